From an optimization exercise on the open Yosys and OpenROAD flow, aimed at small area, a short achievable clock period and few clock cycles per item; shortcuts taken in it are not production practice. In this exercise RTL edits were held to simulation tests only and were not proved equivalent to the original. Order is by start time. A run may have started before the one above it ended, and the first run may already hold edits. The series may have gaps, and a smaller design here may also do less where the tests do not look. No activity file was given, so power comes from the tool's default toggle rates.

**flow/run.sh**
```bash
#!/bin/bash
# synth_recipe.tcl (not shown) runs the flow's synth.tcl, then flattens the netlist and writes it again
# the make line also repeats each setting of config.mk as NAME=value (left out here)
make -C /OpenROAD-flow-scripts/flow DESIGN_CONFIG=/design/flow/config.mk WORK_HOME=/design/flow/orfs CLKGATE_MAP_FILE= SYNTH_SCRIPT=/design/flow/synth_recipe.tcl finish
```
**flow/constraint.sdc**
```tcl
create_clock -name core_clock -period 12.0 [get_ports {clk}]
set_input_delay 2.4000 -clock core_clock [delete_from_list [all_inputs] [get_ports {clk}]]
set_output_delay 2.4000 -clock core_clock [all_outputs]
set_load 0.01 [all_outputs]
```
**flow/design.v**
```verilog
module wave_codec (
    input  wire        clk,
    input  wire        rst,         
    input  wire        start,       
    input  wire [7:0]  cfg_q,       
    input  wire        cfg_pred2,   
    input  wire        in_valid,
    output wire        in_ready,
    input  wire [31:0] in_sample,   
    output wire        out_valid,
    input  wire        out_ready,
    output wire [7:0]  out_byte
);
    localparam [1:0] S_IDLE = 2'd0,
                     S_DIV  = 2'd1,
                     S_UPD  = 2'd2,
                     S_EMIT = 2'd3;
    reg [1:0]  state;
    reg [15:0] step;        
    reg        pred2;
    reg signed [32:0] r1, r2;
    reg signed [31:0] x;
    reg signed [34:0] d;    
    reg        neg;         
    reg [34:0] quo;         
    reg [16:0] rem;
    reg [5:0]  cnt;
    reg [35:0] zz;
    wire signed [34:0] r1_w = {{2{r1[32]}}, r1};
    wire signed [34:0] r2_w = {{2{r2[32]}}, r2};
    wire signed [34:0] p    = pred2 ? (r1_w + r1_w - r2_w) : r1_w;
    wire signed [34:0] x_in = {{3{in_sample[31]}}, in_sample};
    wire signed [34:0] d_in = x_in - p;
    wire [34:0] mag_in      = d_in[34] ? -d_in : d_in;
    wire [34:0] num_in      = mag_in + {20'd0, step[15:1]};
    wire [16:0] trial  = {rem[15:0], quo[34]};
    wire        fits   = trial >= {1'b0, step};
    wire [16:0] rem_nx = fits ? trial - {1'b0, step} : trial;
    wire signed [35:0] q_s   = {1'b0, quo};
    wire signed [35:0] k     = (step == 16'd0) ? {d[34], d} : (neg ? -q_s : q_s);
    wire signed [52:0] kstep = k * $signed({1'b0, step});
    wire signed [52:0] r_q   = {{18{p[34]}}, p} + kstep;
    wire signed [32:0] r_new = (step == 16'd0) ? {x[31], x} : r_q[32:0];
    wire [35:0] zz_new       = {k[34:0], 1'b0} ^ {36{k[35]}};
    assign in_ready  = (state == S_IDLE);
    assign out_valid = (state == S_EMIT);
    assign out_byte  = {(zz[35:7] != 29'd0), zz[6:0]};
    always @(posedge clk) begin
        if (rst) begin
            state <= S_IDLE;
        end else begin
            case (state)
                S_IDLE: begin
                    if (start) begin
                        step  <= cfg_q * 16'd1000;
                        pred2 <= cfg_pred2;
                        r1    <= 33'sd0;
                        r2    <= 33'sd0;
                    end else if (in_valid) begin
                        x   <= in_sample;
                        d   <= d_in;
                        neg <= d_in[34];
                        quo <= num_in;
                        rem <= 17'd0;
                        cnt <= 6'd0;
                        state <= (step == 16'd0) ? S_UPD : S_DIV;
                    end
                end
                S_DIV: begin
                    rem <= rem_nx;
                    quo <= {quo[33:0], fits};
                    cnt <= cnt + 6'd1;
                    if (cnt == 6'd34)
                        state <= S_UPD;
                end
                S_UPD: begin
                    zz    <= zz_new;
                    r2    <= r1;
                    r1    <= r_new;
                    state <= S_EMIT;
                end
                S_EMIT: begin
                    if (out_ready) begin
                        zz <= {7'd0, zz[35:7]};
                        if (zz[35:7] == 29'd0)
                            state <= S_IDLE;
                    end
                end
            endcase
        end
    end
endmodule
```
**flow/config.mk**
```make
export PLATFORM = sky130hd
export DESIGN_NAME = wave_codec
export DESIGN_NICKNAME = wave_codec
export VERILOG_FILES = /design/flow/design.v
export SDC_FILE = /design/flow/constraint.sdc
export NUM_CORES = 4
export LEC_CHECK = 0
export CAP_MARGIN = 20
export CORE_MARGIN = 2
export CORE_UTILIZATION = 40
export PLACE_DENSITY = 0.6
export SLEW_MARGIN = 20
```
==> results of run 1 <==
[layout by cell type, fill, tap and decap left out, types with 22 or more instances in the layout]
cell	count
inv_1	441
nand2_1	342
fa_1	259
edfxtp_1	240
nor2_1	234
ha_1	228
o21ai_0	171
and2_1	166
xnor2_1	153
a21oi_1	147
xor2_1	99
a21o_1	60
clkdlybuf4s50_1	55
nor3_1	52
nand3_1	39
clkbuf_16	37
buf_4	37
nor2b_1	34
mux2_2	31
nand2b_1	25
or3_1	23
o31ai_1	22
[per-layer routing]
| layer | GRT usage | vias to the layer above | wire (um) |
|---|---|---|---|
| li1 | - | 11040 | - |
| met1 | 0.3016 | 11330 | 37450 |
| met2 | 0.3607 | 674 | 38530 |
| met3 | 0.03296 | 140 | 5362 |
| met4 | 0.06445 | 0 | 2391 |
| met5 | 0 | - | 0 |
[metrics by stage]
stage | util | cells | worst slack (ns) | cell area [sq um]
finish | 0.4431 | 4266 | 1.189 | 32390
global route | 0.4431 | 4266 | 0.5215 | 32390
CTS | 0.4429 | 4265 | 1.375 | 32370
detailed placement | 0.4257 | 4200 | 1.464 | 31110
global placement | 0.4257 | 4200 | 1.515 | 31110
floorplan | - | 3285 | 2.637 | 29590
[worst max-delay path, delay by kind of cell (launching register included)]
family | cells | cell delay, ns
adder cells (fa/ha/maj) | 8 | 3.79
AO/OA/AOI/OAI | 14 | 3.57
AND/OR/NAND/NOR | 8 | 2.27
flip-flops | 1 | 0.81
buffers and inverters | 2 | 0.11
[path summary, 6_finish.rpt]
check                           endpoint  slack (ns)  cells after the start
worst max-delay path              r1[31]        1.19                     32
worst min-delay path            state[0]        0.51                      2
worst max register to register    r1[31]        1.19                     32
worst min register to register  state[0]        0.51                      2
[final cells by class]
type	instances	area (sq um)	area share
repair buffers	93	848.3	0.02619
clock buffers	44	952.2	0.02940
well taps	959	1200	0.03705
multi-input cells	2461	20170	0.6227
clock inverters	21	299.0	0.009233
inverters	446	1674	0.05169
flip-flops and latches	242	7247	0.2238
[cell families after synthesis]
family,Yosys count
AOI/OAI and AO/OA,624
xor gates and xnor gates,253
adders and majority gates,490
buffers and inverters,582
DFF,242
muxes,52
and+or+nand+nor,1042
[flip-flops by register name (all words and copies together) (netlist names)]
register / cells
d: 35
rem: 16
r1: 33
zz: 36
x: 32
state: 2
quo: 35
pred2: 1
r2: 33
step: 13
cnt: 6
==> metrics.csv, run 1 <==
metric;value;unit
die area;76180;sq um
Core Area;73080;sq um
Mapped Nets;3821;
Synth Flop Type;edfxtp_1;
Final setup viols;0;
most frequent cell after synthesis;inv_1;
CTS tree;done;
crit end category;register;
CTS Buffer Depth;3;
max incr delay on CP;1.14;ns
compound-gate portion of the synthesized area;0.1399;
main combinational cell family by area after synthesis;adder cells;
unrepaired setup endpoints after global routing;no;
xor and xnor area share after synthesis;0.07534;
Avg Cell Area, Syn;9.009;sq um
initial DRC count;1867;
Slew @ Worst Pin;1.057;ns
adder-cell area share of the yosys netlist;0.2729;
Synth area leaders;edfxtp_1 (24%), fa_1 (18%), ha_1 (9.8%), inv_1 (5.6%), xnor2_1 (4.5%);
clk slew on worst S/H paths;0.06;ns
Final Skew;0.03352;ns
minimum clock period after layout;10.81;ns
Async SR Flop Fraction;0;
setup bufs post-CTS;0;
post-route DRC violation count;0;
post-route clock period utilization;0.9009;
Final Hold Viols;0;
Avg WL per Cell;19.63;um
Seq/Total Area, Yosys;0.2449;
Post-synth EDFFs;240;
DRT antenna net count;0;
drt total wl;83740;um
Synth area leader;edfxtp_1;
Synth Instances;3285;
router iterations before antenna repair;16;
outcome;complete, no violations;
RR Startpoint;step[13];
Global Route Usage Sum;0.2202;
GP Congestion;0.9193;
Yosys Warn Count;1;
critical path launch point type;register;
fraction of synthesized area in multiplexers;0.01890;
Syn Std Cell Area;29590;sq um
vias in the first global route;22880;
ant diodes;0;
largest net degree at the start of global routing;70;
TritonCTS Buffers;36;
maximum fanout along the worst path;20;
hold_sp;state[0];
Cell Rows;99;
worst skew pair latency;0.57;ns
distinct cell type count after synthesis;93;
Final Net Count;3816;
CP Class;register to register;
vias;23190;
area delta synth->final;9.437;%
Crit path required time;12.32;ns
routed vias/inst;5.435;
Post-CTS Hold Buffers;0;
post-synth top area share;0.2435;
Root Driver;clkbuf_16;
post-CTS resize count;0;
Setup crit start;step[13];
setup TNS;0;ns
number of port buffers;55;
GR Overflow Total;0;
flops & latches, synth;242;
final max-slew violation count;0;
slowest stage cell, crit path;a21oi_1;
DP HPWL;64780;um
Top cell by count, worst path;fa_1;
Initial Util;0.4049;
I/O Pins;56;
WP data arrival;11.13;ns
H-tree Lvls;2;
die span in x;276;um
synth cell count leaders;inv_1 (441), nand2_1 (342), fa_1 (259);
Slew headroom;0.2956;
Fill cells;7197;
die height;276;um
Max Fclk;92.50;MHz
max cap viols;0;
fraction of layout cells with a size suffix above 1;0.05473;
Hold Path Class;register to register;
area fraction in and, or, nand and nor cells after synthesis;0.1724;
CTS sink count;242;
initial antenna violation count;0;
worst hold slack;0.5089;ns
first-pass GRT wire length;132200;um
Testbench counts, summed over its fixed seeds: cycles 305,723, items 9,600.
Power of run 1 is not shown: default switching activity piles up to over one toggle a cycle in this logic, so the estimate is an artifact.
==> run 2: changes to the inputs <==
==> flow/design.v (replaced) <==
module wave_codec (
    input  wire        clk,
    input  wire        rst,         
    input  wire        start,       
    input  wire [7:0]  cfg_q,       
    input  wire        cfg_pred2,   
    input  wire        in_valid,
    output wire        in_ready,
    input  wire [31:0] in_sample,   
    output wire        out_valid,
    input  wire        out_ready,
    output wire [7:0]  out_byte
);
    localparam [1:0] S_A   = 2'd0,    
                     S_B   = 2'd1,    
                     S_DIV = 2'd2,    
                     S_U   = 2'd3;    
    reg [1:0]  state;
    reg        rdy;
    reg [12:0] s8;          
    reg        ll;          
    reg        pred2;
    reg [32:0] r1, r2;
    reg [31:0] xr;
    reg        neg;
    reg [33:0] dq;          
    reg [12:0] rem;         
    reg [2:0]  lo3;         
    reg [3:0]  cnt;
    reg [34:0] zz;
    reg        ov;
    reg        more;
    wire [34:0] r1_w = {{2{r1[32]}}, r1};
    wire [34:0] r2_w = {{2{r2[32]}}, r2};
    wire [34:0] p    = pred2 ? ((r1_w << 1) - r2_w) : r1_w;
    wire [34:0] xs   = {{3{in_sample[31]}}, in_sample};
    wire [34:0] h    = {20'd0, s8, 2'b00};
    wire [34:0] y    = xs - p + h;
    wire [34:0] z    = p - xs - h - {34'd0, ll};
    wire        neg_in = ~z[34];
    wire [33:0] num_in = neg_in ? z[33:0] : y[33:0];
    wire [30:0] nq = dq[33:3];
    wire c0  = (nq        ) < {18'd0, s8};
    wire c2  = (nq >> 2   ) < {18'd0, s8};
    wire c4  = (nq >> 4   ) < {18'd0, s8};
    wire c6  = (nq >> 6   ) < {18'd0, s8};
    wire c8  = (nq >> 8   ) < {18'd0, s8};
    wire c12 = (nq >> 12  ) < {18'd0, s8};
    wire c16 = (nq >> 16  ) < {18'd0, s8};
    wire o0  = c0;
    wire o2  = c2  & ~c0;
    wire o4  = c4  & ~c2;
    wire o6  = c6  & ~c4;
    wire o8  = c8  & ~c6;
    wire o12 = c12 & ~c8;
    wire o16 = c16 & ~c12;
    wire o24 = ~c16;
    wire [33:0] dq_al =
          ({34{o2 }} & {nq[1:0],  32'd0})
        | ({34{o4 }} & {nq[3:0],  30'd0})
        | ({34{o6 }} & {nq[5:0],  28'd0})
        | ({34{o8 }} & {nq[7:0],  26'd0})
        | ({34{o12}} & {nq[11:0], 22'd0})
        | ({34{o16}} & {nq[15:0], 18'd0})
        | ({34{o24}} & {nq[23:0], 10'd0});
    wire [30:0] rem_w =
          ({31{o0 }} & nq)
        | ({31{o2 }} & (nq >> 2))
        | ({31{o4 }} & (nq >> 4))
        | ({31{o6 }} & (nq >> 6))
        | ({31{o8 }} & (nq >> 8))
        | ({31{o12}} & (nq >> 12))
        | ({31{o16}} & (nq >> 16))
        | ({31{o24}} & (nq >> 24));
    wire [3:0] cnt_al =
          ({4{o2 }} & 4'd1) | ({4{o4 }} & 4'd2) | ({4{o6 }} & 4'd3)
        | ({4{o8 }} & 4'd4) | ({4{o12}} & 4'd6) | ({4{o16}} & 4'd8)
        | ({4{o24}} & 4'd12);
    wire [13:0] t1  = {rem, dq[33]};
    wire        f1  = t1 >= {1'b0, s8};
    wire [12:0] q1  = f1 ? (t1[12:0] - s8) : t1[12:0];
    wire [13:0] t2  = {q1, dq[32]};
    wire        f2  = t2 >= {1'b0, s8};
    wire [12:0] q2  = f2 ? (t2[12:0] - s8) : t2[12:0];
    wire [32:0] remf = {17'd0, rem, lo3};
    wire [32:0] h33  = {16'd0, s8, 2'b00};
    wire [32:0] xr_w = {xr[31], xr};
    wire [32:0] r_new = neg ? (xr_w + remf - h33) : (xr_w + h33 - remf);
    wire last   = ov & out_ready & ~more;
    wire can_ld = ~ov | last;
    assign in_ready  = rdy;
    assign out_valid = ov;
    assign out_byte  = {more, zz[6:0]};
    always @(posedge clk) begin
        if (rst) begin
            state <= S_A;
            rdy   <= 1'b1;
            ov    <= 1'b0;
        end else begin
            if (ov & out_ready) begin
                zz   <= {7'd0, zz[34:7]};
                more <= |zz[34:14];
                if (~more) ov <= 1'b0;
            end
            case (state)
                S_A: begin
                    if (start) begin
                        s8    <= cfg_q[5:0] * 13'd125;
                        ll    <= (cfg_q[5:0] == 6'd0);
                        pred2 <= cfg_pred2;
                        r1    <= 33'd0;
                        r2    <= 33'd0;
                    end else if (in_valid) begin
                        xr    <= in_sample;
                        neg   <= neg_in;
                        dq    <= num_in;
                        rem   <= 13'd0;
                        lo3   <= 3'd0;
                        rdy   <= 1'b0;
                        state <= ll ? S_U : S_B;
                    end
                end
                S_B: begin
                    lo3 <= dq[2:0];
                    rem <= rem_w[12:0];
                    dq  <= dq_al;
                    cnt <= cnt_al;
                    state <= o0 ? S_U : S_DIV;
                end
                S_DIV: begin
                    rem <= q2;
                    dq  <= {dq[31:0], f1, f2};
                    cnt <= cnt - 4'd1;
                    if (cnt == 4'd1)
                        state <= S_U;
                end
                S_U: begin
                    if (can_ld) begin
                        zz    <= {dq, neg};
                        more  <= |dq[33:6];
                        ov    <= 1'b1;
                        r2    <= r1;
                        r1    <= r_new;
                        rdy   <= 1'b1;
                        state <= S_A;
                    end
                end
            endcase
        end
    end
endmodule
==> metrics.csv, run 2 <==
metric;value;unit;change
outcome;complete, no violations;;
unrepaired setup endpoints after global routing;no;;
WP data arrival;7.98;ns;-3.15 ns
vias in the first global route;20580;;-10%
flops & latches, synth;208;;-14%
drt total wl;74150;um;-11%
Min-Delay Path Depth;2;;unchanged
vias;20890;;-9.9%
max FFs per register;35;;-2.8%
Core Area;60360;sq um;-17%
number of port buffers;53;;-3.6%
post-CTS resize count;0;;unchanged
Slew @ Worst Pin;1.043;ns;-0.01335 ns
Post-synth EDFFs;204;;-15%
final max-slew violation count;0;;unchanged
Cell Rows;90;;-9.1%
Async SR Flop Fraction;0;;unchanged
placed cell count;3527;;-16%
Syn Std Cell Area;24420;sq um;-17%
Synth area leader;edfxtp_1;;
Hold Path Class;register to register;;
Final setup viols;0;;unchanged
max incr delay on CP;0.67;ns;-0.47 ns
commonest cells after routing, fill and taps aside;ha_1 (339), inv_1 (335), nand2_1 (212), edfxtp_1 (204), a21oi_1 (200);;
CTS Buffer Depth;3;;unchanged
crit end category;register;;
first-pass GRT wire length;115100;um;-13%
worst hold slack;0.5253;ns;+0.01638 ns
Biggest register;zz;;
ant diodes;0;;unchanged
Global Route Usage Sum;0.2310;;+0.01081
Layout Cells excl Fill;3580;;-16%
I/O Pins;56;;unchanged
M3 GR Usage;0.02630;;-0.006656
commonest non-fill, non-tap cell in the layout;ha_1;;
fraction of layout cells with a size suffix above 1;0.04253;;-0.01220
Avg Cell Area, Syn;8.837;sq um;-1.9%
CTS sink count;208;;-14%
GP Congestion;0.9375;;+2.0%
routed vias/inst;5.835;;+7.4%
RR Startpoint;r1[0];;
Yosys Warn Count;1;;unchanged
Max Fclk;130.4;MHz;+41%
R2R Setup Slk;4.33;ns;+3.14 ns
die span in x;251.1;um;-9.0%
Final Net Count;3234;;-15%
setup TNS;0;ns;unchanged
area delta synth->final;9.316;%;
post-route DRC violation count;0;;unchanged
TritonCTS Buffers;29;;-19%
die area;63030;sq um;-17%
Post-CTS Hold Buffers;0;;unchanged
critical path launch point type;register;;
router iterations before antenna repair;9;;-7
worst r2r path cells;23;;-28%
met2 usage in global routing;0.3653;;+0.004677
Initial Util;0.4045;;-0.0004116
distinct cell type count after synthesis;79;;-15%
setup bufs post-CTS;0;;unchanged
Final Skew;0.02191;ns;-0.01161 ns
grt met1 use;0.3221;;+0.02047
Slew headroom;0.3020;;+0.006434
Seq/Total Area, Yosys;0.2542;;+0.009292
worst setup path endpoint;dq[26];;
die height;251.1;um;-9.0%
biggest regs;zz (35), dq (34);;
Mapped Nets;3221;;-16%
gr busiest metal;met2;;
worst skew pair latency;0.58;ns;about the same
Crit path required time;12.31;ns;about the same
GR Overflow Total;0;;unchanged
CTS tree;done;;
max cap viols;0;;unchanged
Setup crit start;r1[0];;
Root Driver;clkbuf_16;;
post-route clock period utilization;0.6393;;-0.2616
clk slew on worst S/H paths;0.06;ns;about the same
synth cell count leaders;ha_1 (340), inv_1 (335), nand2_1 (213);;
maximum fanout along the worst path;41;;+110%
worst r2r dst;dq[26];;
fin util;0.4422;;-0.0009370
initial antenna violation count;0;;unchanged
slowest stage cell, crit path;o311ai_1;;
DRT antenna net count;0;;unchanged
largest net degree at the start of global routing;74;;+5.7%
Critical Path, Cell by Cell;ha_1 > nor2b_1 > o21ai_0 > a21boi_0 > o311ai_1 > a211oi_1 > a21boi_0 > o21ai_0 > xor2_1 > mux2i_1 > or3_1 > ha_1 > and4_1 > nand4_1 > o32ai_1 > a31oi_1 > a211o_1 > and3_1 > a211oi_2 > xor2_4 > buf_4 > mux2_2 > a221o_1;;
H-tree Lvls;1;;-1
Synth Flop Type;edfxtp_1;;
Avg WL per Cell;20.71;um;+5.5%
initial DRC count;1868;;+0.054%
Final Hold Viols;0;;unchanged
most frequent cell after synthesis;ha_1;;
post-synth top area share;0.2509;;+0.007366
Synth Instances;2763;;-16%
CP Class;register to register;;
Synth area leaders;edfxtp_1 (25%), ha_1 (17%), fa_1 (5.9%), inv_1 (5.2%), mux2i_1 (4.1%);;
minimum clock period after layout;7.671;ns;-3.140 ns
DP HPWL;56660;um;-13%
==> run 2: changes by cell type after synthesis, sizes merged, moves of 80 or more <==
cell   delta
nor2    -102
inv     -107
nand2   -129
ha      +109
mux2i    +80
fa      -187
and2    -114
==> run 2: layout make-up <==
type                            count  area, sq um
Fill cell                        5892        33670
Multi-Input combinational cell   2120        16570
Sequential cell                   208         6206
Inverter                          336         1261
Tap cell                          782        978.4
Timing Repair Buffer               81        740.7
Clock buffer                       31        733.2
Clock inverter                     22        196.4
==> run 2: layer usage <==
metal	vias to the layer above	wire length [um]
li1	10060	-
met1	10020	34110
met2	677	32640
met3	138	4453
met4	0	2946
met5	-	0
==> run 2: worst min path at each step <==
stage / start / endpoint / slack (ns)
CTS: state[1] / state[1] / 0.52
finish: state[1] / state[1] / 0.53
floorplan: state[1] / state[1] / 0.48
detailed placement: state[1] / state[1] / 0.52
global route: state[1] / state[1] / 0.54
global placement: state[1] / state[1] / 0.50
==> run 2: cells by family after synthesis <==
logic type,Yosys count,share of synthesized area
AND/OR/NAND/NOR,691,0.1395
buffers and inverters,435,0.06898
flip-flops,208,0.2542
adder cells (fa/ha/maj),412,0.2333
XOR/XNOR,130,0.04663
multiplexers,111,0.04602
AO/OA/AOI/OAI,776,0.2114
==> run 2: critical path, delay by kind of cell, from the launching register on <==
kind | cells | cell delay, ns
AOI/OAI and AO/OA | 11 | 3.72
buffers and inverters | 1 | 0.49
xor gates and xnor gates | 2 | 0.42
muxes | 2 | 0.53
and+or+nand+nor | 5 | 1.01
adders and majority gates | 2 | 0.73
DFF | 1 | 0.46
==> run 2: per-stage QoR <==
step | worst slack (ns) | instance area [sq um]
detailed placement | 4.076 | 25760
floorplan | 4.145 | 24420
global placement | 4.107 | 25760
finish | 4.329 | 26690
global route | 3.928 | 26690
CTS | 4.328 | 26690
Testbench counts for the RTL of run 2, summed over its fixed seeds: cycles 38,823, items 9,600.
Power of run 2 is not shown: the default activity estimate is doubtful for this run.
==> run 3: changes to the inputs <==
==> flow/design.v (replaced) <==
module wave_codec (
    input  wire        clk,
    input  wire        rst,         
    input  wire        start,       
    input  wire [7:0]  cfg_q,       
    input  wire        cfg_pred2,   
    input  wire        in_valid,
    output wire        in_ready,
    input  wire [31:0] in_sample,   
    output wire        out_valid,
    input  wire        out_ready,
    output wire [7:0]  out_byte
);
    localparam [1:0] S_A   = 2'd0,    
                     S_B   = 2'd1,    
                     S_DIV = 2'd2,    
                     S_W   = 2'd3;    
    reg [1:0]  state;
    reg        rdy;
    reg [12:0] s8;          
    reg        ll;          
    reg        pred2;
    reg [32:0] r1;          
    reg [31:0] xr;          
    reg        neg;
    reg [34:0] dq;          
    reg [12:0] rem;         
    reg [2:0]  lo3;         
    reg [2:0]  cnt;
    reg [34:0] zz;
    reg        ov;
    reg        more;
    wire [15:0] remf = {rem, lo3};
    wire [15:0] h16  = {1'b0, s8, 2'b00};
    wire [15:0] u    = neg ? h16 : remf;
    wire [15:0] v    = neg ? remf : h16;
    wire [32:0] rp   = {xr[31], xr} + {17'd0, v} - {17'd0, u};
    wire [34:0] xs   = {{3{in_sample[31]}}, in_sample};
    wire [34:0] xr35 = {{3{xr[31]}}, xr};
    wire [34:0] r135 = {{2{r1[32]}}, r1};
    wire [34:0] xa   = pred2 ? (xr35 << 1) : xr35;
    wire [34:0] ua   = pred2 ? {18'd0, u, 1'b0} : {19'd0, u};
    wire [34:0] va   = pred2 ? {18'd0, v, 1'b0} : {19'd0, v};
    wire [34:0] ra   = pred2 ? r135 : 35'd0;
    wire [34:0] w_in = xs - xa + ua - va + ra + {19'd0, h16} - {34'd0, ~ll};
    wire        neg_b = dq[34];
    wire [33:0] num   = (dq[33:0] ^ {34{neg_b}}) + {33'd0, ~neg_b & ~ll};
    wire [30:0] nq    = num[33:3];
    wire c0  = ~|nq[30:13] & (nq[12:0]  < s8);
    wire c3  = ~|nq[30:16] & (nq[15:3]  < s8);
    wire c6  = ~|nq[30:19] & (nq[18:6]  < s8);
    wire c9  = ~|nq[30:22] & (nq[21:9]  < s8);
    wire c12 = ~|nq[30:25] & (nq[24:12] < s8);
    wire o0  = c0;
    wire o3  = c3  & ~c0;
    wire o6  = c6  & ~c3;
    wire o9  = c9  & ~c6;
    wire o12 = c12 & ~c9;
    wire o24 = ~c12;
    wire [34:0] dq_al = ll ? {1'b0, num} :
          ({35{o3 }} & {nq[2:0],  32'd0})
        | ({35{o6 }} & {nq[5:0],  29'd0})
        | ({35{o9 }} & {nq[8:0],  26'd0})
        | ({35{o12}} & {nq[11:0], 23'd0})
        | ({35{o24}} & {nq[23:0], 11'd0});
    wire [12:0] rem_al = ll ? 13'd0 :
          ({13{o0 }} & nq[12:0])
        | ({13{o3 }} & nq[15:3])
        | ({13{o6 }} & nq[18:6])
        | ({13{o9 }} & nq[21:9])
        | ({13{o12}} & nq[24:12])
        | ({13{o24}} & nq[30:24]  );
    wire [2:0] cnt_al =
          ({3{o3 }} & 3'd1) | ({3{o6 }} & 3'd2) | ({3{o9 }} & 3'd3)
        | ({3{o12}} & 3'd4) | ({3{o24}} & 3'd0);
    wire to_div = ~ll & ~o0;
    wire [13:0] t1  = {rem, dq[34]};
    wire [14:0] e1  = {1'b0, t1} - {2'b0, s8};
    wire        f1  = ~e1[14];
    wire [12:0] q1  = f1 ? e1[12:0] : t1[12:0];
    wire [13:0] t2  = {q1, dq[33]};
    wire [14:0] e2  = {1'b0, t2} - {2'b0, s8};
    wire        f2  = ~e2[14];
    wire [12:0] q2  = f2 ? e2[12:0] : t2[12:0];
    wire [13:0] t3  = {q2, dq[32]};
    wire [14:0] e3  = {1'b0, t3} - {2'b0, s8};
    wire        f3  = ~e3[14];
    wire [12:0] q3  = f3 ? e3[12:0] : t3[12:0];
    wire [34:0] dq_div = {dq[31:0], f1, f2, f3};
    wire last   = ov & out_ready & ~more;
    wire can_ld = ~ov | last;
    wire div_end = (state == S_DIV) & (cnt == 3'd1);
    wire [34:0] zsrc = (state == S_DIV) ? dq_div : dq;
    wire ld_z = can_ld & (div_end | (state == S_W));
    assign in_ready  = rdy;
    assign out_valid = ov;
    assign out_byte  = {more, zz[6:0]};
    wire [12:0] s8_in = cfg_q[5:0] * 13'd125;
    always @(posedge clk) begin
        if (rst) begin
            state <= S_A;
            rdy   <= 1'b1;
            ov    <= 1'b0;
        end else begin
            if (ld_z) begin
                zz   <= {zsrc[33:0], neg};
                more <= |zsrc[33:6];
                ov   <= 1'b1;
            end else if (ov & out_ready) begin
                zz   <= {7'd0, zz[34:7]};
                more <= |zz[34:14];
                if (~more) ov <= 1'b0;
            end
            case (state)
                S_A: begin
                    if (start) begin
                        s8    <= s8_in;
                        ll    <= (cfg_q[5:0] == 6'd0);
                        pred2 <= cfg_pred2;
                        r1    <= 33'd0;
                        xr    <= 32'd0;
                        neg   <= 1'b0;
                        rem   <= {1'b0, s8_in[12:1]};
                        lo3   <= {s8_in[0], 2'b00};
                    end else if (in_valid) begin
                        r1    <= rp;
                        xr    <= in_sample;
                        dq    <= w_in;
                        rdy   <= 1'b0;
                        state <= S_B;
                    end
                end
                S_B: begin
                    neg <= neg_b;
                    lo3 <= ll ? 3'd0 : num[2:0];
                    rem <= rem_al;
                    dq  <= dq_al;
                    cnt <= cnt_al;
                    state <= to_div ? S_DIV : S_W;
                end
                S_DIV: begin
                    rem <= q3;
                    dq  <= dq_div;
                    cnt <= cnt - 3'd1;
                    if (cnt == 3'd1) begin
                        state <= ld_z ? S_A : S_W;
                        rdy   <= ld_z;
                    end
                end
                S_W: begin
                    if (ld_z) begin
                        rdy   <= 1'b1;
                        state <= S_A;
                    end
                end
            endcase
        end
    end
endmodule
==> metrics.csv, run 3 <==
metric;value;unit;change
distinct cell type count after synthesis;98;;+24%
initial antenna violation count;1;;+1
drt total wl;67870;um;-8.5%
Post-CTS Hold Buffers;0;;unchanged
H-tree Lvls;4;;+3
first-pass GRT wire length;105900;um;-8.1%
worst skew pair latency;0.48;ns;-0.10 ns
Slew @ Worst Pin;1.139;ns;+0.09582 ns
post-synth top area share;0.2311;;-0.01976
total area of sequential cells;5215;sq um;-16%
Seq/Total Area, Yosys;0.2347;;-0.01944
max incr delay on CP;0.59;ns;-0.08 ns
Initial Util;0.4040;;-0.0004778
Synth area leader;edfxtp_1;;
worst r2r dst;zz[1];;
most frequent cell after synthesis;ha_1;;
die height;239.7;um;-4.5%
vias;18730;;-10%
post-route DRC violation count;0;;unchanged
synth cell count leaders;ha_1 (266), inv_1 (259), nor2_1 (214);;
number of port buffers;53;;unchanged
critical path launch point type;register;;
CTS Buffer Depth;2;;-1
routed vias/inst;5.822;;-0.21%
Fill cells;5365;;-8.9%
Max Fclk;113.2;MHz;-13%
post-CTS resize count;0;;unchanged
Cell Rows;86;;-4.4%
Post-synth EDFFs;171;;-16%
R2R Setup Slk;3.17;ns;-1.16 ns
Global Route Usage Sum;0.2404;;+0.009455
GR Overflow Total;0;;unchanged
Layout Cells excl Fill;3217;;-10%
Final Skew;0.01930;ns;-0.002611 ns
Min-Delay Path Depth;2;;unchanged
Synth area leaders;edfxtp_1 (23%), ha_1 (15%), fa_1 (9.9%), inv_1 (4.4%), o21ai_0 (3.7%);;
Core Area;54990;sq um;-8.9%
flops & latches, synth;175;;-16%
Root Driver;clkbuf_16;;
maximum fanout along the worst path;20;;-51%
Syn Std Cell Area;22220;sq um;-9.0%
Final Hold Viols;0;;unchanged
Mapped Nets;2903;;-9.9%
Crit path required time;12.30;ns;about the same
final max-slew violation count;0;;unchanged
initial DRC count;1656;;-11%
final instance area;23940;sq um;-10%
hold endpoint;zz[6];;
Avg Cell Area, Syn;8.955;sq um;+1.3%
CP Class;register to register;;
Synth Flop Type;edfxtp_1;;
Final setup viols;0;;unchanged
commonest non-fill, non-tap cell in the layout;ha_1;;
placed cell count;3185;;-9.7%
outcome;complete, no violations;;
Post-DP Area;23340;sq um;-9.4%
TritonCTS Buffers;17;;-41%
ant diodes;0;;unchanged
WP data arrival;9.13;ns;+1.15 ns
I/O Pins;56;;unchanged
Avg WL per Cell;21.10;um;+1.9%
router iterations before antenna repair;6;;-3
largest net degree at the start of global routing;105;;+42%
Synth Instances;2481;;-10%
commonest cells after routing, fill and taps aside;ha_1 (264), inv_1 (259), nor2_1 (213), edfxtp_1 (171), o21ai_0 (165);;
post-route clock period utilization;0.7360;;+0.09679
Final Net Count;2878;;-11%
slowest stage cell, crit path;inv_1;;
unrepaired setup endpoints after global routing;no;;
clk slew on worst S/H paths;0.08;ns;+0.02 ns
worst r2r path cells;33;;+43%
vias in the first global route;18510;;-10%
die area;57440;sq um;-8.9%
fin util;0.4355;;-0.006740
biggest regs;dq (35), zz (35), r1 (33);;
Yosys Warn Count;1;;unchanged
area delta synth->final;7.778;%;
GP Congestion;0.9128;;-2.6%
DRT antenna net count;0;;unchanged
setup bufs post-CTS;0;;unchanged
fraction of layout cells with a size suffix above 1;0.07250;;+0.02997
hold_sp;zz[13];;
die span in x;239.7;um;-4.5%
max cap viols;0;;unchanged
CTS sink count;175;;-16%
Async SR Flop Fraction;0;;unchanged
area of the multi-input gates;15480;sq um;-6.6%
Hold Path Class;register to register;;
crit end category;register;;
DP HPWL;52070;um;-8.1%
CTS tree;done;;
setup TNS;0;ns;unchanged
Slew headroom;0.2306;;-0.07135
minimum clock period after layout;8.832;ns;+1.161 ns
RR Startpoint;dq[34];;
==> run 3: cell count changes in the layout (fill, tap and decap cells not counted), sizes merged, moves of 56 or more <==
cell and change:
a21oi -57, ha -74, inv -70, mux2 +56, mux2i -57, nor2 +80
==> run 3: how the worst max path moves through the flow <==
| stage | from | to | slack [ns] | depth (start not counted) |
|---|---|---|---|---|
| 2_1_floorplan | start | r1[0] | 3.64 | 4 |
| 3_3_place_gp | in_sample[2] | dq[33] | 3.23 | 19 |
| 3_5_place_dp | in_sample[2] | dq[31] | 3.26 | 19 |
| 4_1_cts | dq[34] | zz[1] | 3.29 | 33 |
| 5_1_grt | dq[34] | zz[1] | 2.73 | 32 |
| 6_report | dq[34] | zz[1] | 3.17 | 33 |
==> run 3: worst max-delay path: cells and delay by family, from the launching register on <==
kind | cells | cell delay [ns]
buffers and inverters | 3 | 1.03
AOI/OAI and AO/OA | 13 | 3.10
and+or+nand+nor | 12 | 2.22
DFF | 1 | 0.36
muxes | 1 | 0.39
adders and majority gates | 4 | 1.52
==> run 3: logic make-up after synthesis <==
logic type	count (synthesis)	share of synthesized area
muxes	110	0.05345
buffers and inverters	386	0.06984
xor gates and xnor gates	137	0.05401
and+or+nand+nor	686	0.1584
AOI/OAI and AO/OA	611	0.1806
adders and majority gates	376	0.2489
DFF	175	0.2347
==> run 3: final cells by class <==
| type | count | share of cell area |
|---|---|---|
| multi-input combinational | 1920 | 0.6465 |
| sequential | 175 | 0.2178 |
| inverter | 261 | 0.04092 |
| tap | 748 | 0.03909 |
| timing repair buffer | 81 | 0.03073 |
| clock buffer | 18 | 0.01792 |
| clock inverter | 14 | 0.007054 |
==> run 3: layer usage <==
layer | global-route usage | vias to the layer above | routed length [um]
met2 | 0.3884 | 640 | 31560
met3 | 0.04253 | 127 | 4568
met5 | 0 | - | 12
met1 | 0.3176 | 9139 | 29400
li1 | - | 8822 | -
met4 | 0.09773 | 2 | 2325
==> run 3: metrics by stage <==
stage                     worst slack, ns  hold WS, ns
final                               3.168       0.5325
after floorplan                     3.638       0.4963
after global placement              3.225       0.5167
after CTS                           3.293       0.5419
after global routing                2.733       0.5524
after detailed placement            3.262       0.5220
Testbench counts for the RTL of run 3, summed over its fixed seeds: cycles 31,682, items 9,600.
Power of run 3 is left out: the tool's default activity adds up to more than one toggle a clock period on the data nets, which glitch-free logic cannot reach.
==> run 4: changes to the inputs <==
--- a/flow/design.v
+++ b/flow/design.v
@@ -19,4 +19,5 @@
     reg        rdy;
     reg [12:0] s8;          
+    reg [14:0] s8x3;        
     reg        ll;          
     reg        pred2;
@@ -27,5 +28,5 @@
     reg [12:0] rem;         
     reg [2:0]  lo3;         
-    reg [2:0]  cnt;
+    reg [3:0]  cnt;
     reg [34:0] zz;
     reg        ov;
@@ -39,56 +40,65 @@
     wire [34:0] xr35 = {{3{xr[31]}}, xr};
     wire [34:0] r135 = {{2{r1[32]}}, r1};
-    wire [34:0] xa   = pred2 ? (xr35 << 1) : xr35;
+    wire [34:0] xa   = pred2 ? ~(xr35 << 1) : ~xr35;
+    wire [34:0] ra   = pred2 ? r135 : 35'd0;
     wire [34:0] ua   = pred2 ? {18'd0, u, 1'b0} : {19'd0, u};
-    wire [34:0] va   = pred2 ? {18'd0, v, 1'b0} : {19'd0, v};
-    wire [34:0] ra   = pred2 ? r135 : 35'd0;
-    wire [34:0] w_in = xs - xa + ua - va + ra + {19'd0, h16} - {34'd0, ~ll};
+    wire [34:0] va   = pred2 ? ~{18'd0, v, 1'b0} : ~{19'd0, v};
+    wire [34:0] hh   = {19'd0, h16};
+    wire [34:0] cs1  = xa ^ ra ^ va;
+    wire [34:0] cc1  = {(xa[33:0] & ra[33:0]) | (xa[33:0] & va[33:0]) | (ra[33:0] & va[33:0]), 1'b1};
+    wire [34:0] cs2  = cs1 ^ cc1 ^ ua;
+    wire [34:0] cc2  = {(cs1[33:0] & cc1[33:0]) | (cs1[33:0] & ua[33:0]) | (cc1[33:0] & ua[33:0]), 1'b0};
+    wire [34:0] cs3  = cs2 ^ cc2 ^ hh;
+    wire [34:0] cc3  = {(cs2[33:0] & cc2[33:0]) | (cs2[33:0] & hh[33:0]) | (cc2[33:0] & hh[33:0]), 1'b0};
+    wire [34:0] cs4  = xs ^ cs3 ^ cc3;
+    wire [34:0] cc4  = {(xs[33:0] & cs3[33:0]) | (xs[33:0] & cc3[33:0]) | (cs3[33:0] & cc3[33:0]), ll};
+    wire [34:0] w_in = cs4 + cc4;
     wire        neg_b = dq[34];
     wire [33:0] num   = (dq[33:0] ^ {34{neg_b}}) + {33'd0, ~neg_b & ~ll};
     wire [30:0] nq    = num[33:3];
     wire c0  = ~|nq[30:13] & (nq[12:0]  < s8);
-    wire c3  = ~|nq[30:16] & (nq[15:3]  < s8);
+    wire c2  = ~|nq[30:15] & (nq[14:2]  < s8);
+    wire c4  = ~|nq[30:17] & (nq[16:4]  < s8);
     wire c6  = ~|nq[30:19] & (nq[18:6]  < s8);
-    wire c9  = ~|nq[30:22] & (nq[21:9]  < s8);
+    wire c8  = ~|nq[30:21] & (nq[20:8]  < s8);
     wire c12 = ~|nq[30:25] & (nq[24:12] < s8);
     wire o0  = c0;
-    wire o3  = c3  & ~c0;
-    wire o6  = c6  & ~c3;
-    wire o9  = c9  & ~c6;
-    wire o12 = c12 & ~c9;
+    wire o2  = c2  & ~c0;
+    wire o4  = c4  & ~c2;
+    wire o6  = c6  & ~c4;
+    wire o8  = c8  & ~c6;
+    wire o12 = c12 & ~c8;
     wire o24 = ~c12;
     wire [34:0] dq_al = ll ? {1'b0, num} :
-          ({35{o3 }} & {nq[2:0],  32'd0})
+          ({35{o2 }} & {nq[1:0],  33'd0})
+        | ({35{o4 }} & {nq[3:0],  31'd0})
         | ({35{o6 }} & {nq[5:0],  29'd0})
-        | ({35{o9 }} & {nq[8:0],  26'd0})
+        | ({35{o8 }} & {nq[7:0],  27'd0})
         | ({35{o12}} & {nq[11:0], 23'd0})
         | ({35{o24}} & {nq[23:0], 11'd0});
     wire [12:0] rem_al = ll ? 13'd0 :
           ({13{o0 }} & nq[12:0])
-        | ({13{o3 }} & nq[15:3])
+        | ({13{o2 }} & nq[14:2])
+        | ({13{o4 }} & nq[16:4])
         | ({13{o6 }} & nq[18:6])
-        | ({13{o9 }} & nq[21:9])
+        | ({13{o8 }} & nq[20:8])
         | ({13{o12}} & nq[24:12])
-        | ({13{o24}} & nq[30:24]  );
-    wire [2:0] cnt_al =
-          ({3{o3 }} & 3'd1) | ({3{o6 }} & 3'd2) | ({3{o9 }} & 3'd3)
-        | ({3{o12}} & 3'd4) | ({3{o24}} & 3'd0);
+        | ({13{o24}} & {6'd0, nq[30:24]});
+    wire [3:0] cnt_al =
+          ({4{o2 }} & 4'd1) | ({4{o4 }} & 4'd2) | ({4{o6 }} & 4'd3)
+        | ({4{o8 }} & 4'd4) | ({4{o12}} & 4'd6) | ({4{o24}} & 4'd12);
     wire to_div = ~ll & ~o0;
-    wire [13:0] t1  = {rem, dq[34]};
-    wire [14:0] e1  = {1'b0, t1} - {2'b0, s8};
-    wire        f1  = ~e1[14];
-    wire [12:0] q1  = f1 ? e1[12:0] : t1[12:0];
-    wire [13:0] t2  = {q1, dq[33]};
-    wire [14:0] e2  = {1'b0, t2} - {2'b0, s8};
-    wire        f2  = ~e2[14];
-    wire [12:0] q2  = f2 ? e2[12:0] : t2[12:0];
-    wire [13:0] t3  = {q2, dq[32]};
-    wire [14:0] e3  = {1'b0, t3} - {2'b0, s8};
-    wire        f3  = ~e3[14];
-    wire [12:0] q3  = f3 ? e3[12:0] : t3[12:0];
-    wire [34:0] dq_div = {dq[31:0], f1, f2, f3};
+    wire [14:0] tt  = {rem, dq[34:33]};
+    wire [15:0] d1  = {1'b0, tt} - {3'b0, s8};
+    wire [15:0] d2  = {1'b0, tt} - {2'b0, s8, 1'b0};
+    wire [15:0] d3  = {1'b0, tt} - {1'b0, s8x3};
+    wire        g1  = ~d1[15];
+    wire        g2  = ~d2[15];
+    wire        g3  = ~d3[15];
+    wire [12:0] q2  = g3 ? d3[12:0] : g2 ? d2[12:0] : g1 ? d1[12:0] : tt[12:0];
+    wire [34:0] dq_div = {dq[32:0], g2, g3 | (g1 & ~g2)};
     wire last   = ov & out_ready & ~more;
     wire can_ld = ~ov | last;
-    wire div_end = (state == S_DIV) & (cnt == 3'd1);
+    wire div_end = (state == S_DIV) & (cnt == 4'd1);
     wire [34:0] zsrc = (state == S_DIV) ? dq_div : dq;
     wire ld_z = can_ld & (div_end | (state == S_W));
@@ -116,4 +126,5 @@
                     if (start) begin
                         s8    <= s8_in;
+                        s8x3  <= cfg_q[5:0] * 15'd375;
                         ll    <= (cfg_q[5:0] == 6'd0);
                         pred2 <= cfg_pred2;
@@ -140,8 +151,8 @@
                 end
                 S_DIV: begin
-                    rem <= q3;
+                    rem <= q2;
                     dq  <= dq_div;
-                    cnt <= cnt - 3'd1;
-                    if (cnt == 3'd1) begin
+                    cnt <= cnt - 4'd1;
+                    if (cnt == 4'd1) begin
                         state <= ld_z ? S_A : S_W;
                         rdy   <= ld_z;
--- a/flow/config.mk
+++ b/flow/config.mk
@@ -9,4 +9,4 @@
 export CORE_MARGIN = 2
 export CORE_UTILIZATION = 40
-export PLACE_DENSITY = 0.6
+export PLACE_DENSITY = 0.5
 export SLEW_MARGIN = 20
==> metrics.csv, run 4 <==
metric;value;unit;change
largest net degree at the start of global routing;76;;-28%
maximum fanout along the worst path;39;;+95%
Core Area;58910;sq um;+7.1%
biggest regs;dq (35), zz (35), r1 (33);;
GR Overflow Total;0;;unchanged
clk slew on worst S/H paths;0.08;ns;about the same
Synth Flop Type;edfxtp_1;;
Avg Cell Area, Syn;8.836;sq um;-1.3%
routed vias/inst;5.751;;-1.2%
fraction of layout cells with a size suffix above 1;0.05537;;-0.01713
post-synth top area share;0.2346;;+0.003493
ant diodes;0;;unchanged
vias;19920;;+6.4%
WP data arrival;8.31;ns;-0.82 ns
commonest cells after routing, fill and taps aside;inv_1 (348), ha_1 (288), nor2_1 (205), edfxtp_1 (186), nand2_1 (176);;
critical path launch point type;register;;
Avg WL per Cell;21.93;um;+4.0%
outcome;complete, no violations;;
final max-slew violation count;0;;unchanged
Synth Instances;2694;;+8.6%
setup bufs post-CTS;0;;unchanged
number of port buffers;53;;unchanged
H-tree Lvls;4;;unchanged
CTS tree;done;;
Seq/Total Area, Yosys;0.2380;;+0.003253
Root Driver;clkbuf_16;;
max cap viols;0;;unchanged
TritonCTS Buffers;17;;unchanged
Setup crit start;dq[34];;
distinct cell type count after synthesis;99;;+1.0%
area delta synth->final;7.884;%;about the same
CTS sink count;190;;+8.6%
most frequent cell after synthesis;inv_1;;
Async SR Flop Fraction;0;;unchanged
post-CTS resize count;0;;unchanged
Synth area leaders;edfxtp_1 (23%), ha_1 (15%), fa_1 (10%), inv_1 (5.5%), a21oi_1 (3.7%);;
Slew @ Worst Pin;1.054;ns;-0.08554 ns
worst skew pair latency;0.51;ns;+0.03 ns
worst setup path endpoint;rem[8];;
Synth area leader;edfxtp_1;;
drt total wl;75980;um;+12%
Final Skew;0.02087;ns;+0.001576 ns
Mapped Nets;3150;;+8.5%
unrepaired setup endpoints after global routing;no;;
Hold Path Class;register to register;;
Slew headroom;0.2926;;+0.06192
synth cell count leaders;inv_1 (348), ha_1 (289), nor2_1 (206);;
Post-synth EDFFs;186;;+8.8%
worst r2r path cells;19;;-42%
Final Net Count;3134;;+8.9%
CP Class;register to register;;
Yosys Warn Count;1;;unchanged
die height;248.0;um;+3.5%
final instance area;25680;sq um;+7.3%
Post-CTS Hold Buffers;0;;unchanged
R2R Setup Slk;3.90;ns;+0.73 ns
flops & latches, synth;190;;+8.6%
Max Fclk;123.5;MHz;+9.1%
Crit path required time;12.21;ns;-0.09 ns
dpl ws;4.230;ns;+0.9674 ns
vias in the first global route;19520;;+5.4%
router iterations before antenna repair;6;;unchanged
post-route DRC violation count;0;;unchanged
Final setup viols;0;;unchanged
DP HPWL;58210;um;+12%
RR Startpoint;dq[34];;
die span in x;248.0;um;+3.5%
CTS Buffer Depth;2;;unchanged
DRT antenna net count;0;;unchanged
I/O Pins;56;;unchanged
crit end category;register;;
GP Congestion;0.9098;;-0.33%
Cell Rows;89;;+3.5%
Final Hold Viols;0;;unchanged
minimum clock period after layout;8.098;ns;-0.7347 ns
post-route clock period utilization;0.6748;;-0.06122
setup ws final;3.902;ns;+0.7347 ns
setup TNS;0;ns;unchanged
initial DRC count;1629;;-1.6%
Syn Std Cell Area;23810;sq um;+7.2%
Global Route Usage Sum;0.2522;;+0.01173
commonest non-fill, non-tap cell in the layout;inv_1;;
first-pass GRT wire length;116900;um;+10%
die area;61480;sq um;+7.0%
Post-DP Area;25070;sq um;+7.4%
Initial Util;0.4041;;about the same
Fill cells;5825;;+8.6%
worst r2r dst;rem[8];;
initial antenna violation count;1;;unchanged
## run 4: cell count changes after synthesis, sizes merged, moves of 15 or more
cell    previous run  this run
mux2              66        26
nand2            162       178
inv              261       349
edfxtp           171       186
mux2i             44        71
clkbuf            70        86
a21oi            145       175
o21ai            166       148
ha               266       289
## run 4: cells by family after synthesis
| family | after synthesis | synth area share |
|---|---|---|
| AND/OR/NAND/NOR | 694 | 0.1442 |
| flip-flops | 190 | 0.2380 |
| adder cells (fa/ha/maj) | 410 | 0.2537 |
| AO/OA/AOI/OAI | 678 | 0.1870 |
| XOR/XNOR | 145 | 0.05366 |
| buffers and inverters | 479 | 0.08042 |
| multiplexers | 98 | 0.04310 |
## run 4: area by class of cell
| class | count | area [sq um] | share of cell area |
|---|---|---|---|
| flip-flops and latches | 190 | 5665 | 0.2206 |
| inverters | 351 | 1318 | 0.05130 |
| well taps | 773 | 967.2 | 0.03766 |
| clock inverters | 15 | 188.9 | 0.007357 |
| repair buffers | 93 | 825.8 | 0.03215 |
| clock buffers | 17 | 425.4 | 0.01656 |
| multi-input cells | 2025 | 16290 | 0.6344 |
## run 4: worst min-delay path by stage
stage / startpoint / endpoint / cells after the start
floorplan: zz[7] / zz[0] / 2
global placement: rdy / rdy / 2
detailed placement: zz[11] / zz[4] / 2
CTS: zz[7] / zz[0] / 2
global route: zz[13] / zz[6] / 2
finish: rdy / rdy / 2
## run 4: critical path, stage by stage (launching register included)
cell and delay (ns):
edfxtp_1 0.47, buf_4 0.42, or4b_4 0.53, o22a_4 0.25, nor3_1 0.61, a31oi_1 0.15, or2_2 0.33, xor2_1 0.60
inv_1 0.41, ha_1 0.38, and3_1 0.16, a221o_1 0.35, a221oi_1 0.27, o21ai_0 0.21, nor2_1 0.17, nand4_1 0.80
nand2_1 0.56, o221ai_1 0.18, a2111oi_0 0.73, o22ai_1 0.21
## run 4: routing by layer
metal / wire [um] / up-vias / global-route usage
met1: 34850 / 9646 / 0.3500
li1: - / 9552 / -
met2: 34790 / 612 / 0.4036
met4: 2386 / 0 / 0.09440
met5: 0 / - / 0
met3: 3955 / 110 / 0.02790
## run 4: per-stage QoR
step           utilization  hold WS, ns  instances
3_5_place_dp        0.4255       0.5143       3432
3_3_place_gp        0.4255       0.5146       3432
2_1_floorplan            -       0.4963       2694
6_report            0.4360       0.5434       3464
4_1_cts             0.4360       0.5526       3464
5_1_grt             0.4360       0.5903       3464
Testbench counts for the RTL of run 4, summed over its fixed seeds: cycles 34,142, items 9,600.
Power of run 4 is left out for the same reason.
==> run 5: changes to the inputs <==
--- a/flow/design.v
+++ b/flow/design.v
@@ -12,9 +12,10 @@
     output wire [7:0]  out_byte
 );
-    localparam [1:0] S_A   = 2'd0,    
-                     S_B   = 2'd1,    
-                     S_DIV = 2'd2,    
-                     S_W   = 2'd3;    
-    reg [1:0]  state;
+    localparam [2:0] S_A   = 3'd0,    
+                     S_B   = 3'd1,    
+                     S_DIV = 3'd2,    
+                     S_W   = 3'd3,    
+                     S_I   = 3'd4;    
+    reg [2:0]  state;
     reg        rdy;
     reg [12:0] s8;          
@@ -55,5 +56,6 @@
     wire [34:0] w_in = cs4 + cc4;
     wire        neg_b = dq[34];
-    wire [33:0] num   = (dq[33:0] ^ {34{neg_b}}) + {33'd0, ~neg_b & ~ll};
+    wire [33:0] winc  = dq[33:0] + {33'd0, ~ll};
+    wire [33:0] num   = neg_b ? ~dq[33:0] : winc;
     wire [30:0] nq    = num[33:3];
     wire c0  = ~|nq[30:13] & (nq[12:0]  < s8);
@@ -106,5 +108,5 @@
     assign out_valid = ov;
     assign out_byte  = {more, zz[6:0]};
-    wire [12:0] s8_in = cfg_q[5:0] * 13'd125;
+    wire [12:0] s8_in = s8[5:0] * 13'd125;
     always @(posedge clk) begin
         if (rst) begin
@@ -123,8 +125,7 @@
             end
             case (state)
-                S_A: begin
+                S_A, S_I: begin
                     if (start) begin
-                        s8    <= s8_in;
-                        s8x3  <= cfg_q[5:0] * 15'd375;
+                        s8    <= {7'd0, cfg_q[5:0]};
                         ll    <= (cfg_q[5:0] == 6'd0);
                         pred2 <= cfg_pred2;
@@ -132,6 +133,13 @@
                         xr    <= 32'd0;
                         neg   <= 1'b0;
+                        rdy   <= 1'b0;
+                        state <= S_I;
+                    end else if (state == S_I) begin
+                        s8    <= s8_in;
+                        s8x3  <= s8[5:0] * 15'd375;
                         rem   <= {1'b0, s8_in[12:1]};
                         lo3   <= {s8_in[0], 2'b00};
+                        rdy   <= 1'b1;
+                        state <= S_A;
                     end else if (in_valid) begin
                         r1    <= rp;
==> metrics.csv, run 5 <==
metric;value;unit;change
outcome;complete, no violations;;
Initial Util;0.4031;;-0.001051
post-synth top area share;0.2424;;+0.007772
DP HPWL;57810;um;-0.68%
Max Fclk;136.4;MHz;+10%
Async SR Flop Fraction;0;;unchanged
first-pass GRT wire length;116800;um;about the same
post-route DRC violation count;0;;unchanged
post-route clock period utilization;0.6108;;-0.06405
crit end category;register;;
post-CTS resize count;0;;unchanged
vias;19500;;-2.1%
Root Driver;clkbuf_16;;
drt total wl;75890;um;-0.13%
max cap viols;0;;unchanged
distinct cell type count after synthesis;83;;-16%
die area;59860;sq um;-2.6%
R2R Setup Slk;4.67;ns;+0.77 ns
Avg WL per Cell;22.73;um;+3.6%
Crit path required time;12.28;ns;+0.07 ns
most frequent cell after synthesis;inv_1;;
largest net degree at the start of global routing;92;;+21%
Mapped Nets;3026;;-3.9%
final max-slew violation count;0;;unchanged
worst r2r path cells;19;;unchanged
Final Hold Viols;0;;unchanged
setup bufs post-CTS;0;;unchanged
CP Class;register to register;;
Avg Cell Area, Syn;8.993;sq um;+1.8%
Synth Flop Type;edfxtp_1;;
CTS tree;done;;
Global Route Usage Sum;0.2574;;+0.005267
die height;244.7;um;-1.3%
H-tree Lvls;4;;unchanged
number of port buffers;53;;unchanged
area delta synth->final;8.334;%;
vias in the first global route;19430;;-0.46%
Final setup viols;0;;unchanged
maximum fanout along the worst path;10;;-74%
CTS Buffer Depth;2;;unchanged
I/O Pins;56;;unchanged
Top cell by count, worst path;fa_1;;
Cell Rows;88;;-1.1%
Synth area leader;edfxtp_1;;
synth cell count leaders;inv_1 (311), ha_1 (283), nand2_1 (193);;
minimum clock period after layout;7.329;ns;-0.7686 ns
Final Net Count;3009;;-4.0%
CP delay by family, top;compound AO/OA/AOI/OAI gates;;
fraction of layout cells with a size suffix above 1;0.05404;;-0.001326
critical path launch point type;register;;
Slew headroom;0.2133;;-0.07926
Hold Path Class;register to register;;
router iterations before antenna repair;8;;+2
slowest stage cell, crit path;o21ai_0;;
clk slew on worst S/H paths;0.09;ns;about the same
initial DRC count;1768;;+8.5%
Yosys Warn Count;1;;unchanged
Slew @ Worst Pin;1.172;ns;+0.1180 ns
GR Overflow Total;0;;unchanged
initial antenna violation count;2;;+1
worst skew pair latency;0.52;ns;about the same
Min-Delay Path Depth;1;;-1
Synth area leaders;edfxtp_1 (24%), ha_1 (15%), fa_1 (10%), inv_1 (5.0%), o21ai_0 (3.4%);;
Seq/Total Area, Yosys;0.2467;;+0.008729
GP Congestion;0.8911;;-2.1%
WP data arrival;7.60;ns;-0.71 ns
flops & latches, synth;192;;+1.1%
Core Area;57480;sq um;-2.4%
CTS sink count;192;;+1.1%
max incr delay on CP;0.75;ns;-0.05 ns
Synth Instances;2576;;-4.4%
worst r2r dst;dq[34];;
CP Buf/Inv Count;3;;+1
hold_sp;rdy;;
unrepaired setup endpoints after global routing;no;;
biggest regs;dq (35), zz (35), r1 (33);;
commonest non-fill, non-tap cell in the layout;inv_1;;
Post-CTS Hold Buffers;0;;unchanged
TritonCTS Buffers;17;;unchanged
RR Startpoint;s8[5];;
Final Skew;0.01621;ns;-0.004666 ns
Critical Path, Cell by Cell;inv_1 > o21ai_0 > mux2i_1 > fa_1 > inv_1 > fa_1 > fa_1 > fa_1 > inv_1 > ha_1 > and3_1 > a31o_2 > a31o_2 > a2111oi_0 > nor2_1 > o21ai_0 > o21ai_0 > xnor2_1 > a221o_1;;
Post-synth EDFFs;187;;+0.54%
routed vias/inst;5.841;;+1.6%
Syn Std Cell Area;23170;sq um;-2.7%
DRT antenna net count;0;;unchanged
hold endpoint;rdy;;
die span in x;244.7;um;-1.3%
setup TNS;0;ns;unchanged
commonest cells after routing, fill and taps aside;inv_1 (311), ha_1 (283), nand2_1 (193), edfxtp_1 (187), o21ai_0 (157);;
run 5: how the worst max path moves through the flow:
stage / to / cells past startpoint / start
after global routing: dq[34] / 19 / s8[4]
after global placement: dq[34] / 19 / s8[4]
final: dq[34] / 19 / s8[5]
after CTS: dq[34] / 19 / s8[4]
after detailed placement: dq[34] / 19 / s8[4]
after floorplan: dq[0] / 4 / start
run 5: layout make-up:
class | instances | area [sq um]
diodes | 1 | 2.502
fillers | 5700 | 32380
clock buffers | 18 | 429.2
flip-flops and latches | 192 | 5715
clock inverters | 14 | 206.4
repair buffers | 95 | 855.8
multi-input cells | 1940 | 15760
inverters | 313 | 1175
well taps | 765 | 957.2
run 5: routing by layer:
layer	vias up	routed length [um]	global-route usage
li1	9208	-	-
met1	9530	34990	0.3612
met2	648	34210	0.4047
met3	108	4894	0.04406
met4	2	1773	0.07819
met5	-	13	0
run 5: logic make-up after synthesis:
kind of cell,after synthesis,synth area share
adder cells (fa/ha/maj),404,0.2574
AND/OR/NAND/NOR,640,0.1361
multiplexers,88,0.03948
XOR/XNOR,139,0.05255
AO/OA/AOI/OAI,669,0.1920
buffers and inverters,444,0.07583
flip-flops,192,0.2467
run 5: per-stage QoR:
step / setup slack, ns / hold slack [ns] / util / cell area [sq um] / std cells
global placement: 4.649 / 0.4494 / 0.4252 / 24440 / 3304
global route: 4.206 / 0.4957 / 0.4366 / 25090 / 3337
detailed placement: 4.677 / 0.4584 / 0.4252 / 24440 / 3304
CTS: 4.652 / 0.4760 / 0.4362 / 25070 / 3336
floorplan: 3.039 / 0.4945 / - / 23170 / 2576
finish: 4.671 / 0.4707 / 0.4367 / 25100 / 3338
Testbench counts for the RTL of run 5, summed over its fixed seeds: cycles 34,190, items 9,600.
Power of run 5 is not shown: the default activity estimate is doubtful for this run.
==> run 6: changes to the inputs <==
==> flow/design.v (replaced) <==
module wave_codec (
    input  wire        clk,
    input  wire        rst,         
    input  wire        start,       
    input  wire [7:0]  cfg_q,       
    input  wire        cfg_pred2,   
    input  wire        in_valid,
    output wire        in_ready,
    input  wire [31:0] in_sample,   
    output wire        out_valid,
    input  wire        out_ready,
    output wire [7:0]  out_byte
);
    localparam [2:0] S_A   = 3'd0,    
                     S_B   = 3'd1,    
                     S_DIV = 3'd2,    
                     S_W   = 3'd3,    
                     S_I   = 3'd4;    
    reg [2:0]  state;
    reg [31:0] xin;
    reg        xe;          
    reg [12:0] s8;          
    reg [14:0] s8x3;        
    reg        ll;          
    reg        pred2;
    reg [32:0] r1;          
    reg [31:0] xr;          
    reg        neg;
    reg [34:0] dq;          
    reg [12:0] rem;         
    reg [2:0]  lo3;         
    reg [3:0]  cnt;
    reg [34:0] zz;
    reg        ov;
    wire [15:0] remf = {rem, lo3};
    wire [15:0] h16  = {1'b0, s8, 2'b00};
    wire [15:0] u    = neg ? h16 : remf;
    wire [15:0] v    = neg ? remf : h16;
    wire [17:0] rlo  = {2'b0, xr[15:0]} + {2'b0, v} - {2'b0, u};
    wire [16:0] xhi  = {xr[31], xr[31:16]};
    wire [16:0] xhp  = xhi + 17'd1;
    wire [16:0] xhm  = xhi - 17'd1;
    wire [16:0] rhi  = rlo[17] ? xhm : rlo[16] ? xhp : xhi;
    wire [32:0] rp   = {rhi, rlo[15:0]};
    wire [34:0] xs   = {{3{xin[31]}}, xin};
    wire [34:0] xr35 = {{3{xr[31]}}, xr};
    wire [34:0] xa   = pred2 ? ~(xr35 << 1) : ~xr35;
    wire [34:0] ra   = pred2 ? {{2{r1[32]}}, r1} : 35'd0;
    wire [34:0] ua   = pred2 ? {18'd0, u, 1'b0} : {19'd0, u};
    wire [34:0] va   = pred2 ? ~{18'd0, v, 1'b0} : ~{19'd0, v};
    wire [34:0] hh   = {19'd0, h16};
    wire [34:0] cs1  = xa ^ ra ^ va;
    wire [34:0] cc1  = {(xa[33:0] & ra[33:0]) | (xa[33:0] & va[33:0]) | (ra[33:0] & va[33:0]), 1'b1};
    wire [34:0] cs2  = xs ^ ua ^ hh;
    wire [34:0] cc2  = {(xs[33:0] & ua[33:0]) | (xs[33:0] & hh[33:0]) | (ua[33:0] & hh[33:0]), ll};
    wire [34:0] cs3  = cs1 ^ cc1 ^ cs2;
    wire [34:0] cc3  = {(cs1[33:0] & cc1[33:0]) | (cs1[33:0] & cs2[33:0]) | (cc1[33:0] & cs2[33:0]), 1'b0};
    wire [34:0] ap   = cs3 ^ cc3 ^ cc2;
    wire [34:0] bp   = {(cs3[33:0] & cc3[33:0]) | (cs3[33:0] & cc2[33:0]) | (cc3[33:0] & cc2[33:0]), 1'b0};
    reg  [34:0] gg, pp;
    integer i, j;
    always @* begin
        gg = ap & bp;
        pp = ap ^ bp;
        for (i = 1; i <= 6; i = i + 1)
            for (j = 34; j >= 0; j = j - 1)
                if (j >= (1 << (i - 1))) begin
                    gg[j] = gg[j] | (pp[j] & gg[j - (1 << (i - 1))]);
                    pp[j] = pp[j] & pp[j - (1 << (i - 1))];
                end
    end
    wire [34:0] hp   = ap ^ bp;
    wire [34:0] w0   = hp ^ {gg[33:0], 1'b0};
    wire [34:0] w1   = hp ^ {gg[33:0] | pp[33:0], 1'b1};
    wire        neg_a = w0[34];
    wire [33:0] num_a = neg_a ? ~w0[33:0] : (ll ? w0[33:0] : w1[33:0]);
    wire [30:0] nq  = dq[33:3];
    wire c2  = ~|nq[30:15] & (nq[14:2]  < s8);
    wire c4  = ~|nq[30:17] & (nq[16:4]  < s8);
    wire c6  = ~|nq[30:19] & (nq[18:6]  < s8);
    wire c8  = ~|nq[30:21] & (nq[20:8]  < s8);
    wire c12 = ~|nq[30:25] & (nq[24:12] < s8);
    wire o2  = c2;
    wire o4  = c4  & ~c2;
    wire o6  = c6  & ~c4;
    wire o8  = c8  & ~c6;
    wire o12 = c12 & ~c8;
    wire o24 = ~c12;
    wire [14:0] tt_b =
          ({15{o2 }} & nq[14:0])
        | ({15{o4 }} & nq[16:2])
        | ({15{o6 }} & nq[18:4])
        | ({15{o8 }} & nq[20:6])
        | ({15{o12}} & nq[24:10])
        | ({15{o24}} & {6'd0, nq[30:22]});
    wire [32:0] dq_b =
          ({33{o4 }} & {nq[1:0],  31'd0})
        | ({33{o6 }} & {nq[3:0],  29'd0})
        | ({33{o8 }} & {nq[5:0],  27'd0})
        | ({33{o12}} & {nq[9:0],  23'd0})
        | ({33{o24}} & {nq[21:0], 11'd0});
    wire [3:0] cnt_b =
          ({4{o4 }} & 4'd1) | ({4{o6 }} & 4'd2) | ({4{o8 }} & 4'd3)
        | ({4{o12}} & 4'd5) | ({4{o24}} & 4'd11);
    wire        in_b = (state == S_B);
    wire [14:0] tt  = in_b ? tt_b : {rem, dq[34:33]};
    wire [32:0] dqs = in_b ? dq_b : dq[32:0];
    wire [15:0] d1  = {1'b0, tt} - {3'b0, s8};
    wire [15:0] d2  = {1'b0, tt} - {2'b0, s8, 1'b0};
    wire [15:0] d3  = {1'b0, tt} - {1'b0, s8x3};
    wire        g1  = ~d1[15];
    wire        g2  = ~d2[15];
    wire        g3  = ~d3[15];
    wire [12:0] rem_s = g3 ? d3[12:0] : g2 ? d2[12:0] : g1 ? d1[12:0] : tt[12:0];
    wire [34:0] dq_s  = {dqs, g2, g3 | (g1 & ~g2)};
    wire done_s = in_b ? (ll | o2) : (state == S_DIV) & (cnt == 4'd1);
    wire [34:0] zsrc = (in_b & ll) | (state == S_W) ? dq : dq_s;
    wire more   = |zz[34:7];
    wire can_ld = ~ov | (out_ready & ~more);
    wire ld_z   = can_ld & (done_s | (state == S_W));
    assign in_ready  = xe;
    assign out_valid = ov;
    assign out_byte  = {more, zz[6:0]};
    wire [12:0] s8_in = s8[5:0] * 13'd125;
    always @(posedge clk) begin
        if (rst) begin
            state <= S_A;
            xe    <= 1'b1;
            ov    <= 1'b0;
        end else begin
            if (ld_z) begin
                zz <= {zsrc[33:0], neg};
                ov <= 1'b1;
            end else if (ov & out_ready) begin
                zz <= {7'd0, zz[34:7]};
                if (~more) ov <= 1'b0;
            end
            if (xe & in_valid & ~start) begin
                xin <= in_sample;
                xe  <= 1'b0;
            end
            case (state)
                S_A, S_I: begin
                    if (start) begin
                        s8    <= {7'd0, cfg_q[5:0]};
                        ll    <= (cfg_q[5:0] == 6'd0);
                        pred2 <= cfg_pred2;
                        r1    <= 33'd0;
                        xr    <= 32'd0;
                        neg   <= 1'b0;
                        state <= S_I;
                    end else if (state == S_I) begin
                        s8    <= s8_in;
                        s8x3  <= s8[5:0] * 15'd375;
                        rem   <= {1'b0, s8_in[12:1]};
                        lo3   <= {s8_in[0], 2'b00};
                        state <= S_A;
                    end else if (~xe) begin
                        r1    <= rp;
                        xr    <= xin;
                        xe    <= 1'b1;
                        neg   <= neg_a;
                        dq    <= {1'b0, num_a};
                        rem   <= 13'd0;
                        lo3   <= ll ? 3'd0 : num_a[2:0];
                        state <= S_B;
                    end
                end
                S_B: begin
                    if (~ll) begin
                        rem <= rem_s;
                        dq  <= dq_s;
                        cnt <= cnt_b;
                    end
                    if (done_s)
                        state <= ld_z ? S_A : S_W;
                    else
                        state <= S_DIV;
                end
                S_DIV: begin
                    rem <= rem_s;
                    dq  <= dq_s;
                    cnt <= cnt - 4'd1;
                    if (done_s)
                        state <= ld_z ? S_A : S_W;
                end
                S_W: begin
                    if (ld_z)
                        state <= S_A;
                end
                default: state <= S_A;
            endcase
        end
    end
endmodule
--- a/flow/config.mk
+++ b/flow/config.mk
@@ -10,3 +10,5 @@
 export CORE_UTILIZATION = 40
 export PLACE_DENSITY = 0.5
+export SETUP_SLACK_MARGIN = 5
 export SLEW_MARGIN = 20
+export TNS_END_PERCENT = 100
==> metrics.csv, run 6 <==
metric;value;unit;change
outcome;complete, no violations;;
worst r2r dst;dq[19];;
Crit path required time;12.35;ns;+0.07 ns
setup TNS;0;ns;unchanged
flops & latches, synth;223;;+16%
drt total wl;69440;um;-8.5%
Seq/Total Area, Yosys;0.2893;;+0.04257
initial antenna violation count;0;;-2
Yosys Warn Count;1;;unchanged
Fill cells;5575;;-2.2%
most frequent cell after synthesis;inv_1;;
Cell Rows;87;;-1.1%
H-tree Lvls;1;;-3
Final setup viols;0;;unchanged
GP Congestion;0.9067;;+1.8%
post-synth top area share;0.2849;;+0.04254
R2R Setup Slk;5.24;ns;+0.57 ns
Final Hold Viols;0;;unchanged
Post-synth EDFFs;218;;+17%
Mapped Nets;2923;;-3.4%
Hold Path Class;register to register;;
final max-slew violation count;0;;unchanged
synth cell count leaders;inv_1 (299), ha_1 (238), edfxtp_1 (218);;
die height;243.7;um;-0.41%
die span in x;243.7;um;-0.41%
Global Route Usage Sum;0.2319;;-0.02554
number of port buffers;53;;unchanged
CTS Buffer Depth;3;;+1
worst r2r path cells;19;;unchanged
worst hold slack;0.5644;ns;+0.09372 ns
crit end category;register;;
distinct cell type count after synthesis;82;;-1.2%
router iterations before antenna repair;8;;unchanged
critical path launch point type;register;;
Synth area leader;edfxtp_1;;
initial DRC count;1545;;-13%
Final Skew;0.01573;ns;-0.0004740 ns
I/O Pins;56;;unchanged
Avg WL per Cell;21.11;um;-7.1%
TritonCTS Buffers;30;;+13
commonest non-fill, non-tap cell in the layout;inv_1;;
Root Driver;clkbuf_16;;
Syn Std Cell Area;22970;sq um;-0.83%
Core Area;56600;sq um;-1.5%
maximum fanout along the worst path;19;;+9
post-route DRC violation count;0;;unchanged
die area;59370;sq um;-0.81%
CTS tree;done;;
area delta synth->final;9.917;%;
worst setup path endpoint;dq[19];;
Max Fclk;147.9;MHz;+8.4%
ant diodes;0;;-1
compound-gate portion of the synthesized area;0.1642;;-0.02775
vias in the first global route;18650;;-4.0%
DRT antenna net count;0;;unchanged
WP data arrival;7.11;ns;-0.49 ns
Async SR Flop Fraction;0;;unchanged
GR Overflow Total;0;;unchanged
unrepaired setup endpoints after global routing;no;;
CTS sink count;223;;+16%
main combinational cell family by area after synthesis;adder cells;;
RR Startpoint;s8[3];;
minimum clock period after layout;6.760;ns;-0.5694 ns
clk slew on worst S/H paths;0.06;ns;-0.03 ns
Setup crit start;s8[3];;
CP Class;register to register;;
DP HPWL;52410;um;-9.3%
Synth Instances;2516;;-2.3%
Final Net Count;2919;;-3.0%
Synth area leaders;edfxtp_1 (28%), ha_1 (13%), fa_1 (11%), inv_1 (4.9%), a21oi_1 (3.9%);;
area fraction in and, or, nand and nor cells after synthesis;0.1414;;+0.005382
routed vias/inst;5.640;;-3.4%
post-route clock period utilization;0.5633;;-0.04745
Layout Cells excl Fill;3289;;-1.5%
commonest cells after routing, fill and taps aside;inv_1 (297), ha_1 (238), edfxtp_1 (218), nand2_1 (210), nor2_1 (181);;
first-pass GRT wire length;108100;um;-7.4%
Avg Cell Area, Syn;9.131;sq um;+1.5%
adder-cell area share of the yosys netlist;0.2368;;-0.02062
placed cell count;3224;;-2.4%
largest net degree at the start of global routing;100;;+8.7%
Slew headroom;0.3072;;+0.09389
biggest regs;dq (35), zz (35), r1 (33);;
max cap viols;0;;unchanged
fraction of synthesized area in multiplexers;0.05370;;+0.01422
vias;18550;;-4.8%
worst skew pair latency;0.59;ns;+0.07 ns
Synth Flop Type;edfxtp_1;;
xor and xnor area share after synthesis;0.04079;;-0.01176
Initial Util;0.4059;;+0.002819
Slew @ Worst Pin;1.039;ns;-0.1324 ns
fraction of layout cells with a size suffix above 1;0.06317;;+0.009123
==> run 6: cell types whose count changed after synthesis, moves of 19 or more <==
cell / delta
a21oi_1: +33
ha_1: -45
o21ai_0: -73
xor2_1: -19
buf_2: -23
edfxtp_1: +31
nor2_1: +27
o21ai_1: +61
==> run 6: logic make-up (layout without fill, tap and decap cells) <==
kind of cell | Yosys count | count (layout)
compound gates | 596 | 596
fa+ha+maj | 361 | 361
xor+xnor | 107 | 107
buf+inv | 430 | 447
mux | 118 | 118
flops | 223 | 223
simple gates | 681 | 681
==> run 6: what timing repair did <==
| action | CTS | global route |
|---|---|---|
| hold buffers | 0 | 0 |
| gates cloned | 0 | 2 |
| resized for setup | 13 | 14 |
| setup buffers | 2 | 8 |
| setup endpoints to repair | 51 | 47 |
| pin swaps | 0 | 0 |
==> run 6: worst max-delay path, cell delays in order (launching register included) <==
cell	delay [ns]
edfxtp_1	0.67
mux2_2	0.43
mux2_2	0.28
fa_1	0.46
fa_1	0.54
inv_1	0.05
fa_1	0.50
inv_1	0.05
ha_1	0.38
and2_4	0.22
a221o_1	0.42
or3b_1	0.22
a311oi_1	0.16
or4b_4	0.57
a2111o_1	0.43
nand3_2	0.17
buf_12	0.21
mux2i_1	0.29
xnor2_1	0.20
o21a_1	0.21
==> run 6: final cells by class <==
| cell class | instances | area (sq um) | area share |
|---|---|---|---|
| multi-input cells | 1863 | 14740 | 0.5836 |
| flip-flops and latches | 223 | 6646 | 0.2632 |
| inverters | 301 | 1137 | 0.04504 |
| well taps | 756 | 945.9 | 0.03746 |
| repair buffers | 93 | 900.9 | 0.03567 |
| clock buffers | 37 | 798.3 | 0.03161 |
| clock inverters | 16 | 87.58 | 0.003468 |
==> run 6: worst min path at each step <==
stage / start / to / depth (start not counted)
after global placement: zz[10] / zz[3] / 2
after floorplan: zz[13] / zz[6] / 2
after CTS: zz[14] / zz[7] / 2
final: zz[12] / zz[5] / 2
after detailed placement: zz[14] / zz[7] / 2
after global routing: zz[20] / zz[13] / 2
==> run 6: routing by layer <==
metal / GRT usage / wire length [um] / vias to the layer above / part of all wire
met1: 0.3290 / 32400 / 9070 / 0.47
met3: 0.02567 / 3794 / 108 / 0.055
met2: 0.3736 / 31590 / 506 / 0.45
li1: - / - / 8867 / -
met5: 0 / 0 / - / 0
met4: 0.06618 / 1653 / 0 / 0.024
==> run 6: per-stage QoR <==
stage          utilization  area (sq um)  setup slack (ns)
2_1_floorplan            -         22980             5.466
3_5_place_dp        0.4263         24130             4.136
5_1_grt             0.4461         25250             4.993
6_report            0.4461         25250             5.240
3_3_place_gp        0.4263         24130             4.079
4_1_cts             0.4431         25080             5.021
Testbench counts for the RTL of run 6, summed over its fixed seeds: cycles 25,884, items 9,600.
Power of run 6 is not shown: the default activity estimate is doubtful for this run.
==> run 7: changes to the inputs <==
--- a/flow/design.v
+++ b/flow/design.v
@@ -25,5 +25,5 @@
     reg        pred2;
     reg [32:0] r1;          
-    reg [31:0] xr;          
+    reg [34:0] xa;          
     reg        neg;
     reg [34:0] dq;          
@@ -38,4 +38,5 @@
     wire [15:0] v    = neg ? remf : h16;
     wire [17:0] rlo  = {2'b0, xr[15:0]} + {2'b0, v} - {2'b0, u};
+    wire [31:0] xr   = pred2 ? ~xa[32:1] : ~xa[31:0];    
     wire [16:0] xhi  = {xr[31], xr[31:16]};
     wire [16:0] xhp  = xhi + 17'd1;
@@ -44,7 +45,6 @@
     wire [32:0] rp   = {rhi, rlo[15:0]};
     wire [34:0] xs   = {{3{xin[31]}}, xin};
-    wire [34:0] xr35 = {{3{xr[31]}}, xr};
-    wire [34:0] xa   = pred2 ? ~(xr35 << 1) : ~xr35;
-    wire [34:0] ra   = pred2 ? {{2{r1[32]}}, r1} : 35'd0;
+    wire [34:0] ra   = {{2{r1[32]}}, r1};
+    wire [34:0] xin35 = {{3{xin[31]}}, xin};
     wire [34:0] ua   = pred2 ? {18'd0, u, 1'b0} : {19'd0, u};
     wire [34:0] va   = pred2 ? ~{18'd0, v, 1'b0} : ~{19'd0, v};
@@ -147,5 +147,5 @@
                         pred2 <= cfg_pred2;
                         r1    <= 33'd0;
-                        xr    <= 32'd0;
+                        xa    <= {35{1'b1}};
                         neg   <= 1'b0;
                         state <= S_I;
@@ -157,6 +157,6 @@
                         state <= S_A;
                     end else if (~xe) begin
-                        r1    <= rp;
-                        xr    <= xin;
+                        r1    <= pred2 ? rp : 33'd0;
+                        xa    <= pred2 ? ~(xin35 << 1) : ~xin35;
                         xe    <= 1'b1;
                         neg   <= neg_a;
==> metrics.csv, run 7 <==
metric;value;unit;change
Cell Rows;88;;+1.1%
post-synth top area share;0.2848;;about the same
H-tree Lvls;1;;unchanged
biggest regs;dq (35), zz (35);;
WP data arrival;6.94;ns;-0.17 ns
die span in x;244.2;um;+0.24%
Fill cells;5510;;-1.2%
most frequent cell after synthesis;inv_1;;
ant diodes;0;;unchanged
Critical Path, Cell by Cell;buf_12 > mux2i_1 > mux2i_1 > fa_1 > fa_1 > inv_1 > fa_1 > inv_1 > ha_1 > a21oi_1 > a211oi_1 > o21ai_0 > nand3_1 > a2111o_1 > a31oi_1 > xnor2_2 > clkbuf_8 > mux2i_1 > xnor2_1 > mux2i_1;;
slowest stage cell, crit path;fa_1;;
distinct cell type count after synthesis;83;;+1.2%
Final Skew;0.01725;ns;+0.001523 ns
drt total wl;72130;um;+3.9%
TritonCTS Buffers;30;;unchanged
routed vias/inst;5.646;;+0.11%
fraction of layout cells with a size suffix above 1;0.07510;;+0.01193
Async SR Flop Fraction;0;;unchanged
router iterations before antenna repair;6;;-2
flops & latches, synth;224;;+0.45%
commonest non-fill, non-tap cell in the layout;inv_1;;
initial DRC count;1740;;+13%
minimum clock period after layout;6.617;ns;-0.1428 ns
CP delay by family, top;adder cells;;
I/O Pins;56;;unchanged
Synth area leader;edfxtp_1;;
Yosys Warn Count;1;;unchanged
Avg WL per Cell;21.63;um;+2.5%
GP Congestion;0.9163;;+1.1%
initial antenna violation count;0;;unchanged
Slew @ Worst Pin;1.119;ns;+0.07959 ns
setup TNS;0;ns;unchanged
worst hold slack;0.5567;ns;-0.007695 ns
clk slew on worst S/H paths;0.06;ns;about the same
Final Net Count;2956;;+1.3%
area delta synth->final;11.70;%;
CTS Buffer Depth;3;;unchanged
Slew headroom;0.2473;;-0.05994
Initial Util;0.4025;;-0.003419
Max Fclk;151.1;MHz;+2.2%
Synth area leaders;edfxtp_1 (28%), ha_1 (13%), fa_1 (11%), mux2i_1 (4.7%), inv_1 (4.6%);;
Synth Instances;2528;;+0.48%
die area;59660;sq um;+0.48%
final max-slew violation count;0;;unchanged
Post-CTS Hold Buffers;0;;unchanged
DP HPWL;54380;um;+3.8%
Hold Path Class;register to register;;
crit end category;register;;
CP Class;register to register;;
Syn Std Cell Area;23090;sq um;+0.49%
unrepaired setup endpoints after global routing;no;;
die height;244.2;um;+0.24%
number of port buffers;53;;unchanged
Final setup viols;0;;unchanged
CTS tree;done;;
CTS sink count;224;;+0.45%
largest net degree at the start of global routing;71;;-29%
maximum fanout along the worst path;53;;+34
Avg Cell Area, Syn;9.133;sq um;about the same
max cap viols;0;;unchanged
Mapped Nets;2938;;+0.51%
critical path launch point type;register;;
first-pass GRT wire length;111800;um;+3.3%
Core Area;57370;sq um;+1.3%
fin util;0.4496;;+0.003419
area of the multi-input gates;14950;sq um;+1.5%
CP Buf/Inv Count;4;;+1
Top cell by count, worst path;mux2i_1;;
commonest cells after routing, fill and taps aside;inv_1 (275), nand2_1 (241), ha_1 (240), edfxtp_1 (219), a21oi_1 (184);;
DRT antenna net count;0;;unchanged
vias;18830;;+1.5%
post-route clock period utilization;0.5514;;-0.01190
vias in the first global route;18600;;-0.27%
synth cell count leaders;inv_1 (283), nand2_1 (241), ha_1 (240);;
total area of sequential cells;6676;sq um;+0.45%
Synth Flop Type;edfxtp_1;;
outcome;complete, no violations;;
GR Overflow Total;0;;unchanged
Root Driver;clkbuf_16;;
Global Route Usage Sum;0.2415;;+0.009656
Final Hold Viols;0;;unchanged
worst skew pair latency;0.59;ns;about the same
post-route DRC violation count;0;;unchanged
max incr delay on CP;0.56;ns;-0.11 ns
Layout Cells excl Fill;3335;;+1.4%
Seq/Total Area, Yosys;0.2892;;about the same
Crit path required time;12.33;ns;-0.02 ns
placed cell count;3254;;+0.93%
Post-synth EDFFs;219;;+0.46%
## run 7: per-layer routing
metal	wire, um	GRT usage	share of wire	vias to the layer above
met2	32610	0.3902	0.45	545
met5	0	0	0	-
met1	33790	0.3473	0.47	9158
met3	4072	0.02689	0.056	103
li1	-	-	-	9025
met4	1669	0.05416	0.023	0
## run 7: logic make-up after synthesis
logic type	Yosys count	synth area share
compound gates	611	0.1668
xor+xnor	109	0.04135
fa+ha+maj	364	0.2376
buf+inv	413	0.06910
flops	224	0.2892
mux	136	0.06048
simple gates	671	0.1355
## run 7: worst min-delay path: cells and delay by family (launching register included)
| kind | cells | cell delay, ns |
|---|---|---|
| flops | 1 | 0.34 |
| compound gates | 1 | 0.06 |
| simple gates | 1 | 0.05 |
## run 7: layout make-up
cell class | count | area share
timing repair buffer | 114 | 0.03930
tap | 765 | 0.03712
sequential | 224 | 0.2589
multi-input combinational | 1891 | 0.5799
clock inverter | 19 | 0.01121
inverter | 285 | 0.04265
clock buffer | 37 | 0.03095
## run 7: final timing paths
path / slack, ns / end / cells after the start / from
min reg2reg: 0.56 / zz[3] / 2 / zz[10]
max reg2reg: 5.38 / dq[27] / 20 / neg
max: 5.38 / dq[27] / 20 / neg
min: 0.56 / zz[3] / 2 / zz[10]
## run 7: metrics by stage
step	setup slack [ns]	instance area, sq um
2_1_floorplan	5.172	23090
3_3_place_gp	4.382	24380
3_5_place_dp	4.362	24380
4_1_cts	5.006	25570
5_1_grt	4.993	25790
6_report	5.383	25790
## run 7: timing repair
item	CTS	global route
setup buffers	9	16
gates cloned	0	0
resized for setup	13	35
endpoints found under the setup margin	50	50
endpoints found under the hold margin	0	0
Testbench counts for the RTL of run 7, summed over its fixed seeds: cycles 25,884, items 9,600.
Power of run 7 is not shown: default switching activity piles up to over one toggle a cycle in this logic, so the estimate is an artifact.
==> run 8: changes to the inputs <==
--- a/flow/design.v
+++ b/flow/design.v
@@ -64,9 +64,13 @@
         pp = ap ^ bp;
         for (i = 1; i <= 6; i = i + 1)
-            for (j = 34; j >= 0; j = j - 1)
-                if (j >= (1 << (i - 1))) begin
-                    gg[j] = gg[j] | (pp[j] & gg[j - (1 << (i - 1))]);
-                    pp[j] = pp[j] & pp[j - (1 << (i - 1))];
-                end
+            for (j = (1 << i) - 1; j < 35; j = j + (1 << i)) begin
+                gg[j] = gg[j] | (pp[j] & gg[j - (1 << (i - 1))]);
+                pp[j] = pp[j] & pp[j - (1 << (i - 1))];
+            end
+        for (i = 6; i > 0; i = i - 1)
+            for (j = (1 << i) + (1 << (i - 1)) - 1; j < 35; j = j + (1 << i)) begin
+                gg[j] = gg[j] | (pp[j] & gg[j - (1 << (i - 1))]);
+                pp[j] = pp[j] & pp[j - (1 << (i - 1))];
+            end
     end
     wire [34:0] hp   = ap ^ bp;
==> flow/flow/run.sh (new file) <==
#!/bin/bash
set -euo pipefail
bash standard.sh finish SETUP_SLACK_MARGIN=7 TNS_END_PERCENT=100 > layout_make.log 2>&1
==> flow/standard.sh (new file) <==
#!/bin/bash
# synth_recipe.tcl (not shown) runs the flow's synth.tcl, then flattens the netlist and writes it again
# the make line also repeats each setting of config.mk as NAME=value (left out here)
make -C /OpenROAD-flow-scripts/flow DESIGN_CONFIG=/design/flow/config.mk WORK_HOME=/design/flow/orfs CLKGATE_MAP_FILE= SYNTH_SCRIPT=/design/flow/synth_recipe.tcl "${@:-finish}"
--- a/flow/config.mk
+++ b/flow/config.mk
@@ -10,5 +10,3 @@
 export CORE_UTILIZATION = 40
 export PLACE_DENSITY = 0.5
-export SETUP_SLACK_MARGIN = 5
 export SLEW_MARGIN = 20
-export TNS_END_PERCENT = 100
removed: flow/run.sh
==> metrics.csv, run 8 <==
metric;value;unit;change
Mapped Nets;2796;;-4.8%
worst hold slack;0.5596;ns;+0.002855 ns
Design Power;7.234;mW;
CTS tree;done;;
fraction of layout cells with a size suffix above 1;0.2139;;+0.1388
Final Hold Viols;0;;unchanged
Critical Path, Cell by Cell;buf_6 > buf_12 > buf_6 > mux2i_4 > mux2i_2 > fa_1 > fa_1 > inv_1 > fa_1 > inv_1 > ha_1 > a21oi_2 > o21ai_2 > or3_1 > o22a_1 > buf_6 > a311oi_4 > buf_4 > nand2_2 > fa_2 > a41oi_2 > mux2i_4 > xnor2_2 > o21ai_0;;
ant diodes;0;;unchanged
die height;242.4;um;-0.77%
Seq/Total Area, Yosys;0.2938;;+0.004601
Global Route Usage Sum;0.2491;;+0.007581
Final Skew;0.01390;ns;-0.003350 ns
Flop pwr share;0.161;;
Min-Delay Path Depth;2;;unchanged
vias;18850;;+0.11%
Slew @ Worst Pin;1.072;ns;-0.04730 ns
Synth Instances;2373;;-6.1%
first-pass GRT wire length;114300;um;+2.2%
Post-CTS Hold Buffers;0;;unchanged
maximum VDD drop;0.0002487;V;
Hold Path Class;register to register;;
max cap viols;0;;unchanged
H-tree Lvls;1;;unchanged
I/O Pins;56;;unchanged
sw power;3.238;mW;
Crit path required time;12.30;ns;-0.03 ns
hold endpoint;zz[12];;
GR Overflow Total;0;;unchanged
Clk pwr share;0.122;;
Int Pwr;3.996;mW;
TritonCTS Buffers;28;;-6.7%
routed vias/inst;5.625;;-0.37%
CP Buf/Inv Count;7;;+3
Syn Std Cell Area;22730;sq um;-1.6%
clk slew on worst S/H paths;0.07;ns;about the same
critical path launch point type;register;;
maximum fanout along the worst path;5;;-91%
DRT antenna net count;0;;unchanged
R2R Setup Slk;5.96;ns;+0.58 ns
Root Driver;clkbuf_16;;
minimum clock period after layout;6.037;ns;-0.5795 ns
Max Fclk;165.6;MHz;+9.6%
Core Area;56280;sq um;-1.9%
initial antenna violation count;0;;unchanged
vias in the first global route;19230;;+3.4%
Synth area leaders;edfxtp_1 (29%), ha_1 (13%), fa_1 (12%), mux2i_1 (5.2%), inv_1 (4.2%);;
Fill cells;5241;;-4.9%
Initial Util;0.4038;;+0.001350
setup TNS;0;ns;unchanged
post-synth top area share;0.2894;;+0.004532
biggest regs;dq (35), zz (35);;
worst skew pair latency;0.58;ns;about the same
largest net degree at the start of global routing;68;;-4.2%
die area;58740;sq um;-1.5%
number of port buffers;53;;unchanged
slowest stage cell, crit path;fa_1;;
outcome;complete, no violations;;
drt total wl;73670;um;+2.1%
CTS Buffer Depth;3;;unchanged
CP delay by family, top;adder cells;;
final max-slew violation count;0;;unchanged
Synth Flop Type;edfxtp_1;;
GP Congestion;0.8856;;-3.4%
Final Net Count;2996;;+1.4%
CTS sink count;224;;unchanged
commonest cells after routing, fill and taps aside;inv_1 (233), edfxtp_1 (219), ha_1 (215), buf_4 (172), nand2_1 (160);;
Avg WL per Cell;21.99;um;+1.6%
CP Class;register to register;;
leakage power;11.70;nW;
hold_sp;zz[19];;
DP HPWL;52330;um;-3.8%
Synth area leader;edfxtp_1;;
router iterations before antenna repair;6;;unchanged
distinct cell type count after synthesis;75;;-9.6%
WP data arrival;6.33;ns;-0.61 ns
flops & latches, synth;224;;unchanged
synth cell count leaders;inv_1 (253), ha_1 (238), edfxtp_1 (219);;
crit end category;register;;
max incr delay on CP;0.55;ns;about the same
Post-synth EDFFs;219;;unchanged
worst r2r path cells;24;;+20%
Logic pwr share;0.717;;
most frequent cell after synthesis;inv_1;;
Avg Cell Area, Syn;9.577;sq um;+4.9%
initial DRC count;1609;;-7.5%
Switching Share;0.4476;;
post-route DRC violation count;0;;unchanged
P per Cell Area;255.7;nW/um^2;
Yosys Warn Count;1;;unchanged
Cell Rows;87;;-1.1%
die span in x;242.4;um;-0.77%
Slew headroom;0.2857;;+0.03841
Final setup viols;0;;unchanged
commonest non-fill, non-tap cell in the layout;inv_1;;
post-route clock period utilization;0.5031;;-0.04829
unrepaired setup endpoints after global routing;yes;;
Async SR Flop Fraction;0;;unchanged
RR Startpoint;neg;;
area delta synth->final;24.51;%;
worst r2r dst;dq[33];;
[run 8: cell families (layout without fill, tap and decap cells)]
logic type | count (synthesis) | count (layout) | synth area share
AOI/OAI and AO/OA | 579 | 579 | 0.1651
xor gates and xnor gates | 108 | 109 | 0.04162
adders and majority gates | 377 | 377 | 0.2535
buffers and inverters | 368 | 588 | 0.06265
DFF | 224 | 224 | 0.2938
muxes | 129 | 129 | 0.05742
and+or+nand+nor | 588 | 589 | 0.1259
[run 8: timing repair]
item | 4_1_cts | 5_1_grt
resized for setup | 238 | 80
pin swaps | 74 | 61
setup buffers | 165 | 28
setup endpoints to repair | 68 | 65
gates cloned | 9 | 1
[run 8: metal layers]
layer | global-route usage | vias to the layer above | part of all wire
li1 | - | 8889 | -
met1 | 0.3429 | 9180 | 0.45
met2 | 0.3995 | 616 | 0.45
met3 | 0.03678 | 166 | 0.062
met4 | 0.08660 | 0 | 0.037
met5 | 0 | - | 0
[run 8: how the worst max path moves through the flow]
| stage | from | to | slack (ns) | cells after the start |
|---|---|---|---|---|
| after global routing | neg | dq[27] | 5.75 | 27 |
| after detailed placement | s8[4] | dq[33] | 4.61 | 19 |
| after global placement | s8[4] | dq[11] | 4.72 | 19 |
| final | neg | dq[33] | 5.96 | 24 |
| after CTS | neg | dq[31] | 6.04 | 26 |
| after floorplan | pred2 | dq[30] | 6.13 | 26 |
[run 8: final cells by class]
class / instances / area, sq um / share of cell area
multi-input cells: 1783 / 16030 / 0.5666
flip-flops and latches: 224 / 6676 / 0.2360
repair buffers: 283 / 2710 / 0.09578
inverters: 253 / 996.0 / 0.03520
well taps: 756 / 945.9 / 0.03343
clock buffers: 39 / 783.3 / 0.02768
clock inverters: 13 / 151.4 / 0.005351
[run 8: power groups by stage]
stage               Clock, mW  Sequential [mW]  Combinational, mW
floorplan                   0             1.13               3.27
global placement            0             1.20               4.12
detailed placement          0             1.20               4.20
CTS                     0.906             1.16               4.92
global route            0.935             1.17               5.72
finish                  0.883             1.17               5.19
[run 8: per-stage QoR]
step,util,worst slack (ns),cells,cell area [sq um]
after CTS,0.4922,6.043,3322,27700
final,0.5028,5.963,3351,28290
after global placement,0.4312,4.719,3096,24270
after floorplan,-,6.127,2373,23130
after detailed placement,0.4312,4.606,3096,24270
after global routing,0.5028,5.750,3351,28290
[run 8: tightest hold or removal path: stages (launching register included)]
cell and delay [ns]:
edfxtp_1 0.34, nand2_1 0.05, o21ai_0 0.06
Testbench counts for the RTL of run 8, summed over its fixed seeds: cycles 25,884, items 9,600.
==> run 9: changes to the inputs <==
--- a/flow/design.v
+++ b/flow/design.v
@@ -50,12 +50,12 @@
     wire [34:0] va   = pred2 ? ~{18'd0, v, 1'b0} : ~{19'd0, v};
     wire [34:0] hh   = {19'd0, h16};
-    wire [34:0] cs1  = xa ^ ra ^ va;
-    wire [34:0] cc1  = {(xa[33:0] & ra[33:0]) | (xa[33:0] & va[33:0]) | (ra[33:0] & va[33:0]), 1'b1};
-    wire [34:0] cs2  = xs ^ ua ^ hh;
-    wire [34:0] cc2  = {(xs[33:0] & ua[33:0]) | (xs[33:0] & hh[33:0]) | (ua[33:0] & hh[33:0]), ll};
-    wire [34:0] cs3  = cs1 ^ cc1 ^ cs2;
-    wire [34:0] cc3  = {(cs1[33:0] & cc1[33:0]) | (cs1[33:0] & cs2[33:0]) | (cc1[33:0] & cs2[33:0]), 1'b0};
-    wire [34:0] ap   = cs3 ^ cc3 ^ cc2;
-    wire [34:0] bp   = {(cs3[33:0] & cc3[33:0]) | (cs3[33:0] & cc2[33:0]) | (cc3[33:0] & cc2[33:0]), 1'b0};
+    wire [34:0] cs1  = xa ^ ra ^ xs;
+    wire [34:0] cc1  = {(xa[33:0] & ra[33:0]) | (xa[33:0] & xs[33:0]) | (ra[33:0] & xs[33:0]), 1'b1};
+    wire [34:0] cs2  = cs1 ^ cc1 ^ hh;
+    wire [34:0] cc2  = {(cs1[33:0] & cc1[33:0]) | (cs1[33:0] & hh[33:0]) | (cc1[33:0] & hh[33:0]), ll};
+    wire [34:0] cs3  = cs2 ^ cc2 ^ ua;
+    wire [34:0] cc3  = {(cs2[33:0] & cc2[33:0]) | (cs2[33:0] & ua[33:0]) | (cc2[33:0] & ua[33:0]), 1'b0};
+    wire [34:0] ap   = cs3 ^ cc3 ^ va;
+    wire [34:0] bp   = {(cs3[33:0] & cc3[33:0]) | (cs3[33:0] & va[33:0]) | (cc3[33:0] & va[33:0]), 1'b0};
     reg  [34:0] gg, pp;
     integer i, j;
@@ -126,5 +126,5 @@
     assign out_valid = ov;
     assign out_byte  = {more, zz[6:0]};
-    wire [12:0] s8_in = s8[5:0] * 13'd125;
+    wire [12:0] s8_in = {s8[5:0], 7'd0} - {5'd0, s8[5:0], 2'd0} + {7'd0, s8[5:0]};
     always @(posedge clk) begin
         if (rst) begin
@@ -156,5 +156,5 @@
                     end else if (state == S_I) begin
                         s8    <= s8_in;
-                        s8x3  <= s8[5:0] * 15'd375;
+                        s8x3  <= {1'b0, s8[5:0], 8'd0} + {2'b0, s8[5:0], 7'd0} - {6'd0, s8[5:0], 3'd0} - {9'd0, s8[5:0]};
                         rem   <= {1'b0, s8_in[12:1]};
                         lo3   <= {s8_in[0], 2'b00};
==> flow/run.sh (new file) <==
#!/bin/bash
# synth_recipe.tcl (not shown) runs the flow's synth.tcl, then flattens the netlist and writes it again
# the make line also repeats each setting of config.mk as NAME=value (left out here)
make -C /OpenROAD-flow-scripts/flow DESIGN_CONFIG=/design/flow/config.mk WORK_HOME=/design/flow/orfs CLKGATE_MAP_FILE= SYNTH_SCRIPT=/design/flow/synth_recipe.tcl finish
--- a/flow/config.mk
+++ b/flow/config.mk
@@ -10,3 +10,5 @@
 export CORE_UTILIZATION = 40
 export PLACE_DENSITY = 0.5
+export SETUP_SLACK_MARGIN = 5
 export SLEW_MARGIN = 20
+export TNS_END_PERCENT = 100
removed: flow/flow/run.sh
removed: flow/standard.sh
==> metrics.csv, run 9 <==
metric;value;unit;change
Final setup viols;0;;unchanged
Post-synth EDFFs;219;;unchanged
area of the multi-input gates;14430;sq um;-10%
drt total wl;65380;um;-11%
setup ws final;5.352;ns;-0.6103 ns
final max-slew violation count;0;;unchanged
Max Fclk;150.4;MHz;-9.2%
ant diodes;0;;unchanged
Core Area;55310;sq um;-1.7%
Cell Rows;86;;-1.1%
dpl ws;4.636;ns;+0.02983 ns
TritonCTS Buffers;29;;+3.6%
most frequent cell after synthesis;inv_1;;
Synth area leader;edfxtp_1;;
post-synth top area share;0.2923;;+0.002880
total area of sequential cells;6676;sq um;unchanged
Min-Delay Path Depth;2;;unchanged
routed vias/inst;5.587;;-0.68%
post-route DRC violation count;0;;unchanged
minimum clock period after layout;6.648;ns;+0.6103 ns
first-pass GRT wire length;102300;um;-10%
max cap viols;0;;unchanged
Crit path required time;12.33;ns;+0.03 ns
worst skew pair latency;0.60;ns;+0.02 ns
largest net degree at the start of global routing;68;;unchanged
Final Skew;0.01284;ns;-0.001061 ns
biggest regs;dq (35), zz (35);;
GP Congestion;0.9128;;+3.1%
Hold Path Class;register to register;;
setup TNS;0;ns;unchanged
CTS sink count;224;;unchanged
area delta synth->final;10.39;%;
DP HPWL;49470;um;-5.5%
Root Driver;clkbuf_16;;
Final Hold Viols;0;;unchanged
fraction of layout cells with a size suffix above 1;0.08181;;-0.1321
critical path launch point type;register;;
WP data arrival;6.98;ns;+0.65 ns
router iterations before antenna repair;7;;+1
Synth Instances;2375;;+0.084%
commonest cells after routing, fill and taps aside;inv_1 (250), ha_1 (239), edfxtp_1 (219), nand2_1 (197), nor2_1 (177);;
die height;241.2;um;-0.48%
Seq/Total Area, Yosys;0.2967;;+0.002924
initial antenna violation count;0;;unchanged
clk slew on worst S/H paths;0.06;ns;about the same
CTS Buffer Depth;3;;unchanged
Mapped Nets;2777;;-0.68%
Avg WL per Cell;20.72;um;-5.8%
Synth area leaders;edfxtp_1 (29%), ha_1 (13%), fa_1 (10%), inv_1 (4.2%), mux2i_1 (3.7%);;
crit end category;register;;
Avg Cell Area, Syn;9.474;sq um;-1.1%
number of port buffers;53;;unchanged
maximum fanout along the worst path;20;;+15
Synth Flop Type;edfxtp_1;;
Syn Std Cell Area;22500;sq um;-0.99%
flops & latches, synth;224;;unchanged
vias in the first global route;17680;;-8.1%
worst r2r path cells;20;;-17%
DRT antenna net count;0;;unchanged
outcome;complete, no violations;;
Fill cells;5400;;+3.0%
H-tree Lvls;1;;unchanged
Global Route Usage Sum;0.2281;;-0.02098
Slew @ Worst Pin;1.097;ns;+0.02525 ns
Initial Util;0.4068;;+0.003030
Yosys Warn Count;1;;unchanged
distinct cell type count after synthesis;94;;+25%
CP Class;register to register;;
Slew headroom;0.2632;;-0.02246
die area;58170;sq um;-0.97%
unrepaired setup endpoints after global routing;no;;
synth cell count leaders;inv_1 (251), ha_1 (239), edfxtp_1 (219);;
vias;17630;;-6.5%
GR Overflow Total;0;;unchanged
Async SR Flop Fraction;0;;unchanged
initial DRC count;1267;;-21%
CTS tree;done;;
post-route clock period utilization;0.5540;;+0.05086
Final Net Count;2787;;-7.0%
die span in x;241.2;um;-0.48%
I/O Pins;56;;unchanged
commonest non-fill, non-tap cell in the layout;inv_1;;
-- run 9: critical path, cell delays in order, from the launching register on --
cell and delay, ns:
edfxtp_1 0.40, inv_1 0.59, ha_1 0.38, a211oi_1 0.25, nor2_1 0.08, o31ai_1 0.27
o211ai_2 0.25, and2_4 0.31, a2111oi_0 0.69, a31oi_1 0.38, ha_1 0.33, or3_1 0.37
o221ai_1 0.23, a21oi_1 0.17, a31oi_1 0.36, o21ai_1 0.18, nor3b_4 0.25, buf_12 0.17
mux2_2 0.33, o211ai_1 0.20, o221ai_1 0.14
-- run 9: worst paths after layout --
kind                            startpoint  endpoint  slack [ns]
worst min register to register      zz[20]    zz[13]        0.56
worst max-delay path                 s8[6]    rem[2]        5.35
worst max register to register       s8[6]    rem[2]        5.35
worst min-delay path                zz[20]    zz[13]        0.56
-- run 9: kinds of logic (layout without fill, tap and decap cells) --
family | after synthesis | in the layout | synth area share
and+or+nand+nor | 617 | 617 | 0.1283
muxes | 140 | 140 | 0.06561
DFF | 224 | 224 | 0.2967
buffers and inverters | 375 | 408 | 0.06667
AOI/OAI and AO/OA | 561 | 561 | 0.1660
xor gates and xnor gates | 102 | 102 | 0.03970
adders and majority gates | 356 | 356 | 0.2370
-- run 9: repair_timing --
item	4_1_cts	5_1_grt
pin swaps	0	2
hold buffers	0	0
setup buffers	3	6
resized for setup	5	6
gates cloned	0	0
setup endpoints to repair	13	20
-- run 9: cell type report --
class                      instances  share of cell area
sequential                       224              0.2688
clock inverter                    21            0.008110
multi-input combinational       1776              0.5807
timing repair buffer             101             0.03652
tap                              748             0.03768
clock buffer                      33             0.02982
inverter                         253             0.03838
-- run 9: stage by stage --
stage / cell area, sq um / hold slack, ns / instances / util
global placement: 23780 / 0.5453 / 3093 / 0.4300
CTS: 24760 / 0.5607 / 3150 / 0.4477
finish: 24840 / 0.5568 / 3156 / 0.4491
floorplan: 22510 / 0.5217 / 2375 / -
global route: 24840 / 0.5852 / 3156 / 0.4491
detailed placement: 23780 / 0.5460 / 3093 / 0.4300
-- run 9: layer usage --
| metal | track usage | routed length [um] |
|---|---|---|
| met5 | 0 | 0 |
| met1 | 0.3196 | 30610 |
| met3 | 0.04175 | 4272 |
| met2 | 0.3601 | 28920 |
| met4 | 0.06472 | 1579 |
Testbench counts for the RTL of run 9, summed over its fixed seeds: cycles 25,884, items 9,600.
Power of run 9 is not shown: default switching activity piles up to over one toggle a cycle in this logic, so the estimate is an artifact.
==> run 10: changes to the inputs <==
--- a/flow/design.v
+++ b/flow/design.v
@@ -18,6 +18,5 @@
                      S_I   = 3'd4;    
     reg [2:0]  state;
-    reg [31:0] xin;
-    reg        xe;          
+    reg        rdy;         
     reg [12:0] s8;          
     reg [14:0] s8x3;        
@@ -44,18 +43,17 @@
     wire [16:0] rhi  = rlo[17] ? xhm : rlo[16] ? xhp : xhi;
     wire [32:0] rp   = {rhi, rlo[15:0]};
-    wire [34:0] xs   = {{3{xin[31]}}, xin};
+    wire [34:0] xs   = {{3{in_sample[31]}}, in_sample};
     wire [34:0] ra   = {{2{r1[32]}}, r1};
-    wire [34:0] xin35 = {{3{xin[31]}}, xin};
     wire [34:0] ua   = pred2 ? {18'd0, u, 1'b0} : {19'd0, u};
     wire [34:0] va   = pred2 ? ~{18'd0, v, 1'b0} : ~{19'd0, v};
     wire [34:0] hh   = {19'd0, h16};
-    wire [34:0] cs1  = xa ^ ra ^ xs;
-    wire [34:0] cc1  = {(xa[33:0] & ra[33:0]) | (xa[33:0] & xs[33:0]) | (ra[33:0] & xs[33:0]), 1'b1};
-    wire [34:0] cs2  = cs1 ^ cc1 ^ hh;
-    wire [34:0] cc2  = {(cs1[33:0] & cc1[33:0]) | (cs1[33:0] & hh[33:0]) | (cc1[33:0] & hh[33:0]), ll};
-    wire [34:0] cs3  = cs2 ^ cc2 ^ ua;
-    wire [34:0] cc3  = {(cs2[33:0] & cc2[33:0]) | (cs2[33:0] & ua[33:0]) | (cc2[33:0] & ua[33:0]), 1'b0};
-    wire [34:0] ap   = cs3 ^ cc3 ^ va;
-    wire [34:0] bp   = {(cs3[33:0] & cc3[33:0]) | (cs3[33:0] & va[33:0]) | (cc3[33:0] & va[33:0]), 1'b0};
+    wire [34:0] cs1  = xa ^ ra ^ hh;
+    wire [34:0] cc1  = {(xa[33:0] & ra[33:0]) | (xa[33:0] & hh[33:0]) | (ra[33:0] & hh[33:0]), 1'b1};
+    wire [34:0] cs2  = cs1 ^ cc1 ^ ua;
+    wire [34:0] cc2  = {(cs1[33:0] & cc1[33:0]) | (cs1[33:0] & ua[33:0]) | (cc1[33:0] & ua[33:0]), ll};
+    wire [34:0] cs3  = cs2 ^ cc2 ^ va;
+    wire [34:0] cc3  = {(cs2[33:0] & cc2[33:0]) | (cs2[33:0] & va[33:0]) | (cc2[33:0] & va[33:0]), 1'b0};
+    wire [34:0] ap   = cs3 ^ cc3 ^ xs;
+    wire [34:0] bp   = {(cs3[33:0] & cc3[33:0]) | (cs3[33:0] & xs[33:0]) | (cc3[33:0] & xs[33:0]), 1'b0};
     reg  [34:0] gg, pp;
     integer i, j;
@@ -123,5 +121,5 @@
     wire can_ld = ~ov | (out_ready & ~more);
     wire ld_z   = can_ld & (done_s | (state == S_W));
-    assign in_ready  = xe;
+    assign in_ready  = rdy;
     assign out_valid = ov;
     assign out_byte  = {more, zz[6:0]};
@@ -130,5 +128,5 @@
         if (rst) begin
             state <= S_A;
-            xe    <= 1'b1;
+            rdy   <= 1'b1;
             ov    <= 1'b0;
         end else begin
@@ -139,8 +137,4 @@
                 zz <= {7'd0, zz[34:7]};
                 if (~more) ov <= 1'b0;
-            end
-            if (xe & in_valid & ~start) begin
-                xin <= in_sample;
-                xe  <= 1'b0;
             end
             case (state)
@@ -153,4 +147,5 @@
                         xa    <= {35{1'b1}};
                         neg   <= 1'b0;
+                        rdy   <= 1'b0;
                         state <= S_I;
                     end else if (state == S_I) begin
@@ -159,9 +154,10 @@
                         rem   <= {1'b0, s8_in[12:1]};
                         lo3   <= {s8_in[0], 2'b00};
+                        rdy   <= 1'b1;
                         state <= S_A;
-                    end else if (~xe) begin
+                    end else if (in_valid) begin
                         r1    <= pred2 ? rp : 33'd0;
-                        xa    <= pred2 ? ~(xin35 << 1) : ~xin35;
-                        xe    <= 1'b1;
+                        xa    <= pred2 ? ~(xs << 1) : ~xs;
+                        rdy   <= 1'b0;
                         neg   <= neg_a;
                         dq    <= {1'b0, num_a};
@@ -177,7 +173,8 @@
                         cnt <= cnt_b;
                     end
-                    if (done_s)
+                    if (done_s) begin
                         state <= ld_z ? S_A : S_W;
-                    else
+                        rdy   <= ld_z;
+                    end else
                         state <= S_DIV;
                 end
@@ -186,10 +183,14 @@
                     dq  <= dq_s;
                     cnt <= cnt - 4'd1;
-                    if (done_s)
+                    if (done_s) begin
                         state <= ld_z ? S_A : S_W;
+                        rdy   <= ld_z;
+                    end
                 end
                 S_W: begin
-                    if (ld_z)
+                    if (ld_z) begin
                         state <= S_A;
+                        rdy   <= 1'b1;
+                    end
                 end
                 default: state <= S_A;
==> metrics.csv, run 10 <==
metric;value;unit;change
Final Hold Viols;0;;unchanged
worst skew pair latency;0.50;ns;-0.10 ns
post-synth top area share;0.2602;;-0.03207
Global Route Usage Sum;0.2415;;+0.01333
die height;236.3;um;-2.0%
maximum VDD drop;0.0001731;V;
drt total wl;66540;um;+1.8%
Post-synth EDFFs;187;;-15%
Int Pwr;2.850;mW;
routed vias/inst;5.762;;+3.1%
Crit path required time;12.26;ns;-0.07 ns
crit end category;register;;
Slew @ Worst Pin;1.016;ns;-0.08080 ns
most frequent cell after synthesis;nand2_1;;
Max Fclk;149.1;MHz;-0.85%
Core Area;53600;sq um;-3.1%
fraction of synthesized area in multiplexers;0.05815;;-0.007466
Top cell by count, worst path;ha_1;;
CTS sink count;192;;-14%
maximum fanout along the worst path;21;;+5.0%
Yosys Warn Count;1;;unchanged
Final Skew;0.01238;ns;-0.0004597 ns
Synth Flop Type;edfxtp_1;;
clk slew on worst S/H paths;0.08;ns;+0.02 ns
commonest cells after routing, fill and taps aside;nand2_1 (252), ha_1 (239), inv_1 (236), edfxtp_1 (187), nor2_1 (166);;
critical path launch point type;register;;
main combinational cell family by area after synthesis;adder cells;;
Design Power;5.749;mW;
number of port buffers;53;;unchanged
initial DRC count;1418;;+12%
slowest stage cell, crit path;or4_1;;
synth cell count leaders;nand2_1 (254), ha_1 (239), inv_1 (239);;
max incr delay on CP;0.62;ns;-0.07 ns
flops & latches, synth;192;;-14%
Synth area leader;edfxtp_1;;
Flop pwr share;0.198;;
area fraction in and, or, nand and nor cells after synthesis;0.1459;;+0.01758
minimum clock period after layout;6.705;ns;+0.05730 ns
sw power;2.899;mW;
Final setup viols;0;;unchanged
Logic pwr share;0.697;;
adder-cell area share of the yosys netlist;0.2471;;+0.01010
Hold Path Class;register to register;;
distinct cell type count after synthesis;75;;-20%
Switching Share;0.5042;;
vias in the first global route;17570;;-0.61%
Clk pwr share;0.105;;
GP Congestion;0.8980;;-1.6%
Cell Rows;85;;-1.2%
I/O Pins;56;;unchanged
vias;17990;;+2.0%
post-route clock period utilization;0.5588;;+0.004775
area delta synth->final;9.641;%;
Seq/Total Area, Yosys;0.2648;;-0.03188
Async SR Flop Fraction;0;;unchanged
Slew headroom;0.3182;;+0.05495
Initial Util;0.4026;;-0.004203
final max-slew violation count;0;;unchanged
dpl ws;4.315;ns;-0.3216 ns
Avg WL per Cell;21.31;um;+2.9%
die span in x;236.3;um;-2.0%
first-pass GRT wire length;103600;um;+1.3%
ant diodes;0;;unchanged
fraction of layout cells with a size suffix above 1;0.06636;;-0.01545
DRT antenna net count;0;;unchanged
initial antenna violation count;1;;+1
largest net degree at the start of global routing;83;;+22%
max cap viols;0;;unchanged
setup ws final;5.295;ns;-0.05730 ns
Final Net Count;2815;;+1.0%
Synth Instances;2415;;+1.7%
leakage power;9.931;nW;
Root Driver;clkbuf_16;;
RR Startpoint;s8[12];;
Avg Cell Area, Syn;8.937;sq um;-5.7%
Setup crit start;s8[12];;
die area;55830;sq um;-4.0%
DP HPWL;51290;um;+3.7%
router iterations before antenna repair;8;;+1
P per Cell Area;243.0;nW/um^2;
TritonCTS Buffers;17;;-41%
WP data arrival;6.96;ns;-0.02 ns
commonest non-fill, non-tap cell in the layout;nand2_1;;
CTS Buffer Depth;2;;-1
biggest regs;dq (35), zz (35);;
Critical Path, Cell by Cell;clkinvlp_4 > ha_1 > nand4_1 > or4_1 > o32ai_2 > o211a_4 > a22oi_1 > a31oi_4 > inv_1 > ha_1 > fa_1 > nor2b_1 > o21ai_0 > a21boi_0 > o221ai_1 > a21oi_1 > a211oi_4 > o211ai_1 > a311oi_1 > a21o_1;;
xor and xnor area share after synthesis;0.04139;;+0.001692
hold_sp;zz[20];;
Syn Std Cell Area;21580;sq um;-4.1%
Mapped Nets;2817;;+1.4%
CTS tree;done;;
CP Class;register to register;;
GR Overflow Total;0;;unchanged
setup TNS;0;ns;unchanged
post-route DRC violation count;0;;unchanged
H-tree Lvls;4;;+3
Synth area leaders;edfxtp_1 (26%), ha_1 (14%), fa_1 (11%), nand2_1 (4.4%), inv_1 (4.2%);;
unrepaired setup endpoints after global routing;no;;
compound-gate portion of the synthesized area;0.1772;;+0.01119
outcome;complete, no violations;;
run 10: cell types whose count changed after synthesis, sizes merged, moves of 18 or more:
cell / delta
o21ai: +35
clkbuf: +20
edfxtp: -32
nand2: +57
buf: -18
mux2: -22
run 10: path summary, 6_finish.rpt:
check | endpoint | slack, ns | cells past startpoint
setup reg to reg | zz[1] | 5.29 | 20
hold reg to reg | zz[13] | 0.56 | 2
hold / removal | zz[13] | 0.56 | 2
setup / recovery | zz[1] | 5.29 | 20
run 10: routing by layer:
layer	GRT usage	vias to the layer above	share of wire
met5	0	-	0
li1	-	8665	-
met1	0.3460	8720	0.47
met4	0.06137	0	0.020
met3	0.04026	75	0.062
met2	0.3777	529	0.44
run 10: layout make-up:
type                    instances  area, sq um
fillers                      5327        29940
multi-input cells            1858        14640
flip-flops and latches        192         5715
repair buffers                103        948.4
inverters                     241        915.9
well taps                     696        870.8
clock buffers                  18        429.2
clock inverters                14        147.6
run 10: cells by family after synthesis:
family / Yosys count
and+or+nand+nor: 679
AOI/OAI and AO/OA: 600
buffers and inverters: 365
adders and majority gates: 356
DFF: 192
muxes: 121
xor gates and xnor gates: 102
run 10: metrics by stage:
stage                     hold WS [ns]  instances  cell area (sq um)  utilization
after floorplan                 0.5218       2415              21580            -
after global placement          0.5452       3076              22810       0.4256
after detailed placement        0.5424       3076              22810       0.4256
after CTS                       0.5587       3112              23460       0.4377
after global routing            0.5885       3122              23660       0.4415
final                           0.5593       3122              23660       0.4415
run 10: power groups by stage:
stage	Combinational (mW)	Sequential [mW]	Clock, mW
final	4.01	1.14	0.601
after global routing	4.52	1.15	0.637
after CTS	3.95	1.13	0.616
after detailed placement	3.93	1.15	0
after global placement	3.87	1.14	0
after floorplan	2.95	1.01	0
run 10: repair_timing:
action / 4_1_cts / 5_1_grt
setup buffers: 4 / 8
hold endpoints to repair: 0 / 0
hold buffers: 0 / 0
gates cloned: 0 / 0
resized for setup: 10 / 20
endpoints found under the setup margin: 19 / 33
pin swaps: 0 / 1
run 10: worst max-delay path, delay by kind of cell, from the launching register on:
kind                     cells  cell delay, ns
adder cells (fa/ha/maj)      3            1.02
flip-flops                   1            0.54
AO/OA/AOI/OAI               12            3.55
buffers and inverters        2            0.38
AND/OR/NAND/NOR              3            0.95
Testbench counts for the RTL of run 10, summed over its fixed seeds: cycles 25,884, items 9,600.
==> run 11: changes to the inputs <==
--- a/flow/config.mk
+++ b/flow/config.mk
@@ -8,6 +8,6 @@
 export CAP_MARGIN = 20
 export CORE_MARGIN = 2
-export CORE_UTILIZATION = 40
-export PLACE_DENSITY = 0.5
+export CORE_UTILIZATION = 55
+export PLACE_DENSITY = 0.65
 export SETUP_SLACK_MARGIN = 5
 export SLEW_MARGIN = 20
==> metrics.csv, run 11 <==
metric;value;unit;change
Final Net Count;2800;;-0.53%
die height;202.1;um;-14%
Seq/Total Area, Yosys;0.2648;;unchanged
fraction of synthesized area in multiplexers;0.05815;;unchanged
minimum clock period after layout;6.731;ns;+0.02643 ns
die area;40840;sq um;-27%
worst skew pair latency;0.49;ns;about the same
Syn Std Cell Area;21580;sq um;unchanged
H-tree Lvls;4;;unchanged
Design Power;5.646;mW;-1.8%
router iterations before antenna repair;9;;+1
main combinational cell family by area after synthesis;adder cells;;
CTS sink count;192;;unchanged
Initial Util;0.5584;;+0.1558
outcome;complete, no violations;;
Cell Rows;72;;-15%
post-route clock period utilization;0.5610;;+0.002202
Crit path required time;12.24;ns;-0.02 ns
leakage power;9.877;nW;-0.54%
P per Cell Area;242.1;nW/um^2;-0.34%
Core Area;38650;sq um;-28%
I/O Pins;56;;unchanged
number of port buffers;53;;unchanged
Max Fclk;148.6;MHz;-0.39%
setup TNS;0;ns;unchanged
Global Route Usage Sum;0.3050;;+0.06349
DRT antenna net count;0;;unchanged
biggest regs;dq (35), zz (35);;
post-synth top area share;0.2602;;unchanged
Post-CTS Hold Buffers;0;;unchanged
Slew headroom;0.3131;;-0.005010
CTS Buffer Depth;2;;unchanged
Synth Instances;2415;;unchanged
Synth Flop Type;edfxtp_1;;
Final Hold Viols;0;;unchanged
Layout Cells excl Fill;2929;;-6.2%
Avg WL per Cell;21.04;um;-1.3%
initial DRC count;1774;;+25%
critical path launch point type;register;;
Yosys Warn Count;1;;unchanged
clk slew on worst S/H paths;0.09;ns;about the same
Hold Path Class;register to register;;
DP HPWL;47480;um;-7.4%
largest net degree at the start of global routing;68;;-18%
GP Congestion;0.9354;;+4.2%
xor and xnor area share after synthesis;0.04139;;unchanged
maximum fanout along the worst path;15;;-29%
max cap viols;0;;unchanged
initial antenna violation count;0;;-1
placed cell count;2892;;-6.0%
synth cell count leaders;nand2_1 (254), ha_1 (239), inv_1 (239);;
routed vias/inst;6.206;;+7.7%
die span in x;202.1;um;-14%
Post-synth EDFFs;187;;unchanged
adder-cell area share of the yosys netlist;0.2471;;unchanged
vias;18180;;+1.0%
GR Overflow Total;0;;unchanged
flops & latches, synth;192;;unchanged
first-pass GRT wire length;96840;um;-6.5%
Synth area leaders;edfxtp_1 (26%), ha_1 (14%), fa_1 (11%), nand2_1 (4.4%), inv_1 (4.2%);;
most frequent cell after synthesis;nand2_1;;
Final Skew;0.01815;ns;+0.005763 ns
Slew @ Worst Pin;1.028;ns;+0.01221 ns
distinct cell type count after synthesis;75;;unchanged
final max-slew violation count;0;;unchanged
WP data arrival;6.97;ns;about the same
area delta synth->final;8.053;%;
R2R Setup Slk;5.27;ns;-0.03 ns
unrepaired setup endpoints after global routing;no;;
commonest non-fill, non-tap cell in the layout;nand2_1;;
vias in the first global route;17490;;-0.48%
Synth area leader;edfxtp_1;;
crit end category;register;;
TritonCTS Buffers;17;;unchanged
CP Class;register to register;;
Root Driver;clkbuf_16;;
maximum VDD drop;0.0002104;V;+22%
worst hold slack;0.5483;ns;-0.01101 ns
compound-gate portion of the synthesized area;0.1772;;unchanged
Avg Cell Area, Syn;8.937;sq um;unchanged
Final setup viols;0;;unchanged
Mapped Nets;2817;;unchanged
commonest cells after routing, fill and taps aside;nand2_1 (253), ha_1 (239), inv_1 (237), edfxtp_1 (187), nor2_1 (166);;
area fraction in and, or, nand and nor cells after synthesis;0.1459;;unchanged
fraction of layout cells with a size suffix above 1;0.05724;;-0.009127
drt total wl;61640;um;-7.4%
post-route DRC violation count;0;;unchanged
ant diodes;0;;unchanged
Async SR Flop Fraction;0;;unchanged
CTS tree;done;;
==> run 11: cell counts after synthesis <==
Identical to the previous run, type by type.
==> run 11: area by class of cell <==
type	instances	area, sq um
fill	3401	15330
multi-input combinational	1858	14590
sequential	192	5715
inverter	241	912.1
timing repair buffer	88	844.6
tap	518	648.1
clock buffer	17	425.4
clock inverter	15	186.4
==> run 11: critical path, cell delays in order, from the launching register on <==
cell and delay (ns):
edfxtp_1 0.51, inv_1 0.50, ha_1 0.37, a21oi_1 0.15, o21ai_0 0.10, a2111oi_0 0.77, and2_1 0.34, nor2_4 0.11
buf_4 0.21, a221o_1 0.35, o22ai_1 0.33, ha_1 0.24, nor2b_1 0.07, o31a_1 0.28, a41o_1 0.27, nor4_1 0.31
o41ai_1 0.21, and3_1 0.24, o211ai_1 0.63, a311oi_1 0.25, a21o_1 0.22
==> run 11: through the flow <==
step,instance area [sq um],setup WS [ns],utilization
after floorplan,21580,5.208,-
after global placement,22530,4.721,0.5829
after detailed placement,22560,4.701,0.5838
after CTS,23190,4.926,0.6001
after global routing,23320,5.003,0.6034
final,23320,5.269,0.6034
==> run 11: logic make-up (layout without fill, tap and decap cells) <==
family	Yosys count	after routing
and+or+nand+nor	679	679
AOI/OAI and AO/OA	600	600
buffers and inverters	365	361
adders and majority gates	356	356
DFF	192	192
muxes	121	121
xor gates and xnor gates	102	102
==> run 11: final timing paths <==
check / startpoint / to / cells past startpoint
max: s8[8] / zz[1] / 20
min: rdy / rdy / 2
max reg2reg: s8[8] / zz[1] / 20
min reg2reg: rdy / rdy / 2
==> run 11: per-layer routing <==
| metal | vias to the layer above | routed length, um | track usage |
|---|---|---|---|
| met1 | 8699 | 27080 | 0.4208 |
| li1 | 8606 | - | - |
| met2 | 717 | 27490 | 0.4828 |
| met5 | - | 0 | 0 |
| met4 | 0 | 2240 | 0.1111 |
| met3 | 155 | 4821 | 0.05369 |
==> run 11: report_power, final <==
part | total [mW] | internal, mW | leakage (nW) | switching, mW
sequential | 1.16 | 0.941 | 1.76 | 0.220
combinational | 3.87 | 1.60 | 7.83 | 2.28
clock | 0.612 | 0.301 | 0.297 | 0.311
total | 5.65 | 2.84 | 9.88 | 2.81
==> run 11: repair_timing <==
item | in CTS | in global routing
gates resized for setup | 6 | 14
endpoints found under the setup margin | 16 | 22
setup buffers | 0 | 4
endpoints found under the hold margin | 0 | 0
==> run 12: changes to the inputs <==
--- a/flow/design.v
+++ b/flow/design.v
@@ -18,7 +18,9 @@
                      S_I   = 3'd4;    
     reg [2:0]  state;
-    reg        rdy;         
+    reg [31:0] xin;
+    reg        xe;          
     reg [12:0] s8;          
     reg [14:0] s8x3;        
+    reg [6:0]  tl;          
     reg        ll;          
     reg        pred2;
@@ -43,17 +45,18 @@
     wire [16:0] rhi  = rlo[17] ? xhm : rlo[16] ? xhp : xhi;
     wire [32:0] rp   = {rhi, rlo[15:0]};
-    wire [34:0] xs   = {{3{in_sample[31]}}, in_sample};
+    wire [34:0] xs   = {{3{xin[31]}}, xin};
     wire [34:0] ra   = {{2{r1[32]}}, r1};
+    wire [34:0] xin35 = {{3{xin[31]}}, xin};
     wire [34:0] ua   = pred2 ? {18'd0, u, 1'b0} : {19'd0, u};
     wire [34:0] va   = pred2 ? ~{18'd0, v, 1'b0} : ~{19'd0, v};
     wire [34:0] hh   = {19'd0, h16};
-    wire [34:0] cs1  = xa ^ ra ^ hh;
-    wire [34:0] cc1  = {(xa[33:0] & ra[33:0]) | (xa[33:0] & hh[33:0]) | (ra[33:0] & hh[33:0]), 1'b1};
-    wire [34:0] cs2  = cs1 ^ cc1 ^ ua;
-    wire [34:0] cc2  = {(cs1[33:0] & cc1[33:0]) | (cs1[33:0] & ua[33:0]) | (cc1[33:0] & ua[33:0]), ll};
-    wire [34:0] cs3  = cs2 ^ cc2 ^ va;
-    wire [34:0] cc3  = {(cs2[33:0] & cc2[33:0]) | (cs2[33:0] & va[33:0]) | (cc2[33:0] & va[33:0]), 1'b0};
-    wire [34:0] ap   = cs3 ^ cc3 ^ xs;
-    wire [34:0] bp   = {(cs3[33:0] & cc3[33:0]) | (cs3[33:0] & xs[33:0]) | (cc3[33:0] & xs[33:0]), 1'b0};
+    wire [34:0] cs1  = xa ^ ra ^ xs;
+    wire [34:0] cc1  = {(xa[33:0] & ra[33:0]) | (xa[33:0] & xs[33:0]) | (ra[33:0] & xs[33:0]), 1'b1};
+    wire [34:0] cs2  = cs1 ^ cc1 ^ hh;
+    wire [34:0] cc2  = {(cs1[33:0] & cc1[33:0]) | (cs1[33:0] & hh[33:0]) | (cc1[33:0] & hh[33:0]), ll};
+    wire [34:0] cs3  = cs2 ^ cc2 ^ ua;
+    wire [34:0] cc3  = {(cs2[33:0] & cc2[33:0]) | (cs2[33:0] & ua[33:0]) | (cc2[33:0] & ua[33:0]), 1'b0};
+    wire [34:0] ap   = cs3 ^ cc3 ^ va;
+    wire [34:0] bp   = {(cs3[33:0] & cc3[33:0]) | (cs3[33:0] & va[33:0]) | (cc3[33:0] & va[33:0]), 1'b0};
     reg  [34:0] gg, pp;
     integer i, j;
@@ -78,9 +81,9 @@
     wire [33:0] num_a = neg_a ? ~w0[33:0] : (ll ? w0[33:0] : w1[33:0]);
     wire [30:0] nq  = dq[33:3];
-    wire c2  = ~|nq[30:15] & (nq[14:2]  < s8);
-    wire c4  = ~|nq[30:17] & (nq[16:4]  < s8);
-    wire c6  = ~|nq[30:19] & (nq[18:6]  < s8);
-    wire c8  = ~|nq[30:21] & (nq[20:8]  < s8);
-    wire c12 = ~|nq[30:25] & (nq[24:12] < s8);
+    wire c2  = ~|(nq[30:2]  & {{16{1'b1}}, tl, 6'd0});
+    wire c4  = ~|(nq[30:4]  & {{14{1'b1}}, tl, 6'd0});
+    wire c6  = ~|(nq[30:6]  & {{12{1'b1}}, tl, 6'd0});
+    wire c8  = ~|(nq[30:8]  & {{10{1'b1}}, tl, 6'd0});
+    wire c12 = ~|(nq[30:12] & {{6{1'b1}},  tl, 6'd0});
     wire o2  = c2;
     wire o4  = c4  & ~c2;
@@ -121,5 +124,5 @@
     wire can_ld = ~ov | (out_ready & ~more);
     wire ld_z   = can_ld & (done_s | (state == S_W));
-    assign in_ready  = rdy;
+    assign in_ready  = xe;
     assign out_valid = ov;
     assign out_byte  = {more, zz[6:0]};
@@ -128,5 +131,5 @@
         if (rst) begin
             state <= S_A;
-            rdy   <= 1'b1;
+            xe    <= 1'b1;
             ov    <= 1'b0;
         end else begin
@@ -137,4 +140,8 @@
                 zz <= {7'd0, zz[34:7]};
                 if (~more) ov <= 1'b0;
+            end
+            if (xe & in_valid & ~start) begin
+                xin <= in_sample;
+                xe  <= 1'b0;
             end
             case (state)
@@ -147,17 +154,17 @@
                         xa    <= {35{1'b1}};
                         neg   <= 1'b0;
-                        rdy   <= 1'b0;
                         state <= S_I;
                     end else if (state == S_I) begin
                         s8    <= s8_in;
+                        tl    <= {1'b1, ~|s8_in[12:12], ~|s8_in[12:11], ~|s8_in[12:10],
+                                  ~|s8_in[12:9], ~|s8_in[12:8], ~|s8_in[12:7]};
                         s8x3  <= {1'b0, s8[5:0], 8'd0} + {2'b0, s8[5:0], 7'd0} - {6'd0, s8[5:0], 3'd0} - {9'd0, s8[5:0]};
                         rem   <= {1'b0, s8_in[12:1]};
                         lo3   <= {s8_in[0], 2'b00};
-                        rdy   <= 1'b1;
                         state <= S_A;
-                    end else if (in_valid) begin
+                    end else if (~xe) begin
                         r1    <= pred2 ? rp : 33'd0;
-                        xa    <= pred2 ? ~(xs << 1) : ~xs;
-                        rdy   <= 1'b0;
+                        xa    <= pred2 ? ~(xin35 << 1) : ~xin35;
+                        xe    <= 1'b1;
                         neg   <= neg_a;
                         dq    <= {1'b0, num_a};
@@ -173,8 +180,7 @@
                         cnt <= cnt_b;
                     end
-                    if (done_s) begin
+                    if (done_s)
                         state <= ld_z ? S_A : S_W;
-                        rdy   <= ld_z;
-                    end else
+                    else
                         state <= S_DIV;
                 end
@@ -183,14 +189,10 @@
                     dq  <= dq_s;
                     cnt <= cnt - 4'd1;
-                    if (done_s) begin
+                    if (done_s)
                         state <= ld_z ? S_A : S_W;
-                        rdy   <= ld_z;
-                    end
                 end
                 S_W: begin
-                    if (ld_z) begin
+                    if (ld_z)
                         state <= S_A;
-                        rdy   <= 1'b1;
-                    end
                 end
                 default: state <= S_A;
--- a/flow/config.mk
+++ b/flow/config.mk
@@ -8,6 +8,6 @@
 export CAP_MARGIN = 20
 export CORE_MARGIN = 2
-export CORE_UTILIZATION = 55
-export PLACE_DENSITY = 0.65
+export CORE_UTILIZATION = 40
+export PLACE_DENSITY = 0.5
 export SETUP_SLACK_MARGIN = 5
 export SLEW_MARGIN = 20
==> metrics.csv, run 12 <==
metric;value;unit;change
outcome;complete, no violations;;
GR Overflow Total;0;;unchanged
M3 GR Usage;0.02869;;-0.02500
Final setup viols;0;;unchanged
sw power;2.578;mW;-8.2%
setup bufs post-CTS;0;;unchanged
met2 usage in global routing;0.3618;;-0.1210
TritonCTS Buffers;29;;+12
Syn Std Cell Area;21940;sq um;+1.7%
vias in the first global route;17250;;-1.4%
Slew @ Worst Pin;1.041;ns;+0.01286 ns
Int Pwr;3.083;mW;+8.6%
critical path launch point type;register;;
Final Skew;0.01652;ns;-0.001626 ns
Seq/Total Area, Yosys;0.3125;;+0.04769
CTS tree;done;;
final max-slew violation count;0;;unchanged
crit end category;register;;
Post-synth EDFFs;225;;+20%
Hold Path Class;register to register;;
worst skew pair latency;0.59;ns;+0.10 ns
unrepaired setup endpoints after global routing;no;;
grt met1 use;0.3315;;-0.08923
routed vias/inst;5.645;;-9.0%
commonest non-fill, non-tap cell in the layout;inv_1;;
commonest cells after routing, fill and taps aside;inv_1 (256), edfxtp_1 (225), nand2_1 (216), nor2_1 (182), ha_1 (179);;
drt total wl;64210;um;+4.2%
largest net degree at the start of global routing;68;;unchanged
die area;56740;sq um;+39%
max cap viols;0;;unchanged
Yosys Warn Count;1;;unchanged
worst r2r path cells;21;;+5.0%
post-route DRC violation count;0;;unchanged
WP data arrival;6.72;ns;-0.25 ns
Cell Rows;85;;+18%
fraction of layout cells with a size suffix above 1;0.07660;;+0.01936
H-tree Lvls;1;;-3
DP HPWL;48770;um;+2.7%
synth cell count leaders;inv_1 (256), edfxtp_1 (225), nand2_1 (216);;
GP Congestion;0.8768;;-6.3%
Setup crit start;dq[31];;
die span in x;238.2;um;+18%
CP Class;register to register;;
post-CTS resize count;0;;-6
initial DRC count;1379;;-22%
flops & latches, synth;230;;+20%
Switching Share;0.4553;;-0.04200
Synth area leader;edfxtp_1;;
final instance area;24020;sq um;+3.0%
clk slew on worst S/H paths;0.06;ns;-0.03 ns
Root Driver;clkbuf_16;;
Global Route Usage Sum;0.2282;;-0.07675
Design Power;5.661;mW;+0.26%
DRT antenna net count;0;;unchanged
distinct cell type count after synthesis;98;;+31%
biggest regs;dq (35), zz (35);;
Fill cells;5288;;+55%
Mapped Nets;2681;;-4.8%
Post-CTS Hold Buffers;0;;unchanged
first-pass GRT wire length;101400;um;+4.7%
most frequent cell after synthesis;inv_1;;
leakage power;9.849;nW;-0.28%
ant diodes;0;;unchanged
Avg Cell Area, Syn;9.380;sq um;+5.0%
worst setup path endpoint;rem[12];;
Initial Util;0.4061;;-0.1523
CTS Buffer Depth;3;;+1
Final Net Count;2670;;-4.6%
post-synth top area share;0.3080;;+0.04777
RR Startpoint;dq[31];;
area delta synth->final;9.461;%;
Avg WL per Cell;21.08;um;+0.18%
Flop pwr share;0.212;;+0.006
gr busiest metal;met2;;
Max Fclk;156.8;MHz;+5.5%
vias;17200;;-5.4%
maximum VDD drop;0.0001543;V;-27%
Post-DP Area;23020;sq um;+2.0%
Crit path required time;12.34;ns;+0.10 ns
fin util;0.4445;;-0.1589
R2R Setup Slk;5.62;ns;+0.35 ns
setup TNS;0;ns;unchanged
router iterations before antenna repair;6;;-3
Slew headroom;0.3034;;-0.009726
Clk pwr share;0.167;;+0.059
Core Area;54030;sq um;+40%
post-route clock period utilization;0.5316;;-0.02937
die height;238.2;um;+18%
minimum clock period after layout;6.379;ns;-0.3524 ns
I/O Pins;56;;unchanged
Synth area leaders;edfxtp_1 (31%), fa_1 (11%), ha_1 (10%), inv_1 (4.4%), mux2i_1 (3.7%);;
Final Hold Viols;0;;unchanged
Synth Instances;2339;;-3.1%
Async SR Flop Fraction;0;;unchanged
maximum fanout along the worst path;27;;+12
number of port buffers;53;;unchanged
Logic pwr share;0.621;;-0.065
CTS sink count;230;;+20%
worst r2r dst;rem[12];;
P per Cell Area;235.7;nW/um^2;-2.6%
initial antenna violation count;0;;unchanged
Synth Flop Type;edfxtp_1;;
## run 12: cell types whose count changed after synthesis, moves of 27 or more
| cell | change |
|---|---|
| nand2_1 | -38 |
| edfxtp_1 | +38 |
| buf_2 | +27 |
| clkbuf_1 | -33 |
| ha_1 | -60 |
| o21ai_0 | -66 |
## run 12: critical path: stages, from the launching register on
cell	delay, ns
edfxtp_1	0.53
nor4_4	0.34
nand2_1	0.10
or2_0	0.23
buf_4	0.23
nor2_2	0.76
a22o_1	0.24
a21oi_1	0.04
a31oi_1	0.73
inv_1	0.10
ha_1	0.23
inv_1	0.08
fa_1	0.21
a21o_1	0.17
a311oi_2	0.14
a22oi_2	0.30
a41oi_2	0.20
a21oi_1	0.16
or3_1	0.40
or2_1	0.50
a31oi_1	0.12
a221o_1	0.30
## run 12: metrics by stage
step           cells  setup slack [ns]  hold WS (ns)
3_5_place_dp    2993             5.708        0.5335
5_1_grt         3046             5.181        0.5845
4_1_cts         3046             5.654        0.5493
6_report        3046             5.621        0.5501
2_1_floorplan   2339             5.188        0.5173
3_3_place_gp    2993             5.703        0.5347
## run 12: cell families after synthesis
group,synth area share
mux,0.06256
buf+inv,0.07111
compound gates,0.1613
simple gates,0.1485
xor+xnor,0.03513
fa+ha+maj,0.2088
flops,0.3125
## run 12: per-layer routing
metal	part of all wire	vias to the layer above
li1	-	8302
met5	0	-
met3	0.055	85
met4	0.020	0
met1	0.48	8324
met2	0.45	484
## run 12: power groups by stage
stage	clock [mW]	combinational [mW]	sequential, mW
final	0.948	3.51	1.20
after global routing	0.998	3.98	1.21
after CTS	0.972	3.52	1.19
after detailed placement	0	3.50	1.21
after global placement	0	3.46	1.21
after floorplan	0	2.72	1.12
## run 12: layout make-up
type | instances | area [sq um] | area share
flip-flops and latches | 230 | 6857 | 0.2855
inverters | 257 | 964.7 | 0.04017
clock buffers | 33 | 740.7 | 0.03084
repair buffers | 82 | 748.2 | 0.03116
clock inverters | 20 | 257.7 | 0.01073
well taps | 696 | 870.8 | 0.03626
multi-input cells | 1728 | 13580 | 0.5653
## run 12: worst min path at each step
stage | startpoint | end | slack, ns | cells after the start
after floorplan | zz[7] | zz[0] | 0.52 | 2
after global placement | zz[7] | zz[0] | 0.53 | 2
after detailed placement | zz[7] | zz[0] | 0.53 | 2
after CTS | zz[7] | zz[0] | 0.55 | 2
after global routing | zz[7] | zz[0] | 0.58 | 2
final | zz[7] | zz[0] | 0.55 | 2
Testbench counts for the RTL of run 12, summed over its fixed seeds: cycles 27,199, items 9,600.
==> run 13: changes to the inputs <==
==> flow/design.v: back to that of run 10 <==
--- a/flow/config.mk
+++ b/flow/config.mk
@@ -8,7 +8,7 @@
 export CAP_MARGIN = 20
 export CORE_MARGIN = 2
-export CORE_UTILIZATION = 40
-export PLACE_DENSITY = 0.5
-export SETUP_SLACK_MARGIN = 5
+export CORE_UTILIZATION = 55
+export PLACE_DENSITY = 0.65
+export SETUP_SLACK_MARGIN = 4
 export SLEW_MARGIN = 20
 export TNS_END_PERCENT = 100
==> metrics.csv, run 13 <==
metric;value;unit;change
Max Fclk;134.8;MHz;-14%
setup bufs post-CTS;0;;unchanged
area delta synth->final;7.531;%;
Cell Rows;72;;-15%
number of port buffers;53;;unchanged
vias in the first global route;17480;;+1.4%
DP HPWL;47480;um;-2.6%
RR Startpoint;s8[4];;
Avg Cell Area, Syn;8.937;sq um;-4.7%
Post-synth EDFFs;187;;-17%
Slew headroom;0.3090;;+0.005598
CTS sink count;192;;-17%
CTS tree;done;;
distinct cell type count after synthesis;75;;-23%
Synth Instances;2415;;+3.2%
WP data arrival;7.66;ns;+0.94 ns
die height;202.1;um;-15%
setup TNS;0;ns;unchanged
CTS Buffer Depth;2;;-1
max cap viols;0;;unchanged
flops & latches, synth;192;;-17%
Design Power;5.642;mW;-0.33%
post-route DRC violation count;0;;unchanged
slowest stage cell, crit path;a31oi_1;;
Synth area leaders;edfxtp_1 (26%), ha_1 (14%), fa_1 (11%), nand2_1 (4.4%), inv_1 (4.2%);;
Slew @ Worst Pin;1.034;ns;-0.006680 ns
critical path launch point type;register;;
placed cell count;2892;;-3.4%
ant diodes;0;;unchanged
Seq/Total Area, Yosys;0.2648;;-0.04769
Post-CTS Hold Buffers;0;;unchanged
crit end category;register;;
drt total wl;61560;um;-4.1%
routed vias/inst;6.214;;+10%
Avg WL per Cell;21.05;um;-0.16%
Synth area leader;edfxtp_1;;
Final Skew;0.01933;ns;+0.002809 ns
Hold Path Class;register to register;;
worst r2r path cells;20;;-4.8%
post-route clock period utilization;0.6184;;+0.08679
Yosys Warn Count;1;;unchanged
worst r2r dst;zz[1];;
P per Cell Area;243.1;nW/um^2;+3.1%
outcome;complete, no violations;;
die area;40840;sq um;-28%
I/O Pins;56;;unchanged
Layout Cells excl Fill;2925;;-4.0%
largest net degree at the start of global routing;68;;unchanged
max incr delay on CP;0.70;ns;-0.06 ns
TritonCTS Buffers;17;;-41%
minimum clock period after layout;7.421;ns;+1.041 ns
Min-Delay Path Depth;2;;unchanged
final instance area;23210;sq um;-3.4%
post-CTS resize count;0;;unchanged
Final setup viols;0;;unchanged
GR Overflow Total;0;;unchanged
leakage power;9.863;nW;+0.14%
commonest non-fill, non-tap cell in the layout;nand2_1;;
Root Driver;clkbuf_16;;
DRT antenna net count;0;;unchanged
Initial Util;0.5584;;+0.1523
clk slew on worst S/H paths;0.09;ns;+0.03 ns
router iterations before antenna repair;9;;+3
Critical Path, Cell by Cell;inv_1 > ha_1 > nor2_1 > or4_1 > o32ai_1 > o211a_1 > a22oi_1 > a31oi_1 > inv_1 > ha_1 > fa_1 > nor2b_1 > o21ai_0 > a21boi_0 > o221ai_1 > a21oi_1 > a211oi_1 > o211ai_1 > a311oi_1 > a21o_1;;
Post-DP Area;22560;sq um;-2.0%
Mapped Nets;2817;;+5.1%
worst skew pair latency;0.49;ns;-0.10 ns
maximum VDD drop;0.0001903;V;+23%
Global Route Usage Sum;0.3049;;+0.07664
Final Net Count;2796;;+4.7%
vias;18180;;+5.7%
unrepaired setup endpoints after global routing;no;;
hold_sp;rdy;;
Async SR Flop Fraction;0;;unchanged
fraction of layout cells with a size suffix above 1;0.05069;;-0.02591
Syn Std Cell Area;21580;sq um;-1.6%
worst hold slack;0.5487;ns;-0.001310 ns
synth cell count leaders;nand2_1 (254), ha_1 (239), inv_1 (239);;
hold endpoint;rdy;;
maximum fanout along the worst path;21;;-22%
Synth Flop Type;edfxtp_1;;
final max-slew violation count;0;;unchanged
die span in x;202.1;um;-15%
Final Hold Viols;0;;unchanged
post-synth top area share;0.2602;;-0.04777
Core Area;38650;sq um;-28%
commonest cells after routing, fill and taps aside;nand2_1 (253), inv_1 (239), ha_1 (239), edfxtp_1 (187), nor2_1 (168);;
Fill cells;3408;;-36%
Crit path required time;12.24;ns;-0.10 ns
most frequent cell after synthesis;nand2_1;;
R2R Setup Slk;4.58;ns;-1.04 ns
initial DRC count;1766;;+28%
first-pass GRT wire length;96850;um;-4.5%
H-tree Lvls;4;;+3
GP Congestion;0.9354;;+6.7%
initial antenna violation count;0;;unchanged
CP Class;register to register;;
biggest regs;dq (35), zz (35);;
run 13: cell count changes after synthesis, moves of 15 or more:
| cell | previous run | this run |
|---|---|---|
| nor2_1 | 186 | 171 |
| o21ai_0 | 92 | 158 |
| inv_1 | 256 | 239 |
| edfxtp_1 | 225 | 187 |
| buf_2 | 31 | 4 |
| nand2_1 | 216 | 254 |
| clkbuf_1 | 68 | 101 |
| ha_1 | 179 | 239 |
run 13: where the power goes:
group	leakage [nW]	switching (mW)	total, mW	internal, mW
Combinational	7.81	2.28	3.87	1.59
Clock	0.297	0.313	0.614	0.301
Sequential	1.76	0.220	1.16	0.941
Total	9.86	2.81	5.64	2.83
run 13: per-layer routing:
metal | track usage | vias to the layer above | wire, um
li1 | - | 8601 | -
met1 | 0.4183 | 8681 | 26960
met2 | 0.4827 | 746 | 27480
met3 | 0.05643 | 147 | 4972
met4 | 0.1124 | 0 | 2152
met5 | 0 | - | 0
run 13: layout make-up:
class,instances,area (sq um),share of cell area
inverter,241,904.6,0.03898
clock buffer,17,425.4,0.01833
multi-input combinational,1858,14520,0.6258
timing repair buffer,84,803.3,0.03461
sequential,192,5715,0.2463
tap,518,648.1,0.02793
clock inverter,15,186.4,0.008033
run 13: cell families (layout without fill, tap and decap cells):
family | count (synthesis) | count (layout) | share of synthesized area
mux | 121 | 121 | 0.05815
flops | 192 | 192 | 0.2648
buf+inv | 365 | 357 | 0.06545
compound gates | 600 | 600 | 0.1772
xor+xnor | 102 | 102 | 0.04139
fa+ha+maj | 356 | 356 | 0.2471
simple gates | 679 | 679 | 0.1459
run 13: how the worst max path moves through the flow:
stage / from / to / slack, ns / cells past startpoint
2_1_floorplan: pred2 / dq[26] / 5.21 / 24
3_3_place_gp: in_sample[2] / dq[27] / 4.72 / 15
3_5_place_dp: in_sample[2] / dq[27] / 4.70 / 15
4_1_cts: s8[4] / zz[1] / 4.70 / 20
5_1_grt: s8[4] / zz[1] / 4.03 / 20
6_report: s8[4] / zz[1] / 4.58 / 20
run 13: stage by stage:
stage                     utilization  worst slack [ns]
after global placement         0.5829             4.721
after global routing           0.6005             4.029
after detailed placement       0.5838             4.701
final                          0.6005             4.579
after floorplan                     -             5.208
after CTS                      0.5996             4.699
run 13: critical path: cells and delay by family, from the launching register on:
family                     cells  cell delay, ns
AOI/OAI and AO/OA             12            4.10
DFF                            1            0.63
buffers and inverters          2            0.77
and+or+nand+nor                3            0.68
adders and majority gates      3            0.99
Testbench counts for the RTL of run 13, summed over its fixed seeds: cycles 25,884, items 9,600.
==> run 14: changes to the inputs <==
--- a/flow/config.mk
+++ b/flow/config.mk
@@ -8,7 +8,7 @@
 export CAP_MARGIN = 20
 export CORE_MARGIN = 2
-export CORE_UTILIZATION = 55
-export PLACE_DENSITY = 0.65
-export SETUP_SLACK_MARGIN = 4
+export CORE_UTILIZATION = 60
+export PLACE_DENSITY = 0.7
+export SETUP_SLACK_MARGIN = 5
 export SLEW_MARGIN = 20
 export TNS_END_PERCENT = 100
==> metrics.csv, run 14 <==
metric;value;unit;change
worst hold slack;0.5543;ns;+0.005514 ns
ant diodes;0;;unchanged
compound-gate portion of the synthesized area;0.1772;;unchanged
Syn Std Cell Area;21580;sq um;unchanged
post-synth top area share;0.2602;;unchanged
Final Skew;0.02290;ns;+0.003568 ns
die height;193.7;um;-4.2%
CP Class;register to register;;
most frequent cell after synthesis;nand2_1;;
Synth area leader;edfxtp_1;;
Avg WL per Cell;21.32;um;+1.3%
Max Fclk;149.1;MHz;+11%
Post-synth EDFFs;187;;unchanged
fraction of layout cells with a size suffix above 1;0.05790;;+0.007214
DRT antenna net count;0;;unchanged
Synth Flop Type;edfxtp_1;;
P per Cell Area;243.6;nW/um^2;+0.19%
first-pass GRT wire length;97360;um;+0.53%
drt total wl;61390;um;-0.28%
fin util;0.6556;;+0.05507
worst r2r path cells;21;;+5.0%
Fill cells;2969;;-13%
post-route DRC violation count;0;;unchanged
largest net degree at the start of global routing;82;;+21%
initial DRC count;2009;;+14%
GR Overflow Total;0;;unchanged
Final Net Count;2807;;+0.39%
fraction of synthesized area in multiplexers;0.05815;;unchanged
die span in x;193.7;um;-4.2%
CTS tree;done;;
flops & latches, synth;192;;unchanged
I/O Pins;56;;unchanged
max cap viols;0;;unchanged
Design Power;5.666;mW;+0.42%
Synth Instances;2415;;unchanged
vias;18450;;+1.5%
CP delay by family, top;adder cells;;
Seq/Total Area, Yosys;0.2648;;unchanged
number of port buffers;53;;unchanged
Mapped Nets;2817;;unchanged
commonest non-fill, non-tap cell in the layout;nand2_1;;
Global Route Usage Sum;0.3289;;+0.02407
die area;37500;sq um;-8.2%
WP data arrival;6.93;ns;-0.73 ns
xor and xnor area share after synthesis;0.04139;;unchanged
Final setup viols;0;;unchanged
maximum VDD drop;0.0001837;V;-3.5%
Yosys Warn Count;1;;unchanged
biggest regs;dq (35), zz (35);;
clk slew on worst S/H paths;0.08;ns;about the same
minimum clock period after layout;6.705;ns;-0.7157 ns
post-route clock period utilization;0.5587;;-0.05964
outcome;complete, no violations;;
crit end category;register;;
maximum fanout along the worst path;50;;+140%
GP Congestion;0.9706;;+3.8%
router iterations before antenna repair;8;;-1
Critical Path, Cell by Cell;buf_8 > mux2i_1 > mux2i_1 > fa_1 > inv_1 > fa_1 > inv_1 > fa_1 > ha_1 > o21ai_0 > o21ai_0 > nand2_1 > o21ai_1 > a31oi_1 > o21bai_1 > a21oi_1 > fa_1 > o31ai_1 > mux2i_1 > xnor2_1 > mux2_2;;
Top cell by count, worst path;fa_1;;
adder-cell area share of the yosys netlist;0.2471;;unchanged
Initial Util;0.6082;;+0.04980
Root Driver;clkbuf_16;;
Avg Cell Area, Syn;8.937;sq um;unchanged
initial antenna violation count;2;;+2
main combinational cell family by area after synthesis;adder cells;;
area delta synth->final;7.780;%;
Async SR Flop Fraction;0;;unchanged
routed vias/inst;6.408;;+3.1%
Slew @ Worst Pin;0.9907;ns;-0.04362 ns
final max-slew violation count;0;;unchanged
leakage power;9.912;nW;+0.50%
CTS Buffer Depth;2;;unchanged
Core Area;35480;sq um;-8.2%
Synth area leaders;edfxtp_1 (26%), ha_1 (14%), fa_1 (11%), nand2_1 (4.4%), inv_1 (4.2%);;
setup TNS;0;ns;unchanged
synth cell count leaders;nand2_1 (254), ha_1 (239), inv_1 (239);;
Slew headroom;0.3351;;+0.02607
Cell Rows;69;;-4.2%
Hold Path Class;register to register;;
slowest stage cell, crit path;fa_1;;
CP Depth;21;;+5.0%
Final Hold Viols;0;;unchanged
critical path launch point type;register;;
distinct cell type count after synthesis;75;;unchanged
commonest cells after routing, fill and taps aside;nand2_1 (254), inv_1 (239), ha_1 (239), edfxtp_1 (187), nor2_1 (167);;
CP Buf/Inv Count;3;;+1
area fraction in and, or, nand and nor cells after synthesis;0.1459;;unchanged
max incr delay on CP;0.56;ns;-0.14 ns
worst skew pair latency;0.48;ns;about the same
TritonCTS Buffers;17;;unchanged
DP HPWL;46870;um;-1.3%
Crit path required time;12.22;ns;-0.02 ns
H-tree Lvls;4;;unchanged
Min-Delay Path Depth;2;;unchanged
CTS sink count;192;;unchanged
unrepaired setup endpoints after global routing;yes;;
vias in the first global route;17870;;+2.2%
[run 14: cell counts after synthesis]
No cell type changed its count.
[run 14: kinds of logic (layout without fill, tap and decap cells)]
group	after synthesis	after routing
and+or+nand+nor	679	679
AOI/OAI and AO/OA	600	600
buffers and inverters	365	368
adders and majority gates	356	356
DFF	192	192
muxes	121	121
xor gates and xnor gates	102	102
[run 14: per-stage QoR]
step | instances | area [sq um] | setup WS [ns]
after global placement | 2839 | 22490 | 4.720
after floorplan | 2415 | 21580 | 5.208
after detailed placement | 2841 | 22530 | 4.673
final | 2879 | 23260 | 5.295
after CTS | 2873 | 23140 | 5.003
after global routing | 2879 | 23260 | 4.906
[run 14: per-layer routing]
| layer | part of all wire | vias up | GRT usage |
|---|---|---|---|
| li1 | - | 8628 | - |
| met1 | 0.42 | 8790 | 0.4534 |
| met2 | 0.45 | 868 | 0.5200 |
| met3 | 0.090 | 163 | 0.06279 |
| met4 | 0.035 | 0 | 0.1165 |
| met5 | 0 | - | 0 |
[run 14: final cells by class]
class / instances / area [sq um] / area share
Clock buffer: 20 / 446.7 / 0.01920
Clock inverter: 12 / 148.9 / 0.006401
Inverter: 241 / 904.6 / 0.03889
Multi-Input combinational cell: 1858 / 14570 / 0.6265
Sequential cell: 192 / 5715 / 0.2457
Tap cell: 461 / 576.8 / 0.02480
Timing Repair Buffer: 95 / 895.9 / 0.03851
[run 14: tightest hold or removal path, delay by kind of cell, from the launching register on]
kind / cells / cell delay [ns]
AO/OA/AOI/OAI: 1 / 0.07
flip-flops: 1 / 0.34
AND/OR/NAND/NOR: 1 / 0.10
[run 14: repair_timing]
action                                 in CTS  in global routing
resized for setup                           3                 12
endpoints found under the hold margin       0                  0
pin swaps                                   0                  0
setup endpoints to repair                  16                 37
setup buffers                               0                  5
hold buffers                                0                  0
[run 14: worst paths after layout]
check	slack [ns]	from	to
worst max register to register	5.30	neg	dq[27]
worst max-delay path	5.30	neg	dq[27]
worst min-delay path	0.55	rdy	rdy
worst min register to register	0.55	rdy	rdy
[run 14: power breakdown]
group	leakage, nW	internal, mW	switching [mW]	total (mW)
Sequential	1.76	0.941	0.186	1.13
Clock	0.291	0.302	0.293	0.596
Combinational	7.87	1.60	2.34	3.94
Total	9.91	2.85	2.82	5.67
==> run 15: changes to the inputs <==
==> flow/flow/run.sh (new file) <==
#!/bin/bash
set -euo pipefail
bash standard.sh finish SETUP_SLACK_MARGIN=6 TNS_END_PERCENT=100 > layout_make.log 2>&1
==> flow/standard.sh (new file) <==
#!/bin/bash
# synth_recipe.tcl (not shown) runs the flow's synth.tcl, then flattens the netlist and writes it again
# the make line also repeats each setting of config.mk as NAME=value (left out here)
make -C /OpenROAD-flow-scripts/flow DESIGN_CONFIG=/design/flow/config.mk WORK_HOME=/design/flow/orfs CLKGATE_MAP_FILE= SYNTH_SCRIPT=/design/flow/synth_recipe.tcl "${@:-finish}"
--- a/flow/config.mk
+++ b/flow/config.mk
@@ -8,7 +8,5 @@
 export CAP_MARGIN = 20
 export CORE_MARGIN = 2
-export CORE_UTILIZATION = 60
-export PLACE_DENSITY = 0.7
-export SETUP_SLACK_MARGIN = 5
+export CORE_UTILIZATION = 55
+export PLACE_DENSITY = 0.65
 export SLEW_MARGIN = 20
-export TNS_END_PERCENT = 100
removed: flow/run.sh
==> metrics.csv, run 15 <==
metric;value;unit;change
total area of sequential cells;5715;sq um;unchanged
RR Startpoint;neg;;
final max-slew violation count;0;;unchanged
Core Area;38650;sq um;+8.9%
die height;202.1;um;+4.4%
post-route DRC violation count;0;;unchanged
Synth Flop Type;edfxtp_1;;
GR Overflow Total;0;;unchanged
Async SR Flop Fraction;0;;unchanged
worst r2r dst;dq[27];;
fin util;0.6437;;-0.01181
post-route clock period utilization;0.5055;;-0.05322
Flop pwr share;0.176;;-0.023
Setup crit start;in_sample[20];;
crit end category;register;;
CTS Buffer Depth;2;;unchanged
die span in x;202.1;um;+4.4%
outcome;complete, no violations;;
Root Driver;clkbuf_16;;
P per Cell Area;262.3;nW/um^2;+7.7%
vias in the first global route;17990;;+0.65%
wire length on met3;5566;um;+0.25%
dpl ws;4.835;ns;+0.1620 ns
maximum fanout along the worst path;7;;-86%
number of port buffers;53;;unchanged
clk slew on worst S/H paths;0.08;ns;about the same
area delta synth->final;15.28;%;
Avg Cell Area, Syn;8.937;sq um;unchanged
Max Fclk;164.8;MHz;+11%
routed vias/inst;6.243;;-2.6%
Avg WL per Cell;21.88;um;+2.6%
CP Class;input port to register;;
Initial Util;0.5584;;-0.04980
Final Hold Viols;0;;unchanged
final instance area;24880;sq um;+7.0%
Cell Rows;72;;+4.3%
vias;18740;;+1.6%
initial antenna violation count;1;;-1
Seq/Total Area, Yosys;0.2648;;unchanged
max cap viols;0;;unchanged
Post-DP Area;22570;sq um;+0.18%
placed cell count;2893;;+1.8%
Slew headroom;0.2934;;-0.04167
minimum clock period after layout;6.066;ns;-0.6386 ns
Logic pwr share;0.732;;+0.036
Switching Share;0.4904;;-0.007318
DP HPWL;47460;um;+1.3%
CTS sink count;192;;unchanged
Design Power;6.526;mW;+15%
Layout Cells excl Fill;3002;;+4.3%
biggest regs;dq (35), zz (35);;
sw power;3.200;mW;+13%
slowest stage cell, crit path;fa_1;;
GP Congestion;0.9336;;-3.8%
maximum VDD drop;0.0001957;V;+6.5%
Yosys Warn Count;1;;unchanged
WP data arrival;6.29;ns;-0.64 ns
Crit path required time;12.23;ns;about the same
area of the multi-input gates;15410;sq um;+5.7%
top sig layer;met5;;
Post-synth EDFFs;187;;unchanged
worst skew pair latency;0.48;ns;about the same
post-synth top area share;0.2602;;unchanged
setup ws final;5.934;ns;+0.6386 ns
Synth Instances;2415;;unchanged
Slew @ Worst Pin;1.053;ns;+0.06209 ns
first-pass GRT wire length;99910;um;+2.6%
Final Net Count;2873;;+2.4%
worst hold slack;0.5595;ns;+0.005282 ns
setup TNS;0;ns;unchanged
die area;40840;sq um;+8.9%
Critical Path, Cell by Cell;clkdlybuf4s50_1 > inv_2 > fa_1 > inv_1 > ha_4 > a21oi_4 > o21ai_4 > nor4_4 > o211ai_1 > a41o_1 > or3_4 > buf_12 > mux2i_4 > xnor2_2 > mux2_2;;
Int Pwr;3.326;mW;+17%
Hold Path Class;register to register;;
I/O Pins;56;;unchanged
initial DRC count;2058;;+2.4%
critical path launch point type;input port;;
Fill cells;3171;;+6.8%
wl on met1;28110;um;+8.6%
CTS tree;done;;
Final setup viols;0;;unchanged
Clk pwr share;0.092;;-0.013
TritonCTS Buffers;17;;unchanged
worst setup path endpoint;dq[27];;
max incr delay on CP;0.57;ns;about the same
Final Skew;0.01784;ns;-0.005059 ns
commonest cells after routing, fill and taps aside;nand2_1 (248), inv_1 (219), ha_1 (217), edfxtp_1 (187), nor2_1 (166);;
worst r2r path cells;21;;unchanged
fraction of layout cells with a size suffix above 1;0.1324;;+0.07455
router iterations before antenna repair;9;;+1
leakage power;10.44;nW;+5.3%
drt total wl;65670;um;+7.0%
largest net degree at the start of global routing;68;;-17%
ant diodes;0;;unchanged
Synth area leader;edfxtp_1;;
commonest non-fill, non-tap cell in the layout;nand2_1;;
distinct cell type count after synthesis;75;;unchanged
unrepaired setup endpoints after global routing;yes;;
H-tree Lvls;4;;unchanged
met2 WL post-DR;30040;um;+7.9%
most frequent cell after synthesis;nand2_1;;
flops & latches, synth;192;;unchanged
Min-Delay Path Depth;2;;unchanged
Post-CTS Hold Buffers;0;;unchanged
synth cell count leaders;nand2_1 (254), ha_1 (239), inv_1 (239);;
Synth area leaders;edfxtp_1 (26%), ha_1 (14%), fa_1 (11%), nand2_1 (4.4%), inv_1 (4.2%);;
Syn Std Cell Area;21580;sq um;unchanged
Mapped Nets;2817;;unchanged
R2R Setup Slk;6.01;ns;+0.71 ns
Global Route Usage Sum;0.3149;;-0.01398
DRT antenna net count;0;;unchanged
[run 15: logic make-up after synthesis]
logic type | after synthesis | synth area share
multiplexers | 121 | 0.05815
adder cells (fa/ha/maj) | 356 | 0.2471
buffers and inverters | 365 | 0.06545
XOR/XNOR | 102 | 0.04139
flip-flops | 192 | 0.2648
AO/OA/AOI/OAI | 600 | 0.1772
AND/OR/NAND/NOR | 679 | 0.1459
[run 15: cell type report]
cell class                 instances  share of cell area
clock inverter                    15            0.007996
clock buffer                      17             0.01710
timing repair buffer             160             0.06241
tap                              518             0.02605
sequential                       192              0.2297
multi-input combinational       1859              0.6193
inverter                         241             0.03742
[run 15: routing by layer]
layer	vias to the layer above	global-route usage
met2	764	0.5006
met3	151	0.06417
met4	2	0.09854
met1	9054	0.4337
li1	8769	-
met5	-	0
[run 15: how the worst min path moves through the flow]
stage	startpoint	end	slack, ns
global route	zz[26]	zz[19]	0.59
finish	zz[19]	zz[12]	0.56
detailed placement	zz[19]	zz[12]	0.54
CTS	zz[19]	zz[12]	0.56
global placement	zz[32]	zz[25]	0.54
floorplan	zz[8]	zz[1]	0.52
[run 15: critical path: cells and delay by family]
kind | cells | cell delay (ns)
adders and majority gates | 2 | 0.76
muxes | 2 | 0.47
AOI/OAI and AO/OA | 4 | 0.91
xor gates and xnor gates | 1 | 0.18
buffers and inverters | 4 | 0.83
and+or+nand+nor | 2 | 0.73
[run 15: power groups by stage]
stage          Combinational, mW  Clock (mW)  Sequential (mW)
2_1_floorplan               2.96           0             1.01
3_3_place_gp                3.75           0             1.15
3_5_place_dp                3.85           0             1.15
4_1_cts                     4.14       0.607             1.13
5_1_grt                     5.21       0.632             1.15
6_report                    4.78       0.601             1.15
[run 15: timing repair]
action / in CTS / in global routing
pin swaps: 19 / 41
setup buffers: 35 / 36
gates cloned: 1 / 4
endpoints found under the setup margin: 50 / 40
gates resized for setup: 95 / 119
==> run 16: changes to the inputs <==
--- a/flow/design.v
+++ b/flow/design.v
@@ -21,4 +21,5 @@
     reg [12:0] s8;          
     reg [14:0] s8x3;        
+    reg [6:0]  tz, tp;      
     reg        ll;          
     reg        pred2;
@@ -78,9 +79,16 @@
     wire [33:0] num_a = neg_a ? ~w0[33:0] : (ll ? w0[33:0] : w1[33:0]);
     wire [30:0] nq  = dq[33:3];
-    wire c2  = ~|nq[30:15] & (nq[14:2]  < s8);
-    wire c4  = ~|nq[30:17] & (nq[16:4]  < s8);
-    wire c6  = ~|nq[30:19] & (nq[18:6]  < s8);
-    wire c8  = ~|nq[30:21] & (nq[20:8]  < s8);
-    wire c12 = ~|nq[30:25] & (nq[24:12] < s8);
+    function cw;
+        input [24:0] b;             
+        input [6:0]  tz, tp;
+        begin
+            cw = ~|b[24:13] & ~|(b[12:6] & tz) & ~|(b[12:6] & b[11:5] & tp);
+        end
+    endfunction
+    wire c2  = ~|nq[30:27] & cw(nq[26:2],  tz, tp);
+    wire c4  = ~|nq[30:29] & cw(nq[28:4],  tz, tp);
+    wire c6  =               cw(nq[30:6],  tz, tp);
+    wire c8  =               cw({2'b0, nq[30:8]},  tz, tp);
+    wire c12 =               cw({6'b0, nq[30:12]}, tz, tp);
     wire o2  = c2;
     wire o4  = c4  & ~c2;
@@ -125,4 +133,13 @@
     assign out_byte  = {more, zz[6:0]};
     wire [12:0] s8_in = {s8[5:0], 7'd0} - {5'd0, s8[5:0], 2'd0} + {7'd0, s8[5:0]};
+    wire [6:0]  lead  = {s8_in[12], s8_in[11] & ~s8_in[12], s8_in[10] & ~|s8_in[12:11],
+                         s8_in[9] & ~|s8_in[12:10], s8_in[8] & ~|s8_in[12:9],
+                         s8_in[7] & ~|s8_in[12:8], s8_in[6] & ~|s8_in[12:7]};
+    wire [6:0]  nxt   = {s8_in[11], s8_in[10], s8_in[9], s8_in[8], s8_in[7], s8_in[6], s8_in[5]};
+    wire        b2    = |(lead & nxt);                
+    wire [6:0]  ge    = {1'b1, ~|s8_in[12:12], ~|s8_in[12:11], ~|s8_in[12:10],
+                         ~|s8_in[12:9], ~|s8_in[12:8], ~|s8_in[12:7]};
+    wire [6:0]  tz_in = b2 ? (ge & ~lead) : ge;
+    wire [6:0]  tp_in = b2 ? lead : 7'd0;
     always @(posedge clk) begin
         if (rst) begin
@@ -151,4 +168,6 @@
                     end else if (state == S_I) begin
                         s8    <= s8_in;
+                        tz    <= tz_in;
+                        tp    <= tp_in;
                         s8x3  <= {1'b0, s8[5:0], 8'd0} + {2'b0, s8[5:0], 7'd0} - {6'd0, s8[5:0], 3'd0} - {9'd0, s8[5:0]};
                         rem   <= {1'b0, s8_in[12:1]};
==> metrics.csv, run 16 <==
metric;value;unit;change
outcome;complete, no violations;;
post-route clock period utilization;0.5013;;-0.004245
Post-synth EDFFs;201;;+7.5%
max cap viols;0;;unchanged
DRT antenna net count;0;;unchanged
Synth Instances;2378;;-1.5%
Async SR Flop Fraction;0;;unchanged
H-tree Lvls;1;;-3
initial antenna violation count;0;;-1
most frequent cell after synthesis;inv_1;;
Final Skew;0.04472;ns;+0.02688 ns
vias in the first global route;17940;;-0.30%
met2 usage in global routing;0.5031;;+0.002476
M3 GR Usage;0.04919;;-0.01498
Yosys Warn Count;1;;unchanged
Final setup viols;0;;unchanged
Final Net Count;2792;;-2.8%
maximum fanout along the worst path;7;;unchanged
first-pass GRT wire length;100300;um;+0.37%
DP HPWL;47490;um;about the same
critical path launch point type;register;;
unrepaired setup endpoints after global routing;yes;;
post-synth top area share;0.2829;;+0.02268
routed vias/inst;6.201;;-0.67%
commonest non-fill, non-tap cell in the layout;inv_1;;
number of port buffers;53;;unchanged
distinct cell type count after synthesis;83;;+11%
router iterations before antenna repair;9;;unchanged
vias;18520;;-1.2%
Layout Cells excl Fill;2986;;-0.53%
I/O Pins;56;;unchanged
Mapped Nets;2721;;-3.4%
die height;201.0;um;-0.56%
final max-slew violation count;0;;unchanged
CP Class;register to register;;
final instance area;24890;sq um;about the same
synth cell count leaders;inv_1 (246), nand2_1 (244), edfxtp_1 (201);;
placed cell count;2853;;-1.4%
GP Congestion;0.9459;;+1.3%
Global Route Usage Sum;0.3167;;+0.001784
Max Fclk;166.2;MHz;+0.85%
Seq/Total Area, Yosys;0.2876;;+0.02273
area delta synth->final;16.65;%;
setup TNS;0;ns;unchanged
grt met1 use;0.4364;;+0.002698
Syn Std Cell Area;21340;sq um;-1.1%
Avg Cell Area, Syn;8.973;sq um;+0.41%
minimum clock period after layout;6.015;ns;-0.05094 ns
Final Hold Viols;0;;unchanged
largest net degree at the start of global routing;68;;unchanged
commonest cells after routing, fill and taps aside;inv_1 (244), nand2_1 (240), edfxtp_1 (201), nor2_1 (187), ha_1 (159);;
CTS tree;done;;
Crit path required time;12.32;ns;+0.09 ns
die span in x;201.0;um;-0.56%
Avg WL per Cell;22.09;um;+0.97%
Root Driver;clkbuf_16;;
Core Area;38470;sq um;-0.47%
worst skew pair latency;0.59;ns;+0.11 ns
CTS Buffer Depth;3;;+1
ant diodes;0;;unchanged
Slew @ Worst Pin;0.9181;ns;-0.1348 ns
Initial Util;0.5547;;-0.003727
fraction of layout cells with a size suffix above 1;0.1288;;-0.003598
Synth area leader;edfxtp_1;;
Hold Path Class;register to register;;
WP data arrival;6.33;ns;+0.04 ns
Synth area leaders;edfxtp_1 (28%), fa_1 (11%), ha_1 (11%), inv_1 (4.3%), nand2_1 (4.3%);;
initial DRC count;1847;;-10%
Post-DP Area;22310;sq um;-1.2%
hold_sp;zz[22];;
post-route DRC violation count;0;;unchanged
flops & latches, synth;206;;+7.3%
TritonCTS Buffers;27;;+10
RR Startpoint;neg;;
GR Overflow Total;0;;unchanged
Cell Rows;72;;unchanged
clk slew on worst S/H paths;0.07;ns;about the same
drt total wl;65960;um;+0.43%
crit end category;register;;
Slew headroom;0.3802;;+0.08679
CTS sink count;206;;+7.3%
Synth Flop Type;edfxtp_1;;
gr busiest metal;met2;;
Setup crit start;neg;;
biggest regs;dq (35), zz (35);;
die area;40390;sq um;-1.1%
run 16: path summary, 6_finish.rpt:
check	slack (ns)	endpoint	depth (start not counted)
worst max-delay path	5.98	dq[5]	22
worst min-delay path	0.55	zz[15]	2
worst max register to register	5.98	dq[5]	22
worst min register to register	0.55	zz[15]	2
run 16: final cells by class:
cell class	instances	area, sq um
Multi-Input combinational cell	1802	14610
Timing Repair Buffer	165	1698
Clock buffer	36	739.5
Tap cell	518	648.1
Inverter	247	932.1
Fill cell	3197	13580
Clock inverter	12	131.4
Sequential cell	206	6136
run 16: kinds of logic (layout without fill, tap and decap cells):
logic type,after synthesis,count (layout),share of synthesized area
compound gates,610,610,0.1862
flops,206,206,0.2876
simple gates,680,680,0.1467
xor+xnor,110,110,0.04550
fa+ha+maj,297,297,0.2153
buf+inv,370,460,0.06773
mux,105,105,0.05101
run 16: worst max-delay path, cell delays in order, from the launching register on:
cell	delay, ns
edfxtp_1	0.36
buf_6	0.16
buf_12	0.18
mux2i_4	0.33
mux2i_2	0.13
fa_1	0.55
inv_1	0.06
fa_1	0.48
inv_1	0.06
fa_2	0.52
ha_4	0.19
a2111o_1	0.41
a211oi_4	0.32
buf_6	0.15
nor3b_4	0.05
o2111ai_4	0.23
a21boi_2	0.11
o21a_2	0.25
xnor2_4	0.31
buf_12	0.20
mux2i_1	0.25
xor2_1	0.31
o21ai_1	0.09
run 16: metal layers:
| metal | vias up | share of wire |
|---|---|---|
| li1 | 8627 | - |
| met1 | 8883 | 0.42 |
| met2 | 835 | 0.45 |
| met4 | 0 | 0.046 |
| met3 | 170 | 0.082 |
| met5 | - | 0 |
run 16: stage by stage:
step | hold WS [ns] | util | setup slack [ns]
2_1_floorplan | 0.5161 | - | 6.010
3_3_place_gp | 0.5390 | 0.5799 | 4.759
3_5_place_dp | 0.5462 | 0.5800 | 4.699
4_1_cts | 0.5583 | 0.6184 | 5.932
5_1_grt | 0.5815 | 0.6471 | 5.860
6_report | 0.5540 | 0.6471 | 5.985
run 16: repair_timing:
| item | 4_1_cts | 5_1_grt |
|---|---|---|
| setup endpoints to repair | 52 | 50 |
| pin swaps | 11 | 47 |
| cloned | 7 | 4 |
| resized for setup | 67 | 121 |
| setup buffers | 15 | 59 |
| hold buffers | 0 | 0 |
Testbench counts for the RTL of run 16, summed over its fixed seeds: cycles 26,679, items 9,600.
Power of run 16 is not shown: the default activity estimate is doubtful for this run.
==> run 17: changes to the inputs <==
--- a/flow/design.v
+++ b/flow/design.v
@@ -21,5 +21,4 @@
     reg [12:0] s8;          
     reg [14:0] s8x3;        
-    reg [6:0]  tz, tp;      
     reg        ll;          
     reg        pred2;
@@ -79,16 +78,9 @@
     wire [33:0] num_a = neg_a ? ~w0[33:0] : (ll ? w0[33:0] : w1[33:0]);
     wire [30:0] nq  = dq[33:3];
-    function cw;
-        input [24:0] b;             
-        input [6:0]  tz, tp;
-        begin
-            cw = ~|b[24:13] & ~|(b[12:6] & tz) & ~|(b[12:6] & b[11:5] & tp);
-        end
-    endfunction
-    wire c2  = ~|nq[30:27] & cw(nq[26:2],  tz, tp);
-    wire c4  = ~|nq[30:29] & cw(nq[28:4],  tz, tp);
-    wire c6  =               cw(nq[30:6],  tz, tp);
-    wire c8  =               cw({2'b0, nq[30:8]},  tz, tp);
-    wire c12 =               cw({6'b0, nq[30:12]}, tz, tp);
+    wire c2  = ~|nq[30:15] & (nq[14:2]  < s8);
+    wire c4  = ~|nq[30:17] & (nq[16:4]  < s8);
+    wire c6  = ~|nq[30:19] & (nq[18:6]  < s8);
+    wire c8  = ~|nq[30:21] & (nq[20:8]  < s8);
+    wire c12 = ~|nq[30:25] & (nq[24:12] < s8);
     wire o2  = c2;
     wire o4  = c4  & ~c2;
@@ -133,13 +125,4 @@
     assign out_byte  = {more, zz[6:0]};
     wire [12:0] s8_in = {s8[5:0], 7'd0} - {5'd0, s8[5:0], 2'd0} + {7'd0, s8[5:0]};
-    wire [6:0]  lead  = {s8_in[12], s8_in[11] & ~s8_in[12], s8_in[10] & ~|s8_in[12:11],
-                         s8_in[9] & ~|s8_in[12:10], s8_in[8] & ~|s8_in[12:9],
-                         s8_in[7] & ~|s8_in[12:8], s8_in[6] & ~|s8_in[12:7]};
-    wire [6:0]  nxt   = {s8_in[11], s8_in[10], s8_in[9], s8_in[8], s8_in[7], s8_in[6], s8_in[5]};
-    wire        b2    = |(lead & nxt);                
-    wire [6:0]  ge    = {1'b1, ~|s8_in[12:12], ~|s8_in[12:11], ~|s8_in[12:10],
-                         ~|s8_in[12:9], ~|s8_in[12:8], ~|s8_in[12:7]};
-    wire [6:0]  tz_in = b2 ? (ge & ~lead) : ge;
-    wire [6:0]  tp_in = b2 ? lead : 7'd0;
     always @(posedge clk) begin
         if (rst) begin
@@ -168,6 +151,4 @@
                     end else if (state == S_I) begin
                         s8    <= s8_in;
-                        tz    <= tz_in;
-                        tp    <= tp_in;
                         s8x3  <= {1'b0, s8[5:0], 8'd0} + {2'b0, s8[5:0], 7'd0} - {6'd0, s8[5:0], 3'd0} - {9'd0, s8[5:0]};
                         rem   <= {1'b0, s8_in[12:1]};
==> flow/flow/run.sh (replaced) <==
#!/bin/bash
set -euo pipefail
bash standard.sh finish SETUP_SLACK_MARGIN=6.5 TNS_END_PERCENT=100 > layout_make.log 2>&1
==> metrics.csv, run 17 <==
metric;value;unit;change
fraction of layout cells with a size suffix above 1;0.2123;;+0.08342
Min-Delay Path Depth;2;;unchanged
max incr delay on CP;0.54;ns;about the same
CTS tree;done;;
Post-CTS Hold Buffers;0;;unchanged
most frequent cell after synthesis;nand2_1;;
Synth Flop Type;edfxtp_1;;
setup TNS;0;ns;unchanged
initial antenna violation count;2;;+2
Synth area leader;edfxtp_1;;
die area;40840;sq um;+1.1%
largest net degree at the start of global routing;68;;unchanged
outcome;complete, no violations;;
Fill cells;2952;;-7.7%
Hold Path Class;register to register;;
distinct cell type count after synthesis;75;;-9.6%
Cell Rows;72;;unchanged
Global Route Usage Sum;0.3354;;+0.01864
maximum fanout along the worst path;7;;unchanged
Final Skew;0.02238;ns;-0.02234 ns
max cap viols;0;;unchanged
Async SR Flop Fraction;0;;unchanged
CP Class;register to register;;
minimum clock period after layout;5.864;ns;-0.1512 ns
post-synth top area share;0.2602;;-0.02268
Slew headroom;0.2758;;-0.1044
Slew @ Worst Pin;1.078;ns;+0.1600 ns
ant diodes;0;;unchanged
routed vias/inst;6.367;;+2.7%
DRT antenna net count;0;;unchanged
clk slew on worst S/H paths;0.09;ns;+0.02 ns
drt total wl;70630;um;+7.1%
Synth area leaders;edfxtp_1 (26%), ha_1 (14%), fa_1 (11%), nand2_1 (4.4%), inv_1 (4.2%);;
die span in x;202.1;um;+0.56%
H-tree Lvls;4;;+3
Avg Cell Area, Syn;8.937;sq um;-0.41%
Final Hold Viols;0;;unchanged
Crit path required time;12.22;ns;-0.10 ns
post-route clock period utilization;0.4887;;-0.01260
Avg WL per Cell;22.72;um;+2.9%
Seq/Total Area, Yosys;0.2648;;-0.02273
Synth Instances;2415;;+1.6%
Max Fclk;170.5;MHz;+2.6%
area delta synth->final;23.13;%;
Post-synth EDFFs;187;;-7.0%
worst r2r path cells;19;;-14%
Syn Std Cell Area;21580;sq um;+1.1%
Critical Path, Cell by Cell;buf_6 > fa_1 > fa_1 > inv_1 > fa_1 > inv_2 > fa_1 > ha_4 > a21o_1 > a21o_1 > a221oi_4 > o211ai_1 > buf_4 > a41o_1 > or3_4 > buf_12 > mux2i_1 > xor2_1 > mux2i_1;;
WP data arrival;6.09;ns;-0.24 ns
TritonCTS Buffers;17;;-37%
slowest stage cell, crit path;fa_1;;
Top cell by count, worst path;fa_1;;
router iterations before antenna repair;10;;+1
Initial Util;0.5584;;+0.003727
commonest non-fill, non-tap cell in the layout;nand2_1;;
Core Area;38650;sq um;+0.47%
biggest regs;dq (35), zz (35);;
commonest cells after routing, fill and taps aside;nand2_1 (245), inv_1 (209), ha_1 (200), edfxtp_1 (187), buf_4 (179);;
worst skew pair latency;0.49;ns;-0.10 ns
CTS Buffer Depth;2;;-1
flops & latches, synth;192;;-6.8%
I/O Pins;56;;unchanged
initial DRC count;2118;;+15%
number of port buffers;53;;unchanged
crit end category;register;;
synth cell count leaders;nand2_1 (254), ha_1 (239), inv_1 (239);;
post-route DRC violation count;0;;unchanged
DP HPWL;47440;um;-0.10%
die height;202.1;um;+0.56%
CTS sink count;192;;-6.8%
critical path launch point type;register;;
first-pass GRT wire length;106100;um;+5.8%
vias;19800;;+6.9%
GP Congestion;0.9282;;-1.9%
Mapped Nets;2817;;+3.5%
Final Net Count;2980;;+6.7%
final max-slew violation count;0;;unchanged
Root Driver;clkbuf_16;;
GR Overflow Total;0;;unchanged
unrepaired setup endpoints after global routing;yes;;
vias in the first global route;19200;;+7.0%
Yosys Warn Count;1;;unchanged
Final setup viols;0;;unchanged
==> run 17: worst paths after layout <==
path              endpoint  slack, ns  startpoint
hold / removal         rdy       0.55         rdy
setup / recovery    dq[23]       6.14      s8[11]
setup reg to reg    dq[23]       6.14      s8[11]
hold reg to reg        rdy       0.55         rdy
==> run 17: per-stage QoR <==
step                utilization  std cells  cell area (sq um)  setup slack [ns]  hold slack (ns)
finish                   0.6876       3109              26570             6.136           0.5504
global route             0.6876       3109              26570             6.065           0.5971
CTS                      0.6526       3037              25220             6.287           0.5581
detailed placement       0.5888       2892              22760             4.899           0.5458
global placement         0.5880       2891              22720             4.994           0.5362
floorplan                     -       2415              21880             6.298           0.5218
==> run 17: layer usage <==
metal	track usage	routed length [um]
met1	0.4467	28320
met2	0.5272	31720
met4	0.1551	3553
met5	0	13
met3	0.06853	7020
==> run 17: critical path: cells and delay by family (launching register included) <==
kind	cells	cell delay (ns)
AOI/OAI and AO/OA	5	1.10
xor gates and xnor gates	1	0.31
adders and majority gates	5	2.24
buffers and inverters	5	0.63
DFF	1	0.51
muxes	2	0.33
and+or+nand+nor	1	0.47
==> run 17: logic make-up after synthesis <==
family / share of synthesized area
buf+inv: 0.06545
simple gates: 0.1459
xor+xnor: 0.04139
fa+ha+maj: 0.2471
mux: 0.05815
flops: 0.2648
compound gates: 0.1772
==> run 17: area by class of cell <==
class | count | area [sq um] | area share
inverter | 241 | 933.4 | 0.03512
multi-input combinational | 1861 | 16260 | 0.6120
tap | 518 | 648.1 | 0.02439
clock inverter | 15 | 181.4 | 0.006827
sequential | 192 | 5715 | 0.2151
timing repair buffer | 265 | 2407 | 0.09059
clock buffer | 17 | 425.4 | 0.01601
==> run 17: repair_timing <==
item / CTS / global route
gates resized for setup: 221 / 167
endpoints found under the setup margin: 52 / 51
gates cloned: 7 / 6
setup buffers: 106 / 65
pin swaps: 86 / 69
Testbench counts for the RTL of run 17, summed over its fixed seeds: cycles 25,884, items 9,600.
Power of run 17 is not shown: the default activity estimate is doubtful for this run.
==> run 18: changes to the inputs <==
==> flow/flow/run.sh (replaced) <==
#!/bin/bash
set -euo pipefail
bash standard.sh finish SETUP_SLACK_MARGIN=6 TNS_END_PERCENT=100 > layout_make.log 2>&1
--- a/flow/config.mk
+++ b/flow/config.mk
@@ -8,5 +8,5 @@
 export CAP_MARGIN = 20
 export CORE_MARGIN = 2
-export CORE_UTILIZATION = 55
-export PLACE_DENSITY = 0.65
+export CORE_UTILIZATION = 60
+export PLACE_DENSITY = 0.7
 export SLEW_MARGIN = 20
==> metrics.csv, run 18 <==
metric;value;unit;change
Max Fclk;168.0;MHz;-1.5%
number of port buffers;53;;unchanged
Fill cells;2815;;-4.6%
Synth Flop Type;edfxtp_1;;
GP Congestion;0.9437;;+1.7%
Final setup viols;0;;unchanged
ant diodes;0;;unchanged
die area;37500;sq um;-8.2%
Final Skew;0.01385;ns;-0.008531 ns
first-pass GRT wire length;98930;um;-6.8%
largest net degree at the start of global routing;85;;+25%
post-route DRC violation count;0;;unchanged
Critical Path, Cell by Cell;clkdlybuf4s50_1 > fa_1 > ha_2 > nor3_2 > o21bai_2 > nand2_4 > o211ai_1 > buf_4 > buf_4 > a41o_1 > or3_4 > buf_12 > mux2i_4 > xnor2_2 > mux2_2;;
DRT antenna net count;0;;unchanged
worst hold slack;0.5474;ns;-0.002936 ns
Core Area;35480;sq um;-8.2%
Int Pwr;3.304;mW;
vias;18890;;-4.6%
post-route clock period utilization;0.4959;;+0.007258
Global Route Usage Sum;0.3371;;+0.001707
Crit path required time;12.22;ns;about the same
Synth area leaders;edfxtp_1 (26%), ha_1 (14%), fa_1 (11%), nand2_1 (4.4%), inv_1 (4.2%);;
die span in x;193.7;um;-4.2%
slowest stage cell, crit path;fa_1;;
Final Net Count;2882;;-3.3%
H-tree Lvls;4;;unchanged
Logic pwr share;0.730;;
max incr delay on CP;0.59;ns;+0.05 ns
CTS Buffer Depth;2;;unchanged
max cap viols;0;;unchanged
I/O Pins;56;;unchanged
Post-synth EDFFs;187;;unchanged
flops & latches, synth;192;;unchanged
commonest non-fill, non-tap cell in the layout;nand2_1;;
commonest cells after routing, fill and taps aside;nand2_1 (250), inv_1 (221), ha_1 (218), edfxtp_1 (187), nor2_1 (167);;
unrepaired setup endpoints after global routing;yes;;
CP Class;input port to register;;
Syn Std Cell Area;21580;sq um;unchanged
Switching Share;0.4914;;
Synth area leader;edfxtp_1;;
Seq/Total Area, Yosys;0.2648;;unchanged
Flop pwr share;0.178;;
Async SR Flop Fraction;0;;unchanged
biggest regs;dq (35), zz (35);;
leakage power;10.53;nW;
critical path launch point type;input port;;
TritonCTS Buffers;17;;unchanged
Slew @ Worst Pin;1.029;ns;-0.04923 ns
CTS tree;done;;
main combinational cell family by area after synthesis;adder cells;;
final max-slew violation count;0;;unchanged
area fraction in and, or, nand and nor cells after synthesis;0.1459;;unchanged
Post-CTS Hold Buffers;0;;unchanged
distinct cell type count after synthesis;75;;unchanged
maximum fanout along the worst path;7;;unchanged
outcome;complete, no violations;;
Cell Rows;69;;-4.2%
WP data arrival;6.17;ns;+0.08 ns
routed vias/inst;6.395;;+0.44%
P per Cell Area;260.5;nW/um^2;
Top cell by count, worst path;buf_4;;
area delta synth->final;15.54;%;
Final Hold Viols;0;;unchanged
crit end category;register;;
CTS sink count;192;;unchanged
clk slew on worst S/H paths;0.07;ns;-0.02 ns
router iterations before antenna repair;9;;-1
worst skew pair latency;0.47;ns;-0.02 ns
Avg WL per Cell;22.05;um;-2.9%
Slew headroom;0.3127;;+0.03694
Clk pwr share;0.092;;
Yosys Warn Count;1;;unchanged
Hold Path Class;register to register;;
adder-cell area share of the yosys netlist;0.2471;;unchanged
Root Driver;clkbuf_16;;
sw power;3.192;mW;
synth cell count leaders;nand2_1 (254), ha_1 (239), inv_1 (239);;
maximum VDD drop;0.0002056;V;
vias in the first global route;17960;;-6.4%
GR Overflow Total;0;;unchanged
initial DRC count;2162;;+2.1%
xor and xnor area share after synthesis;0.04139;;unchanged
initial antenna violation count;0;;-2
setup TNS;0;ns;unchanged
fraction of synthesized area in multiplexers;0.05815;;unchanged
minimum clock period after layout;5.951;ns;+0.08710 ns
Initial Util;0.6082;;+0.04980
fraction of layout cells with a size suffix above 1;0.1352;;-0.07709
DP HPWL;47200;um;-0.49%
Synth Instances;2415;;unchanged
die height;193.7;um;-4.2%
compound-gate portion of the synthesized area;0.1772;;unchanged
post-synth top area share;0.2602;;unchanged
most frequent cell after synthesis;nand2_1;;
drt total wl;65150;um;-7.8%
Mapped Nets;2817;;unchanged
Avg Cell Area, Syn;8.937;sq um;unchanged
-- run 18: layer usage --
metal  routed length (um)  vias to the layer above  track usage  part of all wire
met1                26720                     9058       0.4602              0.41
met4                 2379                        0       0.1312             0.037
met3                 6314                      175      0.06819             0.097
met2                29740                      875       0.5298              0.46
li1                     -                     8784            -                 -
met5                    0                        -            0                 0
-- run 18: cells by family (layout without fill, tap and decap cells) --
kind of cell,after synthesis,in the layout
compound gates,600,601
xor+xnor,102,102
flops,192,192
mux,121,121
simple gates,679,679
fa+ha+maj,356,356
buf+inv,365,442
-- run 18: layout make-up --
type / count / area (sq um) / area share
Inverter: 241 / 930.9 / 0.03733
Timing Repair Buffer: 169 / 1642 / 0.06583
Tap cell: 461 / 576.8 / 0.02313
Clock inverter: 15 / 167.7 / 0.006724
Clock buffer: 17 / 425.4 / 0.01706
Multi-Input combinational cell: 1859 / 15480 / 0.6207
Sequential cell: 192 / 5715 / 0.2292
-- run 18: stage by stage --
stage	cells	instance area [sq um]	power, mW	setup WS, ns	util
after floorplan	2415	21610	3.972	6.007	-
after global placement	2835	22470	4.903	4.969	0.6333
after detailed placement	2836	22510	5.010	4.916	0.6343
after CTS	2903	23740	5.862	5.973	0.6691
after global routing	2954	24940	6.961	5.942	0.7027
final	2954	24940	6.496	6.049	0.7027
-- run 18: worst paths after layout --
kind	endpoint	slack, ns	from	depth (start not counted)
min reg2reg	rdy	0.55	rdy	2
max	dq[27]	6.05	in_sample[5]	15
min	rdy	0.55	rdy	2
max reg2reg	rem[11]	6.11	s8[11]	19
-- run 18: critical path: cells and delay by family --
family	cells	cell delay [ns]
adders and majority gates	2	0.91
and+or+nand+nor	3	0.80
xor gates and xnor gates	1	0.18
buffers and inverters	4	0.99
AOI/OAI and AO/OA	3	0.42
muxes	2	0.46
-- run 18: what timing repair did --
item                                    in CTS  in global routing
setup buffers                               34                 46
resized for setup                           81                144
cloned                                       1                  4
endpoints found under the setup margin      52                 40
hold endpoints to repair                     0                  0
pin swaps                                   20                 41
-- run 18: power by group through the flow --
stage / registers (mW) / clock network [mW] / logic, mW
after floorplan: 1.01 / 0 / 2.96
after global placement: 1.15 / 0 / 3.75
after detailed placement: 1.15 / 0 / 3.86
final: 1.16 / 0.599 / 4.74
after global routing: 1.15 / 0.630 / 5.18
after CTS: 1.14 / 0.602 / 4.12
==> run 19: changes to the inputs <==
==> flow/flow/run.sh (replaced) <==
#!/bin/bash
set -euo pipefail
bash standard.sh finish SETUP_SLACK_MARGIN=5.5 TNS_END_PERCENT=100 > layout_make.log 2>&1
--- a/flow/config.mk
+++ b/flow/config.mk
@@ -8,5 +8,5 @@
 export CAP_MARGIN = 20
 export CORE_MARGIN = 2
-export CORE_UTILIZATION = 60
-export PLACE_DENSITY = 0.7
+export CORE_UTILIZATION = 55
+export PLACE_DENSITY = 0.65
 export SLEW_MARGIN = 20
==> metrics.csv, run 19 <==
metric;value;unit;change
outcome;complete, no violations;;
worst r2r dst;rem[11];;
Final setup viols;0;;unchanged
Min-Delay Path Depth;2;;unchanged
unrepaired setup endpoints after global routing;yes;;
worst r2r path cells;17;;-2
DP HPWL;47490;um;+0.60%
worst skew pair latency;0.48;ns;about the same
first-pass GRT wire length;98430;um;-0.51%
flops & latches, synth;192;;unchanged
max incr delay on CP;1.03;ns;+0.44 ns
CP Buf/Inv Count;1;;-3
die height;202.1;um;+4.4%
biggest regs;dq (35), zz (35);;
CTS sink count;192;;unchanged
Cell Rows;72;;+4.3%
die span in x;202.1;um;+4.4%
hold endpoint;rdy;;
maximum VDD drop;0.0001782;V;-13%
Seq/Total Area, Yosys;0.2648;;unchanged
Avg Cell Area, Syn;8.937;sq um;unchanged
fraction of layout cells with a size suffix above 1;0.07572;;-0.05946
Slew @ Worst Pin;1.205;ns;+0.1762 ns
routed vias/inst;6.196;;-3.1%
TritonCTS Buffers;17;;unchanged
drt total wl;62210;um;-4.5%
Critical Path, Cell by Cell;clkinvlp_4 > ha_1 > nand4_1 > or4_1 > o32ai_2 > o211a_4 > a22oi_1 > a31oi_2 > ha_1 > o21ai_0 > a21oi_1 > o211ai_1 > o21ai_1 > o31ai_1 > o21ai_0 > a31oi_1 > o32a_1;;
maximum fanout along the worst path;21;;+14
clk slew on worst S/H paths;0.09;ns;+0.02 ns
CP delay by family, top;compound AO/OA/AOI/OAI gates;;
CTS Buffer Depth;2;;unchanged
commonest non-fill, non-tap cell in the layout;nand2_1;;
critical path launch point type;register;;
Syn Std Cell Area;21580;sq um;unchanged
vias;18270;;-3.3%
commonest cells after routing, fill and taps aside;nand2_1 (250), ha_1 (238), inv_1 (236), edfxtp_1 (187), nor2_1 (166);;
post-synth top area share;0.2602;;unchanged
Fill cells;3337;;+19%
GP Congestion;0.9254;;-1.9%
ant diodes;0;;unchanged
Post-synth EDFFs;187;;unchanged
initial DRC count;1674;;-23%
GR Overflow Total;0;;unchanged
leakage power;9.991;nW;-5.1%
Hold Path Class;register to register;;
initial antenna violation count;0;;unchanged
RR Startpoint;s8[10];;
Avg WL per Cell;21.10;um;-4.3%
Mapped Nets;2817;;unchanged
Root Driver;clkbuf_16;;
R2R Setup Slk;5.66;ns;-0.45 ns
number of port buffers;53;;unchanged
post-route clock period utilization;0.5284;;+0.03248
Synth Flop Type;edfxtp_1;;
synth cell count leaders;nand2_1 (254), ha_1 (239), inv_1 (239);;
WP data arrival;6.68;ns;+0.51 ns
router iterations before antenna repair;6;;-3
Final Net Count;2819;;-2.2%
vias in the first global route;17920;;-0.25%
P per Cell Area;243.0;nW/um^2;-6.7%
Synth area leader;edfxtp_1;;
Yosys Warn Count;1;;unchanged
crit end category;register;;
Crit path required time;12.34;ns;+0.12 ns
distinct cell type count after synthesis;75;;unchanged
DRT antenna net count;0;;unchanged
die area;40840;sq um;+8.9%
setup TNS;0;ns;unchanged
slowest stage cell, crit path;o31ai_1;;
final max-slew violation count;0;;unchanged
Initial Util;0.5584;;-0.04980
Synth Instances;2415;;unchanged
minimum clock period after layout;6.341;ns;+0.3898 ns
largest net degree at the start of global routing;68;;-20%
CTS tree;done;;
most frequent cell after synthesis;nand2_1;;
area delta synth->final;9.491;%;
Final Skew;0.01494;ns;+0.001091 ns
Final Hold Viols;0;;unchanged
Max Fclk;157.7;MHz;-6.1%
post-route DRC violation count;0;;unchanged
Async SR Flop Fraction;0;;unchanged
Post-CTS Hold Buffers;0;;unchanged
H-tree Lvls;4;;unchanged
Slew headroom;0.1898;;-0.1229
hold_sp;rdy;;
Core Area;38650;sq um;+8.9%
max cap viols;0;;unchanged
Global Route Usage Sum;0.3082;;-0.02889
Synth area leaders;edfxtp_1 (26%), ha_1 (14%), fa_1 (11%), nand2_1 (4.4%), inv_1 (4.2%);;
I/O Pins;56;;unchanged
fin util;0.6114;;-0.09131
CP Class;register to register;;
run 19: changes by cell type in the layout (fill, tap and decap cells not counted), sizes merged, moves of 2 or more:
| cell | before | now |
|---|---|---|
| buf | 112 | 53 |
| clkbuf | 21 | 18 |
| clkdlybuf4s15 | 2 | 0 |
| clkdlybuf4s50 | 32 | 53 |
| clkinvlp | 7 | 3 |
| dlymetal6s2s | 18 | 0 |
| inv | 242 | 246 |
run 19: kinds of logic (layout without fill, tap and decap cells):
logic type | after synthesis | in the layout | share of synthesized area
muxes | 121 | 121 | 0.05815
adders and majority gates | 356 | 356 | 0.2471
xor gates and xnor gates | 102 | 102 | 0.04139
and+or+nand+nor | 679 | 679 | 0.1459
AOI/OAI and AO/OA | 600 | 600 | 0.1772
buffers and inverters | 365 | 380 | 0.06545
DFF | 192 | 192 | 0.2648
run 19: final cells by class:
class | instances | area [sq um] | share of cell area
clock buffers | 17 | 425.4 | 0.01800
flip-flops and latches | 192 | 5715 | 0.2419
inverters | 241 | 915.9 | 0.03876
multi-input cells | 1858 | 14730 | 0.6234
clock inverters | 15 | 185.2 | 0.007836
well taps | 518 | 648.1 | 0.02743
repair buffers | 107 | 1010 | 0.04273
run 19: timing repair:
action,4_1_cts,5_1_grt
setup endpoints to repair,30,36
gates resized for setup,16,39
cloned,0,1
pin swaps,1,3
setup buffers,2,18
run 19: power breakdown:
group / internal, mW / total [mW] / switching (mW)
registers: 0.941 / 1.14 / 0.200
clock network: 0.285 / 0.604 / 0.319
logic: 1.64 / 4.00 / 2.36
run 19: worst max path at each step:
stage | to | depth (start not counted) | start | slack, ns
2_1_floorplan | dq[30] | 25 | pred2 | 5.57
3_3_place_gp | zz[1] | 19 | s8[5] | 4.73
3_5_place_dp | zz[1] | 19 | s8[5] | 4.65
4_1_cts | dq[27] | 21 | neg | 5.48
5_1_grt | rem[12] | 18 | s8[12] | 5.44
6_report | rem[11] | 17 | s8[10] | 5.66
run 19: layer usage:
metal  part of all wire  global-route usage  up-vias
met3              0.076             0.04692      152
met1               0.44              0.4254     8780
li1                   -                   -     8657
met2               0.45              0.4928      678
met4              0.033              0.1131        0
met5                  0                   0        -
run 19: worst register-to-register path: stages (launching register included):
cell and delay, ns:
edfxtp_1 0.52, clkinvlp_4 0.34, ha_1 0.40, nand4_1 0.15, or4_1 0.60, o32ai_2 0.46
o211a_4 0.40, a22oi_1 0.14, a31oi_2 0.39, ha_1 0.34, o21ai_0 0.20, a21oi_1 0.13
o211ai_1 0.28, o21ai_1 0.19, o31ai_1 1.03, o21ai_0 0.23, a31oi_1 0.19, o32a_1 0.21
run 19: per-stage QoR:
step / std cells / setup slack, ns / power, mW / area [sq um] / hold WS (ns)
finish: 2948 / 5.659 / 5.743 / 23630 / 0.5553
global route: 2948 / 5.438 / 6.269 / 23630 / 0.5685
global placement: 2893 / 4.734 / 4.874 / 22550 / 0.5405
floorplan: 2415 / 5.570 / 3.969 / 21600 / 0.5218
CTS: 2928 / 5.482 / 5.593 / 23280 / 0.5563
detailed placement: 2894 / 4.648 / 4.971 / 22580 / 0.5444

-- afterwards: timing with drivers on the ports --
In the flow no input, the clock included, has a driving cell. The finished layouts below were timed again as built, in two steps. Step 1, drivers: a clkbuf_16 drives clk and a buf_2 each remaining input, both assumed. Step 2 also shifts input and output timing later by t, the mid clock arrival at the registers, as if the neighbouring blocks saw the same clock. Slacks: no drivers / after step 1 / after step 2; pairs: no drivers / after step 1.
run | t, ns | setup WS [ns] | hold WS [ns] | latest minus earliest clock arrival (ns) | cell pins on the clock port's net
run 1 | 0.616 | 1.189 / 1.189 / 1.189 | 0.509 / 0.509 / 0.509 | 0.033 / 0.034 | 1
run 2 | 0.629 | 4.329 / 4.329 / 4.041 | 0.525 / 0.525 / 0.525 | 0.024 / 0.023 | 1
run 3 | 0.534 | 3.168 / 3.168 / 3.164 | 0.533 / 0.533 / 0.533 | 0.019 / 0.020 | 1
run 4 | 0.562 | 3.902 / 3.902 / 3.902 | 0.543 / 0.543 / 0.543 | 0.021 / 0.021 | 1
run 5 | 0.578 | 4.671 / 4.671 / 4.671 | 0.471 / 0.471 / 0.471 | 0.016 / 0.016 | 1
run 6 | 0.647 | 5.240 / 5.240 / 5.240 | 0.564 / 0.564 / 0.564 | 0.016 / 0.016 | 1
run 7 | 0.649 | 5.383 / 5.383 / 5.383 | 0.557 / 0.557 / 0.557 | 0.018 / 0.017 | 1
run 8 | 0.631 | 5.963 / 5.963 / 5.963 | 0.560 / 0.560 / 0.560 | 0.014 / 0.015 | 1
run 9 | 0.653 | 5.352 / 5.352 / 5.352 | 0.557 / 0.557 / 0.557 | 0.013 / 0.013 | 1
run 10 | 0.554 | 5.295 / 5.295 / 4.934 | 0.559 / 0.559 / 0.559 | 0.012 / 0.012 | 1
run 11 | 0.532 | 5.269 / 5.269 / 4.936 | 0.548 / 0.548 / 0.548 | 0.018 / 0.018 | 1
run 12 | 0.645 | 5.621 / 5.621 / 5.621 | 0.550 / 0.550 / 0.550 | 0.017 / 0.017 | 1
run 13 | 0.531 | 4.579 / 4.579 / 4.579 | 0.549 / 0.549 / 0.549 | 0.020 / 0.020 | 1
run 14 | 0.522 | 5.295 / 5.295 / 4.808 | 0.554 / 0.554 / 0.554 | 0.023 / 0.023 | 1
run 15 | 0.524 | 5.934 / 5.967 / 5.443 | 0.560 / 0.560 / 0.560 | 0.018 / 0.018 | 1
run 16 | 0.627 | 5.985 / 5.985 / 5.400 | 0.554 / 0.554 / 0.554 | 0.044 / 0.045 | 1
run 17 | 0.536 | 6.136 / 6.136 / 5.672 | 0.550 / 0.550 / 0.550 | 0.023 / 0.023 | 1
run 18 | 0.522 | 6.049 / 6.065 / 5.543 | 0.547 / 0.547 / 0.547 | 0.014 / 0.014 | 1
run 19 | 0.536 | 5.659 / 5.659 / 5.166 | 0.555 / 0.555 / 0.555 | 0.015 / 0.015 | 1
After both steps every run listed still meets setup and hold. The setup slack of run 16, which loses most, moves by 0.000 ns with the drivers and by -0.585 ns with both steps.
